What follows belongs to an exercise in optimizing a design on an open flow for small area, a short achievable clock period and few clock cycles per item; a production flow would make more cautious choices. Only simulation tests tie the RTL to the original design; equivalence was not proved. Runs are listed by start time; runs that overlapped did not see each other's results, and the first one shown may already differ from the original design. Not every run is shown, and edits may drop behaviour that the tests do not exercise.

==> design/flow/design.v <==
module bfp_fft16 (
    input  wire        clk,
    input  wire        rst,         
    input  wire        in_valid,
    output wire        in_ready,
    input  wire [35:0] in_re,
    input  wire [35:0] in_im,
    input  wire        in_inv,      
    output wire        out_valid,
    input  wire        out_ready,
    output wire [35:0] out_re,
    output wire [35:0] out_im,
    output wire [4:0]  out_exp      
);
    localparam [1:0] S_LOAD  = 2'd0,
                     S_SCALE = 2'd1,
                     S_BFLY  = 2'd2,
                     S_OUT   = 2'd3;
    reg [1:0]  state;
    reg [3:0]  cnt;         
    reg [1:0]  stage;       
    reg [2:0]  bf;          
    reg        inv;
    reg [1:0]  dclass;      
    reg [1:0]  shift;       
    reg [4:0]  exp_r;
    reg signed [35:0] mem_re [0:15];
    reg signed [35:0] mem_im [0:15];
    function [3:0] bitrev4(input [3:0] x);
        bitrev4 = {x[0], x[1], x[2], x[3]};
    endfunction
    function [1:0] part_class(input signed [35:0] x);
        if (x > -36'sd8589934592 && x < 36'sd8589934592)
            part_class = 2'd0;
        else if (x > -36'sd17179869184 && x < 36'sd17179869184)
            part_class = 2'd1;
        else
            part_class = 2'd2;
    endfunction
    function [1:0] max2(input [1:0] a, input [1:0] b);
        max2 = (a > b) ? a : b;
    endfunction
    function signed [37:0] rne_s(input signed [37:0] x, input [1:0] s);
        reg signed [37:0] q;
        reg [1:0] r;
        begin
            q = x >>> s;
            case (s)
                2'd0: rne_s = x;
                2'd1: rne_s = q + ((x[0] && q[0]) ? 38'sd1 : 38'sd0);
                default: begin
                    r = x[1:0];
                    rne_s = q + ((r == 2'b11 || (r == 2'b10 && q[0])) ? 38'sd1 : 38'sd0);
                end
            endcase
        end
    endfunction
    function signed [37:0] rne17(input signed [54:0] x);
        reg signed [37:0] q;
        reg [16:0] r;
        begin
            q = x[54:17];
            r = x[16:0];
            if (r > 17'h10000 || (r == 17'h10000 && q[0]))
                rne17 = q + 38'sd1;
            else
                rne17 = q;
        end
    endfunction
    function signed [35:0] sat36(input signed [37:0] x);
        if (x > 38'sd34359738367)
            sat36 = 36'sd34359738367;
        else if (x < -38'sd34359738368)
            sat36 = -36'sd34359738368;
        else
            sat36 = x[35:0];
    endfunction
    reg [2:0] tw_k;
    reg signed [17:0] tw_cos, tw_sin;
    always @(*) begin
        case (tw_k)
            3'd0: begin tw_cos =  18'sd131071; tw_sin =  18'sd0;      end
            3'd1: begin tw_cos =  18'sd121094; tw_sin =  18'sd50159;  end
            3'd2: begin tw_cos =  18'sd92681;  tw_sin =  18'sd92681;  end
            3'd3: begin tw_cos =  18'sd50159;  tw_sin =  18'sd121094; end
            3'd4: begin tw_cos =  18'sd0;      tw_sin =  18'sd131071; end
            3'd5: begin tw_cos = -18'sd50159;  tw_sin =  18'sd121094; end
            3'd6: begin tw_cos = -18'sd92681;  tw_sin =  18'sd92681;  end
            default: begin tw_cos = -18'sd121094; tw_sin = 18'sd50159; end
        endcase
    end
    reg [3:0] addr_a, addr_c;
    reg [2:0] j;
    always @(*) begin
        case (stage)
            2'd0: begin j = 3'd0;          addr_a = {bf, 1'b0};          end
            2'd1: begin j = {2'b0, bf[0]}; addr_a = {bf[2:1], 1'b0, bf[0]}; end
            2'd2: begin j = {1'b0, bf[1:0]}; addr_a = {bf[2], 1'b0, bf[1:0]}; end
            default: begin j = bf;         addr_a = {1'b0, bf};          end
        endcase
        addr_c = addr_a | (4'd1 << stage);
        tw_k   = j << (2'd3 - stage);       
    end
    wire signed [35:0] ar = mem_re[addr_a];
    wire signed [35:0] ai = mem_im[addr_a];
    wire signed [35:0] br = mem_re[addr_c];
    wire signed [35:0] bi = mem_im[addr_c];
    wire signed [17:0] wr = tw_cos;
    wire signed [18:0] wi = inv ? {tw_sin[17], tw_sin} : -{tw_sin[17], tw_sin};
    wire signed [54:0] pr = br * wr - bi * wi;
    wire signed [54:0] pi = br * wi + bi * wr;
    wire signed [37:0] tr = rne17(pr);
    wire signed [37:0] ti = rne17(pi);
    wire signed [37:0] sum_re = rne_s(ar + tr, shift);
    wire signed [37:0] sum_im = rne_s(ai + ti, shift);
    wire signed [37:0] dif_re = rne_s(ar - tr, shift);
    wire signed [37:0] dif_im = rne_s(ai - ti, shift);
    wire signed [35:0] y0_re = sat36(sum_re);
    wire signed [35:0] y0_im = sat36(sum_im);
    wire signed [35:0] y1_re = sat36(dif_re);
    wire signed [35:0] y1_im = sat36(dif_im);
    wire [1:0] bf_class = max2(max2(part_class(y0_re), part_class(y0_im)),
                               max2(part_class(y1_re), part_class(y1_im)));
    wire [1:0] in_class = max2(part_class(in_re), part_class(in_im));
    assign in_ready  = (state == S_LOAD);
    assign out_valid = (state == S_OUT);
    assign out_re    = mem_re[cnt];
    assign out_im    = mem_im[cnt];
    assign out_exp   = exp_r;
    always @(posedge clk) begin
        if (rst) begin
            state  <= S_LOAD;
            cnt    <= 4'd0;
            stage  <= 2'd0;
            bf     <= 3'd0;
            inv    <= 1'b0;
            dclass <= 2'd0;
            shift  <= 2'd0;
            exp_r  <= 5'd0;
        end else begin
            case (state)
                S_LOAD: if (in_valid) begin
                    mem_re[bitrev4(cnt)] <= in_re;
                    mem_im[bitrev4(cnt)] <= in_im;
                    if (cnt == 4'd0) begin
                        inv    <= in_inv;
                        dclass <= in_class;
                        exp_r  <= 5'd0;
                                end else begin
                        dclass <= max2(dclass, in_class);
                    end
                    cnt <= cnt + 4'd1;
                    if (cnt == 4'd15) begin
                        stage <= 2'd0;
                        state <= S_SCALE;
                    end
                end
                S_SCALE: begin
                    shift  <= dclass;
                    exp_r  <= exp_r + {3'd0, dclass};
                    dclass <= 2'd0;
                    bf     <= 3'd0;
                    state  <= S_BFLY;
                end
                S_BFLY: begin
                    mem_re[addr_a] <= y0_re;
                    mem_im[addr_a] <= y0_im;
                    mem_re[addr_c] <= y1_re;
                    mem_im[addr_c] <= y1_im;
                    dclass <= max2(dclass, bf_class);
                    bf     <= bf + 3'd1;
                    if (bf == 3'd7) begin
                        stage <= stage + 2'd1;
                        if (stage == 2'd3) begin
                            cnt   <= 4'd0;
                            state <= S_OUT;
                        end else begin
                            state <= S_SCALE;
                        end
                    end
                end
                default: if (out_ready) begin
                    cnt <= cnt + 4'd1;
                    if (cnt == 4'd15)
                        state <= S_LOAD;
                end
            endcase
        end
    end
endmodule
==> design/flow/run.sh <==
#!/bin/bash
# synth_recipe.tcl (not shown) runs the flow's synth.tcl, then flattens the netlist and writes it again
# the make line also repeats each setting of config.mk as NAME=value (left out here)
make -C /OpenROAD-flow-scripts/flow DESIGN_CONFIG=/design/flow/config.mk WORK_HOME=/design/flow/orfs CLKGATE_MAP_FILE= SYNTH_SCRIPT=/design/flow/synth_recipe.tcl finish
==> design/flow/config.mk <==
export PLATFORM = sky130hd
export DESIGN_NAME = bfp_fft16
export DESIGN_NICKNAME = bfp_fft16
export VERILOG_FILES = /design/flow/design.v
export SDC_FILE = /design/flow/constraint.sdc
export NUM_CORES = 4
export LEC_CHECK = 0
export CAP_MARGIN = 20
export CORE_MARGIN = 2
export CORE_UTILIZATION = 30
export PLACE_DENSITY = 0.4
export SLEW_MARGIN = 20
==> design/flow/constraint.sdc <==
create_clock -name core_clock -period 22.0 [get_ports {clk}]
set_input_delay 4.4000 -clock core_clock [delete_from_list [all_inputs] [get_ports {clk}]]
set_output_delay 4.4000 -clock core_clock [all_outputs]
set_load 0.01 [all_outputs]
==> summary.txt, run 1 <==
outcome no timing/DRC/antenna violations; Post-synth EDFFs 1,152; clock sink total ~1,200; crit path from stage[0]; RD Place Congestion 0.986; drc violations 0; Max Freq 46.4 MHz; area of the die ~630,000 um2; Crit path buffers/inverters 17; routed length per instance between 30 and 40 um; Max Buffers Root-to-Sink 4; dpl hpwl around 800,000 um; most common cell after layout, fill and taps aside nand2_1; vias in the first global route 167,127; number of DRC markers in iteration 0 about 19,000; final hold viol count 0; cells after synthesis between 20,000 and 25,000; Netlist Area Pre-Place roughly 190,000 um2; final period demand of the worst path 21.56 ns; fin nets around 24,000; max_slew headroom around 18%; endpoints failing setup 0; critical path's largest stage delay approximately 0.83 ns; IO Count around 160; Crit path max-delay family adder cells; core area a little over 600,000 um2; H-Tree Depth 4; DP Worst Slack -0.584 ns; CTS Buf Count 143; register bit total from synthesis ~1,200; area grow syn2layout 12.1%; CTS root buf clkbuf_16; Port Buffers 155; Site Rows 290; xor/xnor share of the synthesized area between 1.5 and 2%; global route overflow 0; CP Class flip-flop to flip-flop; Chip Width between 700 and 800 um; Adder-Cell Fraction of Synth Area between 30% and 40%; synth unique cells 122; clock skew 0.102 ns; slowest stage cell, crit path nor3_2; hold path startpoint cnt[1]; share of layout cells above drive strength 1 between 10% and 20%; Synth Flop Type edfxtp_1; Initial Util roughly 30%; Async SR Flop Fraction 0%; period utilisation layout 98.0%; Worst Path Arrival between 20 and 25 ns; largest net degree at the start of global routing about 140; Tightest Pin Transition ~1.2 ns; Worst Path Max Fanout 22; Worst setup SP type flip-flop; post-synthesis mux area share about 8.1%; syn nets ~25,000; first-pass GRT wire length ~1,400,000 um; simple-gate share of the synthesized area around 16%; clock slew at reported path FFs approximately 0.06 ns; Synth Warn # 1; hold crit path type flip-flop to flip-flop; PnR worst setup slack 0.444 ns; CP Capture Type flip-flop; clock latency on the worst-skew pair 0.88 ns; mean post-synth cell area 8.91 um2; Via-to-Cell Ratio around 5.7; most frequent cells in the layout nand2_1, inv_1, fa_1, nor2_1, edfxtp_1; fillers 65,463; die span in y between 700 and 800 um; initial antenna violation count between 50 and 60; worst r2r src stage[0]; most frequent CP cell inv_1; DRT antenna net count 0; Cells after DPL 29,146; fin. max-slew vios 0; fin cells ~29,000; CTS tree built; post-synthesis compound-gate area fraction between 10% and 20%; total track usage 31.9%; total wire length ~1,000,000 um; Pre-Repair DR Iteration Count 6; Worst EP required roughly 23 ns; Max-Cap Viols 0; Seq/Total Area, Yosys between 10% and 20%; Vias between 150k and 200k; main combinational cell family by area after synthesis adder cells; setup TNS 0 ns
==> cells in the mapped netlist, drive strengths merged, types with 75 or more instances <==
cell type     n  area (um2)
or3          76         480
a211oi      101         778
o211ai      117         888
and3        197        1240
a21o        168        1260
fa         2742       54900
o21a         75         563
edfxtp     1152       34600
a21oi      1042        5230
buf         238        1100
clkbuf     1289        4840
a31oi       155         970
o22ai       612        3830
nand4       119         744
xor2        130        1140
inv        2944       11100
a311oi      225        1970
mux2i       637        6380
nor2       1714        6440
ha          620        7760
nor4        103         717
o21ai       809        4060
xnor2       282        2480
nor3        409        2060
nand2      3136       11800
mux4        373        8400
nand3       477        2400
==> cells by family after synthesis <==
group	count (synthesis)
adder cells (fa/ha/maj)	3362
AO/OA/AOI/OAI	3894
flip-flops	1177
AND/OR/NAND/NOR	6695
XOR/XNOR	413
buffers and inverters	4481
multiplexers	1050
==> registers in the layout (all words and copies together), names as in the netlist, 2 cells and up, named ones only <==
register  flops
bf            3
cnt           4
dclass        2
exp_r         5
mem_im      576
mem_re      576
shift         2
stage         2
state         2
==> tightest hold or removal path, delay by kind of cell, from the launching register on <==
kind	cells	cell delay, ns
DFF	1	0.35
AOI/OAI and AO/OA	1	0.07
and+or+nand+nor	1	0.09
==> area by class of cell <==
| cell class | instances | area [um2] | area share, % |
|---|---|---|---|
| clock buffer | 180 | 3810 | 1.81 |
| clock inverter | 66 | 439 | 0.209 |
| inverter | 2954 | 11100 | 5.28 |
| sequential | 1177 | 35100 | 16.7 |
| antenna | 29 | 72.6 | 0.0345 |
| multi-input combinational | 15422 | 138000 | 65.6 |
| timing repair buffer | 1333 | 11400 | 5.40 |
| tap | 8322 | 10400 | 4.95 |
==> layer usage <==
| metal | vias to the layer above | GRT usage (%) | wire length (um) |
|---|---|---|---|
| li1 | 70859 | - | - |
| met1 | 87513 | 41.0 | 414000 |
| met2 | 8068 | 49.8 | 458000 |
| met3 | 1653 | 5.78 | 82400 |
| met4 | 12 | 19.5 | 82200 |
| met5 | - | 0 | 79 |
==> through the flow <==
stage          util, %  hold slack (ns)  area, um2
6_report          33.8            0.551     210000
5_1_grt           33.7            0.578     210000
4_1_cts           33.5            0.545     209000
3_5_place_dp      32.8            0.535     205000
3_3_place_gp      32.8            0.535     204000
2_1_floorplan        -            0.467     188000
==> path summary, 6_finish.rpt <==
| kind | end | slack (ns) | cells past startpoint |
|---|---|---|---|
| worst max-delay path | dclass[1] | 0.44 | 72 |
| worst min-delay path | flip-flop | 0.55 | 2 |
| worst max register to register | dclass[1] | 0.44 | 72 |
| worst min register to register | flip-flop | 0.55 | 2 |
==> repair_timing <==
| action | CTS | global route |
|---|---|---|
| cloned | 0 | 8 |
| pin swaps | 1 | 18 |
| setup buffers | 5 | 48 |
| gates resized for setup | 11 | 136 |
| setup endpoints to repair | 2 | 2 |
| hold buffers | 0 | 0 |
Testbench counts, summed over its fixed seeds: cycles 65,280, frames 960.
Power of run 1 is not shown: default switching activity piles up to over one toggle a cycle in this logic, so the estimate is an artifact.
==> inputs of run 2 (changes only) <==
==> design/flow/design.v (replaced) <==
module bfp_fft16 (
    input  wire        clk,
    input  wire        rst,         
    input  wire        in_valid,
    output wire        in_ready,
    input  wire [35:0] in_re,
    input  wire [35:0] in_im,
    input  wire        in_inv,      
    output wire        out_valid,
    input  wire        out_ready,
    output wire [35:0] out_re,
    output wire [35:0] out_im,
    output wire [4:0]  out_exp      
);
    reg  [72:0] f0, f1;
    reg  [1:0]  fcnt;
    reg         irdy;
    wire        b1_wallow;
    wire        push = in_valid & irdy;
    wire        pop  = (fcnt != 2'd0) & b1_wallow;
    wire [72:0] din  = {in_inv, in_re, in_im};
    wire [1:0]  fcnt_n = fcnt + {1'b0, push} - {1'b0, pop};
    assign in_ready = irdy;
    always @(posedge clk) begin
        if (rst) begin
            fcnt <= 2'd0;
            irdy <= 1'b1;
        end else begin
            fcnt <= fcnt_n;
            irdy <= (fcnt_n != 2'd2);
        end
        if (push && (fcnt == 2'd0 || (fcnt == 2'd1 && pop)))
            f0 <= din;
        else if (pop)
            f0 <= f1;
        if (push && ((fcnt == 2'd1 && !pop) || fcnt == 2'd2))
            f1 <= din;
    end
    wire        b1_ren, b1_readable, b1_inv;
    wire [71:0] b1_rd;
    wire [3:0]  b1_rstep;
    wire [1:0]  b1_s;
    wire [4:0]  b1_e;
    fft_buf1 u_b1 (.clk(clk), .rst(rst), .we(pop), .wd(f0[71:0]), .winv(f0[72]), .wexp(5'd0),
                   .wallow(b1_wallow), .ren(b1_ren), .rd(b1_rd), .readable(b1_readable),
                   .rstep(b1_rstep), .eff_inv(b1_inv), .eff_s(b1_s), .eff_e(b1_e));
    wire        s1_we, s1_inv, b2_wallow, b2_ren, b2_readable, b2_inv;
    wire [71:0] s1_wd, b2_rd;
    wire [4:0]  s1_exp, b2_e;
    wire [3:0]  b2_rstep;
    wire [1:0]  b2_s;
    fft_stage1 u_s1 (.clk(clk), .rst(rst), .ren(b1_ren), .rd(b1_rd), .readable(b1_readable),
                     .rstep(b1_rstep), .eff_inv(b1_inv), .eff_s(b1_s), .eff_e(b1_e),
                     .we(s1_we), .wd(s1_wd), .winv(s1_inv), .wexp(s1_exp), .wallow(b2_wallow));
    fft_buf2 u_b2 (.clk(clk), .rst(rst), .we(s1_we), .wd(s1_wd), .winv(s1_inv), .wexp(s1_exp),
                   .wallow(b2_wallow), .ren(b2_ren), .rd(b2_rd), .readable(b2_readable),
                   .rstep(b2_rstep), .eff_inv(b2_inv), .eff_s(b2_s), .eff_e(b2_e));
    wire        s2_we, s2_inv, b3_wallow, b3_ren, b3_readable, b3_inv;
    wire [71:0] s2_wd, b3_rd;
    wire [4:0]  s2_exp, b3_e;
    wire [3:0]  b3_rstep;
    wire [1:0]  b3_s;
    fft_stage2 u_s2 (.clk(clk), .rst(rst), .ren(b2_ren), .rd(b2_rd), .readable(b2_readable),
                     .rstep(b2_rstep), .eff_inv(b2_inv), .eff_s(b2_s), .eff_e(b2_e),
                     .we(s2_we), .wd(s2_wd), .winv(s2_inv), .wexp(s2_exp), .wallow(b3_wallow));
    fft_buf3 u_b3 (.clk(clk), .rst(rst), .we(s2_we), .wd(s2_wd), .winv(s2_inv), .wexp(s2_exp),
                   .wallow(b3_wallow), .ren(b3_ren), .rd(b3_rd), .readable(b3_readable),
                   .rstep(b3_rstep), .eff_inv(b3_inv), .eff_s(b3_s), .eff_e(b3_e));
    wire        s3_we, s3_inv, b4_wallow, b4_ren, b4_readable, b4_inv;
    wire [71:0] s3_wd, b4_rd;
    wire [4:0]  s3_exp, b4_e;
    wire [3:0]  b4_rstep;
    wire [1:0]  b4_s;
    fft_stage3 u_s3 (.clk(clk), .rst(rst), .ren(b3_ren), .rd(b3_rd), .readable(b3_readable),
                     .rstep(b3_rstep), .eff_inv(b3_inv), .eff_s(b3_s), .eff_e(b3_e),
                     .we(s3_we), .wd(s3_wd), .winv(s3_inv), .wexp(s3_exp), .wallow(b4_wallow));
    fft_buf4 u_b4 (.clk(clk), .rst(rst), .we(s3_we), .wd(s3_wd), .winv(s3_inv), .wexp(s3_exp),
                   .wallow(b4_wallow), .ren(b4_ren), .rd(b4_rd), .readable(b4_readable),
                   .rstep(b4_rstep), .eff_inv(b4_inv), .eff_s(b4_s), .eff_e(b4_e));
    wire        s4_we, s4_inv, b5_wallow, b5_ren, b5_readable, b5_inv;
    wire [71:0] s4_wd, b5_rd;
    wire [4:0]  s4_exp, b5_e;
    wire [3:0]  b5_rstep;
    wire [1:0]  b5_s;
    fft_stage4 u_s4 (.clk(clk), .rst(rst), .ren(b4_ren), .rd(b4_rd), .readable(b4_readable),
                     .rstep(b4_rstep), .eff_inv(b4_inv), .eff_s(b4_s), .eff_e(b4_e),
                     .we(s4_we), .wd(s4_wd), .winv(s4_inv), .wexp(s4_exp), .wallow(b5_wallow));
    fft_buf5 u_b5 (.clk(clk), .rst(rst), .we(s4_we), .wd(s4_wd), .winv(s4_inv), .wexp(s4_exp),
                   .wallow(b5_wallow), .ren(b5_ren), .rd(b5_rd), .readable(b5_readable),
                   .rstep(b5_rstep), .eff_inv(b5_inv), .eff_s(b5_s), .eff_e(b5_e));
    reg         ov;
    reg  [71:0] od;
    reg  [4:0]  oe;
    assign b5_ren = b5_readable & (~ov | out_ready);
    always @(posedge clk) begin
        if (rst) ov <= 1'b0;
        else if (b5_ren) ov <= 1'b1;
        else if (out_ready) ov <= 1'b0;
        if (b5_ren) begin
            od <= b5_rd;
            oe <= b5_e;
        end
    end
    assign out_valid = ov;
    assign out_re    = od[71:36];
    assign out_im    = od[35:0];
    assign out_exp   = oe;
endmodule
module fft_buf1 (
    input  wire        clk,
    input  wire        rst,
    input  wire        we,
    input  wire [71:0] wd,
    input  wire        winv,
    input  wire [4:0]  wexp,
    output wire        wallow,
    input  wire        ren,
    output wire [71:0] rd,
    output wire        readable,
    output wire [3:0]  rstep,
    output wire        eff_inv,
    output wire [1:0]  eff_s,
    output wire [4:0]  eff_e
);
    function [3:0] qtab(input [1:0] ph, input [3:0] st);
        case ({ph, st})
            6'd0: qtab = 4'd0;
            6'd1: qtab = 4'd1;
            6'd2: qtab = 4'd2;
            6'd3: qtab = 4'd3;
            6'd4: qtab = 4'd4;
            6'd5: qtab = 4'd5;
            6'd6: qtab = 4'd6;
            6'd7: qtab = 4'd7;
            6'd8: qtab = 4'd8;
            6'd9: qtab = 4'd9;
            6'd10: qtab = 4'd10;
            6'd11: qtab = 4'd11;
            6'd12: qtab = 4'd12;
            6'd13: qtab = 4'd13;
            6'd14: qtab = 4'd14;
            6'd15: qtab = 4'd15;
            6'd16: qtab = 4'd8;
            6'd17: qtab = 4'd0;
            6'd18: qtab = 4'd12;
            6'd19: qtab = 4'd4;
            6'd20: qtab = 4'd10;
            6'd21: qtab = 4'd2;
            6'd22: qtab = 4'd14;
            6'd23: qtab = 4'd6;
            6'd24: qtab = 4'd9;
            6'd25: qtab = 4'd1;
            6'd26: qtab = 4'd13;
            6'd27: qtab = 4'd5;
            6'd28: qtab = 4'd11;
            6'd29: qtab = 4'd3;
            6'd30: qtab = 4'd15;
            6'd31: qtab = 4'd7;
            6'd32: qtab = 4'd9;
            6'd33: qtab = 4'd8;
            6'd34: qtab = 4'd11;
            6'd35: qtab = 4'd10;
            6'd36: qtab = 4'd13;
            6'd37: qtab = 4'd12;
            6'd38: qtab = 4'd15;
            6'd39: qtab = 4'd14;
            6'd40: qtab = 4'd1;
            6'd41: qtab = 4'd0;
            6'd42: qtab = 4'd3;
            6'd43: qtab = 4'd2;
            6'd44: qtab = 4'd5;
            6'd45: qtab = 4'd4;
            6'd46: qtab = 4'd7;
            6'd47: qtab = 4'd6;
            6'd48: qtab = 4'd1;
            6'd49: qtab = 4'd9;
            6'd50: qtab = 4'd5;
            6'd51: qtab = 4'd13;
            6'd52: qtab = 4'd3;
            6'd53: qtab = 4'd11;
            6'd54: qtab = 4'd7;
            6'd55: qtab = 4'd15;
            6'd56: qtab = 4'd0;
            6'd57: qtab = 4'd8;
            6'd58: qtab = 4'd4;
            6'd59: qtab = 4'd12;
            6'd60: qtab = 4'd2;
            6'd61: qtab = 4'd10;
            6'd62: qtab = 4'd6;
            6'd63: qtab = 4'd14;
            default: qtab = 4'd0;
        endcase
    endfunction
    function [1:0] pcls(input signed [35:0] x);
        if (x > -36'sd8589934592 && x < 36'sd8589934592) pcls = 2'd0;
        else if (x > -36'sd17179869184 && x < 36'sd17179869184) pcls = 2'd1;
        else pcls = 2'd2;
    endfunction
    function [1:0] max2(input [1:0] a, input [1:0] b);
        max2 = (a > b) ? a : b;
    endfunction
    reg [71:0] mem [0:15];
    reg [3:0] wcnt, rcnt;
    reg       pw, pr;
    reg [1:0] wph, rph;
    reg [1:0] cacc;
    reg       minv;
    reg [4:0] mexp;
    reg [1:0] ds;
    reg       dinv;
    reg [4:0] dexp;
    wire [3:0] waddr = qtab(wph, wcnt);
    wire [3:0] raddr = qtab(rph, rcnt);
    wire [1:0] wcls = max2(pcls(wd[71:36]), pcls(wd[35:0]));
    wire [1:0] cacc_cur = (wcnt == 4'd0) ? wcls : max2(cacc, wcls);
    wire early = (pw == pr) && (wcnt == 4'd15) && we;
    assign wallow   = (pw == pr) || (rcnt > wcnt);
    assign readable = (pw != pr) || early;
    assign rstep    = rcnt;
    assign rd       = mem[raddr];
    assign eff_s    = early ? cacc_cur : ds;
    assign eff_inv  = early ? minv : dinv;
    assign eff_e    = early ? mexp : dexp;
    always @(posedge clk) begin
        if (we)
            mem[waddr] <= wd;
        if (we) begin
            cacc <= cacc_cur;
            if (wcnt == 4'd0) begin
                minv <= winv;
                mexp <= wexp;
            end
            if (wcnt == 4'd15) begin
                ds   <= cacc_cur;
                dinv <= minv;
                dexp <= mexp;
            end
        end
        if (rst) begin
            wcnt <= 4'd0;
            rcnt <= 4'd0;
            pw   <= 1'b0;
            pr   <= 1'b0;
            wph  <= 2'd3;
            rph  <= 2'd0;
        end else begin
            if (we) begin
                wcnt <= wcnt + 4'd1;
                if (wcnt == 4'd15) begin
                    pw  <= ~pw;
                    wph <= wph + 2'd1;
                end
            end
            if (ren) begin
                rcnt <= rcnt + 4'd1;
                if (rcnt == 4'd15) begin
                    pr  <= ~pr;
                    rph <= rph + 2'd1;
                end
            end
        end
    end
endmodule
module fft_buf2 (
    input  wire        clk,
    input  wire        rst,
    input  wire        we,
    input  wire [71:0] wd,
    input  wire        winv,
    input  wire [4:0]  wexp,
    output wire        wallow,
    input  wire        ren,
    output wire [71:0] rd,
    output wire        readable,
    output wire [3:0]  rstep,
    output wire        eff_inv,
    output wire [1:0]  eff_s,
    output wire [4:0]  eff_e
);
    function [3:0] qtab(input [1:0] ph, input [3:0] st);
        case ({ph, st})
            6'd0: qtab = 4'd0;
            6'd1: qtab = 4'd1;
            6'd2: qtab = 4'd2;
            6'd3: qtab = 4'd3;
            6'd4: qtab = 4'd4;
            6'd5: qtab = 4'd5;
            6'd6: qtab = 4'd6;
            6'd7: qtab = 4'd7;
            6'd8: qtab = 4'd8;
            6'd9: qtab = 4'd9;
            6'd10: qtab = 4'd10;
            6'd11: qtab = 4'd11;
            6'd12: qtab = 4'd12;
            6'd13: qtab = 4'd13;
            6'd14: qtab = 4'd14;
            6'd15: qtab = 4'd15;
            6'd16: qtab = 4'd2;
            6'd17: qtab = 4'd0;
            6'd18: qtab = 4'd3;
            6'd19: qtab = 4'd1;
            6'd20: qtab = 4'd6;
            6'd21: qtab = 4'd4;
            6'd22: qtab = 4'd7;
            6'd23: qtab = 4'd5;
            6'd24: qtab = 4'd10;
            6'd25: qtab = 4'd8;
            6'd26: qtab = 4'd11;
            6'd27: qtab = 4'd9;
            6'd28: qtab = 4'd14;
            6'd29: qtab = 4'd12;
            6'd30: qtab = 4'd15;
            6'd31: qtab = 4'd13;
            6'd32: qtab = 4'd3;
            6'd33: qtab = 4'd2;
            6'd34: qtab = 4'd1;
            6'd35: qtab = 4'd0;
            6'd36: qtab = 4'd7;
            6'd37: qtab = 4'd6;
            6'd38: qtab = 4'd5;
            6'd39: qtab = 4'd4;
            6'd40: qtab = 4'd11;
            6'd41: qtab = 4'd10;
            6'd42: qtab = 4'd9;
            6'd43: qtab = 4'd8;
            6'd44: qtab = 4'd15;
            6'd45: qtab = 4'd14;
            6'd46: qtab = 4'd13;
            6'd47: qtab = 4'd12;
            6'd48: qtab = 4'd1;
            6'd49: qtab = 4'd3;
            6'd50: qtab = 4'd0;
            6'd51: qtab = 4'd2;
            6'd52: qtab = 4'd5;
            6'd53: qtab = 4'd7;
            6'd54: qtab = 4'd4;
            6'd55: qtab = 4'd6;
            6'd56: qtab = 4'd9;
            6'd57: qtab = 4'd11;
            6'd58: qtab = 4'd8;
            6'd59: qtab = 4'd10;
            6'd60: qtab = 4'd13;
            6'd61: qtab = 4'd15;
            6'd62: qtab = 4'd12;
            6'd63: qtab = 4'd14;
            default: qtab = 4'd0;
        endcase
    endfunction
    function [1:0] pcls(input signed [35:0] x);
        if (x > -36'sd8589934592 && x < 36'sd8589934592) pcls = 2'd0;
        else if (x > -36'sd17179869184 && x < 36'sd17179869184) pcls = 2'd1;
        else pcls = 2'd2;
    endfunction
    function [1:0] max2(input [1:0] a, input [1:0] b);
        max2 = (a > b) ? a : b;
    endfunction
    reg [71:0] mem [0:15];
    reg [3:0] wcnt, rcnt;
    reg       pw, pr;
    reg [1:0] wph, rph;
    reg [1:0] cacc;
    reg       minv;
    reg [4:0] mexp;
    reg [1:0] ds;
    reg       dinv;
    reg [4:0] dexp;
    wire [3:0] waddr = qtab(wph, wcnt);
    wire [3:0] raddr = qtab(rph, rcnt);
    wire [1:0] wcls = max2(pcls(wd[71:36]), pcls(wd[35:0]));
    wire [1:0] cacc_cur = (wcnt == 4'd0) ? wcls : max2(cacc, wcls);
    wire early = (pw == pr) && (wcnt == 4'd15) && we;
    assign wallow   = (pw == pr) || (rcnt > wcnt);
    assign readable = (pw != pr) || early;
    assign rstep    = rcnt;
    assign rd       = mem[raddr];
    assign eff_s    = early ? cacc_cur : ds;
    assign eff_inv  = early ? minv : dinv;
    assign eff_e    = early ? mexp : dexp;
    always @(posedge clk) begin
        if (we)
            mem[waddr] <= wd;
        if (we) begin
            cacc <= cacc_cur;
            if (wcnt == 4'd0) begin
                minv <= winv;
                mexp <= wexp;
            end
            if (wcnt == 4'd15) begin
                ds   <= cacc_cur;
                dinv <= minv;
                dexp <= mexp;
            end
        end
        if (rst) begin
            wcnt <= 4'd0;
            rcnt <= 4'd0;
            pw   <= 1'b0;
            pr   <= 1'b0;
            wph  <= 2'd3;
            rph  <= 2'd0;
        end else begin
            if (we) begin
                wcnt <= wcnt + 4'd1;
                if (wcnt == 4'd15) begin
                    pw  <= ~pw;
                    wph <= wph + 2'd1;
                end
            end
            if (ren) begin
                rcnt <= rcnt + 4'd1;
                if (rcnt == 4'd15) begin
                    pr  <= ~pr;
                    rph <= rph + 2'd1;
                end
            end
        end
    end
endmodule
module fft_buf3 (
    input  wire        clk,
    input  wire        rst,
    input  wire        we,
    input  wire [71:0] wd,
    input  wire        winv,
    input  wire [4:0]  wexp,
    output wire        wallow,
    input  wire        ren,
    output wire [71:0] rd,
    output wire        readable,
    output wire [3:0]  rstep,
    output wire        eff_inv,
    output wire [1:0]  eff_s,
    output wire [4:0]  eff_e
);
    function [3:0] qtab(input [1:0] ph, input [3:0] st);
        case ({ph, st})
            6'd0: qtab = 4'd0;
            6'd1: qtab = 4'd1;
            6'd2: qtab = 4'd2;
            6'd3: qtab = 4'd3;
            6'd4: qtab = 4'd4;
            6'd5: qtab = 4'd5;
            6'd6: qtab = 4'd6;
            6'd7: qtab = 4'd7;
            6'd8: qtab = 4'd8;
            6'd9: qtab = 4'd9;
            6'd10: qtab = 4'd10;
            6'd11: qtab = 4'd11;
            6'd12: qtab = 4'd12;
            6'd13: qtab = 4'd13;
            6'd14: qtab = 4'd14;
            6'd15: qtab = 4'd15;
            6'd16: qtab = 4'd4;
            6'd17: qtab = 4'd0;
            6'd18: qtab = 4'd6;
            6'd19: qtab = 4'd2;
            6'd20: qtab = 4'd5;
            6'd21: qtab = 4'd1;
            6'd22: qtab = 4'd7;
            6'd23: qtab = 4'd3;
            6'd24: qtab = 4'd12;
            6'd25: qtab = 4'd8;
            6'd26: qtab = 4'd14;
            6'd27: qtab = 4'd10;
            6'd28: qtab = 4'd13;
            6'd29: qtab = 4'd9;
            6'd30: qtab = 4'd15;
            6'd31: qtab = 4'd11;
            6'd32: qtab = 4'd5;
            6'd33: qtab = 4'd4;
            6'd34: qtab = 4'd7;
            6'd35: qtab = 4'd6;
            6'd36: qtab = 4'd1;
            6'd37: qtab = 4'd0;
            6'd38: qtab = 4'd3;
            6'd39: qtab = 4'd2;
            6'd40: qtab = 4'd13;
            6'd41: qtab = 4'd12;
            6'd42: qtab = 4'd15;
            6'd43: qtab = 4'd14;
            6'd44: qtab = 4'd9;
            6'd45: qtab = 4'd8;
            6'd46: qtab = 4'd11;
            6'd47: qtab = 4'd10;
            6'd48: qtab = 4'd1;
            6'd49: qtab = 4'd5;
            6'd50: qtab = 4'd3;
            6'd51: qtab = 4'd7;
            6'd52: qtab = 4'd0;
            6'd53: qtab = 4'd4;
            6'd54: qtab = 4'd2;
            6'd55: qtab = 4'd6;
            6'd56: qtab = 4'd9;
            6'd57: qtab = 4'd13;
            6'd58: qtab = 4'd11;
            6'd59: qtab = 4'd15;
            6'd60: qtab = 4'd8;
            6'd61: qtab = 4'd12;
            6'd62: qtab = 4'd10;
            6'd63: qtab = 4'd14;
            default: qtab = 4'd0;
        endcase
    endfunction
    function [1:0] pcls(input signed [35:0] x);
        if (x > -36'sd8589934592 && x < 36'sd8589934592) pcls = 2'd0;
        else if (x > -36'sd17179869184 && x < 36'sd17179869184) pcls = 2'd1;
        else pcls = 2'd2;
    endfunction
    function [1:0] max2(input [1:0] a, input [1:0] b);
        max2 = (a > b) ? a : b;
    endfunction
    reg [71:0] mem [0:15];
    reg [3:0] wcnt, rcnt;
    reg       pw, pr;
    reg [1:0] wph, rph;
    reg [1:0] cacc;
    reg       minv;
    reg [4:0] mexp;
    reg [1:0] ds;
    reg       dinv;
    reg [4:0] dexp;
    wire [3:0] waddr = qtab(wph, wcnt);
    wire [3:0] raddr = qtab(rph, rcnt);
    wire [1:0] wcls = max2(pcls(wd[71:36]), pcls(wd[35:0]));
    wire [1:0] cacc_cur = (wcnt == 4'd0) ? wcls : max2(cacc, wcls);
    wire early = (pw == pr) && (wcnt == 4'd15) && we;
    assign wallow   = (pw == pr) || (rcnt > wcnt);
    assign readable = (pw != pr) || early;
    assign rstep    = rcnt;
    assign rd       = mem[raddr];
    assign eff_s    = early ? cacc_cur : ds;
    assign eff_inv  = early ? minv : dinv;
    assign eff_e    = early ? mexp : dexp;
    always @(posedge clk) begin
        if (we)
            mem[waddr] <= wd;
        if (we) begin
            cacc <= cacc_cur;
            if (wcnt == 4'd0) begin
                minv <= winv;
                mexp <= wexp;
            end
            if (wcnt == 4'd15) begin
                ds   <= cacc_cur;
                dinv <= minv;
                dexp <= mexp;
            end
        end
        if (rst) begin
            wcnt <= 4'd0;
            rcnt <= 4'd0;
            pw   <= 1'b0;
            pr   <= 1'b0;
            wph  <= 2'd3;
            rph  <= 2'd0;
        end else begin
            if (we) begin
                wcnt <= wcnt + 4'd1;
                if (wcnt == 4'd15) begin
                    pw  <= ~pw;
                    wph <= wph + 2'd1;
                end
            end
            if (ren) begin
                rcnt <= rcnt + 4'd1;
                if (rcnt == 4'd15) begin
                    pr  <= ~pr;
                    rph <= rph + 2'd1;
                end
            end
        end
    end
endmodule
module fft_buf4 (
    input  wire        clk,
    input  wire        rst,
    input  wire        we,
    input  wire [71:0] wd,
    input  wire        winv,
    input  wire [4:0]  wexp,
    output wire        wallow,
    input  wire        ren,
    output wire [71:0] rd,
    output wire        readable,
    output wire [3:0]  rstep,
    output wire        eff_inv,
    output wire [1:0]  eff_s,
    output wire [4:0]  eff_e
);
    function [3:0] qtab(input [1:0] ph, input [3:0] st);
        case ({ph, st})
            6'd0: qtab = 4'd0;
            6'd1: qtab = 4'd1;
            6'd2: qtab = 4'd2;
            6'd3: qtab = 4'd3;
            6'd4: qtab = 4'd4;
            6'd5: qtab = 4'd5;
            6'd6: qtab = 4'd6;
            6'd7: qtab = 4'd7;
            6'd8: qtab = 4'd8;
            6'd9: qtab = 4'd9;
            6'd10: qtab = 4'd10;
            6'd11: qtab = 4'd11;
            6'd12: qtab = 4'd12;
            6'd13: qtab = 4'd13;
            6'd14: qtab = 4'd14;
            6'd15: qtab = 4'd15;
            6'd16: qtab = 4'd8;
            6'd17: qtab = 4'd0;
            6'd18: qtab = 4'd10;
            6'd19: qtab = 4'd2;
            6'd20: qtab = 4'd12;
            6'd21: qtab = 4'd4;
            6'd22: qtab = 4'd14;
            6'd23: qtab = 4'd6;
            6'd24: qtab = 4'd9;
            6'd25: qtab = 4'd1;
            6'd26: qtab = 4'd11;
            6'd27: qtab = 4'd3;
            6'd28: qtab = 4'd13;
            6'd29: qtab = 4'd5;
            6'd30: qtab = 4'd15;
            6'd31: qtab = 4'd7;
            6'd32: qtab = 4'd9;
            6'd33: qtab = 4'd8;
            6'd34: qtab = 4'd11;
            6'd35: qtab = 4'd10;
            6'd36: qtab = 4'd13;
            6'd37: qtab = 4'd12;
            6'd38: qtab = 4'd15;
            6'd39: qtab = 4'd14;
            6'd40: qtab = 4'd1;
            6'd41: qtab = 4'd0;
            6'd42: qtab = 4'd3;
            6'd43: qtab = 4'd2;
            6'd44: qtab = 4'd5;
            6'd45: qtab = 4'd4;
            6'd46: qtab = 4'd7;
            6'd47: qtab = 4'd6;
            6'd48: qtab = 4'd1;
            6'd49: qtab = 4'd9;
            6'd50: qtab = 4'd3;
            6'd51: qtab = 4'd11;
            6'd52: qtab = 4'd5;
            6'd53: qtab = 4'd13;
            6'd54: qtab = 4'd7;
            6'd55: qtab = 4'd15;
            6'd56: qtab = 4'd0;
            6'd57: qtab = 4'd8;
            6'd58: qtab = 4'd2;
            6'd59: qtab = 4'd10;
            6'd60: qtab = 4'd4;
            6'd61: qtab = 4'd12;
            6'd62: qtab = 4'd6;
            6'd63: qtab = 4'd14;
            default: qtab = 4'd0;
        endcase
    endfunction
    function [1:0] pcls(input signed [35:0] x);
        if (x > -36'sd8589934592 && x < 36'sd8589934592) pcls = 2'd0;
        else if (x > -36'sd17179869184 && x < 36'sd17179869184) pcls = 2'd1;
        else pcls = 2'd2;
    endfunction
    function [1:0] max2(input [1:0] a, input [1:0] b);
        max2 = (a > b) ? a : b;
    endfunction
    reg [71:0] mem [0:15];
    reg [3:0] wcnt, rcnt;
    reg       pw, pr;
    reg [1:0] wph, rph;
    reg [1:0] cacc;
    reg       minv;
    reg [4:0] mexp;
    reg [1:0] ds;
    reg       dinv;
    reg [4:0] dexp;
    wire [3:0] waddr = qtab(wph, wcnt);
    wire [3:0] raddr = qtab(rph, rcnt);
    wire [1:0] wcls = max2(pcls(wd[71:36]), pcls(wd[35:0]));
    wire [1:0] cacc_cur = (wcnt == 4'd0) ? wcls : max2(cacc, wcls);
    wire early = (pw == pr) && (wcnt == 4'd15) && we;
    assign wallow   = (pw == pr) || (rcnt > wcnt);
    assign readable = (pw != pr) || early;
    assign rstep    = rcnt;
    assign rd       = mem[raddr];
    assign eff_s    = early ? cacc_cur : ds;
    assign eff_inv  = early ? minv : dinv;
    assign eff_e    = early ? mexp : dexp;
    always @(posedge clk) begin
        if (we)
            mem[waddr] <= wd;
        if (we) begin
            cacc <= cacc_cur;
            if (wcnt == 4'd0) begin
                minv <= winv;
                mexp <= wexp;
            end
            if (wcnt == 4'd15) begin
                ds   <= cacc_cur;
                dinv <= minv;
                dexp <= mexp;
            end
        end
        if (rst) begin
            wcnt <= 4'd0;
            rcnt <= 4'd0;
            pw   <= 1'b0;
            pr   <= 1'b0;
            wph  <= 2'd3;
            rph  <= 2'd0;
        end else begin
            if (we) begin
                wcnt <= wcnt + 4'd1;
                if (wcnt == 4'd15) begin
                    pw  <= ~pw;
                    wph <= wph + 2'd1;
                end
            end
            if (ren) begin
                rcnt <= rcnt + 4'd1;
                if (rcnt == 4'd15) begin
                    pr  <= ~pr;
                    rph <= rph + 2'd1;
                end
            end
        end
    end
endmodule
module fft_buf5 (
    input  wire        clk,
    input  wire        rst,
    input  wire        we,
    input  wire [71:0] wd,
    input  wire        winv,
    input  wire [4:0]  wexp,
    output wire        wallow,
    input  wire        ren,
    output wire [71:0] rd,
    output wire        readable,
    output wire [3:0]  rstep,
    output wire        eff_inv,
    output wire [1:0]  eff_s,
    output wire [4:0]  eff_e
);
    function [3:0] qtab(input [1:0] ph, input [3:0] st);
        case ({ph, st})
            6'd0: qtab = 4'd0;
            6'd1: qtab = 4'd1;
            6'd2: qtab = 4'd2;
            6'd3: qtab = 4'd3;
            6'd4: qtab = 4'd4;
            6'd5: qtab = 4'd5;
            6'd6: qtab = 4'd6;
            6'd7: qtab = 4'd7;
            6'd8: qtab = 4'd8;
            6'd9: qtab = 4'd9;
            6'd10: qtab = 4'd10;
            6'd11: qtab = 4'd11;
            6'd12: qtab = 4'd12;
            6'd13: qtab = 4'd13;
            6'd14: qtab = 4'd14;
            6'd15: qtab = 4'd15;
            6'd16: qtab = 4'd0;
            6'd17: qtab = 4'd2;
            6'd18: qtab = 4'd4;
            6'd19: qtab = 4'd6;
            6'd20: qtab = 4'd8;
            6'd21: qtab = 4'd10;
            6'd22: qtab = 4'd12;
            6'd23: qtab = 4'd14;
            6'd24: qtab = 4'd1;
            6'd25: qtab = 4'd3;
            6'd26: qtab = 4'd5;
            6'd27: qtab = 4'd7;
            6'd28: qtab = 4'd9;
            6'd29: qtab = 4'd11;
            6'd30: qtab = 4'd13;
            6'd31: qtab = 4'd15;
            6'd32: qtab = 4'd0;
            6'd33: qtab = 4'd4;
            6'd34: qtab = 4'd8;
            6'd35: qtab = 4'd12;
            6'd36: qtab = 4'd1;
            6'd37: qtab = 4'd5;
            6'd38: qtab = 4'd9;
            6'd39: qtab = 4'd13;
            6'd40: qtab = 4'd2;
            6'd41: qtab = 4'd6;
            6'd42: qtab = 4'd10;
            6'd43: qtab = 4'd14;
            6'd44: qtab = 4'd3;
            6'd45: qtab = 4'd7;
            6'd46: qtab = 4'd11;
            6'd47: qtab = 4'd15;
            6'd48: qtab = 4'd0;
            6'd49: qtab = 4'd8;
            6'd50: qtab = 4'd1;
            6'd51: qtab = 4'd9;
            6'd52: qtab = 4'd2;
            6'd53: qtab = 4'd10;
            6'd54: qtab = 4'd3;
            6'd55: qtab = 4'd11;
            6'd56: qtab = 4'd4;
            6'd57: qtab = 4'd12;
            6'd58: qtab = 4'd5;
            6'd59: qtab = 4'd13;
            6'd60: qtab = 4'd6;
            6'd61: qtab = 4'd14;
            6'd62: qtab = 4'd7;
            6'd63: qtab = 4'd15;
            default: qtab = 4'd0;
        endcase
    endfunction
    function [1:0] pcls(input signed [35:0] x);
        if (x > -36'sd8589934592 && x < 36'sd8589934592) pcls = 2'd0;
        else if (x > -36'sd17179869184 && x < 36'sd17179869184) pcls = 2'd1;
        else pcls = 2'd2;
    endfunction
    function [1:0] max2(input [1:0] a, input [1:0] b);
        max2 = (a > b) ? a : b;
    endfunction
    reg [71:0] mem [0:15];
    reg [3:0] wcnt, rcnt;
    reg       pw, pr;
    reg [1:0] wph, rph;
    reg [1:0] cacc;
    reg       minv;
    reg [4:0] mexp;
    reg [1:0] ds;
    reg       dinv;
    reg [4:0] dexp;
    wire [3:0] waddr = qtab(wph, wcnt);
    wire [3:0] raddr = qtab(rph, rcnt);
    wire [1:0] wcls = max2(pcls(wd[71:36]), pcls(wd[35:0]));
    wire [1:0] cacc_cur = (wcnt == 4'd0) ? wcls : max2(cacc, wcls);
    wire early = (pw == pr) && (wcnt == 4'd15) && we;
    assign wallow   = (pw == pr) || (rcnt > wcnt);
    assign readable = (pw != pr) || early;
    assign rstep    = rcnt;
    assign rd       = mem[raddr];
    assign eff_s    = early ? cacc_cur : ds;
    assign eff_inv  = early ? minv : dinv;
    assign eff_e    = early ? mexp : dexp;
    always @(posedge clk) begin
        if (we)
            mem[waddr] <= wd;
        if (we) begin
            cacc <= cacc_cur;
            if (wcnt == 4'd0) begin
                minv <= winv;
                mexp <= wexp;
            end
            if (wcnt == 4'd15) begin
                ds   <= cacc_cur;
                dinv <= minv;
                dexp <= mexp;
            end
        end
        if (rst) begin
            wcnt <= 4'd0;
            rcnt <= 4'd0;
            pw   <= 1'b0;
            pr   <= 1'b0;
            wph  <= 2'd3;
            rph  <= 2'd0;
        end else begin
            if (we) begin
                wcnt <= wcnt + 4'd1;
                if (wcnt == 4'd15) begin
                    pw  <= ~pw;
                    wph <= wph + 2'd1;
                end
            end
            if (ren) begin
                rcnt <= rcnt + 4'd1;
                if (rcnt == 4'd15) begin
                    pr  <= ~pr;
                    rph <= rph + 2'd1;
                end
            end
        end
    end
endmodule
module fft_stage1 (
    input  wire        clk,
    input  wire        rst,
    output wire        ren,
    input  wire [71:0] rd,
    input  wire        readable,
    input  wire [3:0]  rstep,
    input  wire        eff_inv,
    input  wire [1:0]  eff_s,
    input  wire [4:0]  eff_e,
    output wire        we,
    output wire [71:0] wd,
    output wire        winv,
    output wire [4:0]  wexp,
    input  wire        wallow
);
    wire [2:0] bfi = rstep[3:1];
    wire [2:0] ktw = 3'd0;
    reg        vz;
    wire       en = ~(vz & ~wallow);
    assign ren = readable & en;
    reg        v1, isb1, inv1;
    reg [2:0]  k1;
    reg [1:0]  s1;
    reg [4:0]  e1;
    reg [71:0] r1;
    always @(posedge clk) begin
        if (rst) v1 <= 1'b0;
        else if (en) v1 <= ren;
        if (en) begin
            r1   <= rd;
            isb1 <= ~rstep[0];
            k1   <= ktw;
            inv1 <= eff_inv;
            s1   <= eff_s;
            e1   <= eff_e;
        end
    end
    reg  [71:0] bh, ah;
    wire [71:0] bsrc = isb1 ? r1 : bh;
    wire signed [35:0] cbr = bsrc[71:36];
    wire signed [35:0] cbi = bsrc[35:0];
    wire [2:0] ck = k1;
    wire       cinv = inv1;
    wire       cre = isb1;
    wire [55-1:0] csum, ccar;
    wire       csgn;
    reg c_sw, c_tn, c_sn; reg [1:0] c_kind;
    always @(*) begin
        c_sw = 1'b0; c_tn = 1'b0; c_sn = 1'b0; c_kind = 2'd0;
        case ({ck, cinv, cre})
            5'b00001: begin c_sw = 1'b0; c_tn = 1'b0; c_sn = 1'b0; c_kind = 2'd0; end
            5'b00000: begin c_sw = 1'b1; c_tn = 1'b0; c_sn = 1'b0; c_kind = 2'd0; end
            5'b00011: begin c_sw = 1'b0; c_tn = 1'b0; c_sn = 1'b0; c_kind = 2'd0; end
            5'b00010: begin c_sw = 1'b1; c_tn = 1'b0; c_sn = 1'b0; c_kind = 2'd0; end
            default: ;
        endcase
    end
    wire signed [35:0] u1 = c_sw ? cbi : cbr;
    wire signed [35:0] u2 = c_sw ? cbr : cbi;
    wire [54:0] u1e = {{19{u1[35]}}, u1};
    wire [54:0] dcs_1 = (u1e << 17) ^ (~u1e) ^ 55'd65537;
    wire [55:0] dcs_2_w = {(((u1e << 17) & (~u1e)) | ((u1e << 17) & 55'd65537) | ((~u1e) & 55'd65537)), 1'b0};
    wire [54:0] dcs_2 = dcs_2_w[54:0];
    assign csum = dcs_1;
    assign ccar = dcs_2;
    assign csgn = c_sn;
    reg        v2, re2, sg2, inv2;
    reg [1:0]  s2;
    reg [4:0]  e2;
    reg [55-1:0] c2s, c2c;
    always @(posedge clk) begin
        if (rst) v2 <= 1'b0;
        else if (en) v2 <= v1;
        if (en) begin
            c2s  <= csum;
            c2c  <= ccar;
            re2  <= isb1;
            sg2  <= csgn;
            inv2 <= inv1;
            s2   <= s1;
            e2   <= e1;
        end
        if (en && v1 && isb1) bh <= r1;
        if (en && v1 && !isb1) ah <= r1;
    end
    wire [55-1:0] pp = c2s + c2c;
    wire        ptie = (pp[16:0] == 17'd0);
    wire [37:0] tq = pp[54:17];
    wire [37:0] tv = {tq[37:1], tq[0] & ~ptie};
    reg         v3, re3, sg3, inv3;
    reg [1:0]   s3;
    reg [4:0]   e3;
    reg [37:0]  t3;
    always @(posedge clk) begin
        if (rst) v3 <= 1'b0;
        else if (en) v3 <= v2;
        if (en) begin
            t3   <= tv;
            re3  <= re2;
            sg3  <= sg2;
            inv3 <= inv2;
            s3   <= s2;
            e3   <= e2;
        end
    end
    reg [37:0] trh;
    reg        trsg;
    wire       cap = v3 & ~re3;
    reg [71:0] pa;
    reg [37:0] ptr, pti;
    reg        psr, psi, pinv, pv, pph;
    reg [1:0]  ps;
    reg [4:0]  pe;
    always @(posedge clk) begin
        if (en && v3 && re3) begin
            trh  <= t3;
            trsg <= sg3;
        end
        if (rst) begin
            pv  <= 1'b0;
            pph <= 1'b0;
        end else if (en) begin
            if (cap) begin
                pv  <= 1'b1;
                pph <= 1'b0;
            end else if (pv && !pph) begin
                pph <= 1'b1;
            end else begin
                pv  <= 1'b0;
            end
        end
        if (en && cap) begin
            pa   <= ah;
            ptr  <= trh;
            pti  <= t3;
            psr  <= trsg;
            psi  <= sg3;
            pinv <= inv3;
            ps   <= s3;
            pe   <= e3;
        end
    end
    wire        mr = pph ^ psr;
    wire        mi = pph ^ psi;
    wire [1:0]  half = (ps == 2'd1) ? 2'd1 : (ps == 2'd2) ? 2'd2 : 2'd0;
    wire [1:0]  cr = half + {1'b0, mr};
    wire [1:0]  ci = half + {1'b0, mi};
    wire [39:0] zr = {{4{pa[71]}}, pa[71:36]} + ({{2{ptr[37]}}, ptr} ^ {40{mr}}) + {38'd0, cr};
    wire [39:0] zi = {{4{pa[35]}}, pa[35:0]}  + ({{2{pti[37]}}, pti} ^ {40{mi}}) + {38'd0, ci};
    reg  [39:0] zre, zim;
    reg  [1:0]  zs;
    reg         zinv;
    reg  [4:0]  ze;
    always @(posedge clk) begin
        if (rst) vz <= 1'b0;
        else if (en) vz <= pv;
        if (en) begin
            zre  <= zr;
            zim  <= zi;
            zs   <= ps;
            zinv <= pinv;
            ze   <= pe;
        end
    end
    function [35:0] rnd(input [39:0] z, input [1:0] s);
        case (s)
            2'd0: rnd = z[35:0];
            2'd1: rnd = {z[36:2], z[1] & ~(z[0] == 1'b0)};
            default: rnd = {z[37:3], z[2] & ~(z[1:0] == 2'b00)};
        endcase
    endfunction
    assign wd   = {rnd(zre, zs), rnd(zim, zs)};
    assign we   = vz & wallow;
    assign winv = zinv;
    assign wexp = ze + {3'd0, zs};
endmodule
module fft_stage2 (
    input  wire        clk,
    input  wire        rst,
    output wire        ren,
    input  wire [71:0] rd,
    input  wire        readable,
    input  wire [3:0]  rstep,
    input  wire        eff_inv,
    input  wire [1:0]  eff_s,
    input  wire [4:0]  eff_e,
    output wire        we,
    output wire [71:0] wd,
    output wire        winv,
    output wire [4:0]  wexp,
    input  wire        wallow
);
    wire [2:0] bfi = rstep[3:1];
    wire [2:0] ktw = {bfi[0], 2'b00};
    reg        vz;
    wire       en = ~(vz & ~wallow);
    assign ren = readable & en;
    reg        v1, isb1, inv1;
    reg [2:0]  k1;
    reg [1:0]  s1;
    reg [4:0]  e1;
    reg [71:0] r1;
    always @(posedge clk) begin
        if (rst) v1 <= 1'b0;
        else if (en) v1 <= ren;
        if (en) begin
            r1   <= rd;
            isb1 <= ~rstep[0];
            k1   <= ktw;
            inv1 <= eff_inv;
            s1   <= eff_s;
            e1   <= eff_e;
        end
    end
    reg  [71:0] bh, ah;
    wire [71:0] bsrc = isb1 ? r1 : bh;
    wire signed [35:0] cbr = bsrc[71:36];
    wire signed [35:0] cbi = bsrc[35:0];
    wire [2:0] ck = k1;
    wire       cinv = inv1;
    wire       cre = isb1;
    wire [55-1:0] csum, ccar;
    wire       csgn;
    reg c_sw, c_tn, c_sn; reg [1:0] c_kind;
    always @(*) begin
        c_sw = 1'b0; c_tn = 1'b0; c_sn = 1'b0; c_kind = 2'd0;
        case ({ck, cinv, cre})
            5'b00001: begin c_sw = 1'b0; c_tn = 1'b0; c_sn = 1'b0; c_kind = 2'd0; end
            5'b00000: begin c_sw = 1'b1; c_tn = 1'b0; c_sn = 1'b0; c_kind = 2'd0; end
            5'b00011: begin c_sw = 1'b0; c_tn = 1'b0; c_sn = 1'b0; c_kind = 2'd0; end
            5'b00010: begin c_sw = 1'b1; c_tn = 1'b0; c_sn = 1'b0; c_kind = 2'd0; end
            5'b10001: begin c_sw = 1'b1; c_tn = 1'b0; c_sn = 1'b0; c_kind = 2'd0; end
            5'b10000: begin c_sw = 1'b0; c_tn = 1'b0; c_sn = 1'b1; c_kind = 2'd0; end
            5'b10011: begin c_sw = 1'b1; c_tn = 1'b0; c_sn = 1'b1; c_kind = 2'd0; end
            5'b10010: begin c_sw = 1'b0; c_tn = 1'b0; c_sn = 1'b0; c_kind = 2'd0; end
            default: ;
        endcase
    end
    wire signed [35:0] u1 = c_sw ? cbi : cbr;
    wire signed [35:0] u2 = c_sw ? cbr : cbi;
    wire [54:0] u1e = {{19{u1[35]}}, u1};
    wire [54:0] dcs_1 = (u1e << 17) ^ (~u1e) ^ 55'd65537;
    wire [55:0] dcs_2_w = {(((u1e << 17) & (~u1e)) | ((u1e << 17) & 55'd65537) | ((~u1e) & 55'd65537)), 1'b0};
    wire [54:0] dcs_2 = dcs_2_w[54:0];
    assign csum = dcs_1;
    assign ccar = dcs_2;
    assign csgn = c_sn;
    reg        v2, re2, sg2, inv2;
    reg [1:0]  s2;
    reg [4:0]  e2;
    reg [55-1:0] c2s, c2c;
    always @(posedge clk) begin
        if (rst) v2 <= 1'b0;
        else if (en) v2 <= v1;
        if (en) begin
            c2s  <= csum;
            c2c  <= ccar;
            re2  <= isb1;
            sg2  <= csgn;
            inv2 <= inv1;
            s2   <= s1;
            e2   <= e1;
        end
        if (en && v1 && isb1) bh <= r1;
        if (en && v1 && !isb1) ah <= r1;
    end
    wire [55-1:0] pp = c2s + c2c;
    wire        ptie = (pp[16:0] == 17'd0);
    wire [37:0] tq = pp[54:17];
    wire [37:0] tv = {tq[37:1], tq[0] & ~ptie};
    reg         v3, re3, sg3, inv3;
    reg [1:0]   s3;
    reg [4:0]   e3;
    reg [37:0]  t3;
    always @(posedge clk) begin
        if (rst) v3 <= 1'b0;
        else if (en) v3 <= v2;
        if (en) begin
            t3   <= tv;
            re3  <= re2;
            sg3  <= sg2;
            inv3 <= inv2;
            s3   <= s2;
            e3   <= e2;
        end
    end
    reg [37:0] trh;
    reg        trsg;
    wire       cap = v3 & ~re3;
    reg [71:0] pa;
    reg [37:0] ptr, pti;
    reg        psr, psi, pinv, pv, pph;
    reg [1:0]  ps;
    reg [4:0]  pe;
    always @(posedge clk) begin
        if (en && v3 && re3) begin
            trh  <= t3;
            trsg <= sg3;
        end
        if (rst) begin
            pv  <= 1'b0;
            pph <= 1'b0;
        end else if (en) begin
            if (cap) begin
                pv  <= 1'b1;
                pph <= 1'b0;
            end else if (pv && !pph) begin
                pph <= 1'b1;
            end else begin
                pv  <= 1'b0;
            end
        end
        if (en && cap) begin
            pa   <= ah;
            ptr  <= trh;
            pti  <= t3;
            psr  <= trsg;
            psi  <= sg3;
            pinv <= inv3;
            ps   <= s3;
            pe   <= e3;
        end
    end
    wire        mr = pph ^ psr;
    wire        mi = pph ^ psi;
    wire [1:0]  half = (ps == 2'd1) ? 2'd1 : (ps == 2'd2) ? 2'd2 : 2'd0;
    wire [1:0]  cr = half + {1'b0, mr};
    wire [1:0]  ci = half + {1'b0, mi};
    wire [39:0] zr = {{4{pa[71]}}, pa[71:36]} + ({{2{ptr[37]}}, ptr} ^ {40{mr}}) + {38'd0, cr};
    wire [39:0] zi = {{4{pa[35]}}, pa[35:0]}  + ({{2{pti[37]}}, pti} ^ {40{mi}}) + {38'd0, ci};
    reg  [39:0] zre, zim;
    reg  [1:0]  zs;
    reg         zinv;
    reg  [4:0]  ze;
    always @(posedge clk) begin
        if (rst) vz <= 1'b0;
        else if (en) vz <= pv;
        if (en) begin
            zre  <= zr;
            zim  <= zi;
            zs   <= ps;
            zinv <= pinv;
            ze   <= pe;
        end
    end
    function [35:0] rnd(input [39:0] z, input [1:0] s);
        case (s)
            2'd0: rnd = z[35:0];
            2'd1: rnd = {z[36:2], z[1] & ~(z[0] == 1'b0)};
            default: rnd = {z[37:3], z[2] & ~(z[1:0] == 2'b00)};
        endcase
    endfunction
    assign wd   = {rnd(zre, zs), rnd(zim, zs)};
    assign we   = vz & wallow;
    assign winv = zinv;
    assign wexp = ze + {3'd0, zs};
endmodule
module fft_stage3 (
    input  wire        clk,
    input  wire        rst,
    output wire        ren,
    input  wire [71:0] rd,
    input  wire        readable,
    input  wire [3:0]  rstep,
    input  wire        eff_inv,
    input  wire [1:0]  eff_s,
    input  wire [4:0]  eff_e,
    output wire        we,
    output wire [71:0] wd,
    output wire        winv,
    output wire [4:0]  wexp,
    input  wire        wallow
);
    wire [2:0] bfi = rstep[3:1];
    wire [2:0] ktw = {bfi[1:0], 1'b0};
    reg        vz;
    wire       en = ~(vz & ~wallow);
    assign ren = readable & en;
    reg        v1, isb1, inv1;
    reg [2:0]  k1;
    reg [1:0]  s1;
    reg [4:0]  e1;
    reg [71:0] r1;
    always @(posedge clk) begin
        if (rst) v1 <= 1'b0;
        else if (en) v1 <= ren;
        if (en) begin
            r1   <= rd;
            isb1 <= ~rstep[0];
            k1   <= ktw;
            inv1 <= eff_inv;
            s1   <= eff_s;
            e1   <= eff_e;
        end
    end
    reg  [71:0] bh, ah;
    wire [71:0] bsrc = isb1 ? r1 : bh;
    wire signed [35:0] cbr = bsrc[71:36];
    wire signed [35:0] cbi = bsrc[35:0];
    wire [2:0] ck = k1;
    wire       cinv = inv1;
    wire       cre = isb1;
    wire [55-1:0] csum, ccar;
    wire       csgn;
    reg c_sw, c_tn, c_sn; reg [1:0] c_kind;
    always @(*) begin
        c_sw = 1'b0; c_tn = 1'b0; c_sn = 1'b0; c_kind = 2'd0;
        case ({ck, cinv, cre})
            5'b00001: begin c_sw = 1'b0; c_tn = 1'b0; c_sn = 1'b0; c_kind = 2'd0; end
            5'b00000: begin c_sw = 1'b1; c_tn = 1'b0; c_sn = 1'b0; c_kind = 2'd0; end
            5'b00011: begin c_sw = 1'b0; c_tn = 1'b0; c_sn = 1'b0; c_kind = 2'd0; end
            5'b00010: begin c_sw = 1'b1; c_tn = 1'b0; c_sn = 1'b0; c_kind = 2'd0; end
            5'b01001: begin c_sw = 1'b0; c_tn = 1'b0; c_sn = 1'b0; c_kind = 2'd1; end
            5'b01000: begin c_sw = 1'b1; c_tn = 1'b1; c_sn = 1'b0; c_kind = 2'd1; end
            5'b01011: begin c_sw = 1'b0; c_tn = 1'b1; c_sn = 1'b0; c_kind = 2'd1; end
            5'b01010: begin c_sw = 1'b1; c_tn = 1'b0; c_sn = 1'b0; c_kind = 2'd1; end
            5'b10001: begin c_sw = 1'b1; c_tn = 1'b0; c_sn = 1'b0; c_kind = 2'd0; end
            5'b10000: begin c_sw = 1'b0; c_tn = 1'b0; c_sn = 1'b1; c_kind = 2'd0; end
            5'b10011: begin c_sw = 1'b1; c_tn = 1'b0; c_sn = 1'b1; c_kind = 2'd0; end
            5'b10010: begin c_sw = 1'b0; c_tn = 1'b0; c_sn = 1'b0; c_kind = 2'd0; end
            5'b11001: begin c_sw = 1'b0; c_tn = 1'b1; c_sn = 1'b1; c_kind = 2'd1; end
            5'b11000: begin c_sw = 1'b1; c_tn = 1'b0; c_sn = 1'b1; c_kind = 2'd1; end
            5'b11011: begin c_sw = 1'b0; c_tn = 1'b0; c_sn = 1'b1; c_kind = 2'd1; end
            5'b11010: begin c_sw = 1'b1; c_tn = 1'b1; c_sn = 1'b1; c_kind = 2'd1; end
            default: ;
        endcase
    end
    wire signed [35:0] u1 = c_sw ? cbi : cbr;
    wire signed [35:0] u2 = c_sw ? cbr : cbi;
    wire [54:0] u1e = {{19{u1[35]}}, u1};
    wire [54:0] dcs_1 = (u1e << 17) ^ (~u1e) ^ 55'd65537;
    wire [55:0] dcs_2_w = {(((u1e << 17) & (~u1e)) | ((u1e << 17) & 55'd65537) | ((~u1e) & 55'd65537)), 1'b0};
    wire [54:0] dcs_2 = dcs_2_w[54:0];
    wire [36:0] cw = c_tn ? ({u1[35],u1} - {u2[35],u2}) : ({u1[35],u1} + {u2[35],u2});
    wire [54:0] cwe = {{18{cw[36]}}, cw};
    wire [54:0] ccs_1 = cwe ^ (cwe << 3) ^ (cwe << 9);
    wire [55:0] ccs_2_w = {((cwe & (cwe << 3)) | (cwe & (cwe << 9)) | ((cwe << 3) & (cwe << 9))), 1'b0};
    wire [54:0] ccs_2 = ccs_2_w[54:0];
    wire [54:0] ccs_3 = (cwe << 11) ^ ((~cwe) << 13) ^ ((~cwe) << 15);
    wire [55:0] ccs_4_w = {(((cwe << 11) & ((~cwe) << 13)) | ((cwe << 11) & ((~cwe) << 15)) | (((~cwe) << 13) & ((~cwe) << 15))), 1'b0};
    wire [54:0] ccs_4 = ccs_4_w[54:0];
    wire [54:0] ccs_5 = ccs_1 ^ ccs_2 ^ ccs_3;
    wire [55:0] ccs_6_w = {((ccs_1 & ccs_2) | (ccs_1 & ccs_3) | (ccs_2 & ccs_3)), 1'b0};
    wire [54:0] ccs_6 = ccs_6_w[54:0];
    wire [54:0] ccs_7 = ccs_4 ^ (cwe << 17) ^ 55'd106496;
    wire [55:0] ccs_8_w = {((ccs_4 & (cwe << 17)) | (ccs_4 & 55'd106496) | ((cwe << 17) & 55'd106496)), 1'b0};
    wire [54:0] ccs_8 = ccs_8_w[54:0];
    wire [54:0] ccs_9 = ccs_5 ^ ccs_6 ^ ccs_7;
    wire [55:0] ccs_10_w = {((ccs_5 & ccs_6) | (ccs_5 & ccs_7) | (ccs_6 & ccs_7)), 1'b0};
    wire [54:0] ccs_10 = ccs_10_w[54:0];
    wire [54:0] ccs_11 = ccs_9 ^ ccs_10 ^ ccs_8;
    wire [55:0] ccs_12_w = {((ccs_9 & ccs_10) | (ccs_9 & ccs_8) | (ccs_10 & ccs_8)), 1'b0};
    wire [54:0] ccs_12 = ccs_12_w[54:0];
    reg [54:0] csum_r, ccar_r;
    always @(*) begin
        case (c_kind)
            2'd0: begin csum_r = dcs_1; ccar_r = dcs_2; end
            2'd1: begin csum_r = ccs_11; ccar_r = ccs_12; end
            default: begin csum_r = dcs_1; ccar_r = dcs_2; end
        endcase
    end
    assign csum = csum_r;
    assign ccar = ccar_r;
    assign csgn = c_sn;
    reg        v2, re2, sg2, inv2;
    reg [1:0]  s2;
    reg [4:0]  e2;
    reg [55-1:0] c2s, c2c;
    always @(posedge clk) begin
        if (rst) v2 <= 1'b0;
        else if (en) v2 <= v1;
        if (en) begin
            c2s  <= csum;
            c2c  <= ccar;
            re2  <= isb1;
            sg2  <= csgn;
            inv2 <= inv1;
            s2   <= s1;
            e2   <= e1;
        end
        if (en && v1 && isb1) bh <= r1;
        if (en && v1 && !isb1) ah <= r1;
    end
    wire [55-1:0] pp = c2s + c2c;
    wire        ptie = (pp[16:0] == 17'd0);
    wire [37:0] tq = pp[54:17];
    wire [37:0] tv = {tq[37:1], tq[0] & ~ptie};
    reg         v3, re3, sg3, inv3;
    reg [1:0]   s3;
    reg [4:0]   e3;
    reg [37:0]  t3;
    always @(posedge clk) begin
        if (rst) v3 <= 1'b0;
        else if (en) v3 <= v2;
        if (en) begin
            t3   <= tv;
            re3  <= re2;
            sg3  <= sg2;
            inv3 <= inv2;
            s3   <= s2;
            e3   <= e2;
        end
    end
    reg [37:0] trh;
    reg        trsg;
    wire       cap = v3 & ~re3;
    reg [71:0] pa;
    reg [37:0] ptr, pti;
    reg        psr, psi, pinv, pv, pph;
    reg [1:0]  ps;
    reg [4:0]  pe;
    always @(posedge clk) begin
        if (en && v3 && re3) begin
            trh  <= t3;
            trsg <= sg3;
        end
        if (rst) begin
            pv  <= 1'b0;
            pph <= 1'b0;
        end else if (en) begin
            if (cap) begin
                pv  <= 1'b1;
                pph <= 1'b0;
            end else if (pv && !pph) begin
                pph <= 1'b1;
            end else begin
                pv  <= 1'b0;
            end
        end
        if (en && cap) begin
            pa   <= ah;
            ptr  <= trh;
            pti  <= t3;
            psr  <= trsg;
            psi  <= sg3;
            pinv <= inv3;
            ps   <= s3;
            pe   <= e3;
        end
    end
    wire        mr = pph ^ psr;
    wire        mi = pph ^ psi;
    wire [1:0]  half = (ps == 2'd1) ? 2'd1 : (ps == 2'd2) ? 2'd2 : 2'd0;
    wire [1:0]  cr = half + {1'b0, mr};
    wire [1:0]  ci = half + {1'b0, mi};
    wire [39:0] zr = {{4{pa[71]}}, pa[71:36]} + ({{2{ptr[37]}}, ptr} ^ {40{mr}}) + {38'd0, cr};
    wire [39:0] zi = {{4{pa[35]}}, pa[35:0]}  + ({{2{pti[37]}}, pti} ^ {40{mi}}) + {38'd0, ci};
    reg  [39:0] zre, zim;
    reg  [1:0]  zs;
    reg         zinv;
    reg  [4:0]  ze;
    always @(posedge clk) begin
        if (rst) vz <= 1'b0;
        else if (en) vz <= pv;
        if (en) begin
            zre  <= zr;
            zim  <= zi;
            zs   <= ps;
            zinv <= pinv;
            ze   <= pe;
        end
    end
    function [35:0] rnd(input [39:0] z, input [1:0] s);
        case (s)
            2'd0: rnd = z[35:0];
            2'd1: rnd = {z[36:2], z[1] & ~(z[0] == 1'b0)};
            default: rnd = {z[37:3], z[2] & ~(z[1:0] == 2'b00)};
        endcase
    endfunction
    assign wd   = {rnd(zre, zs), rnd(zim, zs)};
    assign we   = vz & wallow;
    assign winv = zinv;
    assign wexp = ze + {3'd0, zs};
endmodule
module fft_stage4 (
    input  wire        clk,
    input  wire        rst,
    output wire        ren,
    input  wire [71:0] rd,
    input  wire        readable,
    input  wire [3:0]  rstep,
    input  wire        eff_inv,
    input  wire [1:0]  eff_s,
    input  wire [4:0]  eff_e,
    output wire        we,
    output wire [71:0] wd,
    output wire        winv,
    output wire [4:0]  wexp,
    input  wire        wallow
);
    wire [2:0] bfi = rstep[3:1];
    wire [2:0] ktw = bfi[2:0];
    reg        vz;
    wire       en = ~(vz & ~wallow);
    assign ren = readable & en;
    reg        v1, isb1, inv1;
    reg [2:0]  k1;
    reg [1:0]  s1;
    reg [4:0]  e1;
    reg [71:0] r1;
    always @(posedge clk) begin
        if (rst) v1 <= 1'b0;
        else if (en) v1 <= ren;
        if (en) begin
            r1   <= rd;
            isb1 <= ~rstep[0];
            k1   <= ktw;
            inv1 <= eff_inv;
            s1   <= eff_s;
            e1   <= eff_e;
        end
    end
    reg  [71:0] bh, ah;
    wire [71:0] bsrc = isb1 ? r1 : bh;
    wire signed [35:0] cbr = bsrc[71:36];
    wire signed [35:0] cbi = bsrc[35:0];
    wire [2:0] ck = k1;
    wire       cinv = inv1;
    wire       cre = isb1;
    wire [55-1:0] csum, ccar;
    wire       csgn;
    reg c_sw, c_tn, c_sn; reg [1:0] c_kind;
    always @(*) begin
        c_sw = 1'b0; c_tn = 1'b0; c_sn = 1'b0; c_kind = 2'd0;
        case ({ck, cinv, cre})
            5'b00001: begin c_sw = 1'b0; c_tn = 1'b0; c_sn = 1'b0; c_kind = 2'd0; end
            5'b00000: begin c_sw = 1'b1; c_tn = 1'b0; c_sn = 1'b0; c_kind = 2'd0; end
            5'b00011: begin c_sw = 1'b0; c_tn = 1'b0; c_sn = 1'b0; c_kind = 2'd0; end
            5'b00010: begin c_sw = 1'b1; c_tn = 1'b0; c_sn = 1'b0; c_kind = 2'd0; end
            5'b00101: begin c_sw = 1'b0; c_tn = 1'b0; c_sn = 1'b0; c_kind = 2'd2; end
            5'b00100: begin c_sw = 1'b1; c_tn = 1'b1; c_sn = 1'b0; c_kind = 2'd2; end
            5'b00111: begin c_sw = 1'b0; c_tn = 1'b1; c_sn = 1'b0; c_kind = 2'd2; end
            5'b00110: begin c_sw = 1'b1; c_tn = 1'b0; c_sn = 1'b0; c_kind = 2'd2; end
            5'b01001: begin c_sw = 1'b0; c_tn = 1'b0; c_sn = 1'b0; c_kind = 2'd1; end
            5'b01000: begin c_sw = 1'b1; c_tn = 1'b1; c_sn = 1'b0; c_kind = 2'd1; end
            5'b01011: begin c_sw = 1'b0; c_tn = 1'b1; c_sn = 1'b0; c_kind = 2'd1; end
            5'b01010: begin c_sw = 1'b1; c_tn = 1'b0; c_sn = 1'b0; c_kind = 2'd1; end
            5'b01101: begin c_sw = 1'b1; c_tn = 1'b0; c_sn = 1'b0; c_kind = 2'd2; end
            5'b01100: begin c_sw = 1'b0; c_tn = 1'b1; c_sn = 1'b1; c_kind = 2'd2; end
            5'b01111: begin c_sw = 1'b1; c_tn = 1'b1; c_sn = 1'b1; c_kind = 2'd2; end
            5'b01110: begin c_sw = 1'b0; c_tn = 1'b0; c_sn = 1'b0; c_kind = 2'd2; end
            5'b10001: begin c_sw = 1'b1; c_tn = 1'b0; c_sn = 1'b0; c_kind = 2'd0; end
            5'b10000: begin c_sw = 1'b0; c_tn = 1'b0; c_sn = 1'b1; c_kind = 2'd0; end
            5'b10011: begin c_sw = 1'b1; c_tn = 1'b0; c_sn = 1'b1; c_kind = 2'd0; end
            5'b10010: begin c_sw = 1'b0; c_tn = 1'b0; c_sn = 1'b0; c_kind = 2'd0; end
            5'b10101: begin c_sw = 1'b1; c_tn = 1'b1; c_sn = 1'b0; c_kind = 2'd2; end
            5'b10100: begin c_sw = 1'b0; c_tn = 1'b0; c_sn = 1'b1; c_kind = 2'd2; end
            5'b10111: begin c_sw = 1'b1; c_tn = 1'b0; c_sn = 1'b1; c_kind = 2'd2; end
            5'b10110: begin c_sw = 1'b0; c_tn = 1'b1; c_sn = 1'b0; c_kind = 2'd2; end
            5'b11001: begin c_sw = 1'b0; c_tn = 1'b1; c_sn = 1'b1; c_kind = 2'd1; end
            5'b11000: begin c_sw = 1'b1; c_tn = 1'b0; c_sn = 1'b1; c_kind = 2'd1; end
            5'b11011: begin c_sw = 1'b0; c_tn = 1'b0; c_sn = 1'b1; c_kind = 2'd1; end
            5'b11010: begin c_sw = 1'b1; c_tn = 1'b1; c_sn = 1'b1; c_kind = 2'd1; end
            5'b11101: begin c_sw = 1'b0; c_tn = 1'b1; c_sn = 1'b1; c_kind = 2'd2; end
            5'b11100: begin c_sw = 1'b1; c_tn = 1'b0; c_sn = 1'b1; c_kind = 2'd2; end
            5'b11111: begin c_sw = 1'b0; c_tn = 1'b0; c_sn = 1'b1; c_kind = 2'd2; end
            5'b11110: begin c_sw = 1'b1; c_tn = 1'b1; c_sn = 1'b1; c_kind = 2'd2; end
            default: ;
        endcase
    end
    wire signed [35:0] u1 = c_sw ? cbi : cbr;
    wire signed [35:0] u2 = c_sw ? cbr : cbi;
    wire [54:0] u1e = {{19{u1[35]}}, u1};
    wire [54:0] dcs_1 = (u1e << 17) ^ (~u1e) ^ 55'd65537;
    wire [55:0] dcs_2_w = {(((u1e << 17) & (~u1e)) | ((u1e << 17) & 55'd65537) | ((~u1e) & 55'd65537)), 1'b0};
    wire [54:0] dcs_2 = dcs_2_w[54:0];
    wire [36:0] cw = c_tn ? ({u1[35],u1} - {u2[35],u2}) : ({u1[35],u1} + {u2[35],u2});
    wire [54:0] cwe = {{18{cw[36]}}, cw};
    wire [54:0] ccs_1 = cwe ^ (cwe << 3) ^ (cwe << 9);
    wire [55:0] ccs_2_w = {((cwe & (cwe << 3)) | (cwe & (cwe << 9)) | ((cwe << 3) & (cwe << 9))), 1'b0};
    wire [54:0] ccs_2 = ccs_2_w[54:0];
    wire [54:0] ccs_3 = (cwe << 11) ^ ((~cwe) << 13) ^ ((~cwe) << 15);
    wire [55:0] ccs_4_w = {(((cwe << 11) & ((~cwe) << 13)) | ((cwe << 11) & ((~cwe) << 15)) | (((~cwe) << 13) & ((~cwe) << 15))), 1'b0};
    wire [54:0] ccs_4 = ccs_4_w[54:0];
    wire [54:0] ccs_5 = ccs_1 ^ ccs_2 ^ ccs_3;
    wire [55:0] ccs_6_w = {((ccs_1 & ccs_2) | (ccs_1 & ccs_3) | (ccs_2 & ccs_3)), 1'b0};
    wire [54:0] ccs_6 = ccs_6_w[54:0];
    wire [54:0] ccs_7 = ccs_4 ^ (cwe << 17) ^ 55'd106496;
    wire [55:0] ccs_8_w = {((ccs_4 & (cwe << 17)) | (ccs_4 & 55'd106496) | ((cwe << 17) & 55'd106496)), 1'b0};
    wire [54:0] ccs_8 = ccs_8_w[54:0];
    wire [54:0] ccs_9 = ccs_5 ^ ccs_6 ^ ccs_7;
    wire [55:0] ccs_10_w = {((ccs_5 & ccs_6) | (ccs_5 & ccs_7) | (ccs_6 & ccs_7)), 1'b0};
    wire [54:0] ccs_10 = ccs_10_w[54:0];
    wire [54:0] ccs_11 = ccs_9 ^ ccs_10 ^ ccs_8;
    wire [55:0] ccs_12_w = {((ccs_9 & ccs_10) | (ccs_9 & ccs_8) | (ccs_10 & ccs_8)), 1'b0};
    wire [54:0] ccs_12 = ccs_12_w[54:0];
    wire [54:0] u2e = {{19{u2[35]}}, u2} ^ {55{c_tn}};
    wire [54:0] abk = c_tn ? 55'd142338 : 55'd92179;
    wire [54:0] abs_1 = ((~u1e) << 1) ^ (u1e << 3) ^ (u1e << 8);
    wire [55:0] abs_2_w = {((((~u1e) << 1) & (u1e << 3)) | (((~u1e) << 1) & (u1e << 8)) | ((u1e << 3) & (u1e << 8))), 1'b0};
    wire [54:0] abs_2 = abs_2_w[54:0];
    wire [54:0] abs_3 = ((~u1e) << 11) ^ ((~u1e) << 13) ^ (u1e << 17);
    wire [55:0] abs_4_w = {((((~u1e) << 11) & ((~u1e) << 13)) | (((~u1e) << 11) & (u1e << 17)) | (((~u1e) << 13) & (u1e << 17))), 1'b0};
    wire [54:0] abs_4 = abs_4_w[54:0];
    wire [54:0] abs_5 = (~u2e) ^ ((~u2e) << 4) ^ (u2e << 10);
    wire [55:0] abs_6_w = {(((~u2e) & ((~u2e) << 4)) | ((~u2e) & (u2e << 10)) | (((~u2e) << 4) & (u2e << 10))), 1'b0};
    wire [54:0] abs_6 = abs_6_w[54:0];
    wire [54:0] abs_7 = ((~u2e) << 14) ^ (u2e << 16) ^ abk;
    wire [55:0] abs_8_w = {((((~u2e) << 14) & (u2e << 16)) | (((~u2e) << 14) & abk) | ((u2e << 16) & abk)), 1'b0};
    wire [54:0] abs_8 = abs_8_w[54:0];
    wire [54:0] abs_9 = abs_1 ^ abs_2 ^ abs_3;
    wire [55:0] abs_10_w = {((abs_1 & abs_2) | (abs_1 & abs_3) | (abs_2 & abs_3)), 1'b0};
    wire [54:0] abs_10 = abs_10_w[54:0];
    wire [54:0] abs_11 = abs_4 ^ abs_5 ^ abs_6;
    wire [55:0] abs_12_w = {((abs_4 & abs_5) | (abs_4 & abs_6) | (abs_5 & abs_6)), 1'b0};
    wire [54:0] abs_12 = abs_12_w[54:0];
    wire [54:0] abs_13 = abs_9 ^ abs_10 ^ abs_11;
    wire [55:0] abs_14_w = {((abs_9 & abs_10) | (abs_9 & abs_11) | (abs_10 & abs_11)), 1'b0};
    wire [54:0] abs_14 = abs_14_w[54:0];
    wire [54:0] abs_15 = abs_12 ^ abs_7 ^ abs_8;
    wire [55:0] abs_16_w = {((abs_12 & abs_7) | (abs_12 & abs_8) | (abs_7 & abs_8)), 1'b0};
    wire [54:0] abs_16 = abs_16_w[54:0];
    wire [54:0] abs_17 = abs_13 ^ abs_14 ^ abs_15;
    wire [55:0] abs_18_w = {((abs_13 & abs_14) | (abs_13 & abs_15) | (abs_14 & abs_15)), 1'b0};
    wire [54:0] abs_18 = abs_18_w[54:0];
    wire [54:0] abs_19 = abs_17 ^ abs_18 ^ abs_16;
    wire [55:0] abs_20_w = {((abs_17 & abs_18) | (abs_17 & abs_16) | (abs_18 & abs_16)), 1'b0};
    wire [54:0] abs_20 = abs_20_w[54:0];
    reg [54:0] csum_r, ccar_r;
    always @(*) begin
        case (c_kind)
            2'd0: begin csum_r = dcs_1; ccar_r = dcs_2; end
            2'd1: begin csum_r = ccs_11; ccar_r = ccs_12; end
            2'd2: begin csum_r = abs_19; ccar_r = abs_20; end
            default: begin csum_r = dcs_1; ccar_r = dcs_2; end
        endcase
    end
    assign csum = csum_r;
    assign ccar = ccar_r;
    assign csgn = c_sn;
    reg        v2, re2, sg2, inv2;
    reg [1:0]  s2;
    reg [4:0]  e2;
    reg [55-1:0] c2s, c2c;
    always @(posedge clk) begin
        if (rst) v2 <= 1'b0;
        else if (en) v2 <= v1;
        if (en) begin
            c2s  <= csum;
            c2c  <= ccar;
            re2  <= isb1;
            sg2  <= csgn;
            inv2 <= inv1;
            s2   <= s1;
            e2   <= e1;
        end
        if (en && v1 && isb1) bh <= r1;
        if (en && v1 && !isb1) ah <= r1;
    end
    wire [55-1:0] pp = c2s + c2c;
    wire        ptie = (pp[16:0] == 17'd0);
    wire [37:0] tq = pp[54:17];
    wire [37:0] tv = {tq[37:1], tq[0] & ~ptie};
    reg         v3, re3, sg3, inv3;
    reg [1:0]   s3;
    reg [4:0]   e3;
    reg [37:0]  t3;
    always @(posedge clk) begin
        if (rst) v3 <= 1'b0;
        else if (en) v3 <= v2;
        if (en) begin
            t3   <= tv;
            re3  <= re2;
            sg3  <= sg2;
            inv3 <= inv2;
            s3   <= s2;
            e3   <= e2;
        end
    end
    reg [37:0] trh;
    reg        trsg;
    wire       cap = v3 & ~re3;
    reg [71:0] pa;
    reg [37:0] ptr, pti;
    reg        psr, psi, pinv, pv, pph;
    reg [1:0]  ps;
    reg [4:0]  pe;
    always @(posedge clk) begin
        if (en && v3 && re3) begin
            trh  <= t3;
            trsg <= sg3;
        end
        if (rst) begin
            pv  <= 1'b0;
            pph <= 1'b0;
        end else if (en) begin
            if (cap) begin
                pv  <= 1'b1;
                pph <= 1'b0;
            end else if (pv && !pph) begin
                pph <= 1'b1;
            end else begin
                pv  <= 1'b0;
            end
        end
        if (en && cap) begin
            pa   <= ah;
            ptr  <= trh;
            pti  <= t3;
            psr  <= trsg;
            psi  <= sg3;
            pinv <= inv3;
            ps   <= s3;
            pe   <= e3;
        end
    end
    wire        mr = pph ^ psr;
    wire        mi = pph ^ psi;
    wire [1:0]  half = (ps == 2'd1) ? 2'd1 : (ps == 2'd2) ? 2'd2 : 2'd0;
    wire [1:0]  cr = half + {1'b0, mr};
    wire [1:0]  ci = half + {1'b0, mi};
    wire [39:0] zr = {{4{pa[71]}}, pa[71:36]} + ({{2{ptr[37]}}, ptr} ^ {40{mr}}) + {38'd0, cr};
    wire [39:0] zi = {{4{pa[35]}}, pa[35:0]}  + ({{2{pti[37]}}, pti} ^ {40{mi}}) + {38'd0, ci};
    reg  [39:0] zre, zim;
    reg  [1:0]  zs;
    reg         zinv;
    reg  [4:0]  ze;
    always @(posedge clk) begin
        if (rst) vz <= 1'b0;
        else if (en) vz <= pv;
        if (en) begin
            zre  <= zr;
            zim  <= zi;
            zs   <= ps;
            zinv <= pinv;
            ze   <= pe;
        end
    end
    function [35:0] rnd(input [39:0] z, input [1:0] s);
        case (s)
            2'd0: rnd = z[35:0];
            2'd1: rnd = {z[36:2], z[1] & ~(z[0] == 1'b0)};
            default: rnd = {z[37:3], z[2] & ~(z[1:0] == 2'b00)};
        endcase
    endfunction
    assign wd   = {rnd(zre, zs), rnd(zim, zs)};
    assign we   = vz & wallow;
    assign winv = zinv;
    assign wexp = ze + {3'd0, zs};
endmodule
==> summary.txt, run 2 <==
Synth Warn # 10 (+9); slowest stage cell, crit path a311oi_1; Reg2Reg Depth 28 (-61%); largest net degree at the start of global routing 143 (+2.9%); post_cts resized 0 (-11); outcome no timing/DRC/antenna violations; Crit path buffers/inverters 5 (-12); Synth Flop Type edfxtp_1; RD Place Congestion 0.815 (-17%); hold buffer count at CTS 0 (unchanged); initial antenna violation count 72 (+26%); synth unique cells 97 (-20%); clock slew at reported path FFs 0.06 ns (about the same); Vias 199,143 (+18%); Max-Cap Viols 0 (unchanged); hold depth 0 (-2); area grow syn2layout 15.7%; vias in the first global route 209,278 (+25%); critical path's largest stage delay 0.71 ns (-0.12 ns); Max Freq 98.8 MHz (+110%); first-pass GRT wire length 1,630,000 um (+16%); hold crit path type flip-flop to flip-flop; top-count cell post-synth edfxtp_1; global route overflow 0 (unchanged); core area 1,280,000 um2 (+100%); syn nets 23,856 (-2.7%); Chip Width 1130 um (+43%); Via-to-Cell Ratio 4.91 (-14%); number of DRC markers in iteration 0 15,496 (-19%); DP Worst Slack 11.95 ns (+12.54 ns); clock sink total 8,697 (+640%); Crit path max-delay family compound AO/OA/AOI/OAI gates; Worst setup SP type flip-flop; Area contributors post-synth edfxtp_1, mux4_2, ha_1; drc violations 0 (unchanged); dpl hpwl 757,000 um (-5.8%); fin. max-slew vios 0 (unchanged); share of layout cells above drive strength 1 17.9% (+6.9 points); clock skew 0.141 ns (+0.0388 ns); Commonest cells post-synth edfxtp_1, mux4_2, inv_1, ha_1, nand2_1; fin nets 24,973 (+2.1%); Worst Path Arrival 11.06 ns (-11.20 ns); Initial Util 30.1% (-0.041 points); Post-synth EDFFs 8,588 (+650%); final period demand of the worst path 10.12 ns (-11.44 ns); final hold viol count 0 (unchanged); Worst EP required 22.94 ns (+0.23 ns); top-area cell type share of the netlist area 67.3% (+38 points); register bit total from synthesis 8,697 (+640%); endpoints failing setup 0 (unchanged); H-Tree Depth 7 (+3); clock latency on the worst-skew pair 1.27 ns (+0.39 ns); CTS tree built; Netlist Area Pre-Place 383,000 um2 (+100%); CP Capture Type flip-flop; die span in y 1130 um (+43%); routed length per instance 28.5 um (-19%); Worst Path Max Fanout 22 (unchanged); cells after synthesis 21,817 (+3.5%); Async SR Flop Fraction 0% (unchanged); CTS root buf clkbuf_16; IO Count 156 (unchanged); Site Rows 415 (+43%); Tightest Pin Transition 1.24 ns (+0.00871 ns); hold path startpoint u_s4.s3[0]; DRT antenna net count 0 (unchanged); CTS Buf Count 1,104 (+670%); total track usage 17.6% (-14 points); setup TNS 0 ns (unchanged); Setup Buffers After CTS 0 (-5); Crit path depth 28 (-61%); mean post-synth cell area 17.6 um2 (+97%); area of the die 1,290,000 um2 (+100%); CP Class flip-flop to flip-flop; worst r2r src u_s4.isb1; RSZ-0062 raised after global routing no; Port Buffers 155 (unchanged); Seq/Total Area, Yosys 67.8% (+49 points); total wire length 1,160,000 um (+12%); PnR worst setup slack 11.88 ns (+11.44 ns); Hold Slack 0.388 ns (-0.164 ns); most common cell after layout, fill and taps aside edfxtp_1; most frequent cells in the layout edfxtp_1, mux4_2, inv_1, ha_1, clkbuf_16; max_slew headroom 16.5% (-1.2 points); crit path from u_s4.isb1; Pre-Repair DR Iteration Count 6 (unchanged); period utilisation layout 46.0% (-52 points); Max Buffers Root-to-Sink 6 (+2); Synth area leader edfxtp_1
[run 2: changes by cell type after synthesis, moves of 675 or more]
cell      change
fa_1       -2075
nor2_1     -1078
ha_1        +675
inv_1      -1587
nand2_1    -2254
mux4_2     +1251
edfxtp_1   +7436
clkbuf_1    -694
[run 2: cell type report]
cell class / instances / area [um2]
Multi-Input combinational cell: 10938 / 117000
Fill cell: 120590 / 832000
Clock buffer: 1373 / 29300
Antenna cell: 33 / 82.6
Clock inverter: 474 / 3970
Sequential cell: 8697 / 260000
Inverter: 1361 / 5140
Tap cell: 16888 / 21100
Timing Repair Buffer: 832 / 7150
[run 2: metal layers]
layer / vias to the layer above / wire [um] / global-route usage [%]
li1: 87667 / - / -
met1: 106241 / 519000 / 24.1
met2: 3902 / 571000 / 30.2
met3: 1327 / 42100 / 2.16
met4: 6 / 25900 / 3.83
met5: - / 47 / 0
[run 2: stage by stage]
stage	std cells	util, %	instance area, um2
after global routing	40570	34.8	443000
after global placement	38705	32.1	410000
after floorplan	21817	-	383000
final	40596	34.8	444000
after CTS	40557	34.8	443000
after detailed placement	38710	32.2	410000
[run 2: cell families (layout without fill, tap and decap cells)]
kind of cell | count (synthesis) | count (layout) | synth area share (%)
muxes | 2516 | 2516 | 11.9
xor gates and xnor gates | 1060 | 1060 | 2.43
buffers and inverters | 2182 | 4040 | 2.16
adders and majority gates | 1965 | 1965 | 7.72
other | 0 | 33 | 0
AOI/OAI and AO/OA | 2829 | 2829 | 4.74
and+or+nand+nor | 2568 | 2568 | 3.19
DFF | 8697 | 8697 | 67.8
[run 2: path summary, 6_finish.rpt]
kind,slack [ns],endpoint
worst min register to register,0.39,u_s4.ps[0]
worst min-delay path,0.39,u_s4.ps[0]
worst max-delay path,11.88,u_s4.c2s[37]
worst max register to register,11.88,u_s4.c2s[37]
[run 2: worst reg2reg max path: cells and delay by family, from the launching register on]
kind | cells | cell delay [ns]
AO/OA/AOI/OAI | 9 | 2.58
adder cells (fa/ha/maj) | 5 | 2.43
AND/OR/NAND/NOR | 6 | 1.65
buffers and inverters | 5 | 1.43
XOR/XNOR | 2 | 0.82
multiplexers | 1 | 0.66
flip-flops | 1 | 0.32
Testbench counts for the RTL of run 2, summed over its fixed seeds: cycles 16,168, frames 960.
Power of run 2 is not shown: the default activity estimate is doubtful for this run.
==> inputs of run 3 (changes only) <==
--- a/design/flow/design.v
+++ b/design/flow/design.v
@@ -43,51 +43,51 @@
     wire [4:0]  b1_e;
     fft_buf1 u_b1 (.clk(clk), .rst(rst), .we(pop), .wd(f0[71:0]), .winv(f0[72]), .wexp(5'd0),
                    .wallow(b1_wallow), .ren(b1_ren), .rd(b1_rd), .readable(b1_readable),
-                   .rstep(b1_rstep), .eff_inv(b1_inv), .eff_s(b1_s), .eff_e(b1_e));
+                   .rstep(b1_rstep), .eff_inv(b1_inv), .rs(b1_s), .eff_e(b1_e));
     wire        s1_we, s1_inv, b2_wallow, b2_ren, b2_readable, b2_inv;
     wire [71:0] s1_wd, b2_rd;
     wire [4:0]  s1_exp, b2_e;
     wire [3:0]  b2_rstep;
     wire [1:0]  b2_s;
     fft_stage1 u_s1 (.clk(clk), .rst(rst), .ren(b1_ren), .rd(b1_rd), .readable(b1_readable),
-                     .rstep(b1_rstep), .eff_inv(b1_inv), .eff_s(b1_s), .eff_e(b1_e),
+                     .rstep(b1_rstep), .eff_inv(b1_inv), .rs(b1_s), .eff_e(b1_e),
                      .we(s1_we), .wd(s1_wd), .winv(s1_inv), .wexp(s1_exp), .wallow(b2_wallow));
     fft_buf2 u_b2 (.clk(clk), .rst(rst), .we(s1_we), .wd(s1_wd), .winv(s1_inv), .wexp(s1_exp),
                    .wallow(b2_wallow), .ren(b2_ren), .rd(b2_rd), .readable(b2_readable),
-                   .rstep(b2_rstep), .eff_inv(b2_inv), .eff_s(b2_s), .eff_e(b2_e));
+                   .rstep(b2_rstep), .eff_inv(b2_inv), .rs(b2_s), .eff_e(b2_e));
     wire        s2_we, s2_inv, b3_wallow, b3_ren, b3_readable, b3_inv;
     wire [71:0] s2_wd, b3_rd;
     wire [4:0]  s2_exp, b3_e;
     wire [3:0]  b3_rstep;
     wire [1:0]  b3_s;
     fft_stage2 u_s2 (.clk(clk), .rst(rst), .ren(b2_ren), .rd(b2_rd), .readable(b2_readable),
-                     .rstep(b2_rstep), .eff_inv(b2_inv), .eff_s(b2_s), .eff_e(b2_e),
+                     .rstep(b2_rstep), .eff_inv(b2_inv), .rs(b2_s), .eff_e(b2_e),
                      .we(s2_we), .wd(s2_wd), .winv(s2_inv), .wexp(s2_exp), .wallow(b3_wallow));
     fft_buf3 u_b3 (.clk(clk), .rst(rst), .we(s2_we), .wd(s2_wd), .winv(s2_inv), .wexp(s2_exp),
                    .wallow(b3_wallow), .ren(b3_ren), .rd(b3_rd), .readable(b3_readable),
-                   .rstep(b3_rstep), .eff_inv(b3_inv), .eff_s(b3_s), .eff_e(b3_e));
+                   .rstep(b3_rstep), .eff_inv(b3_inv), .rs(b3_s), .eff_e(b3_e));
     wire        s3_we, s3_inv, b4_wallow, b4_ren, b4_readable, b4_inv;
     wire [71:0] s3_wd, b4_rd;
     wire [4:0]  s3_exp, b4_e;
     wire [3:0]  b4_rstep;
     wire [1:0]  b4_s;
     fft_stage3 u_s3 (.clk(clk), .rst(rst), .ren(b3_ren), .rd(b3_rd), .readable(b3_readable),
-                     .rstep(b3_rstep), .eff_inv(b3_inv), .eff_s(b3_s), .eff_e(b3_e),
+                     .rstep(b3_rstep), .eff_inv(b3_inv), .rs(b3_s), .eff_e(b3_e),
                      .we(s3_we), .wd(s3_wd), .winv(s3_inv), .wexp(s3_exp), .wallow(b4_wallow));
     fft_buf4 u_b4 (.clk(clk), .rst(rst), .we(s3_we), .wd(s3_wd), .winv(s3_inv), .wexp(s3_exp),
                    .wallow(b4_wallow), .ren(b4_ren), .rd(b4_rd), .readable(b4_readable),
-                   .rstep(b4_rstep), .eff_inv(b4_inv), .eff_s(b4_s), .eff_e(b4_e));
+                   .rstep(b4_rstep), .eff_inv(b4_inv), .rs(b4_s), .eff_e(b4_e));
     wire        s4_we, s4_inv, b5_wallow, b5_ren, b5_readable, b5_inv;
     wire [71:0] s4_wd, b5_rd;
     wire [4:0]  s4_exp, b5_e;
     wire [3:0]  b5_rstep;
     wire [1:0]  b5_s;
     fft_stage4 u_s4 (.clk(clk), .rst(rst), .ren(b4_ren), .rd(b4_rd), .readable(b4_readable),
-                     .rstep(b4_rstep), .eff_inv(b4_inv), .eff_s(b4_s), .eff_e(b4_e),
+                     .rstep(b4_rstep), .eff_inv(b4_inv), .rs(b4_s), .eff_e(b4_e),
                      .we(s4_we), .wd(s4_wd), .winv(s4_inv), .wexp(s4_exp), .wallow(b5_wallow));
     fft_buf5 u_b5 (.clk(clk), .rst(rst), .we(s4_we), .wd(s4_wd), .winv(s4_inv), .wexp(s4_exp),
                    .wallow(b5_wallow), .ren(b5_ren), .rd(b5_rd), .readable(b5_readable),
-                   .rstep(b5_rstep), .eff_inv(b5_inv), .eff_s(b5_s), .eff_e(b5_e));
+                   .rstep(b5_rstep), .eff_inv(b5_inv), .rs(b5_s), .eff_e(b5_e));
     reg         ov;
     reg  [71:0] od;
     reg  [4:0]  oe;
@@ -119,7 +119,7 @@
     output wire        readable,
     output wire [3:0]  rstep,
     output wire        eff_inv,
-    output wire [1:0]  eff_s,
+    output wire [1:0]  rs,
     output wire [4:0]  eff_e
 );
     function [3:0] qtab(input [1:0] ph, input [3:0] st);
@@ -203,7 +203,8 @@
     reg [3:0] wcnt, rcnt;
     reg       pw, pr;
     reg [1:0] wph, rph;
-    reg [1:0] cacc;
+    reg [1:0] cacc, rs_r, cls_r;
+    reg       vcls, cfirst, clast;
     reg       minv;
     reg [4:0] mexp;
     reg [1:0] ds;
@@ -212,30 +213,44 @@
     wire [3:0] waddr = qtab(wph, wcnt);
     wire [3:0] raddr = qtab(rph, rcnt);
     wire [1:0] wcls = max2(pcls(wd[71:36]), pcls(wd[35:0]));
-    wire [1:0] cacc_cur = (wcnt == 4'd0) ? wcls : max2(cacc, wcls);
+    wire [1:0] cacc_cur = cfirst ? cls_r : max2(cacc, cls_r);
     wire early = (pw == pr) && (wcnt == 4'd15) && we;
     assign wallow   = (pw == pr) || (rcnt > wcnt);
     assign readable = (pw != pr) || early;
     assign rstep    = rcnt;
     assign rd       = mem[raddr];
-    assign eff_s    = early ? cacc_cur : ds;
+    assign rs       = rs_r;
     assign eff_inv  = early ? minv : dinv;
     assign eff_e    = early ? mexp : dexp;
     always @(posedge clk) begin
         if (we)
             mem[waddr] <= wd;
         if (we) begin
+            cls_r  <= wcls;
+            cfirst <= (wcnt == 4'd0);
+            clast  <= (wcnt == 4'd15);
+        end
+        if (vcls) begin
             cacc <= cacc_cur;
+            if (clast)
+                ds <= cacc_cur;
+        end
+        if (ren && rcnt == 4'd2)
+            rs_r <= ds;
+        if (we) begin
             if (wcnt == 4'd0) begin
                 minv <= winv;
                 mexp <= wexp;
             end
             if (wcnt == 4'd15) begin
-                ds   <= cacc_cur;
                 dinv <= minv;
                 dexp <= mexp;
             end
         end
+        if (rst)
+            vcls <= 1'b0;
+        else
+            vcls <= we;
         if (rst) begin
             wcnt <= 4'd0;
             rcnt <= 4'd0;
@@ -274,7 +289,7 @@
     output wire        readable,
     output wire [3:0]  rstep,
     output wire        eff_inv,
-    output wire [1:0]  eff_s,
+    output wire [1:0]  rs,
     output wire [4:0]  eff_e
 );
     function [3:0] qtab(input [1:0] ph, input [3:0] st);
@@ -358,7 +373,8 @@
     reg [3:0] wcnt, rcnt;
     reg       pw, pr;
     reg [1:0] wph, rph;
-    reg [1:0] cacc;
+    reg [1:0] cacc, rs_r, cls_r;
+    reg       vcls, cfirst, clast;
     reg       minv;
     reg [4:0] mexp;
     reg [1:0] ds;
@@ -367,30 +383,44 @@
     wire [3:0] waddr = qtab(wph, wcnt);
     wire [3:0] raddr = qtab(rph, rcnt);
     wire [1:0] wcls = max2(pcls(wd[71:36]), pcls(wd[35:0]));
-    wire [1:0] cacc_cur = (wcnt == 4'd0) ? wcls : max2(cacc, wcls);
+    wire [1:0] cacc_cur = cfirst ? cls_r : max2(cacc, cls_r);
     wire early = (pw == pr) && (wcnt == 4'd15) && we;
     assign wallow   = (pw == pr) || (rcnt > wcnt);
     assign readable = (pw != pr) || early;
     assign rstep    = rcnt;
     assign rd       = mem[raddr];
-    assign eff_s    = early ? cacc_cur : ds;
+    assign rs       = rs_r;
     assign eff_inv  = early ? minv : dinv;
     assign eff_e    = early ? mexp : dexp;
     always @(posedge clk) begin
         if (we)
             mem[waddr] <= wd;
         if (we) begin
+            cls_r  <= wcls;
+            cfirst <= (wcnt == 4'd0);
+            clast  <= (wcnt == 4'd15);
+        end
+        if (vcls) begin
             cacc <= cacc_cur;
+            if (clast)
+                ds <= cacc_cur;
+        end
+        if (ren && rcnt == 4'd2)
+            rs_r <= ds;
+        if (we) begin
             if (wcnt == 4'd0) begin
                 minv <= winv;
                 mexp <= wexp;
             end
             if (wcnt == 4'd15) begin
-                ds   <= cacc_cur;
                 dinv <= minv;
                 dexp <= mexp;
             end
         end
+        if (rst)
+            vcls <= 1'b0;
+        else
+            vcls <= we;
         if (rst) begin
             wcnt <= 4'd0;
             rcnt <= 4'd0;
@@ -429,7 +459,7 @@
     output wire        readable,
     output wire [3:0]  rstep,
     output wire        eff_inv,
-    output wire [1:0]  eff_s,
+    output wire [1:0]  rs,
     output wire [4:0]  eff_e
 );
     function [3:0] qtab(input [1:0] ph, input [3:0] st);
@@ -513,7 +543,8 @@
     reg [3:0] wcnt, rcnt;
     reg       pw, pr;
     reg [1:0] wph, rph;
-    reg [1:0] cacc;
+    reg [1:0] cacc, rs_r, cls_r;
+    reg       vcls, cfirst, clast;
     reg       minv;
     reg [4:0] mexp;
     reg [1:0] ds;
@@ -522,30 +553,44 @@
     wire [3:0] waddr = qtab(wph, wcnt);
     wire [3:0] raddr = qtab(rph, rcnt);
     wire [1:0] wcls = max2(pcls(wd[71:36]), pcls(wd[35:0]));
-    wire [1:0] cacc_cur = (wcnt == 4'd0) ? wcls : max2(cacc, wcls);
+    wire [1:0] cacc_cur = cfirst ? cls_r : max2(cacc, cls_r);
     wire early = (pw == pr) && (wcnt == 4'd15) && we;
     assign wallow   = (pw == pr) || (rcnt > wcnt);
     assign readable = (pw != pr) || early;
     assign rstep    = rcnt;
     assign rd       = mem[raddr];
-    assign eff_s    = early ? cacc_cur : ds;
+    assign rs       = rs_r;
     assign eff_inv  = early ? minv : dinv;
     assign eff_e    = early ? mexp : dexp;
     always @(posedge clk) begin
         if (we)
             mem[waddr] <= wd;
         if (we) begin
+            cls_r  <= wcls;
+            cfirst <= (wcnt == 4'd0);
+            clast  <= (wcnt == 4'd15);
+        end
+        if (vcls) begin
             cacc <= cacc_cur;
+            if (clast)
+                ds <= cacc_cur;
+        end
+        if (ren && rcnt == 4'd2)
+            rs_r <= ds;
+        if (we) begin
             if (wcnt == 4'd0) begin
                 minv <= winv;
                 mexp <= wexp;
             end
             if (wcnt == 4'd15) begin
-                ds   <= cacc_cur;
                 dinv <= minv;
                 dexp <= mexp;
             end
         end
+        if (rst)
+            vcls <= 1'b0;
+        else
+            vcls <= we;
         if (rst) begin
             wcnt <= 4'd0;
             rcnt <= 4'd0;
@@ -584,7 +629,7 @@
     output wire        readable,
     output wire [3:0]  rstep,
     output wire        eff_inv,
-    output wire [1:0]  eff_s,
+    output wire [1:0]  rs,
     output wire [4:0]  eff_e
 );
     function [3:0] qtab(input [1:0] ph, input [3:0] st);
@@ -668,7 +713,8 @@
     reg [3:0] wcnt, rcnt;
     reg       pw, pr;
     reg [1:0] wph, rph;
-    reg [1:0] cacc;
+    reg [1:0] cacc, rs_r, cls_r;
+    reg       vcls, cfirst, clast;
     reg       minv;
     reg [4:0] mexp;
     reg [1:0] ds;
@@ -677,30 +723,44 @@
     wire [3:0] waddr = qtab(wph, wcnt);
     wire [3:0] raddr = qtab(rph, rcnt);
     wire [1:0] wcls = max2(pcls(wd[71:36]), pcls(wd[35:0]));
-    wire [1:0] cacc_cur = (wcnt == 4'd0) ? wcls : max2(cacc, wcls);
+    wire [1:0] cacc_cur = cfirst ? cls_r : max2(cacc, cls_r);
     wire early = (pw == pr) && (wcnt == 4'd15) && we;
     assign wallow   = (pw == pr) || (rcnt > wcnt);
     assign readable = (pw != pr) || early;
     assign rstep    = rcnt;
     assign rd       = mem[raddr];
-    assign eff_s    = early ? cacc_cur : ds;
+    assign rs       = rs_r;
     assign eff_inv  = early ? minv : dinv;
     assign eff_e    = early ? mexp : dexp;
     always @(posedge clk) begin
         if (we)
             mem[waddr] <= wd;
         if (we) begin
+            cls_r  <= wcls;
+            cfirst <= (wcnt == 4'd0);
+            clast  <= (wcnt == 4'd15);
+        end
+        if (vcls) begin
             cacc <= cacc_cur;
+            if (clast)
+                ds <= cacc_cur;
+        end
+        if (ren && rcnt == 4'd2)
+            rs_r <= ds;
+        if (we) begin
             if (wcnt == 4'd0) begin
                 minv <= winv;
                 mexp <= wexp;
             end
             if (wcnt == 4'd15) begin
-                ds   <= cacc_cur;
                 dinv <= minv;
                 dexp <= mexp;
             end
         end
+        if (rst)
+            vcls <= 1'b0;
+        else
+            vcls <= we;
         if (rst) begin
             wcnt <= 4'd0;
             rcnt <= 4'd0;
@@ -739,7 +799,7 @@
     output wire        readable,
     output wire [3:0]  rstep,
     output wire        eff_inv,
-    output wire [1:0]  eff_s,
+    output wire [1:0]  rs,
     output wire [4:0]  eff_e
 );
     function [3:0] qtab(input [1:0] ph, input [3:0] st);
@@ -823,7 +883,8 @@
     reg [3:0] wcnt, rcnt;
     reg       pw, pr;
     reg [1:0] wph, rph;
-    reg [1:0] cacc;
+    reg [1:0] cacc, rs_r, cls_r;
+    reg       vcls, cfirst, clast;
     reg       minv;
     reg [4:0] mexp;
     reg [1:0] ds;
@@ -832,30 +893,44 @@
     wire [3:0] waddr = qtab(wph, wcnt);
     wire [3:0] raddr = qtab(rph, rcnt);
     wire [1:0] wcls = max2(pcls(wd[71:36]), pcls(wd[35:0]));
-    wire [1:0] cacc_cur = (wcnt == 4'd0) ? wcls : max2(cacc, wcls);
+    wire [1:0] cacc_cur = cfirst ? cls_r : max2(cacc, cls_r);
     wire early = (pw == pr) && (wcnt == 4'd15) && we;
     assign wallow   = (pw == pr) || (rcnt > wcnt);
     assign readable = (pw != pr) || early;
     assign rstep    = rcnt;
     assign rd       = mem[raddr];
-    assign eff_s    = early ? cacc_cur : ds;
+    assign rs       = rs_r;
     assign eff_inv  = early ? minv : dinv;
     assign eff_e    = early ? mexp : dexp;
     always @(posedge clk) begin
         if (we)
             mem[waddr] <= wd;
         if (we) begin
+            cls_r  <= wcls;
+            cfirst <= (wcnt == 4'd0);
+            clast  <= (wcnt == 4'd15);
+        end
+        if (vcls) begin
             cacc <= cacc_cur;
+            if (clast)
+                ds <= cacc_cur;
+        end
+        if (ren && rcnt == 4'd2)
+            rs_r <= ds;
+        if (we) begin
             if (wcnt == 4'd0) begin
                 minv <= winv;
                 mexp <= wexp;
             end
             if (wcnt == 4'd15) begin
-                ds   <= cacc_cur;
                 dinv <= minv;
                 dexp <= mexp;
             end
         end
+        if (rst)
+            vcls <= 1'b0;
+        else
+            vcls <= we;
         if (rst) begin
             wcnt <= 4'd0;
             rcnt <= 4'd0;
@@ -889,7 +964,7 @@
     input  wire        readable,
     input  wire [3:0]  rstep,
     input  wire        eff_inv,
-    input  wire [1:0]  eff_s,
+    input  wire [1:0]  rs,
     input  wire [4:0]  eff_e,
     output wire        we,
     output wire [71:0] wd,
@@ -902,43 +977,50 @@
     reg        vz;
     wire       en = ~(vz & ~wallow);
     assign ren = readable & en;
+    wire       rd_b = ~rstep[0];      
+    function [4:0] twcfg(input [2:0] k, input inv, input re);
+        reg c_sw, c_tn, c_sn;
+        reg [1:0] c_kind;
+        begin
+            c_sw = 1'b0; c_tn = 1'b0; c_sn = 1'b0; c_kind = 2'd0;
+            case ({k, inv, re})
+                5'b00001: begin c_sw = 1'b0; c_tn = 1'b0; c_sn = 1'b0; c_kind = 2'd0; end
+                5'b00000: begin c_sw = 1'b1; c_tn = 1'b0; c_sn = 1'b0; c_kind = 2'd0; end
+                5'b00011: begin c_sw = 1'b0; c_tn = 1'b0; c_sn = 1'b0; c_kind = 2'd0; end
+                5'b00010: begin c_sw = 1'b1; c_tn = 1'b0; c_sn = 1'b0; c_kind = 2'd0; end
+                default: ;
+            endcase
+            twcfg = {c_kind, c_sn, c_tn, c_sw};
+        end
+    endfunction
     reg        v1, isb1, inv1;
     reg [2:0]  k1;
-    reg [1:0]  s1;
     reg [4:0]  e1;
-    reg [71:0] r1;
+    reg [71:0] cin, r1;
+    reg [4:0]  cfg1;
     always @(posedge clk) begin
         if (rst) v1 <= 1'b0;
         else if (en) v1 <= ren;
         if (en) begin
-            r1   <= rd;
-            isb1 <= ~rstep[0];
-            k1   <= ktw;
-            inv1 <= eff_inv;
-            s1   <= eff_s;
-            e1   <= eff_e;
-        end
-    end
-    reg  [71:0] bh, ah;
-    wire [71:0] bsrc = isb1 ? r1 : bh;
-    wire signed [35:0] cbr = bsrc[71:36];
-    wire signed [35:0] cbi = bsrc[35:0];
-    wire [2:0] ck = k1;
-    wire       cinv = inv1;
-    wire       cre = isb1;
+            isb1 <= rd_b;
+            if (ren && rd_b) begin
+                k1   <= ktw;
+                inv1 <= eff_inv;
+                e1   <= eff_e;
+            end
+            cfg1 <= (ren && rd_b) ? twcfg(ktw, eff_inv, 1'b1) : twcfg(k1, inv1, 1'b0);
+        end
+        if (en && ren && rd_b) cin <= rd;
+        if (en && ren && !rd_b) r1 <= rd;
+    end
+    wire signed [35:0] cbr = cin[71:36];
+    wire signed [35:0] cbi = cin[35:0];
+    wire       c_sw = cfg1[0];
+    wire       c_tn = cfg1[1];
+    wire       c_sn = cfg1[2];
+    wire [1:0] c_kind = cfg1[4:3];
     wire [55-1:0] csum, ccar;
     wire       csgn;
-    reg c_sw, c_tn, c_sn; reg [1:0] c_kind;
-    always @(*) begin
-        c_sw = 1'b0; c_tn = 1'b0; c_sn = 1'b0; c_kind = 2'd0;
-        case ({ck, cinv, cre})
-            5'b00001: begin c_sw = 1'b0; c_tn = 1'b0; c_sn = 1'b0; c_kind = 2'd0; end
-            5'b00000: begin c_sw = 1'b1; c_tn = 1'b0; c_sn = 1'b0; c_kind = 2'd0; end
-            5'b00011: begin c_sw = 1'b0; c_tn = 1'b0; c_sn = 1'b0; c_kind = 2'd0; end
-            5'b00010: begin c_sw = 1'b1; c_tn = 1'b0; c_sn = 1'b0; c_kind = 2'd0; end
-            default: ;
-        endcase
-    end
     wire signed [35:0] u1 = c_sw ? cbi : cbr;
     wire signed [35:0] u2 = c_sw ? cbr : cbi;
     wire [54:0] u1e = {{19{u1[35]}}, u1};
@@ -949,9 +1031,9 @@
     assign ccar = dcs_2;
     assign csgn = c_sn;
     reg        v2, re2, sg2, inv2;
-    reg [1:0]  s2;
     reg [4:0]  e2;
     reg [55-1:0] c2s, c2c;
+    reg [71:0] ah;
     always @(posedge clk) begin
         if (rst) v2 <= 1'b0;
         else if (en) v2 <= v1;
@@ -961,10 +1043,8 @@
             re2  <= isb1;
             sg2  <= csgn;
             inv2 <= inv1;
-            s2   <= s1;
             e2   <= e1;
         end
-        if (en && v1 && isb1) bh <= r1;
         if (en && v1 && !isb1) ah <= r1;
     end
     wire [55-1:0] pp = c2s + c2c;
@@ -972,7 +1052,6 @@
     wire [37:0] tq = pp[54:17];
     wire [37:0] tv = {tq[37:1], tq[0] & ~ptie};
     reg         v3, re3, sg3, inv3;
-    reg [1:0]   s3;
     reg [4:0]   e3;
     reg [37:0]  t3;
     always @(posedge clk) begin
@@ -983,7 +1062,6 @@
             re3  <= re2;
             sg3  <= sg2;
             inv3 <= inv2;
-            s3   <= s2;
             e3   <= e2;
         end
     end
@@ -992,7 +1070,7 @@
     wire       cap = v3 & ~re3;
     reg [71:0] pa;
     reg [37:0] ptr, pti;
-    reg        psr, psi, pinv, pv, pph;
+    reg        mr, mi, pinv, pv, pph;
     reg [1:0]  ps;
     reg [4:0]  pe;
     always @(posedge clk) begin
@@ -1013,19 +1091,24 @@
                 pv  <= 1'b0;
             end
         end
+        if (en) begin
+            if (cap) begin
+                mr <= trsg;
+                mi <= sg3;
+            end else begin
+                mr <= ~mr;
+                mi <= ~mi;
+            end
+        end
         if (en && cap) begin
             pa   <= ah;
             ptr  <= trh;
             pti  <= t3;
-            psr  <= trsg;
-            psi  <= sg3;
             pinv <= inv3;
-            ps   <= s3;
+            ps   <= rs;
             pe   <= e3;
         end
     end
-    wire        mr = pph ^ psr;
-    wire        mi = pph ^ psi;
     wire [1:0]  half = (ps == 2'd1) ? 2'd1 : (ps == 2'd2) ? 2'd2 : 2'd0;
     wire [1:0]  cr = half + {1'b0, mr};
     wire [1:0]  ci = half + {1'b0, mi};
@@ -1066,7 +1149,7 @@
     input  wire        readable,
     input  wire [3:0]  rstep,
     input  wire        eff_inv,
-    input  wire [1:0]  eff_s,
+    input  wire [1:0]  rs,
     input  wire [4:0]  eff_e,
     output wire        we,
     output wire [71:0] wd,
@@ -1079,47 +1162,54 @@
     reg        vz;
     wire       en = ~(vz & ~wallow);
     assign ren = readable & en;
+    wire       rd_b = ~rstep[0];      
+    function [4:0] twcfg(input [2:0] k, input inv, input re);
+        reg c_sw, c_tn, c_sn;
+        reg [1:0] c_kind;
+        begin
+            c_sw = 1'b0; c_tn = 1'b0; c_sn = 1'b0; c_kind = 2'd0;
+            case ({k, inv, re})
+                5'b00001: begin c_sw = 1'b0; c_tn = 1'b0; c_sn = 1'b0; c_kind = 2'd0; end
+                5'b00000: begin c_sw = 1'b1; c_tn = 1'b0; c_sn = 1'b0; c_kind = 2'd0; end
+                5'b00011: begin c_sw = 1'b0; c_tn = 1'b0; c_sn = 1'b0; c_kind = 2'd0; end
+                5'b00010: begin c_sw = 1'b1; c_tn = 1'b0; c_sn = 1'b0; c_kind = 2'd0; end
+                5'b10001: begin c_sw = 1'b1; c_tn = 1'b0; c_sn = 1'b0; c_kind = 2'd0; end
+                5'b10000: begin c_sw = 1'b0; c_tn = 1'b0; c_sn = 1'b1; c_kind = 2'd0; end
+                5'b10011: begin c_sw = 1'b1; c_tn = 1'b0; c_sn = 1'b1; c_kind = 2'd0; end
+                5'b10010: begin c_sw = 1'b0; c_tn = 1'b0; c_sn = 1'b0; c_kind = 2'd0; end
+                default: ;
+            endcase
+            twcfg = {c_kind, c_sn, c_tn, c_sw};
+        end
+    endfunction
     reg        v1, isb1, inv1;
     reg [2:0]  k1;
-    reg [1:0]  s1;
     reg [4:0]  e1;
-    reg [71:0] r1;
+    reg [71:0] cin, r1;
+    reg [4:0]  cfg1;
     always @(posedge clk) begin
         if (rst) v1 <= 1'b0;
         else if (en) v1 <= ren;
         if (en) begin
-            r1   <= rd;
-            isb1 <= ~rstep[0];
-            k1   <= ktw;
-            inv1 <= eff_inv;
-            s1   <= eff_s;
-            e1   <= eff_e;
-        end
-    end
-    reg  [71:0] bh, ah;
-    wire [71:0] bsrc = isb1 ? r1 : bh;
-    wire signed [35:0] cbr = bsrc[71:36];
-    wire signed [35:0] cbi = bsrc[35:0];
-    wire [2:0] ck = k1;
-    wire       cinv = inv1;
-    wire       cre = isb1;
+            isb1 <= rd_b;
+            if (ren && rd_b) begin
+                k1   <= ktw;
+                inv1 <= eff_inv;
+                e1   <= eff_e;
+            end
+            cfg1 <= (ren && rd_b) ? twcfg(ktw, eff_inv, 1'b1) : twcfg(k1, inv1, 1'b0);
+        end
+        if (en && ren && rd_b) cin <= rd;
+        if (en && ren && !rd_b) r1 <= rd;
+    end
+    wire signed [35:0] cbr = cin[71:36];
+    wire signed [35:0] cbi = cin[35:0];
+    wire       c_sw = cfg1[0];
+    wire       c_tn = cfg1[1];
+    wire       c_sn = cfg1[2];
+    wire [1:0] c_kind = cfg1[4:3];
     wire [55-1:0] csum, ccar;
     wire       csgn;
-    reg c_sw, c_tn, c_sn; reg [1:0] c_kind;
-    always @(*) begin
-        c_sw = 1'b0; c_tn = 1'b0; c_sn = 1'b0; c_kind = 2'd0;
-        case ({ck, cinv, cre})
-            5'b00001: begin c_sw = 1'b0; c_tn = 1'b0; c_sn = 1'b0; c_kind = 2'd0; end
-            5'b00000: begin c_sw = 1'b1; c_tn = 1'b0; c_sn = 1'b0; c_kind = 2'd0; end
-            5'b00011: begin c_sw = 1'b0; c_tn = 1'b0; c_sn = 1'b0; c_kind = 2'd0; end
-            5'b00010: begin c_sw = 1'b1; c_tn = 1'b0; c_sn = 1'b0; c_kind = 2'd0; end
-            5'b10001: begin c_sw = 1'b1; c_tn = 1'b0; c_sn = 1'b0; c_kind = 2'd0; end
-            5'b10000: begin c_sw = 1'b0; c_tn = 1'b0; c_sn = 1'b1; c_kind = 2'd0; end
-            5'b10011: begin c_sw = 1'b1; c_tn = 1'b0; c_sn = 1'b1; c_kind = 2'd0; end
-            5'b10010: begin c_sw = 1'b0; c_tn = 1'b0; c_sn = 1'b0; c_kind = 2'd0; end
-            default: ;
-        endcase
-    end
     wire signed [35:0] u1 = c_sw ? cbi : cbr;
     wire signed [35:0] u2 = c_sw ? cbr : cbi;
     wire [54:0] u1e = {{19{u1[35]}}, u1};
@@ -1130,9 +1220,9 @@
     assign ccar = dcs_2;
     assign csgn = c_sn;
     reg        v2, re2, sg2, inv2;
-    reg [1:0]  s2;
     reg [4:0]  e2;
     reg [55-1:0] c2s, c2c;
+    reg [71:0] ah;
     always @(posedge clk) begin
         if (rst) v2 <= 1'b0;
         else if (en) v2 <= v1;
@@ -1142,10 +1232,8 @@
             re2  <= isb1;
             sg2  <= csgn;
             inv2 <= inv1;
-            s2   <= s1;
             e2   <= e1;
         end
-        if (en && v1 && isb1) bh <= r1;
         if (en && v1 && !isb1) ah <= r1;
     end
     wire [55-1:0] pp = c2s + c2c;
@@ -1153,7 +1241,6 @@
     wire [37:0] tq = pp[54:17];
     wire [37:0] tv = {tq[37:1], tq[0] & ~ptie};
     reg         v3, re3, sg3, inv3;
-    reg [1:0]   s3;
     reg [4:0]   e3;
     reg [37:0]  t3;
     always @(posedge clk) begin
@@ -1164,7 +1251,6 @@
             re3  <= re2;
             sg3  <= sg2;
             inv3 <= inv2;
-            s3   <= s2;
             e3   <= e2;
         end
     end
@@ -1173,7 +1259,7 @@
     wire       cap = v3 & ~re3;
     reg [71:0] pa;
     reg [37:0] ptr, pti;
-    reg        psr, psi, pinv, pv, pph;
+    reg        mr, mi, pinv, pv, pph;
     reg [1:0]  ps;
     reg [4:0]  pe;
     always @(posedge clk) begin
@@ -1194,19 +1280,24 @@
                 pv  <= 1'b0;
             end
         end
+        if (en) begin
+            if (cap) begin
+                mr <= trsg;
+                mi <= sg3;
+            end else begin
+                mr <= ~mr;
+                mi <= ~mi;
+            end
+        end
         if (en && cap) begin
             pa   <= ah;
             ptr  <= trh;
             pti  <= t3;
-            psr  <= trsg;
-            psi  <= sg3;
             pinv <= inv3;
-            ps   <= s3;
+            ps   <= rs;
             pe   <= e3;
         end
     end
-    wire        mr = pph ^ psr;
-    wire        mi = pph ^ psi;
     wire [1:0]  half = (ps == 2'd1) ? 2'd1 : (ps == 2'd2) ? 2'd2 : 2'd0;
     wire [1:0]  cr = half + {1'b0, mr};
     wire [1:0]  ci = half + {1'b0, mi};
@@ -1247,7 +1338,7 @@
     input  wire        readable,
     input  wire [3:0]  rstep,
     input  wire        eff_inv,
-    input  wire [1:0]  eff_s,
+    input  wire [1:0]  rs,
     input  wire [4:0]  eff_e,
     output wire        we,
     output wire [71:0] wd,
@@ -1260,86 +1351,114 @@
     reg        vz;
     wire       en = ~(vz & ~wallow);
     assign ren = readable & en;
+    wire       rd_b = ~rstep[0];      
+    function [4:0] twcfg(input [2:0] k, input inv, input re);
+        reg c_sw, c_tn, c_sn;
+        reg [1:0] c_kind;
+        begin
+            c_sw = 1'b0; c_tn = 1'b0; c_sn = 1'b0; c_kind = 2'd0;
+            case ({k, inv, re})
+                5'b00001: begin c_sw = 1'b0; c_tn = 1'b0; c_sn = 1'b0; c_kind = 2'd0; end
+                5'b00000: begin c_sw = 1'b1; c_tn = 1'b0; c_sn = 1'b0; c_kind = 2'd0; end
+                5'b00011: begin c_sw = 1'b0; c_tn = 1'b0; c_sn = 1'b0; c_kind = 2'd0; end
+                5'b00010: begin c_sw = 1'b1; c_tn = 1'b0; c_sn = 1'b0; c_kind = 2'd0; end
+                5'b01001: begin c_sw = 1'b0; c_tn = 1'b0; c_sn = 1'b0; c_kind = 2'd1; end
+                5'b01000: begin c_sw = 1'b1; c_tn = 1'b1; c_sn = 1'b0; c_kind = 2'd1; end
+                5'b01011: begin c_sw = 1'b0; c_tn = 1'b1; c_sn = 1'b0; c_kind = 2'd1; end
+                5'b01010: begin c_sw = 1'b1; c_tn = 1'b0; c_sn = 1'b0; c_kind = 2'd1; end
+                5'b10001: begin c_sw = 1'b1; c_tn = 1'b0; c_sn = 1'b0; c_kind = 2'd0; end
+                5'b10000: begin c_sw = 1'b0; c_tn = 1'b0; c_sn = 1'b1; c_kind = 2'd0; end
+                5'b10011: begin c_sw = 1'b1; c_tn = 1'b0; c_sn = 1'b1; c_kind = 2'd0; end
+                5'b10010: begin c_sw = 1'b0; c_tn = 1'b0; c_sn = 1'b0; c_kind = 2'd0; end
+                5'b11001: begin c_sw = 1'b0; c_tn = 1'b1; c_sn = 1'b1; c_kind = 2'd1; end
+                5'b11000: begin c_sw = 1'b1; c_tn = 1'b0; c_sn = 1'b1; c_kind = 2'd1; end
+                5'b11011: begin c_sw = 1'b0; c_tn = 1'b0; c_sn = 1'b1; c_kind = 2'd1; end
+                5'b11010: begin c_sw = 1'b1; c_tn = 1'b1; c_sn = 1'b1; c_kind = 2'd1; end
+                default: ;
+            endcase
+            twcfg = {c_kind, c_sn, c_tn, c_sw};
+        end
+    endfunction
     reg        v1, isb1, inv1;
     reg [2:0]  k1;
-    reg [1:0]  s1;
     reg [4:0]  e1;
-    reg [71:0] r1;
+    reg [71:0] cin, r1;
+    reg [4:0]  cfg1;
     always @(posedge clk) begin
         if (rst) v1 <= 1'b0;
         else if (en) v1 <= ren;
         if (en) begin
-            r1   <= rd;
-            isb1 <= ~rstep[0];
-            k1   <= ktw;
-            inv1 <= eff_inv;
-            s1   <= eff_s;
-            e1   <= eff_e;
-        end
-    end
-    reg  [71:0] bh, ah;
-    wire [71:0] bsrc = isb1 ? r1 : bh;
-    wire signed [35:0] cbr = bsrc[71:36];
-    wire signed [35:0] cbi = bsrc[35:0];
-    wire [2:0] ck = k1;
-    wire       cinv = inv1;
-    wire       cre = isb1;
+            isb1 <= rd_b;
+            if (ren && rd_b) begin
+                k1   <= ktw;
+                inv1 <= eff_inv;
+                e1   <= eff_e;
+            end
+            cfg1 <= (ren && rd_b) ? twcfg(ktw, eff_inv, 1'b1) : twcfg(k1, inv1, 1'b0);
+        end
+        if (en && ren && rd_b) cin <= rd;
+        if (en && ren && !rd_b) r1 <= rd;
+    end
+    wire signed [35:0] cbr = cin[71:36];
+    wire signed [35:0] cbi = cin[35:0];
+    wire       c_sw = cfg1[0];
+    wire       c_tn = cfg1[1];
+    wire       c_sn = cfg1[2];
+    wire [1:0] c_kind = cfg1[4:3];
     wire [55-1:0] csum, ccar;
     wire       csgn;
-    reg c_sw, c_tn, c_sn; reg [1:0] c_kind;
-    always @(*) begin
-        c_sw = 1'b0; c_tn = 1'b0; c_sn = 1'b0; c_kind = 2'd0;
-        case ({ck, cinv, cre})
-            5'b00001: begin c_sw = 1'b0; c_tn = 1'b0; c_sn = 1'b0; c_kind = 2'd0; end
-            5'b00000: begin c_sw = 1'b1; c_tn = 1'b0; c_sn = 1'b0; c_kind = 2'd0; end
-            5'b00011: begin c_sw = 1'b0; c_tn = 1'b0; c_sn = 1'b0; c_kind = 2'd0; end
-            5'b00010: begin c_sw = 1'b1; c_tn = 1'b0; c_sn = 1'b0; c_kind = 2'd0; end
-            5'b01001: begin c_sw = 1'b0; c_tn = 1'b0; c_sn = 1'b0; c_kind = 2'd1; end
-            5'b01000: begin c_sw = 1'b1; c_tn = 1'b1; c_sn = 1'b0; c_kind = 2'd1; end
-            5'b01011: begin c_sw = 1'b0; c_tn = 1'b1; c_sn = 1'b0; c_kind = 2'd1; end
-            5'b01010: begin c_sw = 1'b1; c_tn = 1'b0; c_sn = 1'b0; c_kind = 2'd1; end
-            5'b10001: begin c_sw = 1'b1; c_tn = 1'b0; c_sn = 1'b0; c_kind = 2'd0; end
-            5'b10000: begin c_sw = 1'b0; c_tn = 1'b0; c_sn = 1'b1; c_kind = 2'd0; end
-            5'b10011: begin c_sw = 1'b1; c_tn = 1'b0; c_sn = 1'b1; c_kind = 2'd0; end
-            5'b10010: begin c_sw = 1'b0; c_tn = 1'b0; c_sn = 1'b0; c_kind = 2'd0; end
-            5'b11001: begin c_sw = 1'b0; c_tn = 1'b1; c_sn = 1'b1; c_kind = 2'd1; end
-            5'b11000: begin c_sw = 1'b1; c_tn = 1'b0; c_sn = 1'b1; c_kind = 2'd1; end
-            5'b11011: begin c_sw = 1'b0; c_tn = 1'b0; c_sn = 1'b1; c_kind = 2'd1; end
-            5'b11010: begin c_sw = 1'b1; c_tn = 1'b1; c_sn = 1'b1; c_kind = 2'd1; end
-            default: ;
-        endcase
-    end
     wire signed [35:0] u1 = c_sw ? cbi : cbr;
     wire signed [35:0] u2 = c_sw ? cbr : cbi;
     wire [54:0] u1e = {{19{u1[35]}}, u1};
     wire [54:0] dcs_1 = (u1e << 17) ^ (~u1e) ^ 55'd65537;
     wire [55:0] dcs_2_w = {(((u1e << 17) & (~u1e)) | ((u1e << 17) & 55'd65537) | ((~u1e) & 55'd65537)), 1'b0};
     wire [54:0] dcs_2 = dcs_2_w[54:0];
-    wire [36:0] cw = c_tn ? ({u1[35],u1} - {u2[35],u2}) : ({u1[35],u1} + {u2[35],u2});
-    wire [54:0] cwe = {{18{cw[36]}}, cw};
-    wire [54:0] ccs_1 = cwe ^ (cwe << 3) ^ (cwe << 9);
-    wire [55:0] ccs_2_w = {((cwe & (cwe << 3)) | (cwe & (cwe << 9)) | ((cwe << 3) & (cwe << 9))), 1'b0};
+    wire [54:0] cu2e = {{19{u2[35]}}, u2} ^ {55{c_tn}};
+    wire [54:0] cck = c_tn ? 55'd240137 : 55'd147456;
+    wire [54:0] ccs_1 = u1e ^ (u1e << 3) ^ (u1e << 9);
+    wire [55:0] ccs_2_w = {((u1e & (u1e << 3)) | (u1e & (u1e << 9)) | ((u1e << 3) & (u1e << 9))), 1'b0};
     wire [54:0] ccs_2 = ccs_2_w[54:0];
-    wire [54:0] ccs_3 = (cwe << 11) ^ ((~cwe) << 13) ^ ((~cwe) << 15);
-    wire [55:0] ccs_4_w = {(((cwe << 11) & ((~cwe) << 13)) | ((cwe << 11) & ((~cwe) << 15)) | (((~cwe) << 13) & ((~cwe) << 15))), 1'b0};
+    wire [54:0] ccs_3 = (u1e << 11) ^ ((~u1e) << 13) ^ ((~u1e) << 15);
+    wire [55:0] ccs_4_w = {(((u1e << 11) & ((~u1e) << 13)) | ((u1e << 11) & ((~u1e) << 15)) | (((~u1e) << 13) & ((~u1e) << 15))), 1'b0};
     wire [54:0] ccs_4 = ccs_4_w[54:0];
-    wire [54:0] ccs_5 = ccs_1 ^ ccs_2 ^ ccs_3;
-    wire [55:0] ccs_6_w = {((ccs_1 & ccs_2) | (ccs_1 & ccs_3) | (ccs_2 & ccs_3)), 1'b0};
+    wire [54:0] ccs_5 = (u1e << 17) ^ cu2e ^ (cu2e << 3);
+    wire [55:0] ccs_6_w = {(((u1e << 17) & cu2e) | ((u1e << 17) & (cu2e << 3)) | (cu2e & (cu2e << 3))), 1'b0};
     wire [54:0] ccs_6 = ccs_6_w[54:0];
-    wire [54:0] ccs_7 = ccs_4 ^ (cwe << 17) ^ 55'd106496;
-    wire [55:0] ccs_8_w = {((ccs_4 & (cwe << 17)) | (ccs_4 & 55'd106496) | ((cwe << 17) & 55'd106496)), 1'b0};
+    wire [54:0] ccs_7 = (cu2e << 9) ^ (cu2e << 11) ^ ((~cu2e) << 13);
+    wire [55:0] ccs_8_w = {(((cu2e << 9) & (cu2e << 11)) | ((cu2e << 9) & ((~cu2e) << 13)) | ((cu2e << 11) & ((~cu2e) << 13))), 1'b0};
     wire [54:0] ccs_8 = ccs_8_w[54:0];
-    wire [54:0] ccs_9 = ccs_5 ^ ccs_6 ^ ccs_7;
-    wire [55:0] ccs_10_w = {((ccs_5 & ccs_6) | (ccs_5 & ccs_7) | (ccs_6 & ccs_7)), 1'b0};
+    wire [54:0] ccs_9 = ((~cu2e) << 15) ^ (cu2e << 17) ^ cck;
+    wire [55:0] ccs_10_w = {((((~cu2e) << 15) & (cu2e << 17)) | (((~cu2e) << 15) & cck) | ((cu2e << 17) & cck)), 1'b0};
     wire [54:0] ccs_10 = ccs_10_w[54:0];
-    wire [54:0] ccs_11 = ccs_9 ^ ccs_10 ^ ccs_8;
-    wire [55:0] ccs_12_w = {((ccs_9 & ccs_10) | (ccs_9 & ccs_8) | (ccs_10 & ccs_8)), 1'b0};
+    wire [54:0] ccs_11 = ccs_1 ^ ccs_2 ^ ccs_3;
+    wire [55:0] ccs_12_w = {((ccs_1 & ccs_2) | (ccs_1 & ccs_3) | (ccs_2 & ccs_3)), 1'b0};
     wire [54:0] ccs_12 = ccs_12_w[54:0];
+    wire [54:0] ccs_13 = ccs_4 ^ ccs_5 ^ ccs_6;
+    wire [55:0] ccs_14_w = {((ccs_4 & ccs_5) | (ccs_4 & ccs_6) | (ccs_5 & ccs_6)), 1'b0};
+    wire [54:0] ccs_14 = ccs_14_w[54:0];
+    wire [54:0] ccs_15 = ccs_7 ^ ccs_8 ^ ccs_9;
+    wire [55:0] ccs_16_w = {((ccs_7 & ccs_8) | (ccs_7 & ccs_9) | (ccs_8 & ccs_9)), 1'b0};
+    wire [54:0] ccs_16 = ccs_16_w[54:0];
+    wire [54:0] ccs_17 = ccs_11 ^ ccs_12 ^ ccs_13;
+    wire [55:0] ccs_18_w = {((ccs_11 & ccs_12) | (ccs_11 & ccs_13) | (ccs_12 & ccs_13)), 1'b0};
+    wire [54:0] ccs_18 = ccs_18_w[54:0];
+    wire [54:0] ccs_19 = ccs_14 ^ ccs_15 ^ ccs_16;
+    wire [55:0] ccs_20_w = {((ccs_14 & ccs_15) | (ccs_14 & ccs_16) | (ccs_15 & ccs_16)), 1'b0};
+    wire [54:0] ccs_20 = ccs_20_w[54:0];
+    wire [54:0] ccs_21 = ccs_17 ^ ccs_18 ^ ccs_19;
+    wire [55:0] ccs_22_w = {((ccs_17 & ccs_18) | (ccs_17 & ccs_19) | (ccs_18 & ccs_19)), 1'b0};
+    wire [54:0] ccs_22 = ccs_22_w[54:0];
+    wire [54:0] ccs_23 = ccs_21 ^ ccs_22 ^ ccs_20;
+    wire [55:0] ccs_24_w = {((ccs_21 & ccs_22) | (ccs_21 & ccs_20) | (ccs_22 & ccs_20)), 1'b0};
+    wire [54:0] ccs_24 = ccs_24_w[54:0];
+    wire [54:0] ccs_25 = ccs_23 ^ ccs_24 ^ ccs_10;
+    wire [55:0] ccs_26_w = {((ccs_23 & ccs_24) | (ccs_23 & ccs_10) | (ccs_24 & ccs_10)), 1'b0};
+    wire [54:0] ccs_26 = ccs_26_w[54:0];
     reg [54:0] csum_r, ccar_r;
     always @(*) begin
         case (c_kind)
             2'd0: begin csum_r = dcs_1; ccar_r = dcs_2; end
-            2'd1: begin csum_r = ccs_11; ccar_r = ccs_12; end
+            2'd1: begin csum_r = ccs_25; ccar_r = ccs_26; end
             default: begin csum_r = dcs_1; ccar_r = dcs_2; end
         endcase
     end
@@ -1347,9 +1466,9 @@
     assign ccar = ccar_r;
     assign csgn = c_sn;
     reg        v2, re2, sg2, inv2;
-    reg [1:0]  s2;
     reg [4:0]  e2;
     reg [55-1:0] c2s, c2c;
+    reg [71:0] ah;
     always @(posedge clk) begin
         if (rst) v2 <= 1'b0;
         else if (en) v2 <= v1;
@@ -1359,10 +1478,8 @@
             re2  <= isb1;
             sg2  <= csgn;
             inv2 <= inv1;
-            s2   <= s1;
             e2   <= e1;
         end
-        if (en && v1 && isb1) bh <= r1;
         if (en && v1 && !isb1) ah <= r1;
     end
     wire [55-1:0] pp = c2s + c2c;
@@ -1370,7 +1487,6 @@
     wire [37:0] tq = pp[54:17];
     wire [37:0] tv = {tq[37:1], tq[0] & ~ptie};
     reg         v3, re3, sg3, inv3;
-    reg [1:0]   s3;
     reg [4:0]   e3;
     reg [37:0]  t3;
     always @(posedge clk) begin
@@ -1381,7 +1497,6 @@
             re3  <= re2;
             sg3  <= sg2;
             inv3 <= inv2;
-            s3   <= s2;
             e3   <= e2;
         end
     end
@@ -1390,7 +1505,7 @@
     wire       cap = v3 & ~re3;
     reg [71:0] pa;
     reg [37:0] ptr, pti;
-    reg        psr, psi, pinv, pv, pph;
+    reg        mr, mi, pinv, pv, pph;
     reg [1:0]  ps;
     reg [4:0]  pe;
     always @(posedge clk) begin
@@ -1411,19 +1526,24 @@
                 pv  <= 1'b0;
             end
         end
+        if (en) begin
+            if (cap) begin
+                mr <= trsg;
+                mi <= sg3;
+            end else begin
+                mr <= ~mr;
+                mi <= ~mi;
+            end
+        end
         if (en && cap) begin
             pa   <= ah;
             ptr  <= trh;
             pti  <= t3;
-            psr  <= trsg;
-            psi  <= sg3;
             pinv <= inv3;
-            ps   <= s3;
+            ps   <= rs;
             pe   <= e3;
         end
     end
-    wire        mr = pph ^ psr;
-    wire        mi = pph ^ psi;
     wire [1:0]  half = (ps == 2'd1) ? 2'd1 : (ps == 2'd2) ? 2'd2 : 2'd0;
     wire [1:0]  cr = half + {1'b0, mr};
     wire [1:0]  ci = half + {1'b0, mi};
@@ -1464,7 +1584,7 @@
     input  wire        readable,
     input  wire [3:0]  rstep,
     input  wire        eff_inv,
-    input  wire [1:0]  eff_s,
+    input  wire [1:0]  rs,
     input  wire [4:0]  eff_e,
     output wire        we,
     output wire [71:0] wd,
@@ -1477,97 +1597,125 @@
     reg        vz;
     wire       en = ~(vz & ~wallow);
     assign ren = readable & en;
+    wire       rd_b = ~rstep[0];      
+    function [4:0] twcfg(input [2:0] k, input inv, input re);
+        reg c_sw, c_tn, c_sn;
+        reg [1:0] c_kind;
+        begin
+            c_sw = 1'b0; c_tn = 1'b0; c_sn = 1'b0; c_kind = 2'd0;
+            case ({k, inv, re})
+                5'b00001: begin c_sw = 1'b0; c_tn = 1'b0; c_sn = 1'b0; c_kind = 2'd0; end
+                5'b00000: begin c_sw = 1'b1; c_tn = 1'b0; c_sn = 1'b0; c_kind = 2'd0; end
+                5'b00011: begin c_sw = 1'b0; c_tn = 1'b0; c_sn = 1'b0; c_kind = 2'd0; end
+                5'b00010: begin c_sw = 1'b1; c_tn = 1'b0; c_sn = 1'b0; c_kind = 2'd0; end
+                5'b00101: begin c_sw = 1'b0; c_tn = 1'b0; c_sn = 1'b0; c_kind = 2'd2; end
+                5'b00100: begin c_sw = 1'b1; c_tn = 1'b1; c_sn = 1'b0; c_kind = 2'd2; end
+                5'b00111: begin c_sw = 1'b0; c_tn = 1'b1; c_sn = 1'b0; c_kind = 2'd2; end
+                5'b00110: begin c_sw = 1'b1; c_tn = 1'b0; c_sn = 1'b0; c_kind = 2'd2; end
+                5'b01001: begin c_sw = 1'b0; c_tn = 1'b0; c_sn = 1'b0; c_kind = 2'd1; end
+                5'b01000: begin c_sw = 1'b1; c_tn = 1'b1; c_sn = 1'b0; c_kind = 2'd1; end
+                5'b01011: begin c_sw = 1'b0; c_tn = 1'b1; c_sn = 1'b0; c_kind = 2'd1; end
+                5'b01010: begin c_sw = 1'b1; c_tn = 1'b0; c_sn = 1'b0; c_kind = 2'd1; end
+                5'b01101: begin c_sw = 1'b1; c_tn = 1'b0; c_sn = 1'b0; c_kind = 2'd2; end
+                5'b01100: begin c_sw = 1'b0; c_tn = 1'b1; c_sn = 1'b1; c_kind = 2'd2; end
+                5'b01111: begin c_sw = 1'b1; c_tn = 1'b1; c_sn = 1'b1; c_kind = 2'd2; end
+                5'b01110: begin c_sw = 1'b0; c_tn = 1'b0; c_sn = 1'b0; c_kind = 2'd2; end
+                5'b10001: begin c_sw = 1'b1; c_tn = 1'b0; c_sn = 1'b0; c_kind = 2'd0; end
+                5'b10000: begin c_sw = 1'b0; c_tn = 1'b0; c_sn = 1'b1; c_kind = 2'd0; end
+                5'b10011: begin c_sw = 1'b1; c_tn = 1'b0; c_sn = 1'b1; c_kind = 2'd0; end
+                5'b10010: begin c_sw = 1'b0; c_tn = 1'b0; c_sn = 1'b0; c_kind = 2'd0; end
+                5'b10101: begin c_sw = 1'b1; c_tn = 1'b1; c_sn = 1'b0; c_kind = 2'd2; end
+                5'b10100: begin c_sw = 1'b0; c_tn = 1'b0; c_sn = 1'b1; c_kind = 2'd2; end
+                5'b10111: begin c_sw = 1'b1; c_tn = 1'b0; c_sn = 1'b1; c_kind = 2'd2; end
+                5'b10110: begin c_sw = 1'b0; c_tn = 1'b1; c_sn = 1'b0; c_kind = 2'd2; end
+                5'b11001: begin c_sw = 1'b0; c_tn = 1'b1; c_sn = 1'b1; c_kind = 2'd1; end
+                5'b11000: begin c_sw = 1'b1; c_tn = 1'b0; c_sn = 1'b1; c_kind = 2'd1; end
+                5'b11011: begin c_sw = 1'b0; c_tn = 1'b0; c_sn = 1'b1; c_kind = 2'd1; end
+                5'b11010: begin c_sw = 1'b1; c_tn = 1'b1; c_sn = 1'b1; c_kind = 2'd1; end
+                5'b11101: begin c_sw = 1'b0; c_tn = 1'b1; c_sn = 1'b1; c_kind = 2'd2; end
+                5'b11100: begin c_sw = 1'b1; c_tn = 1'b0; c_sn = 1'b1; c_kind = 2'd2; end
+                5'b11111: begin c_sw = 1'b0; c_tn = 1'b0; c_sn = 1'b1; c_kind = 2'd2; end
+                5'b11110: begin c_sw = 1'b1; c_tn = 1'b1; c_sn = 1'b1; c_kind = 2'd2; end
+                default: ;
+            endcase
+            twcfg = {c_kind, c_sn, c_tn, c_sw};
+        end
+    endfunction
     reg        v1, isb1, inv1;
     reg [2:0]  k1;
-    reg [1:0]  s1;
     reg [4:0]  e1;
-    reg [71:0] r1;
+    reg [71:0] cin, r1;
+    reg [4:0]  cfg1;
     always @(posedge clk) begin
         if (rst) v1 <= 1'b0;
         else if (en) v1 <= ren;
         if (en) begin
-            r1   <= rd;
-            isb1 <= ~rstep[0];
-            k1   <= ktw;
-            inv1 <= eff_inv;
-            s1   <= eff_s;
-            e1   <= eff_e;
-        end
-    end
-    reg  [71:0] bh, ah;
-    wire [71:0] bsrc = isb1 ? r1 : bh;
-    wire signed [35:0] cbr = bsrc[71:36];
-    wire signed [35:0] cbi = bsrc[35:0];
-    wire [2:0] ck = k1;
-    wire       cinv = inv1;
-    wire       cre = isb1;
+            isb1 <= rd_b;
+            if (ren && rd_b) begin
+                k1   <= ktw;
+                inv1 <= eff_inv;
+                e1   <= eff_e;
+            end
+            cfg1 <= (ren && rd_b) ? twcfg(ktw, eff_inv, 1'b1) : twcfg(k1, inv1, 1'b0);
+        end
+        if (en && ren && rd_b) cin <= rd;
+        if (en && ren && !rd_b) r1 <= rd;
+    end
+    wire signed [35:0] cbr = cin[71:36];
+    wire signed [35:0] cbi = cin[35:0];
+    wire       c_sw = cfg1[0];
+    wire       c_tn = cfg1[1];
+    wire       c_sn = cfg1[2];
+    wire [1:0] c_kind = cfg1[4:3];
     wire [55-1:0] csum, ccar;
     wire       csgn;
-    reg c_sw, c_tn, c_sn; reg [1:0] c_kind;
-    always @(*) begin
-        c_sw = 1'b0; c_tn = 1'b0; c_sn = 1'b0; c_kind = 2'd0;
-        case ({ck, cinv, cre})
-            5'b00001: begin c_sw = 1'b0; c_tn = 1'b0; c_sn = 1'b0; c_kind = 2'd0; end
-            5'b00000: begin c_sw = 1'b1; c_tn = 1'b0; c_sn = 1'b0; c_kind = 2'd0; end
-            5'b00011: begin c_sw = 1'b0; c_tn = 1'b0; c_sn = 1'b0; c_kind = 2'd0; end
-            5'b00010: begin c_sw = 1'b1; c_tn = 1'b0; c_sn = 1'b0; c_kind = 2'd0; end
-            5'b00101: begin c_sw = 1'b0; c_tn = 1'b0; c_sn = 1'b0; c_kind = 2'd2; end
-            5'b00100: begin c_sw = 1'b1; c_tn = 1'b1; c_sn = 1'b0; c_kind = 2'd2; end
-            5'b00111: begin c_sw = 1'b0; c_tn = 1'b1; c_sn = 1'b0; c_kind = 2'd2; end
-            5'b00110: begin c_sw = 1'b1; c_tn = 1'b0; c_sn = 1'b0; c_kind = 2'd2; end
-            5'b01001: begin c_sw = 1'b0; c_tn = 1'b0; c_sn = 1'b0; c_kind = 2'd1; end
-            5'b01000: begin c_sw = 1'b1; c_tn = 1'b1; c_sn = 1'b0; c_kind = 2'd1; end
-            5'b01011: begin c_sw = 1'b0; c_tn = 1'b1; c_sn = 1'b0; c_kind = 2'd1; end
-            5'b01010: begin c_sw = 1'b1; c_tn = 1'b0; c_sn = 1'b0; c_kind = 2'd1; end
-            5'b01101: begin c_sw = 1'b1; c_tn = 1'b0; c_sn = 1'b0; c_kind = 2'd2; end
-            5'b01100: begin c_sw = 1'b0; c_tn = 1'b1; c_sn = 1'b1; c_kind = 2'd2; end
-            5'b01111: begin c_sw = 1'b1; c_tn = 1'b1; c_sn = 1'b1; c_kind = 2'd2; end
-            5'b01110: begin c_sw = 1'b0; c_tn = 1'b0; c_sn = 1'b0; c_kind = 2'd2; end
-            5'b10001: begin c_sw = 1'b1; c_tn = 1'b0; c_sn = 1'b0; c_kind = 2'd0; end
-            5'b10000: begin c_sw = 1'b0; c_tn = 1'b0; c_sn = 1'b1; c_kind = 2'd0; end
-            5'b10011: begin c_sw = 1'b1; c_tn = 1'b0; c_sn = 1'b1; c_kind = 2'd0; end
-            5'b10010: begin c_sw = 1'b0; c_tn = 1'b0; c_sn = 1'b0; c_kind = 2'd0; end
-            5'b10101: begin c_sw = 1'b1; c_tn = 1'b1; c_sn = 1'b0; c_kind = 2'd2; end
-            5'b10100: begin c_sw = 1'b0; c_tn = 1'b0; c_sn = 1'b1; c_kind = 2'd2; end
-            5'b10111: begin c_sw = 1'b1; c_tn = 1'b0; c_sn = 1'b1; c_kind = 2'd2; end
-            5'b10110: begin c_sw = 1'b0; c_tn = 1'b1; c_sn = 1'b0; c_kind = 2'd2; end
-            5'b11001: begin c_sw = 1'b0; c_tn = 1'b1; c_sn = 1'b1; c_kind = 2'd1; end
-            5'b11000: begin c_sw = 1'b1; c_tn = 1'b0; c_sn = 1'b1; c_kind = 2'd1; end
-            5'b11011: begin c_sw = 1'b0; c_tn = 1'b0; c_sn = 1'b1; c_kind = 2'd1; end
-            5'b11010: begin c_sw = 1'b1; c_tn = 1'b1; c_sn = 1'b1; c_kind = 2'd1; end
-            5'b11101: begin c_sw = 1'b0; c_tn = 1'b1; c_sn = 1'b1; c_kind = 2'd2; end
-            5'b11100: begin c_sw = 1'b1; c_tn = 1'b0; c_sn = 1'b1; c_kind = 2'd2; end
-            5'b11111: begin c_sw = 1'b0; c_tn = 1'b0; c_sn = 1'b1; c_kind = 2'd2; end
-            5'b11110: begin c_sw = 1'b1; c_tn = 1'b1; c_sn = 1'b1; c_kind = 2'd2; end
-            default: ;
-        endcase
-    end
     wire signed [35:0] u1 = c_sw ? cbi : cbr;
     wire signed [35:0] u2 = c_sw ? cbr : cbi;
     wire [54:0] u1e = {{19{u1[35]}}, u1};
     wire [54:0] dcs_1 = (u1e << 17) ^ (~u1e) ^ 55'd65537;
     wire [55:0] dcs_2_w = {(((u1e << 17) & (~u1e)) | ((u1e << 17) & 55'd65537) | ((~u1e) & 55'd65537)), 1'b0};
     wire [54:0] dcs_2 = dcs_2_w[54:0];
-    wire [36:0] cw = c_tn ? ({u1[35],u1} - {u2[35],u2}) : ({u1[35],u1} + {u2[35],u2});
-    wire [54:0] cwe = {{18{cw[36]}}, cw};
-    wire [54:0] ccs_1 = cwe ^ (cwe << 3) ^ (cwe << 9);
-    wire [55:0] ccs_2_w = {((cwe & (cwe << 3)) | (cwe & (cwe << 9)) | ((cwe << 3) & (cwe << 9))), 1'b0};
+    wire [54:0] cu2e = {{19{u2[35]}}, u2} ^ {55{c_tn}};
+    wire [54:0] cck = c_tn ? 55'd240137 : 55'd147456;
+    wire [54:0] ccs_1 = u1e ^ (u1e << 3) ^ (u1e << 9);
+    wire [55:0] ccs_2_w = {((u1e & (u1e << 3)) | (u1e & (u1e << 9)) | ((u1e << 3) & (u1e << 9))), 1'b0};
     wire [54:0] ccs_2 = ccs_2_w[54:0];
-    wire [54:0] ccs_3 = (cwe << 11) ^ ((~cwe) << 13) ^ ((~cwe) << 15);
-    wire [55:0] ccs_4_w = {(((cwe << 11) & ((~cwe) << 13)) | ((cwe << 11) & ((~cwe) << 15)) | (((~cwe) << 13) & ((~cwe) << 15))), 1'b0};
+    wire [54:0] ccs_3 = (u1e << 11) ^ ((~u1e) << 13) ^ ((~u1e) << 15);
+    wire [55:0] ccs_4_w = {(((u1e << 11) & ((~u1e) << 13)) | ((u1e << 11) & ((~u1e) << 15)) | (((~u1e) << 13) & ((~u1e) << 15))), 1'b0};
     wire [54:0] ccs_4 = ccs_4_w[54:0];
-    wire [54:0] ccs_5 = ccs_1 ^ ccs_2 ^ ccs_3;
-    wire [55:0] ccs_6_w = {((ccs_1 & ccs_2) | (ccs_1 & ccs_3) | (ccs_2 & ccs_3)), 1'b0};
+    wire [54:0] ccs_5 = (u1e << 17) ^ cu2e ^ (cu2e << 3);
+    wire [55:0] ccs_6_w = {(((u1e << 17) & cu2e) | ((u1e << 17) & (cu2e << 3)) | (cu2e & (cu2e << 3))), 1'b0};
     wire [54:0] ccs_6 = ccs_6_w[54:0];
-    wire [54:0] ccs_7 = ccs_4 ^ (cwe << 17) ^ 55'd106496;
-    wire [55:0] ccs_8_w = {((ccs_4 & (cwe << 17)) | (ccs_4 & 55'd106496) | ((cwe << 17) & 55'd106496)), 1'b0};
+    wire [54:0] ccs_7 = (cu2e << 9) ^ (cu2e << 11) ^ ((~cu2e) << 13);
+    wire [55:0] ccs_8_w = {(((cu2e << 9) & (cu2e << 11)) | ((cu2e << 9) & ((~cu2e) << 13)) | ((cu2e << 11) & ((~cu2e) << 13))), 1'b0};
     wire [54:0] ccs_8 = ccs_8_w[54:0];
-    wire [54:0] ccs_9 = ccs_5 ^ ccs_6 ^ ccs_7;
-    wire [55:0] ccs_10_w = {((ccs_5 & ccs_6) | (ccs_5 & ccs_7) | (ccs_6 & ccs_7)), 1'b0};
+    wire [54:0] ccs_9 = ((~cu2e) << 15) ^ (cu2e << 17) ^ cck;
+    wire [55:0] ccs_10_w = {((((~cu2e) << 15) & (cu2e << 17)) | (((~cu2e) << 15) & cck) | ((cu2e << 17) & cck)), 1'b0};
     wire [54:0] ccs_10 = ccs_10_w[54:0];
-    wire [54:0] ccs_11 = ccs_9 ^ ccs_10 ^ ccs_8;
-    wire [55:0] ccs_12_w = {((ccs_9 & ccs_10) | (ccs_9 & ccs_8) | (ccs_10 & ccs_8)), 1'b0};
+    wire [54:0] ccs_11 = ccs_1 ^ ccs_2 ^ ccs_3;
+    wire [55:0] ccs_12_w = {((ccs_1 & ccs_2) | (ccs_1 & ccs_3) | (ccs_2 & ccs_3)), 1'b0};
     wire [54:0] ccs_12 = ccs_12_w[54:0];
+    wire [54:0] ccs_13 = ccs_4 ^ ccs_5 ^ ccs_6;
+    wire [55:0] ccs_14_w = {((ccs_4 & ccs_5) | (ccs_4 & ccs_6) | (ccs_5 & ccs_6)), 1'b0};
+    wire [54:0] ccs_14 = ccs_14_w[54:0];
+    wire [54:0] ccs_15 = ccs_7 ^ ccs_8 ^ ccs_9;
+    wire [55:0] ccs_16_w = {((ccs_7 & ccs_8) | (ccs_7 & ccs_9) | (ccs_8 & ccs_9)), 1'b0};
+    wire [54:0] ccs_16 = ccs_16_w[54:0];
+    wire [54:0] ccs_17 = ccs_11 ^ ccs_12 ^ ccs_13;
+    wire [55:0] ccs_18_w = {((ccs_11 & ccs_12) | (ccs_11 & ccs_13) | (ccs_12 & ccs_13)), 1'b0};
+    wire [54:0] ccs_18 = ccs_18_w[54:0];
+    wire [54:0] ccs_19 = ccs_14 ^ ccs_15 ^ ccs_16;
+    wire [55:0] ccs_20_w = {((ccs_14 & ccs_15) | (ccs_14 & ccs_16) | (ccs_15 & ccs_16)), 1'b0};
+    wire [54:0] ccs_20 = ccs_20_w[54:0];
+    wire [54:0] ccs_21 = ccs_17 ^ ccs_18 ^ ccs_19;
+    wire [55:0] ccs_22_w = {((ccs_17 & ccs_18) | (ccs_17 & ccs_19) | (ccs_18 & ccs_19)), 1'b0};
+    wire [54:0] ccs_22 = ccs_22_w[54:0];
+    wire [54:0] ccs_23 = ccs_21 ^ ccs_22 ^ ccs_20;
+    wire [55:0] ccs_24_w = {((ccs_21 & ccs_22) | (ccs_21 & ccs_20) | (ccs_22 & ccs_20)), 1'b0};
+    wire [54:0] ccs_24 = ccs_24_w[54:0];
+    wire [54:0] ccs_25 = ccs_23 ^ ccs_24 ^ ccs_10;
+    wire [55:0] ccs_26_w = {((ccs_23 & ccs_24) | (ccs_23 & ccs_10) | (ccs_24 & ccs_10)), 1'b0};
+    wire [54:0] ccs_26 = ccs_26_w[54:0];
     wire [54:0] u2e = {{19{u2[35]}}, u2} ^ {55{c_tn}};
     wire [54:0] abk = c_tn ? 55'd142338 : 55'd92179;
     wire [54:0] abs_1 = ((~u1e) << 1) ^ (u1e << 3) ^ (u1e << 8);
@@ -1604,7 +1752,7 @@
     always @(*) begin
         case (c_kind)
             2'd0: begin csum_r = dcs_1; ccar_r = dcs_2; end
-            2'd1: begin csum_r = ccs_11; ccar_r = ccs_12; end
+            2'd1: begin csum_r = ccs_25; ccar_r = ccs_26; end
             2'd2: begin csum_r = abs_19; ccar_r = abs_20; end
             default: begin csum_r = dcs_1; ccar_r = dcs_2; end
         endcase
@@ -1613,9 +1761,9 @@
     assign ccar = ccar_r;
     assign csgn = c_sn;
     reg        v2, re2, sg2, inv2;
-    reg [1:0]  s2;
     reg [4:0]  e2;
     reg [55-1:0] c2s, c2c;
+    reg [71:0] ah;
     always @(posedge clk) begin
         if (rst) v2 <= 1'b0;
         else if (en) v2 <= v1;
@@ -1625,10 +1773,8 @@
             re2  <= isb1;
             sg2  <= csgn;
             inv2 <= inv1;
-            s2   <= s1;
             e2   <= e1;
         end
-        if (en && v1 && isb1) bh <= r1;
         if (en && v1 && !isb1) ah <= r1;
     end
     wire [55-1:0] pp = c2s + c2c;
@@ -1636,7 +1782,6 @@
     wire [37:0] tq = pp[54:17];
     wire [37:0] tv = {tq[37:1], tq[0] & ~ptie};
     reg         v3, re3, sg3, inv3;
-    reg [1:0]   s3;
     reg [4:0]   e3;
     reg [37:0]  t3;
     always @(posedge clk) begin
@@ -1647,7 +1792,6 @@
             re3  <= re2;
             sg3  <= sg2;
             inv3 <= inv2;
-            s3   <= s2;
             e3   <= e2;
         end
     end
@@ -1656,7 +1800,7 @@
     wire       cap = v3 & ~re3;
     reg [71:0] pa;
     reg [37:0] ptr, pti;
-    reg        psr, psi, pinv, pv, pph;
+    reg        mr, mi, pinv, pv, pph;
     reg [1:0]  ps;
     reg [4:0]  pe;
     always @(posedge clk) begin
@@ -1677,19 +1821,24 @@
                 pv  <= 1'b0;
             end
         end
+        if (en) begin
+            if (cap) begin
+                mr <= trsg;
+                mi <= sg3;
+            end else begin
+                mr <= ~mr;
+                mi <= ~mi;
+            end
+        end
         if (en && cap) begin
             pa   <= ah;
             ptr  <= trh;
             pti  <= t3;
-            psr  <= trsg;
-            psi  <= sg3;
             pinv <= inv3;
-            ps   <= s3;
+            ps   <= rs;
             pe   <= e3;
         end
     end
-    wire        mr = pph ^ psr;
-    wire        mi = pph ^ psi;
     wire [1:0]  half = (ps == 2'd1) ? 2'd1 : (ps == 2'd2) ? 2'd2 : 2'd0;
     wire [1:0]  cr = half + {1'b0, mr};
     wire [1:0]  ci = half + {1'b0, mi};
==> summary.txt, run 3 <==
share of layout cells above drive strength 1 17.3% (-0.67 points); most frequent cells in the layout edfxtp_1, inv_1, mux4_2, ha_1, clkbuf_16; clock slew at reported path FFs 0.06 ns (about the same); CTS Buf Count 1,110 (+0.54%); Area contributors post-synth edfxtp_1, mux4_2, fa_1; top-count cell post-synth edfxtp_1; vias in the first global route 214,959 (+2.7%); Pre-Repair DR Iteration Count 5 (-1); register bit total from synthesis 8,748 (+0.59%); area of the die 1,320,000 um2 (+2.5%); global route overflow 0 (unchanged); drc violations 0 (unchanged); most common cell after layout, fill and taps aside edfxtp_1; Max-Cap Viols 0 (unchanged); Chip Width 1150 um (+1.2%); area grow syn2layout 15.6% (about the same); Worst setup SP type flip-flop; Vias 202,890 (+1.9%); fin. max-slew vios 0 (unchanged); Site Rows 420 (+1.2%); worst r2r src u_s4.cfg1[0]; Post-DP Area 420,000 um2 (+2.5%); CP Class flip-flop to flip-flop; outcome no timing/DRC/antenna violations; cells after synthesis 22,619 (+3.7%); CP Capture Type flip-flop; top-area cell type share of the netlist area 66.1% (-1.2 points); post_cts resized 0 (unchanged); max_slew headroom 15.5% (-0.93 points); total track usage 17.6% (-0.020 points); Seq/Total Area, Yosys 66.6% (-1.2 points); Setup Buffers After CTS 0 (unchanged); Crit path buffers/inverters 7 (+2); dpl hpwl 770,000 um (+1.7%); syn nets 25,172 (+5.5%); hold buffer count at CTS 0 (unchanged); RSZ-0062 raised after global routing no; Synth Warn # 10 (unchanged); clock skew 0.134 ns (-0.00702 ns); final period demand of the worst path 7.47 ns (-2.65 ns); Worst EP required 22.90 ns (-0.04 ns); endpoints failing setup 0 (unchanged); slowest stage cell, crit path buf_4; hold crit path type flip-flop to flip-flop; Synth Flop Type edfxtp_1; Max Buffers Root-to-Sink 6 (unchanged); Tightest Pin Transition 1.23 ns (-0.0124 ns); setup TNS 0 ns (unchanged); CTS root buf clkbuf_16; Netlist Area Pre-Place 393,000 um2 (+2.5%); first-pass GRT wire length 1,680,000 um (+2.5%); most frequent CP cell fa_1; RD Place Congestion 0.853 (+4.7%); core area 1,310,000 um2 (+2.5%); Crit path max-delay family adder cells; Hold EP u_s3.ptr[7]; fin area 454,000 um2 (+2.4%); Via-to-Cell Ratio 4.85 (-1.2%); Async SR Flop Fraction 0% (unchanged); Commonest cells post-synth edfxtp_1, inv_1, mux4_2, ha_1, fa_1; total wire length 1,190,000 um (+2.4%); final core occ 34.8% (about the same); Synth area leader edfxtp_1; Worst R2R End u_s4.c2s[34]; synth unique cells 96 (-1.0%); Max Freq 134 MHz (+36%); fin nets 26,322 (+5.4%); Reg2Reg Depth 19 (-32%); critical path's largest stage delay 0.69 ns (-0.02 ns); clock sink total 8,748 (+0.59%); flop-to-flop setup slack 14.53 ns (+2.65 ns); IO Count 156 (unchanged); largest net degree at the start of global routing 163 (+14%); DRT antenna net count 0 (unchanged); initial antenna violation count 104 (+44%); Initial Util 30.1% (about the same); CTS tree built; critical-path cell list buf_4, buf_4, mux2i_1, xnor2_1, buf_4, clkinv_1, ha_1, a21oi_1, xnor2_1, fa_1, inv_1, fa_1, inv_1, fa_1, inv_1, fa_1, fa_1, a2bb2oi_1, o21ai_0; period utilisation layout 33.9% (-12 points); mean post-synth cell area 17.4 um2 (-1.2%); clock latency on the worst-skew pair 1.24 ns (-0.03 ns); routed length per instance 28.3 um (-0.65%); Worst Path Max Fanout 42 (+91%); final hold viol count 0 (unchanged); number of DRC markers in iteration 0 15,532 (+0.23%); H-Tree Depth 7 (unchanged); hold depth 0 (unchanged); Post-synth EDFFs 8,642 (+0.63%); die span in y 1150 um (+1.2%); hold path startpoint u_s3.trh[7]; Port Buffers 155 (unchanged); Worst Path Arrival 8.37 ns (-2.69 ns)
## run 3: worst max path at each step
stage / end / start / cells after the start
global placement: u_s4.c2s[34] / u_s4.cfg1[0] / 19
finish: u_s4.c2s[34] / u_s4.cfg1[0] / 19
CTS: u_s4.c2s[34] / u_s4.cfg1[0] / 19
global route: u_s4.c2s[34] / u_s4.cfg1[0] / 19
detailed placement: f0[7] / in_valid / 6
floorplan: u_s1.ah[0] / u_b2.wcnt[2] / 10
## run 3: kinds of logic (layout without fill, tap and decap cells)
logic type	Yosys count	after routing	share of synthesized area (%)
XOR/XNOR	1185	1185	2.64
AND/OR/NAND/NOR	2449	2449	2.93
adder cells (fa/ha/maj)	2478	2478	9.91
flip-flops	8748	8748	66.6
other	0	19	0
buffers and inverters	2399	4303	2.32
AO/OA/AOI/OAI	2869	2869	4.58
multiplexers	2491	2491	11.0
## run 3: area by class of cell
class,count,area [um2]
antenna,19,47.5
clock buffer,1386,29600
clock inverter,480,4090
fill,123520,853000
inverter,1577,5950
multi-input combinational,11472,124000
sequential,8748,262000
tap,17302,21600
timing repair buffer,860,7390
## run 3: stage by stage
step	std cells	hold WS [ns]	setup slack (ns)
CTS	41821	0.340	14.49
detailed placement	39955	0.405	14.49
global route	41827	0.351	14.19
floorplan	22619	0.400	8.57
finish	41844	0.343	14.53
global placement	39953	0.400	14.47
## run 3: layer usage
metal  part of all wire [%]  vias to the layer above  global-route usage [%]  wire [um]
li1                       -                    89275                       -          -
met1                     44                   108024                    23.9     527000
met2                     49                     4159                    30.3     584000
met3                    3.9                     1428                    2.25      46500
met4                    2.4                        4                    4.00      27900
met5                 0.0023                        -                       0         27
Testbench counts for the RTL of run 3, summed over its fixed seeds: cycles 16,168, frames 960.
Power of run 3 is not shown: the default activity estimate is doubtful for this run.
==> inputs of run 4 (changes only) <==
--- a/design/flow/design.v
+++ b/design/flow/design.v
@@ -1030,24 +1030,10 @@
     assign csum = dcs_1;
     assign ccar = dcs_2;
     assign csgn = c_sn;
-    reg        v2, re2, sg2, inv2;
-    reg [4:0]  e2;
-    reg [55-1:0] c2s, c2c;
-    reg [71:0] ah;
-    always @(posedge clk) begin
-        if (rst) v2 <= 1'b0;
-        else if (en) v2 <= v1;
-        if (en) begin
-            c2s  <= csum;
-            c2c  <= ccar;
-            re2  <= isb1;
-            sg2  <= csgn;
-            inv2 <= inv1;
-            e2   <= e1;
-        end
-        if (en && v1 && !isb1) ah <= r1;
-    end
-    wire [55-1:0] pp = c2s + c2c;
+    wire        v2 = v1, re2 = isb1, sg2 = csgn, inv2 = inv1;
+    wire [4:0]  e2 = e1;
+    wire [71:0] ah = r1;
+    wire [55-1:0] pp = csum + ccar;
     wire        ptie = (pp[16:0] == 17'd0);
     wire [37:0] tq = pp[54:17];
     wire [37:0] tv = {tq[37:1], tq[0] & ~ptie};
@@ -1114,7 +1100,14 @@
     wire [1:0]  ci = half + {1'b0, mi};
     wire [39:0] zr = {{4{pa[71]}}, pa[71:36]} + ({{2{ptr[37]}}, ptr} ^ {40{mr}}) + {38'd0, cr};
     wire [39:0] zi = {{4{pa[35]}}, pa[35:0]}  + ({{2{pti[37]}}, pti} ^ {40{mi}}) + {38'd0, ci};
-    reg  [39:0] zre, zim;
+    function [35:0] rnd(input [39:0] z, input [1:0] s);
+        case (s)
+            2'd0: rnd = z[35:0];
+            2'd1: rnd = {z[36:2], z[1] & ~(z[0] == 1'b0)};
+            default: rnd = {z[37:3], z[2] & ~(z[1:0] == 2'b00)};
+        endcase
+    endfunction
+    reg  [71:0] xo;
     reg  [1:0]  zs;
     reg         zinv;
     reg  [4:0]  ze;
@@ -1122,21 +1115,13 @@
         if (rst) vz <= 1'b0;
         else if (en) vz <= pv;
         if (en) begin
-            zre  <= zr;
-            zim  <= zi;
+            xo   <= {rnd(zr, ps), rnd(zi, ps)};
             zs   <= ps;
             zinv <= pinv;
             ze   <= pe;
         end
     end
-    function [35:0] rnd(input [39:0] z, input [1:0] s);
-        case (s)
-            2'd0: rnd = z[35:0];
-            2'd1: rnd = {z[36:2], z[1] & ~(z[0] == 1'b0)};
-            default: rnd = {z[37:3], z[2] & ~(z[1:0] == 2'b00)};
-        endcase
-    endfunction
-    assign wd   = {rnd(zre, zs), rnd(zim, zs)};
+    assign wd   = xo;
     assign we   = vz & wallow;
     assign winv = zinv;
     assign wexp = ze + {3'd0, zs};
@@ -1219,24 +1204,10 @@
     assign csum = dcs_1;
     assign ccar = dcs_2;
     assign csgn = c_sn;
-    reg        v2, re2, sg2, inv2;
-    reg [4:0]  e2;
-    reg [55-1:0] c2s, c2c;
-    reg [71:0] ah;
-    always @(posedge clk) begin
-        if (rst) v2 <= 1'b0;
-        else if (en) v2 <= v1;
-        if (en) begin
-            c2s  <= csum;
-            c2c  <= ccar;
-            re2  <= isb1;
-            sg2  <= csgn;
-            inv2 <= inv1;
-            e2   <= e1;
-        end
-        if (en && v1 && !isb1) ah <= r1;
-    end
-    wire [55-1:0] pp = c2s + c2c;
+    wire        v2 = v1, re2 = isb1, sg2 = csgn, inv2 = inv1;
+    wire [4:0]  e2 = e1;
+    wire [71:0] ah = r1;
+    wire [55-1:0] pp = csum + ccar;
     wire        ptie = (pp[16:0] == 17'd0);
     wire [37:0] tq = pp[54:17];
     wire [37:0] tv = {tq[37:1], tq[0] & ~ptie};
@@ -1303,7 +1274,14 @@
     wire [1:0]  ci = half + {1'b0, mi};
     wire [39:0] zr = {{4{pa[71]}}, pa[71:36]} + ({{2{ptr[37]}}, ptr} ^ {40{mr}}) + {38'd0, cr};
     wire [39:0] zi = {{4{pa[35]}}, pa[35:0]}  + ({{2{pti[37]}}, pti} ^ {40{mi}}) + {38'd0, ci};
-    reg  [39:0] zre, zim;
+    function [35:0] rnd(input [39:0] z, input [1:0] s);
+        case (s)
+            2'd0: rnd = z[35:0];
+            2'd1: rnd = {z[36:2], z[1] & ~(z[0] == 1'b0)};
+            default: rnd = {z[37:3], z[2] & ~(z[1:0] == 2'b00)};
+        endcase
+    endfunction
+    reg  [71:0] xo;
     reg  [1:0]  zs;
     reg         zinv;
     reg  [4:0]  ze;
@@ -1311,21 +1289,13 @@
         if (rst) vz <= 1'b0;
         else if (en) vz <= pv;
         if (en) begin
-            zre  <= zr;
-            zim  <= zi;
+            xo   <= {rnd(zr, ps), rnd(zi, ps)};
             zs   <= ps;
             zinv <= pinv;
             ze   <= pe;
         end
     end
-    function [35:0] rnd(input [39:0] z, input [1:0] s);
-        case (s)
-            2'd0: rnd = z[35:0];
-            2'd1: rnd = {z[36:2], z[1] & ~(z[0] == 1'b0)};
-            default: rnd = {z[37:3], z[2] & ~(z[1:0] == 2'b00)};
-        endcase
-    endfunction
-    assign wd   = {rnd(zre, zs), rnd(zim, zs)};
+    assign wd   = xo;
     assign we   = vz & wallow;
     assign winv = zinv;
     assign wexp = ze + {3'd0, zs};
@@ -1549,7 +1519,14 @@
     wire [1:0]  ci = half + {1'b0, mi};
     wire [39:0] zr = {{4{pa[71]}}, pa[71:36]} + ({{2{ptr[37]}}, ptr} ^ {40{mr}}) + {38'd0, cr};
     wire [39:0] zi = {{4{pa[35]}}, pa[35:0]}  + ({{2{pti[37]}}, pti} ^ {40{mi}}) + {38'd0, ci};
-    reg  [39:0] zre, zim;
+    function [35:0] rnd(input [39:0] z, input [1:0] s);
+        case (s)
+            2'd0: rnd = z[35:0];
+            2'd1: rnd = {z[36:2], z[1] & ~(z[0] == 1'b0)};
+            default: rnd = {z[37:3], z[2] & ~(z[1:0] == 2'b00)};
+        endcase
+    endfunction
+    reg  [71:0] xo;
     reg  [1:0]  zs;
     reg         zinv;
     reg  [4:0]  ze;
@@ -1557,21 +1534,13 @@
         if (rst) vz <= 1'b0;
         else if (en) vz <= pv;
         if (en) begin
-            zre  <= zr;
-            zim  <= zi;
+            xo   <= {rnd(zr, ps), rnd(zi, ps)};
             zs   <= ps;
             zinv <= pinv;
             ze   <= pe;
         end
     end
-    function [35:0] rnd(input [39:0] z, input [1:0] s);
-        case (s)
-            2'd0: rnd = z[35:0];
-            2'd1: rnd = {z[36:2], z[1] & ~(z[0] == 1'b0)};
-            default: rnd = {z[37:3], z[2] & ~(z[1:0] == 2'b00)};
-        endcase
-    endfunction
-    assign wd   = {rnd(zre, zs), rnd(zim, zs)};
+    assign wd   = xo;
     assign we   = vz & wallow;
     assign winv = zinv;
     assign wexp = ze + {3'd0, zs};
@@ -1844,7 +1813,14 @@
     wire [1:0]  ci = half + {1'b0, mi};
     wire [39:0] zr = {{4{pa[71]}}, pa[71:36]} + ({{2{ptr[37]}}, ptr} ^ {40{mr}}) + {38'd0, cr};
     wire [39:0] zi = {{4{pa[35]}}, pa[35:0]}  + ({{2{pti[37]}}, pti} ^ {40{mi}}) + {38'd0, ci};
-    reg  [39:0] zre, zim;
+    function [35:0] rnd(input [39:0] z, input [1:0] s);
+        case (s)
+            2'd0: rnd = z[35:0];
+            2'd1: rnd = {z[36:2], z[1] & ~(z[0] == 1'b0)};
+            default: rnd = {z[37:3], z[2] & ~(z[1:0] == 2'b00)};
+        endcase
+    endfunction
+    reg  [71:0] xo;
     reg  [1:0]  zs;
     reg         zinv;
     reg  [4:0]  ze;
@@ -1852,21 +1828,13 @@
         if (rst) vz <= 1'b0;
         else if (en) vz <= pv;
         if (en) begin
-            zre  <= zr;
-            zim  <= zi;
+            xo   <= {rnd(zr, ps), rnd(zi, ps)};
             zs   <= ps;
             zinv <= pinv;
             ze   <= pe;
         end
     end
-    function [35:0] rnd(input [39:0] z, input [1:0] s);
-        case (s)
-            2'd0: rnd = z[35:0];
-            2'd1: rnd = {z[36:2], z[1] & ~(z[0] == 1'b0)};
-            default: rnd = {z[37:3], z[2] & ~(z[1:0] == 2'b00)};
-        endcase
-    endfunction
-    assign wd   = {rnd(zre, zs), rnd(zim, zs)};
+    assign wd   = xo;
     assign we   = vz & wallow;
     assign winv = zinv;
     assign wexp = ze + {3'd0, zs};
==> design/flow/config.mk (replaced) <==
export PLATFORM = sky130hd
export DESIGN_NAME = bfp_fft16
export DESIGN_NICKNAME = bfp_fft16
export VERILOG_FILES = /design/flow/design.v
export SDC_FILE = /design/flow/constraint.sdc
export NUM_CORES = 4
export LEC_CHECK = 0
export CAP_MARGIN = 40
export CORE_MARGIN = 2
export CORE_UTILIZATION = 40
export PLACE_DENSITY = 0.5
export SLEW_MARGIN = 60
==> summary.txt, run 4 <==
clock sink total 8,401 (-4.0%); Chip Width 983 um (-14%); IO Count 156 (unchanged); RSZ-0062 raised after global routing no; area grow syn2layout 14.9%; Setup Buffers After CTS 0 (unchanged); Synth area leader edfxtp_1; total wire length 1,120,000 um (-5.8%); period utilisation layout 30.8% (-3.1 points); dpl hpwl 747,000 um (-3.0%); post_cts resized 0 (unchanged); most frequent cells in the layout edfxtp_1, mux4_2, inv_1, ha_1, fa_1; fin. max-slew vios 0 (unchanged); Worst EP required 22.85 ns (-0.05 ns); Site Rows 359 (-15%); cells after synthesis 22,215 (-1.8%); clock latency on the worst-skew pair 1.13 ns (-0.11 ns); hold crit path type flip-flop to flip-flop; number of DRC markers in iteration 0 18,407 (+19%); DP Worst Slack 15.03 ns (+0.538 ns); most frequent CP cell fa_1; PnR worst setup slack 15.22 ns (+0.683 ns); critical path's largest stage delay 0.57 ns (-0.12 ns); Async SR Flop Fraction 0% (unchanged); outcome no timing/DRC/antenna violations; synth unique cells 105 (+9.4%); register bit total from synthesis 8,401 (-4.0%); crit path from u_s4.cfg1[0]; Pre-Repair DR Iteration Count 6 (+1); CTS root buf clkbuf_16; slowest stage cell, crit path clkbuf_8; global route overflow 0 (unchanged); area of the die 966,000 um2 (-27%); Worst Path Arrival 7.63 ns (-0.74 ns); Synth Warn # 10 (unchanged); largest net degree at the start of global routing 92 (-44%); final period demand of the worst path 6.78 ns (-0.683 ns); Seq/Total Area, Yosys 65.6% (-1.0 points); endpoints failing setup 0 (unchanged); top-count cell post-synth edfxtp_1; Initial Util 40.1% (+10 points); die span in y 983 um (-14%); Area contributors post-synth edfxtp_1, mux4_2, fa_1; Via-to-Cell Ratio 5.51 (+14%); H-Tree Depth 6 (-1); mean post-synth cell area 17.2 um2 (-0.71%); fin nets 26,097 (-0.85%); hold path startpoint u_s4.r1[53]; syn nets 24,770 (-1.6%); Worst R2R End u_s4.c2s[45]; Worst setup SP type flip-flop; Synth Flop Type edfxtp_1; max_slew headroom 54.7% (+39 points); core area 955,000 um2 (-27%); clock slew at reported path FFs 0.07 ns (about the same); first-pass GRT wire length 1,590,000 um (-5.1%); share of layout cells above drive strength 1 18.9% (+1.7 points); CTS tree built; hold depth 0 (unchanged); CP Class flip-flop to flip-flop; RD Place Congestion 0.899 (+5.4%); top-area cell type share of the netlist area 65.0% (-1.0 points); Max-Cap Viols 0 (unchanged); Vias 203,443 (+0.27%); hold buffer count at CTS 0 (unchanged); setup TNS 0 ns (unchanged); critical-path cell list buf_8, clkbuf_8, mux2i_1, buf_4, xnor2_2, buf_4, clkinv_1, buf_6, ha_1, a21oi_1, xnor2_1, fa_1, fa_1, fa_1, inv_1, fa_1, fa_1, a2bb2oi_1, o21ai_0; Hold EP u_s4.ah[53]; routed length per instance 30.2 um (+6.7%); initial antenna violation count 102 (-1.9%); Tightest Pin Transition 0.662 ns (-0.570 ns); drc violations 0 (unchanged); Reg2Reg Depth 19 (unchanged); Netlist Area Pre-Place 383,000 um2 (-2.5%); Post-synth EDFFs 8,297 (-4.0%); final hold viol count 0 (unchanged); worst r2r src u_s4.cfg1[0]; Commonest cells post-synth edfxtp_1, inv_1, mux4_2, ha_1, fa_1; most common cell after layout, fill and taps aside edfxtp_1; flop-to-flop setup slack 15.22 ns (+0.68 ns); DRT antenna net count 0 (unchanged); Port Buffers 155 (unchanged); CTS Buf Count 899 (-19%); Max Buffers Root-to-Sink 5 (-1); Max Freq 147 MHz (+10%); vias in the first global route 208,521 (-3.0%); CP Capture Type flip-flop; clock skew 0.158 ns (+0.0237 ns); total track usage 22.8% (+5.2 points); Worst Path Max Fanout 42 (unchanged); fillers 82,011 (-34%)
-- run 4: cell count changes after synthesis, moves of 61 or more --
cell,before,now
a21oi_1,813,874
a31oi_1,132,65
edfxtp_1,8642,8297
mux2i_1,832,694
mux4_2,1445,1516
nand2_1,932,793
nand3_1,103,166
nor2_1,540,657
o21ai_0,743,648
-- run 4: per-stage QoR --
stage / hold slack, ns / area, um2 / utilization [%] / cells
2_1_floorplan: 0.400 / 383000 / - / 22215
3_3_place_gp: 0.401 / 403000 / 42.2 / 34736
3_5_place_dp: 0.405 / 411000 / 43.0 / 35184
4_1_cts: 0.362 / 439000 / 46.0 / 36813
5_1_grt: 0.355 / 440000 / 46.1 / 36909
6_report: 0.384 / 440000 / 46.1 / 36935
-- run 4: layout make-up --
type	count	area (um2)	area share, %
Multi-Input combinational cell	11416	126000	28.5
Clock buffer	1098	23500	5.33
Sequential cell	8401	251000	57.1
Tap cell	12635	15800	3.59
Inverter	1584	6000	1.36
Timing Repair Buffer	1240	13400	3.04
Antenna cell	30	75.1	0.0171
Clock inverter	531	4710	1.07
-- run 4: how the worst max path moves through the flow --
| stage | end | slack [ns] | cells after the start |
|---|---|---|---|
| 6_report | u_s4.c2s[45] | 15.22 | 19 |
| 3_5_place_dp | u_b5.rph[1] | 15.03 | 10 |
| 2_1_floorplan | u_b5.rph[1] | 12.44 | 7 |
| 3_3_place_gp | u_b5.rph[1] | 14.59 | 10 |
| 4_1_cts | out_re[25] | 15.11 | 1 |
| 5_1_grt | u_s4.c2s[45] | 15.02 | 19 |
-- run 4: cells by family (layout without fill, tap and decap cells) --
family | Yosys count | after routing | synth area share (%)
compound gates | 2871 | 2871 | 4.77
xor+xnor | 1183 | 1183 | 2.70
fa+ha+maj | 2480 | 2480 | 10.2
buf+inv | 2398 | 4453 | 2.37
flops | 8401 | 8401 | 65.6
mux | 2443 | 2443 | 11.4
other cells | 0 | 30 | 0
simple gates | 2439 | 2439 | 2.99
-- run 4: routing by layer --
metal	share of wire [%]	wire length [um]	GRT usage, %	vias up
li1	-	-	-	88370
met1	45	504000	33.2	108375
met2	48	532000	37.3	5440
met3	4.9	54500	2.66	1246
met4	2.3	26100	4.98	12
met5	0.0065	73	0	-
-- run 4: worst max-delay path: cells and delay by family (launching register included) --
kind	cells	cell delay (ns)
compound gates	3	0.57
xor+xnor	2	0.30
fa+ha+maj	6	2.78
buf+inv	7	2.09
flops	1	0.36
mux	1	0.25
Testbench counts for the RTL of run 4, summed over its fixed seeds: cycles 16,152, frames 960.
Power of run 4 is not shown: the default activity estimate is doubtful for this run.
==> inputs of run 5 (changes only) <==
--- a/design/flow/design.v
+++ b/design/flow/design.v
@@ -218,7 +218,14 @@
     assign wallow   = (pw == pr) || (rcnt > wcnt);
     assign readable = (pw != pr) || early;
     assign rstep    = rcnt;
-    assign rd       = mem[raddr];
+    reg [71:0] rd_r;
+    integer ri;
+    always @(*) begin
+        rd_r = 72'd0;
+        for (ri = 0; ri < 16; ri = ri + 1)
+            rd_r = rd_r | (mem[ri] & {72{raddr == ri}});
+    end
+    assign rd       = rd_r;
     assign rs       = rs_r;
     assign eff_inv  = early ? minv : dinv;
     assign eff_e    = early ? mexp : dexp;
@@ -388,7 +395,14 @@
     assign wallow   = (pw == pr) || (rcnt > wcnt);
     assign readable = (pw != pr) || early;
     assign rstep    = rcnt;
-    assign rd       = mem[raddr];
+    reg [71:0] rd_r;
+    integer ri;
+    always @(*) begin
+        rd_r = 72'd0;
+        for (ri = 0; ri < 16; ri = ri + 1)
+            rd_r = rd_r | (mem[ri] & {72{raddr == ri}});
+    end
+    assign rd       = rd_r;
     assign rs       = rs_r;
     assign eff_inv  = early ? minv : dinv;
     assign eff_e    = early ? mexp : dexp;
@@ -558,7 +572,14 @@
     assign wallow   = (pw == pr) || (rcnt > wcnt);
     assign readable = (pw != pr) || early;
     assign rstep    = rcnt;
-    assign rd       = mem[raddr];
+    reg [71:0] rd_r;
+    integer ri;
+    always @(*) begin
+        rd_r = 72'd0;
+        for (ri = 0; ri < 16; ri = ri + 1)
+            rd_r = rd_r | (mem[ri] & {72{raddr == ri}});
+    end
+    assign rd       = rd_r;
     assign rs       = rs_r;
     assign eff_inv  = early ? minv : dinv;
     assign eff_e    = early ? mexp : dexp;
@@ -728,7 +749,14 @@
     assign wallow   = (pw == pr) || (rcnt > wcnt);
     assign readable = (pw != pr) || early;
     assign rstep    = rcnt;
-    assign rd       = mem[raddr];
+    reg [71:0] rd_r;
+    integer ri;
+    always @(*) begin
+        rd_r = 72'd0;
+        for (ri = 0; ri < 16; ri = ri + 1)
+            rd_r = rd_r | (mem[ri] & {72{raddr == ri}});
+    end
+    assign rd       = rd_r;
     assign rs       = rs_r;
     assign eff_inv  = early ? minv : dinv;
     assign eff_e    = early ? mexp : dexp;
@@ -898,7 +926,14 @@
     assign wallow   = (pw == pr) || (rcnt > wcnt);
     assign readable = (pw != pr) || early;
     assign rstep    = rcnt;
-    assign rd       = mem[raddr];
+    reg [71:0] rd_r;
+    integer ri;
+    always @(*) begin
+        rd_r = 72'd0;
+        for (ri = 0; ri < 16; ri = ri + 1)
+            rd_r = rd_r | (mem[ri] & {72{raddr == ri}});
+    end
+    assign rd       = rd_r;
     assign rs       = rs_r;
     assign eff_inv  = early ? minv : dinv;
     assign eff_e    = early ? mexp : dexp;
@@ -978,51 +1013,51 @@
     wire       en = ~(vz & ~wallow);
     assign ren = readable & en;
     wire       rd_b = ~rstep[0];      
-    function [4:0] twcfg(input [2:0] k, input inv, input re);
-        reg c_sw, c_tn, c_sn;
-        reg [1:0] c_kind;
-        begin
-            c_sw = 1'b0; c_tn = 1'b0; c_sn = 1'b0; c_kind = 2'd0;
-            case ({k, inv, re})
-                5'b00001: begin c_sw = 1'b0; c_tn = 1'b0; c_sn = 1'b0; c_kind = 2'd0; end
-                5'b00000: begin c_sw = 1'b1; c_tn = 1'b0; c_sn = 1'b0; c_kind = 2'd0; end
-                5'b00011: begin c_sw = 1'b0; c_tn = 1'b0; c_sn = 1'b0; c_kind = 2'd0; end
-                5'b00010: begin c_sw = 1'b1; c_tn = 1'b0; c_sn = 1'b0; c_kind = 2'd0; end
-                default: ;
-            endcase
-            twcfg = {c_kind, c_sn, c_tn, c_sw};
-        end
-    endfunction
-    reg        v1, isb1, inv1;
-    reg [2:0]  k1;
+    reg [2:0] k1;
+    reg       inv1;
+    reg [4:0] cfg_re, cfg_im;
+    always @(*) begin
+        case ({ktw, eff_inv, 1'b1})
+            5'b00001: cfg_re = {2'd0, 1'b0, 1'b0, 1'b0};
+            5'b00011: cfg_re = {2'd0, 1'b0, 1'b0, 1'b0};
+            default: cfg_re = 5'd0;
+        endcase
+        case ({k1, inv1, 1'b0})
+            5'b00000: cfg_im = {2'd0, 1'b0, 1'b0, 1'b1};
+            5'b00010: cfg_im = {2'd0, 1'b0, 1'b0, 1'b1};
+            default: cfg_im = 5'd0;
+        endcase
+    end
+    reg        v1, isb1;
     reg [4:0]  e1;
     reg [71:0] cin, r1;
     reg [4:0]  cfg1;
+    reg [35:0] u1, u2;
+    wire       iss_b = ren & rd_b;
+    wire [4:0] cfg_n = iss_b ? cfg_re : cfg_im;
+    wire [71:0] usrc = iss_b ? rd : cin;
     always @(posedge clk) begin
         if (rst) v1 <= 1'b0;
         else if (en) v1 <= ren;
         if (en) begin
             isb1 <= rd_b;
-            if (ren && rd_b) begin
+            if (iss_b) begin
                 k1   <= ktw;
                 inv1 <= eff_inv;
                 e1   <= eff_e;
             end
-            cfg1 <= (ren && rd_b) ? twcfg(ktw, eff_inv, 1'b1) : twcfg(k1, inv1, 1'b0);
+            cfg1 <= cfg_n;
+            u1   <= cfg_n[0] ? usrc[35:0] : usrc[71:36];
+            u2   <= (cfg_n[0] ? usrc[71:36] : usrc[35:0]) ^ {36{cfg_n[1]}};
         end
-        if (en && ren && rd_b) cin <= rd;
+        if (en && iss_b) cin <= rd;
         if (en && ren && !rd_b) r1 <= rd;
     end
-    wire signed [35:0] cbr = cin[71:36];
-    wire signed [35:0] cbi = cin[35:0];
-    wire       c_sw = cfg1[0];
     wire       c_tn = cfg1[1];
     wire       c_sn = cfg1[2];
     wire [1:0] c_kind = cfg1[4:3];
     wire [55-1:0] csum, ccar;
     wire       csgn;
-    wire signed [35:0] u1 = c_sw ? cbi : cbr;
-    wire signed [35:0] u2 = c_sw ? cbr : cbi;
     wire [54:0] u1e = {{19{u1[35]}}, u1};
     wire [54:0] dcs_1 = (u1e << 17) ^ (~u1e) ^ 55'd65537;
     wire [55:0] dcs_2_w = {(((u1e << 17) & (~u1e)) | ((u1e << 17) & 55'd65537) | ((~u1e) & 55'd65537)), 1'b0};
@@ -1107,6 +1142,8 @@
             default: rnd = {z[37:3], z[2] & ~(z[1:0] == 2'b00)};
         endcase
     endfunction
+    wire [35:0] xr = rnd(zr, ps);
+    wire [35:0] xi = rnd(zi, ps);
     reg  [71:0] xo;
     reg  [1:0]  zs;
     reg         zinv;
@@ -1115,7 +1152,7 @@
         if (rst) vz <= 1'b0;
         else if (en) vz <= pv;
         if (en) begin
-            xo   <= {rnd(zr, ps), rnd(zi, ps)};
+            xo   <= {xr, xi};
             zs   <= ps;
             zinv <= pinv;
             ze   <= pe;
@@ -1148,55 +1185,55 @@
     wire       en = ~(vz & ~wallow);
     assign ren = readable & en;
     wire       rd_b = ~rstep[0];      
-    function [4:0] twcfg(input [2:0] k, input inv, input re);
-        reg c_sw, c_tn, c_sn;
-        reg [1:0] c_kind;
-        begin
-            c_sw = 1'b0; c_tn = 1'b0; c_sn = 1'b0; c_kind = 2'd0;
-            case ({k, inv, re})
-                5'b00001: begin c_sw = 1'b0; c_tn = 1'b0; c_sn = 1'b0; c_kind = 2'd0; end
-                5'b00000: begin c_sw = 1'b1; c_tn = 1'b0; c_sn = 1'b0; c_kind = 2'd0; end
-                5'b00011: begin c_sw = 1'b0; c_tn = 1'b0; c_sn = 1'b0; c_kind = 2'd0; end
-                5'b00010: begin c_sw = 1'b1; c_tn = 1'b0; c_sn = 1'b0; c_kind = 2'd0; end
-                5'b10001: begin c_sw = 1'b1; c_tn = 1'b0; c_sn = 1'b0; c_kind = 2'd0; end
-                5'b10000: begin c_sw = 1'b0; c_tn = 1'b0; c_sn = 1'b1; c_kind = 2'd0; end
-                5'b10011: begin c_sw = 1'b1; c_tn = 1'b0; c_sn = 1'b1; c_kind = 2'd0; end
-                5'b10010: begin c_sw = 1'b0; c_tn = 1'b0; c_sn = 1'b0; c_kind = 2'd0; end
-                default: ;
-            endcase
-            twcfg = {c_kind, c_sn, c_tn, c_sw};
-        end
-    endfunction
-    reg        v1, isb1, inv1;
-    reg [2:0]  k1;
+    reg [2:0] k1;
+    reg       inv1;
+    reg [4:0] cfg_re, cfg_im;
+    always @(*) begin
+        case ({ktw, eff_inv, 1'b1})
+            5'b00001: cfg_re = {2'd0, 1'b0, 1'b0, 1'b0};
+            5'b00011: cfg_re = {2'd0, 1'b0, 1'b0, 1'b0};
+            5'b10001: cfg_re = {2'd0, 1'b0, 1'b0, 1'b1};
+            5'b10011: cfg_re = {2'd0, 1'b1, 1'b0, 1'b1};
+            default: cfg_re = 5'd0;
+        endcase
+        case ({k1, inv1, 1'b0})
+            5'b00000: cfg_im = {2'd0, 1'b0, 1'b0, 1'b1};
+            5'b00010: cfg_im = {2'd0, 1'b0, 1'b0, 1'b1};
+            5'b10000: cfg_im = {2'd0, 1'b1, 1'b0, 1'b0};
+            5'b10010: cfg_im = {2'd0, 1'b0, 1'b0, 1'b0};
+            default: cfg_im = 5'd0;
+        endcase
+    end
+    reg        v1, isb1;
     reg [4:0]  e1;
     reg [71:0] cin, r1;
     reg [4:0]  cfg1;
+    reg [35:0] u1, u2;
+    wire       iss_b = ren & rd_b;
+    wire [4:0] cfg_n = iss_b ? cfg_re : cfg_im;
+    wire [71:0] usrc = iss_b ? rd : cin;
     always @(posedge clk) begin
         if (rst) v1 <= 1'b0;
         else if (en) v1 <= ren;
         if (en) begin
             isb1 <= rd_b;
-            if (ren && rd_b) begin
+            if (iss_b) begin
                 k1   <= ktw;
                 inv1 <= eff_inv;
                 e1   <= eff_e;
             end
-            cfg1 <= (ren && rd_b) ? twcfg(ktw, eff_inv, 1'b1) : twcfg(k1, inv1, 1'b0);
+            cfg1 <= cfg_n;
+            u1   <= cfg_n[0] ? usrc[35:0] : usrc[71:36];
+            u2   <= (cfg_n[0] ? usrc[71:36] : usrc[35:0]) ^ {36{cfg_n[1]}};
         end
-        if (en && ren && rd_b) cin <= rd;
+        if (en && iss_b) cin <= rd;
         if (en && ren && !rd_b) r1 <= rd;
     end
-    wire signed [35:0] cbr = cin[71:36];
-    wire signed [35:0] cbi = cin[35:0];
-    wire       c_sw = cfg1[0];
     wire       c_tn = cfg1[1];
     wire       c_sn = cfg1[2];
     wire [1:0] c_kind = cfg1[4:3];
     wire [55-1:0] csum, ccar;
     wire       csgn;
-    wire signed [35:0] u1 = c_sw ? cbi : cbr;
-    wire signed [35:0] u2 = c_sw ? cbr : cbi;
     wire [54:0] u1e = {{19{u1[35]}}, u1};
     wire [54:0] dcs_1 = (u1e << 17) ^ (~u1e) ^ 55'd65537;
     wire [55:0] dcs_2_w = {(((u1e << 17) & (~u1e)) | ((u1e << 17) & 55'd65537) | ((~u1e) & 55'd65537)), 1'b0};
@@ -1281,6 +1318,8 @@
             default: rnd = {z[37:3], z[2] & ~(z[1:0] == 2'b00)};
         endcase
     endfunction
+    wire [35:0] xr = rnd(zr, ps);
+    wire [35:0] xi = rnd(zi, ps);
     reg  [71:0] xo;
     reg  [1:0]  zs;
     reg         zinv;
@@ -1289,7 +1328,7 @@
         if (rst) vz <= 1'b0;
         else if (en) vz <= pv;
         if (en) begin
-            xo   <= {rnd(zr, ps), rnd(zi, ps)};
+            xo   <= {xr, xi};
             zs   <= ps;
             zinv <= pinv;
             ze   <= pe;
@@ -1322,68 +1361,68 @@
     wire       en = ~(vz & ~wallow);
     assign ren = readable & en;
     wire       rd_b = ~rstep[0];      
-    function [4:0] twcfg(input [2:0] k, input inv, input re);
-        reg c_sw, c_tn, c_sn;
-        reg [1:0] c_kind;
-        begin
-            c_sw = 1'b0; c_tn = 1'b0; c_sn = 1'b0; c_kind = 2'd0;
-            case ({k, inv, re})
-                5'b00001: begin c_sw = 1'b0; c_tn = 1'b0; c_sn = 1'b0; c_kind = 2'd0; end
-                5'b00000: begin c_sw = 1'b1; c_tn = 1'b0; c_sn = 1'b0; c_kind = 2'd0; end
-                5'b00011: begin c_sw = 1'b0; c_tn = 1'b0; c_sn = 1'b0; c_kind = 2'd0; end
-                5'b00010: begin c_sw = 1'b1; c_tn = 1'b0; c_sn = 1'b0; c_kind = 2'd0; end
-                5'b01001: begin c_sw = 1'b0; c_tn = 1'b0; c_sn = 1'b0; c_kind = 2'd1; end
-                5'b01000: begin c_sw = 1'b1; c_tn = 1'b1; c_sn = 1'b0; c_kind = 2'd1; end
-                5'b01011: begin c_sw = 1'b0; c_tn = 1'b1; c_sn = 1'b0; c_kind = 2'd1; end
-                5'b01010: begin c_sw = 1'b1; c_tn = 1'b0; c_sn = 1'b0; c_kind = 2'd1; end
-                5'b10001: begin c_sw = 1'b1; c_tn = 1'b0; c_sn = 1'b0; c_kind = 2'd0; end
-                5'b10000: begin c_sw = 1'b0; c_tn = 1'b0; c_sn = 1'b1; c_kind = 2'd0; end
-                5'b10011: begin c_sw = 1'b1; c_tn = 1'b0; c_sn = 1'b1; c_kind = 2'd0; end
-                5'b10010: begin c_sw = 1'b0; c_tn = 1'b0; c_sn = 1'b0; c_kind = 2'd0; end
-                5'b11001: begin c_sw = 1'b0; c_tn = 1'b1; c_sn = 1'b1; c_kind = 2'd1; end
-                5'b11000: begin c_sw = 1'b1; c_tn = 1'b0; c_sn = 1'b1; c_kind = 2'd1; end
-                5'b11011: begin c_sw = 1'b0; c_tn = 1'b0; c_sn = 1'b1; c_kind = 2'd1; end
-                5'b11010: begin c_sw = 1'b1; c_tn = 1'b1; c_sn = 1'b1; c_kind = 2'd1; end
-                default: ;
-            endcase
-            twcfg = {c_kind, c_sn, c_tn, c_sw};
-        end
-    endfunction
-    reg        v1, isb1, inv1;
-    reg [2:0]  k1;
+    reg [2:0] k1;
+    reg       inv1;
+    reg [4:0] cfg_re, cfg_im;
+    always @(*) begin
+        case ({ktw, eff_inv, 1'b1})
+            5'b00001: cfg_re = {2'd0, 1'b0, 1'b0, 1'b0};
+            5'b00011: cfg_re = {2'd0, 1'b0, 1'b0, 1'b0};
+            5'b01001: cfg_re = {2'd1, 1'b0, 1'b0, 1'b0};
+            5'b01011: cfg_re = {2'd1, 1'b0, 1'b1, 1'b0};
+            5'b10001: cfg_re = {2'd0, 1'b0, 1'b0, 1'b1};
+            5'b10011: cfg_re = {2'd0, 1'b1, 1'b0, 1'b1};
+            5'b11001: cfg_re = {2'd1, 1'b1, 1'b1, 1'b0};
+            5'b11011: cfg_re = {2'd1, 1'b1, 1'b0, 1'b0};
+            default: cfg_re = 5'd0;
+        endcase
+        case ({k1, inv1, 1'b0})
+            5'b00000: cfg_im = {2'd0, 1'b0, 1'b0, 1'b1};
+            5'b00010: cfg_im = {2'd0, 1'b0, 1'b0, 1'b1};
+            5'b01000: cfg_im = {2'd1, 1'b0, 1'b1, 1'b1};
+            5'b01010: cfg_im = {2'd1, 1'b0, 1'b0, 1'b1};
+            5'b10000: cfg_im = {2'd0, 1'b1, 1'b0, 1'b0};
+            5'b10010: cfg_im = {2'd0, 1'b0, 1'b0, 1'b0};
+            5'b11000: cfg_im = {2'd1, 1'b1, 1'b0, 1'b1};
+            5'b11010: cfg_im = {2'd1, 1'b1, 1'b1, 1'b1};
+            default: cfg_im = 5'd0;
+        endcase
+    end
+    reg        v1, isb1;
     reg [4:0]  e1;
     reg [71:0] cin, r1;
     reg [4:0]  cfg1;
+    reg [35:0] u1, u2;
+    wire       iss_b = ren & rd_b;
+    wire [4:0] cfg_n = iss_b ? cfg_re : cfg_im;
+    wire [71:0] usrc = iss_b ? rd : cin;
     always @(posedge clk) begin
         if (rst) v1 <= 1'b0;
         else if (en) v1 <= ren;
         if (en) begin
             isb1 <= rd_b;
-            if (ren && rd_b) begin
+            if (iss_b) begin
                 k1   <= ktw;
                 inv1 <= eff_inv;
                 e1   <= eff_e;
             end
-            cfg1 <= (ren && rd_b) ? twcfg(ktw, eff_inv, 1'b1) : twcfg(k1, inv1, 1'b0);
+            cfg1 <= cfg_n;
+            u1   <= cfg_n[0] ? usrc[35:0] : usrc[71:36];
+            u2   <= (cfg_n[0] ? usrc[71:36] : usrc[35:0]) ^ {36{cfg_n[1]}};
         end
-        if (en && ren && rd_b) cin <= rd;
+        if (en && iss_b) cin <= rd;
         if (en && ren && !rd_b) r1 <= rd;
     end
-    wire signed [35:0] cbr = cin[71:36];
-    wire signed [35:0] cbi = cin[35:0];
-    wire       c_sw = cfg1[0];
     wire       c_tn = cfg1[1];
     wire       c_sn = cfg1[2];
     wire [1:0] c_kind = cfg1[4:3];
     wire [55-1:0] csum, ccar;
     wire       csgn;
-    wire signed [35:0] u1 = c_sw ? cbi : cbr;
-    wire signed [35:0] u2 = c_sw ? cbr : cbi;
     wire [54:0] u1e = {{19{u1[35]}}, u1};
     wire [54:0] dcs_1 = (u1e << 17) ^ (~u1e) ^ 55'd65537;
     wire [55:0] dcs_2_w = {(((u1e << 17) & (~u1e)) | ((u1e << 17) & 55'd65537) | ((~u1e) & 55'd65537)), 1'b0};
     wire [54:0] dcs_2 = dcs_2_w[54:0];
-    wire [54:0] cu2e = {{19{u2[35]}}, u2} ^ {55{c_tn}};
+    wire [54:0] cu2e = {{19{u2[35]}}, u2};
     wire [54:0] cck = c_tn ? 55'd240137 : 55'd147456;
     wire [54:0] ccs_1 = u1e ^ (u1e << 3) ^ (u1e << 9);
     wire [55:0] ccs_2_w = {((u1e & (u1e << 3)) | (u1e & (u1e << 9)) | ((u1e << 3) & (u1e << 9))), 1'b0};
@@ -1526,6 +1565,8 @@
             default: rnd = {z[37:3], z[2] & ~(z[1:0] == 2'b00)};
         endcase
     endfunction
+    wire [35:0] xr = rnd(zr, ps);
+    wire [35:0] xi = rnd(zi, ps);
     reg  [71:0] xo;
     reg  [1:0]  zs;
     reg         zinv;
@@ -1534,7 +1575,7 @@
         if (rst) vz <= 1'b0;
         else if (en) vz <= pv;
         if (en) begin
-            xo   <= {rnd(zr, ps), rnd(zi, ps)};
+            xo   <= {xr, xi};
             zs   <= ps;
             zinv <= pinv;
             ze   <= pe;
@@ -1567,84 +1608,84 @@
     wire       en = ~(vz & ~wallow);
     assign ren = readable & en;
     wire       rd_b = ~rstep[0];      
-    function [4:0] twcfg(input [2:0] k, input inv, input re);
-        reg c_sw, c_tn, c_sn;
-        reg [1:0] c_kind;
-        begin
-            c_sw = 1'b0; c_tn = 1'b0; c_sn = 1'b0; c_kind = 2'd0;
-            case ({k, inv, re})
-                5'b00001: begin c_sw = 1'b0; c_tn = 1'b0; c_sn = 1'b0; c_kind = 2'd0; end
-                5'b00000: begin c_sw = 1'b1; c_tn = 1'b0; c_sn = 1'b0; c_kind = 2'd0; end
-                5'b00011: begin c_sw = 1'b0; c_tn = 1'b0; c_sn = 1'b0; c_kind = 2'd0; end
-                5'b00010: begin c_sw = 1'b1; c_tn = 1'b0; c_sn = 1'b0; c_kind = 2'd0; end
-                5'b00101: begin c_sw = 1'b0; c_tn = 1'b0; c_sn = 1'b0; c_kind = 2'd2; end
-                5'b00100: begin c_sw = 1'b1; c_tn = 1'b1; c_sn = 1'b0; c_kind = 2'd2; end
-                5'b00111: begin c_sw = 1'b0; c_tn = 1'b1; c_sn = 1'b0; c_kind = 2'd2; end
-                5'b00110: begin c_sw = 1'b1; c_tn = 1'b0; c_sn = 1'b0; c_kind = 2'd2; end
-                5'b01001: begin c_sw = 1'b0; c_tn = 1'b0; c_sn = 1'b0; c_kind = 2'd1; end
-                5'b01000: begin c_sw = 1'b1; c_tn = 1'b1; c_sn = 1'b0; c_kind = 2'd1; end
-                5'b01011: begin c_sw = 1'b0; c_tn = 1'b1; c_sn = 1'b0; c_kind = 2'd1; end
-                5'b01010: begin c_sw = 1'b1; c_tn = 1'b0; c_sn = 1'b0; c_kind = 2'd1; end
-                5'b01101: begin c_sw = 1'b1; c_tn = 1'b0; c_sn = 1'b0; c_kind = 2'd2; end
-                5'b01100: begin c_sw = 1'b0; c_tn = 1'b1; c_sn = 1'b1; c_kind = 2'd2; end
-                5'b01111: begin c_sw = 1'b1; c_tn = 1'b1; c_sn = 1'b1; c_kind = 2'd2; end
-                5'b01110: begin c_sw = 1'b0; c_tn = 1'b0; c_sn = 1'b0; c_kind = 2'd2; end
-                5'b10001: begin c_sw = 1'b1; c_tn = 1'b0; c_sn = 1'b0; c_kind = 2'd0; end
-                5'b10000: begin c_sw = 1'b0; c_tn = 1'b0; c_sn = 1'b1; c_kind = 2'd0; end
-                5'b10011: begin c_sw = 1'b1; c_tn = 1'b0; c_sn = 1'b1; c_kind = 2'd0; end
-                5'b10010: begin c_sw = 1'b0; c_tn = 1'b0; c_sn = 1'b0; c_kind = 2'd0; end
-                5'b10101: begin c_sw = 1'b1; c_tn = 1'b1; c_sn = 1'b0; c_kind = 2'd2; end
-                5'b10100: begin c_sw = 1'b0; c_tn = 1'b0; c_sn = 1'b1; c_kind = 2'd2; end
-                5'b10111: begin c_sw = 1'b1; c_tn = 1'b0; c_sn = 1'b1; c_kind = 2'd2; end
-                5'b10110: begin c_sw = 1'b0; c_tn = 1'b1; c_sn = 1'b0; c_kind = 2'd2; end
-                5'b11001: begin c_sw = 1'b0; c_tn = 1'b1; c_sn = 1'b1; c_kind = 2'd1; end
-                5'b11000: begin c_sw = 1'b1; c_tn = 1'b0; c_sn = 1'b1; c_kind = 2'd1; end
-                5'b11011: begin c_sw = 1'b0; c_tn = 1'b0; c_sn = 1'b1; c_kind = 2'd1; end
-                5'b11010: begin c_sw = 1'b1; c_tn = 1'b1; c_sn = 1'b1; c_kind = 2'd1; end
-                5'b11101: begin c_sw = 1'b0; c_tn = 1'b1; c_sn = 1'b1; c_kind = 2'd2; end
-                5'b11100: begin c_sw = 1'b1; c_tn = 1'b0; c_sn = 1'b1; c_kind = 2'd2; end
-                5'b11111: begin c_sw = 1'b0; c_tn = 1'b0; c_sn = 1'b1; c_kind = 2'd2; end
-                5'b11110: begin c_sw = 1'b1; c_tn = 1'b1; c_sn = 1'b1; c_kind = 2'd2; end
-                default: ;
-            endcase
-            twcfg = {c_kind, c_sn, c_tn, c_sw};
-        end
-    endfunction
-    reg        v1, isb1, inv1;
-    reg [2:0]  k1;
+    reg [2:0] k1;
+    reg       inv1;
+    reg [4:0] cfg_re, cfg_im;
+    always @(*) begin
+        case ({ktw, eff_inv, 1'b1})
+            5'b00001: cfg_re = {2'd0, 1'b0, 1'b0, 1'b0};
+            5'b00011: cfg_re = {2'd0, 1'b0, 1'b0, 1'b0};
+            5'b00101: cfg_re = {2'd2, 1'b0, 1'b0, 1'b0};
+            5'b00111: cfg_re = {2'd2, 1'b0, 1'b1, 1'b0};
+            5'b01001: cfg_re = {2'd1, 1'b0, 1'b0, 1'b0};
+            5'b01011: cfg_re = {2'd1, 1'b0, 1'b1, 1'b0};
+            5'b01101: cfg_re = {2'd2, 1'b0, 1'b0, 1'b1};
+            5'b01111: cfg_re = {2'd2, 1'b1, 1'b1, 1'b1};
+            5'b10001: cfg_re = {2'd0, 1'b0, 1'b0, 1'b1};
+            5'b10011: cfg_re = {2'd0, 1'b1, 1'b0, 1'b1};
+            5'b10101: cfg_re = {2'd2, 1'b0, 1'b1, 1'b1};
+            5'b10111: cfg_re = {2'd2, 1'b1, 1'b0, 1'b1};
+            5'b11001: cfg_re = {2'd1, 1'b1, 1'b1, 1'b0};
+            5'b11011: cfg_re = {2'd1, 1'b1, 1'b0, 1'b0};
+            5'b11101: cfg_re = {2'd2, 1'b1, 1'b1, 1'b0};
+            5'b11111: cfg_re = {2'd2, 1'b1, 1'b0, 1'b0};
+            default: cfg_re = 5'd0;
+        endcase
+        case ({k1, inv1, 1'b0})
+            5'b00000: cfg_im = {2'd0, 1'b0, 1'b0, 1'b1};
+            5'b00010: cfg_im = {2'd0, 1'b0, 1'b0, 1'b1};
+            5'b00100: cfg_im = {2'd2, 1'b0, 1'b1, 1'b1};
+            5'b00110: cfg_im = {2'd2, 1'b0, 1'b0, 1'b1};
+            5'b01000: cfg_im = {2'd1, 1'b0, 1'b1, 1'b1};
+            5'b01010: cfg_im = {2'd1, 1'b0, 1'b0, 1'b1};
+            5'b01100: cfg_im = {2'd2, 1'b1, 1'b1, 1'b0};
+            5'b01110: cfg_im = {2'd2, 1'b0, 1'b0, 1'b0};
+            5'b10000: cfg_im = {2'd0, 1'b1, 1'b0, 1'b0};
+            5'b10010: cfg_im = {2'd0, 1'b0, 1'b0, 1'b0};
+            5'b10100: cfg_im = {2'd2, 1'b1, 1'b0, 1'b0};
+            5'b10110: cfg_im = {2'd2, 1'b0, 1'b1, 1'b0};
+            5'b11000: cfg_im = {2'd1, 1'b1, 1'b0, 1'b1};
+            5'b11010: cfg_im = {2'd1, 1'b1, 1'b1, 1'b1};
+            5'b11100: cfg_im = {2'd2, 1'b1, 1'b0, 1'b1};
+            5'b11110: cfg_im = {2'd2, 1'b1, 1'b1, 1'b1};
+            default: cfg_im = 5'd0;
+        endcase
+    end
+    reg        v1, isb1;
     reg [4:0]  e1;
     reg [71:0] cin, r1;
     reg [4:0]  cfg1;
+    reg [35:0] u1, u2;
+    wire       iss_b = ren & rd_b;
+    wire [4:0] cfg_n = iss_b ? cfg_re : cfg_im;
+    wire [71:0] usrc = iss_b ? rd : cin;
     always @(posedge clk) begin
         if (rst) v1 <= 1'b0;
         else if (en) v1 <= ren;
         if (en) begin
             isb1 <= rd_b;
-            if (ren && rd_b) begin
+            if (iss_b) begin
                 k1   <= ktw;
                 inv1 <= eff_inv;
                 e1   <= eff_e;
             end
-            cfg1 <= (ren && rd_b) ? twcfg(ktw, eff_inv, 1'b1) : twcfg(k1, inv1, 1'b0);
+            cfg1 <= cfg_n;
+            u1   <= cfg_n[0] ? usrc[35:0] : usrc[71:36];
+            u2   <= (cfg_n[0] ? usrc[71:36] : usrc[35:0]) ^ {36{cfg_n[1]}};
         end
-        if (en && ren && rd_b) cin <= rd;
+        if (en && iss_b) cin <= rd;
         if (en && ren && !rd_b) r1 <= rd;
     end
-    wire signed [35:0] cbr = cin[71:36];
-    wire signed [35:0] cbi = cin[35:0];
-    wire       c_sw = cfg1[0];
     wire       c_tn = cfg1[1];
     wire       c_sn = cfg1[2];
     wire [1:0] c_kind = cfg1[4:3];
     wire [55-1:0] csum, ccar;
     wire       csgn;
-    wire signed [35:0] u1 = c_sw ? cbi : cbr;
-    wire signed [35:0] u2 = c_sw ? cbr : cbi;
     wire [54:0] u1e = {{19{u1[35]}}, u1};
     wire [54:0] dcs_1 = (u1e << 17) ^ (~u1e) ^ 55'd65537;
     wire [55:0] dcs_2_w = {(((u1e << 17) & (~u1e)) | ((u1e << 17) & 55'd65537) | ((~u1e) & 55'd65537)), 1'b0};
     wire [54:0] dcs_2 = dcs_2_w[54:0];
-    wire [54:0] cu2e = {{19{u2[35]}}, u2} ^ {55{c_tn}};
+    wire [54:0] cu2e = {{19{u2[35]}}, u2};
     wire [54:0] cck = c_tn ? 55'd240137 : 55'd147456;
     wire [54:0] ccs_1 = u1e ^ (u1e << 3) ^ (u1e << 9);
     wire [55:0] ccs_2_w = {((u1e & (u1e << 3)) | (u1e & (u1e << 9)) | ((u1e << 3) & (u1e << 9))), 1'b0};
@@ -1685,7 +1726,7 @@
     wire [54:0] ccs_25 = ccs_23 ^ ccs_24 ^ ccs_10;
     wire [55:0] ccs_26_w = {((ccs_23 & ccs_24) | (ccs_23 & ccs_10) | (ccs_24 & ccs_10)), 1'b0};
     wire [54:0] ccs_26 = ccs_26_w[54:0];
-    wire [54:0] u2e = {{19{u2[35]}}, u2} ^ {55{c_tn}};
+    wire [54:0] u2e = {{19{u2[35]}}, u2};
     wire [54:0] abk = c_tn ? 55'd142338 : 55'd92179;
     wire [54:0] abs_1 = ((~u1e) << 1) ^ (u1e << 3) ^ (u1e << 8);
     wire [55:0] abs_2_w = {((((~u1e) << 1) & (u1e << 3)) | (((~u1e) << 1) & (u1e << 8)) | ((u1e << 3) & (u1e << 8))), 1'b0};
@@ -1820,6 +1861,8 @@
             default: rnd = {z[37:3], z[2] & ~(z[1:0] == 2'b00)};
         endcase
     endfunction
+    wire [35:0] xr = rnd(zr, ps);
+    wire [35:0] xi = rnd(zi, ps);
     reg  [71:0] xo;
     reg  [1:0]  zs;
     reg         zinv;
@@ -1828,7 +1871,7 @@
         if (rst) vz <= 1'b0;
         else if (en) vz <= pv;
         if (en) begin
-            xo   <= {rnd(zr, ps), rnd(zi, ps)};
+            xo   <= {xr, xi};
             zs   <= ps;
             zinv <= pinv;
             ze   <= pe;
==> design/flow/flow/run.sh (new file) <==
#!/bin/bash
# The standard layout, with the port buffers (which the standard flow also inserts) made of
# sky130_fd_sc_hd__buf_6 cells instead of the delay buffers that buffer_ports picks by default.
set -euo pipefail
export BUFFER_PORTS_ARGS="-buffer_cell sky130_fd_sc_hd__buf_6"
bash standard.sh > standard_make.log 2>&1
==> design/flow/standard.sh (new file) <==
#!/bin/bash
# synth_recipe.tcl (not shown) runs the flow's synth.tcl, then flattens the netlist and writes it again
# the make line also repeats each setting of config.mk as NAME=value (left out here)
make -C /OpenROAD-flow-scripts/flow DESIGN_CONFIG=/design/flow/config.mk WORK_HOME=/design/flow/orfs CLKGATE_MAP_FILE= SYNTH_SCRIPT=/design/flow/synth_recipe.tcl "${@:-finish}"
removed: design/flow/run.sh
==> summary.txt, run 5 <==
clock slew at reported path FFs 0.06 ns (about the same); Area contributors post-synth edfxtp_1, fa_1, ha_1; CP Capture Type output port; mean post-synth cell area 15.8 um2 (-8.6%); Max Buffers Root-to-Sink 5 (unchanged); hold buffer count at CTS 0 (unchanged); critical path's largest stage delay 0.54 ns (-0.03 ns); worst r2r src u_s1.ps[1]; drc violations 0 (unchanged); Chip Width 976 um (-0.71%); most frequent cells in the layout edfxtp_1, inv_1, ha_1, nand2_1, fa_1; Post-DP Area 406,000 um2 (-1.1%); clock sink total 8,577 (+2.1%); max_slew headroom 57.9% (+3.1 points); top-count cell post-synth edfxtp_1; Async SR Flop Fraction 0% (unchanged); global route overflow 0 (unchanged); outcome no timing/DRC/antenna violations; routed length per instance 30.6 um (+1.3%); DP Worst Slack 15.72 ns (+0.688 ns); Worst EP required 17.60 ns (-5.25 ns); setup TNS 0 ns (unchanged); Crit path buffers/inverters 1 (-6); hold crit path type flip-flop to flip-flop; Max Freq 160 MHz (+8.5%); fin. max-slew vios 0 (unchanged); IO Count 156 (unchanged); number of DRC markers in iteration 0 23,292 (+27%); clock skew 0.125 ns (-0.0332 ns); Initial Util 40.2% (+0.048 points); area grow syn2layout 15.4%; Synth area leader edfxtp_1; Vias 219,200 (+7.7%); PnR worst setup slack 15.75 ns (+0.533 ns); Seq/Total Area, Yosys 67.9% (+2.3 points); Site Rows 356 (-0.84%); Netlist Area Pre-Place 378,000 um2 (-1.4%); top-area cell type share of the netlist area 67.4% (+2.3 points); RSZ-0062 raised after global routing no; cells after synthesis 23,961 (+7.9%); total track usage 24.3% (+1.5 points); core area 940,000 um2 (-1.5%); share of layout cells above drive strength 1 13.4% (-5.5 points); syn nets 26,665 (+7.7%); area of the die 952,000 um2 (-1.4%); fin area 436,000 um2 (-1.0%); Max-Cap Viols 0 (unchanged); Worst Path Arrival 1.85 ns (-5.78 ns); most common cell after layout, fill and taps aside edfxtp_1; total wire length 1,180,000 um (+6.0%); dpl hpwl 774,000 um (+3.7%); period utilisation layout 28.4% (-2.4 points); DRT antenna net count 0 (unchanged); CTS root buf clkbuf_16; endpoints failing setup 0 (unchanged); Hold Slack 0.360 ns (-0.0238 ns); crit path from irdy; die span in y 976 um (-0.71%); initial antenna violation count 63 (-38%); synth unique cells 111 (+5.7%); critical-path cell list buf_6; Synth Warn # 10 (unchanged); register bit total from synthesis 8,577 (+2.1%); fillers 81,381 (-0.77%); final hold viol count 0 (unchanged); fin nets 28,064 (+7.5%); largest net degree at the start of global routing 108 (+17%); Commonest cells post-synth edfxtp_1, inv_1, ha_1, nand2_1, fa_1; final period demand of the worst path 6.25 ns (-0.533 ns); H-Tree Depth 6 (unchanged); CP Class flip-flop to output port; clock latency on the worst-skew pair 1.17 ns (+0.04 ns); hold path startpoint u_s2.trh[36]; CTS Buf Count 902 (+0.33%); Port Buffers 155 (unchanged); Synth Flop Type edfxtp_1; slowest stage cell, crit path dfxtp_1; Pre-Repair DR Iteration Count 9 (+3); Tightest Pin Transition 0.630 ns (-0.0316 ns); RD Place Congestion 0.850 (-5.5%); CTS tree built; post_cts resized 0 (unchanged); Worst Path Max Fanout 2 (-95%); Worst setup SP type flip-flop; first-pass GRT wire length 1,670,000 um (+5.0%); Via-to-Cell Ratio 5.67 (+3.0%); vias in the first global route 218,731 (+4.9%); Post-synth EDFFs 8,473 (+2.1%); Setup Buffers After CTS 0 (unchanged); Crit path max-delay family flip-flops
[run 5: cell count changes in the layout (fill, tap and decap cells not counted), moves of 154 or more]
cell	change
mux2i_1	-234
buf_6	+250
xnor2_1	-255
a22o_1	+714
edfxtp_1	+176
clkdlybuf4s50_1	-154
nand2_1	+552
mux4_2	-1512
buf_4	+155
a22oi_1	+1017
nand4_1	+186
a221oi_1	+779
[run 5: final timing paths]
kind	end	slack, ns	depth (start not counted)
hold / removal	u_s2.ptr[36]	0.36	0
setup reg to reg	u_s1.xo[32]	16.29	20
setup / recovery	in_ready	15.75	1
hold reg to reg	u_s2.ptr[36]	0.36	0
[run 5: worst register-to-register path, stage by stage (launching register included)]
cell       delay [ns]
edfxtp_1         0.53
buf_4            0.26
buf_6            0.16
clkbuf_8         0.31
nor2_1           0.45
a21oi_1          0.16
fa_1             0.51
inv_1            0.07
ha_1             0.18
inv_1            0.08
fa_1             0.45
nand2b_1         0.18
a21oi_1          0.21
o41a_1           0.33
a31o_2           0.27
a211oi_1         0.12
a211oi_1         0.36
a2111oi_0        0.17
or3_1            0.42
mux2_2           0.28
o21ai_1          0.11
[run 5: kinds of logic after synthesis]
| logic type | after synthesis | share of synthesized area, % |
|---|---|---|
| flops | 8577 | 67.9 |
| compound gates | 5011 | 9.82 |
| simple gates | 3520 | 4.40 |
| fa+ha+maj | 2629 | 11.1 |
| buf+inv | 2574 | 2.61 |
| xor+xnor | 971 | 2.25 |
| mux | 679 | 1.90 |
[run 5: area by class of cell]
| class | instances | area (um2) | area share [%] |
|---|---|---|---|
| Sequential cell | 8577 | 257000 | 58.9 |
| Tap cell | 12530 | 15700 | 3.60 |
| Timing Repair Buffer | 1447 | 15100 | 3.46 |
| Inverter | 1622 | 6140 | 1.41 |
| Clock buffer | 1124 | 23700 | 5.44 |
| Antenna cell | 26 | 65.1 | 0.0149 |
| Clock inverter | 515 | 4760 | 1.09 |
| Multi-Input combinational cell | 12810 | 114000 | 26.1 |
[run 5: metal layers]
metal / global-route usage, % / up-vias / part of all wire [%]
li1: - / 95195 / -
met1: 34.6 / 115062 / 44
met2: 39.3 / 7528 / 47
met3: 3.26 / 1401 / 6.2
met4: 6.84 / 14 / 3.1
met5: 0 / - / 0.0083
[run 5: through the flow]
stage	util [%]	std cells
6_report	46.3	38651
5_1_grt	46.3	38637
4_1_cts	46.2	38554
3_5_place_dp	43.2	36915
3_3_place_gp	42.2	36198
2_1_floorplan	-	23961
Testbench counts for the RTL of run 5, summed over its fixed seeds: cycles 16,152, frames 960.
Power of run 5 is not shown: the default activity estimate is doubtful for this run.
==> inputs of run 6 (changes only) <==
--- a/design/flow/config.mk
+++ b/design/flow/config.mk
@@ -7,6 +7,6 @@
 export LEC_CHECK = 0
 export CAP_MARGIN = 40
 export CORE_MARGIN = 2
-export CORE_UTILIZATION = 40
-export PLACE_DENSITY = 0.5
+export CORE_UTILIZATION = 30
+export PLACE_DENSITY = 0.4
 export SLEW_MARGIN = 60
==> summary.txt, run 6 <==
critical path's largest stage delay 0.58 ns (+0.04 ns); Synth Warn # 10 (unchanged); Async SR Flop Fraction 0% (unchanged); Synth area leader edfxtp_1; drc violations 0 (unchanged); Max Buffers Root-to-Sink 5 (unchanged); most frequent cells in the layout edfxtp_1, inv_1, ha_1, nand2_1, fa_1; CP Capture Type output port; Pre-Repair DR Iteration Count 9 (unchanged); die span in y 1130 um (+15%); max_slew headroom 56.9% (-0.92 points); Vias 216,964 (-1.0%); Area contributors post-synth edfxtp_1, fa_1, ha_1; Via-to-Cell Ratio 5.04 (-11%); clock slew at reported path FFs 0.06 ns (about the same); H-Tree Depth 6 (unchanged); Post-synth EDFFs 8,473 (unchanged); Max Freq 156 MHz (-2.8%); DRT antenna net count 0 (unchanged); Seq/Total Area, Yosys 67.9% (unchanged); Worst Path Arrival 2.03 ns (+0.18 ns); Crit path buffers/inverters 1 (unchanged); total track usage 19.7% (-4.6 points); largest net degree at the start of global routing 104 (-3.7%); Port Buffers 155 (unchanged); RD Place Congestion 0.836 (-1.7%); CTS Buf Count 950 (+5.3%); Chip Width 1130 um (+15%); cells after synthesis 23,961 (unchanged); setup TNS 0 ns (unchanged); register bit total from synthesis 8,577 (unchanged); core area 1,260,000 um2 (+34%); synth unique cells 111 (unchanged); first-pass GRT wire length 1,790,000 um (+7.3%); Commonest cells post-synth edfxtp_1, inv_1, ha_1, nand2_1, fa_1; IO Count 156 (unchanged); dpl hpwl 849,000 um (+9.7%); total wire length 1,290,000 um (+8.6%); final period demand of the worst path 6.43 ns (+0.177 ns); most common cell after layout, fill and taps aside edfxtp_1; fin nets 28,160 (+0.34%); CTS root buf clkbuf_16; global route overflow 0 (unchanged); hold buffer count at CTS 0 (unchanged); Synth Flop Type edfxtp_1; Worst EP required 17.60 ns (about the same); critical-path cell list buf_6; top-area cell type share of the netlist area 67.4% (unchanged); routed length per instance 29.8 um (-2.5%); RSZ-0062 raised after global routing no; outcome no timing/DRC/antenna violations; clock skew 0.121 ns (-0.00345 ns); fillers 119,838 (+47%); endpoints failing setup 0 (unchanged); Site Rows 412 (+16%); Max-Cap Viols 0 (unchanged); Initial Util 30.1% (-10 points); Worst setup SP type flip-flop; CP Class flip-flop to output port; initial antenna violation count 98 (+56%); final hold viol count 0 (unchanged); fin. max-slew vios 0 (unchanged); number of DRC markers in iteration 0 20,183 (-13%); period utilisation layout 29.2% (+0.81 points); slowest stage cell, crit path edfxtp_1; post_cts resized 0 (unchanged); clock sink total 8,577 (unchanged); mean post-synth cell area 15.8 um2 (unchanged); Netlist Area Pre-Place 378,000 um2 (unchanged); clock latency on the worst-skew pair 1.26 ns (+0.09 ns); area of the die 1,270,000 um2 (+33%); Crit path max-delay family flip-flops; Worst Path Max Fanout 1 (-1); top-count cell post-synth edfxtp_1; hold crit path type flip-flop to flip-flop; CTS tree built; share of layout cells above drive strength 1 13.8% (+0.47 points); Tightest Pin Transition 0.646 ns (+0.0156 ns); vias in the first global route 221,515 (+1.3%); Setup Buffers After CTS 0 (unchanged); syn nets 26,665 (unchanged); area grow syn2layout 17.6%
-- run 6: cell counts after synthesis --
No cell type changed its count.
-- run 6: metal layers --
metal / wire (um) / track usage, % / vias to the layer above
met4: 25100 / 3.74 / 2
li1: - / - / 95449
met1: 593000 / 28.2 / 115004
met3: 58300 / 2.29 / 1198
met5: 13 / 0 / -
met2: 609000 / 32.5 / 5311
-- run 6: cells by family after synthesis --
group	after synthesis	share of synthesized area, %
buffers and inverters	2574	2.61
flip-flops	8577	67.9
AO/OA/AOI/OAI	5011	9.82
AND/OR/NAND/NOR	3520	4.40
XOR/XNOR	971	2.25
multiplexers	679	1.90
adder cells (fa/ha/maj)	2629	11.1
-- run 6: area by class of cell --
type,count,area (um2),area share [%]
Antenna cell,29,72.6,0.0163
Clock buffer,1167,25000,5.63
Clock inverter,591,5820,1.31
Inverter,1622,6150,1.38
Multi-Input combinational cell,12810,114000,25.6
Sequential cell,8577,257000,57.8
Tap cell,16767,21000,4.72
Timing Repair Buffer,1495,16000,3.61
-- run 6: path summary, 6_finish.rpt --
kind / start / cells past startpoint / end / slack (ns)
setup / recovery: od[49] / 1 / out_re[13] / 15.57
hold / removal: u_s4.ah[16] / 0 / u_s4.pa[16] / 0.36
setup reg to reg: u_s3.ps[0] / 20 / u_s3.xo[70] / 16.17
hold reg to reg: u_s4.ah[16] / 0 / u_s4.pa[16] / 0.36
-- run 6: per-stage QoR --
| stage | worst slack (ns) | util [%] | std cells | hold WS (ns) | cell area [um2] |
|---|---|---|---|---|---|
| detailed placement | 15.39 | 32.8 | 41201 | 0.405 | 412000 |
| floorplan | 11.78 | - | 23961 | 0.400 | 378000 |
| global route | 15.49 | 35.3 | 43044 | 0.360 | 444000 |
| finish | 15.57 | 35.3 | 43058 | 0.363 | 444000 |
| global placement | 15.22 | 32.0 | 40461 | 0.400 | 403000 |
| CTS | 15.42 | 35.3 | 42959 | 0.355 | 443000 |
Power of run 6 is not shown: the default activity estimate is doubtful for this run.

==> static timing again, ports no longer ideal <==
No port has a modelled driver above. Below, the same layouts with a new extraction and two added sets of constraints.
Step 1 (the two cells are an assumption about what drives the block):
set clk [get_ports {clk}]
set_driving_cell -lib_cell sky130_fd_sc_hd__clkbuf_16 $clk
set_driving_cell -lib_cell sky130_fd_sc_hd__buf_2 [delete_from_list [all_inputs] $clk]
Step 2 moves the port delays by t, midway between the first and last clock arrival at a register: inputs arrive t later, outputs are due t later. That takes back most of the time a late clock gives input paths.
Three values: ideal, step 1, step 2; two values: the first two.
| run | t (ns) | slack for setup (ns) | worst setup path after step 2 | worst slew at a driven data input, ns |
|---|---|---|---|---|
| run 1 | 0.934 | 0.444 / 0.444 / 0.444 | register to register | 0.07 |
| run 2 | 1.361 | 11.882 / 11.882 / 11.882 | register to register | 0.17 |
| run 3 | 1.339 | 14.534 / 14.534 / 14.534 | register to register | 0.18 |
| run 4 | 1.210 | 15.217 / 15.079 / 15.159 | input to register | 0.19 |
| run 5 | 1.268 | 15.750 / 15.591 / 15.611 | input to register | 0.24 |
| run 6 | 1.361 | 15.573 / 15.399 / 15.257 | input to register | 0.28 |
After both steps setup and hold are still met in every run listed. For run 6, which loses most, drivers alone change the setup slack by -0.174 ns; drivers and shift together by -0.316 ns.
